Source: an optimization exercise on an open RTL-to-GDS flow (aim: small area, a short achievable clock period and few clock cycles per item). Production flows keep margins and buffers that such runs may drop. Where RTL was checked, it was by simulation tests only, not by an equivalence proof against the original. Runs are listed by start time; runs that overlapped did not see each other's results, and the first one shown may already differ from the original design. Some runs may be left out. An edit can pass the tests and still lose a function that they never use. The RTL of runs 3, 4 and 7 to 9 was laid out without a check of its function. Power is estimated from default activity; no workload was simulated.

==> run.sh <==
#!/bin/bash
# synth_recipe.tcl (not shown) runs the flow's synth.tcl, then flattens the netlist and writes it again
# the make line also repeats each setting of config.mk as NAME=value (left out here)
make -C /OpenROAD-flow-scripts/flow DESIGN_CONFIG=/design/flow/config.mk WORK_HOME=/design/flow/orfs CLKGATE_MAP_FILE= SYNTH_SCRIPT=/design/flow/synth_recipe.tcl finish
==> config.mk <==
export PLATFORM = sky130hd
export DESIGN_NAME = lg_encoder
export DESIGN_NICKNAME = lg_encoder
export VERILOG_FILES = /design/flow/design.v
export SDC_FILE = /design/flow/constraint.sdc
export NUM_CORES = 4
export LEC_CHECK = 0
export CAP_MARGIN = 20
export CORE_MARGIN = 2
export CORE_UTILIZATION = 40
export SLEW_MARGIN = 20
==> constraint.sdc <==
create_clock -name core_clock -period 10.0 [get_ports {clk}]
set_input_delay 2.0000 -clock core_clock [delete_from_list [all_inputs] [get_ports {clk}]]
set_output_delay 2.0000 -clock core_clock [all_outputs]
set_load 0.01 [all_outputs]
==> design.v <==
module lg_encoder (
    input  wire        clk,
    input  wire        rst,
    input  wire        in_valid,
    output wire        in_ready,
    input  wire [63:0] in_word,
    output wire        out_valid,
    input  wire        out_ready,
    output wire [63:0] out_word,
    output wire [2:0]  out_code,
    output wire        out_last
);
    localparam [1:0] T_ZERO = 2'b00, T_REPEAT = 2'b01, T_DELTA = 2'b10, T_LIT = 2'b11;
    localparam [2:0] S_IN   = 3'd0,
                     S_DEC  = 3'd1,
                     S_ZERO = 3'd2,
                     S_RAW  = 3'd3,
                     S_PACK = 3'd4;
    reg [2:0]  state;
    reg [63:0] words [0:31];
    reg [1:0]  tags  [0:31];
    reg [63:0] prev;           
    reg [5:0]  in_cnt;         
    reg [5:0]  n_delta;        
    reg [5:0]  n_lit;          
    reg        all_zero;
    reg [2:0]  code;
    reg [5:0]  total_beats;    
    reg [5:0]  beat;           
    reg [5:0]  widx;           
    reg [127:0] acc;           
    reg [4:0]  acc_n;          
    wire [63:0] in_diff = in_word - prev;
    wire        in_small = (in_diff[63:15] == {49{1'b0}}) || (in_diff[63:15] == {49{1'b1}});
    reg  [1:0]  in_tag;
    always @(*) begin
        if (in_word == 64'd0)
            in_tag = T_ZERO;
        else if (in_word == prev)
            in_tag = T_REPEAT;
        else if (in_small)
            in_tag = T_DELTA;
        else
            in_tag = T_LIT;
    end
    assign in_ready = (state == S_IN);
    wire in_fire = in_valid && in_ready;
    wire [9:0] blk_size = 10'd8 + {3'd0, n_delta, 1'b0} + {1'b0, n_lit, 3'b000};
    wire [2:0] n_sect   = (blk_size <= 10'd64)  ? 3'd1 :
                          (blk_size <= 10'd128) ? 3'd2 :
                          (blk_size <= 10'd192) ? 3'd3 : 3'd4;
    wire [4:0]  widx_lo   = widx[4:0];
    wire [1:0]  p_tag     = tags[widx_lo];
    wire [63:0] p_word    = words[widx_lo];
    wire [63:0] p_prev    = (widx_lo == 5'd0) ? 64'd0 : words[widx_lo - 5'd1];
    wire [15:0] p_delta   = p_word[15:0] - p_prev[15:0];
    reg  [63:0] p_bytes;
    reg  [3:0]  p_len;
    always @(*) begin
        case (p_tag)
            T_DELTA: begin p_bytes = {48'd0, p_delta}; p_len = 4'd2; end
            T_LIT:   begin p_bytes = p_word;           p_len = 4'd8; end
            default: begin p_bytes = 64'd0;            p_len = 4'd0; end
        endcase
    end
    reg         pk_valid;
    always @(*) begin
        pk_valid = (acc_n >= 5'd8) || (widx == 6'd32 && beat < total_beats);
    end
    wire        out_fire = out_valid && out_ready;
    wire [4:0]   n1 = (state == S_PACK && out_fire) ? ((acc_n >= 5'd8) ? acc_n - 5'd8 : 5'd0) : acc_n;
    wire [127:0] a1 = (state == S_PACK && out_fire) ? {64'd0, acc[127:64]} : acc;
    wire         can_app = (widx != 6'd32) && (n1 <= 5'd8);
    wire [127:0] a2 = can_app ? (a1 | ({64'd0, p_bytes} << {n1, 3'b000})) : a1;
    wire [4:0]   n2 = can_app ? n1 + {1'b0, p_len} : n1;
    reg [63:0] header;
    integer h;
    always @(*) begin
        for (h = 0; h < 32; h = h + 1)
            header[2*h +: 2] = tags[h];
    end
    always @(posedge clk) begin
        if (in_fire) begin
            words[in_cnt[4:0]] <= in_word;
            tags[in_cnt[4:0]]  <= in_tag;
        end
    end
    always @(posedge clk) begin
        if (rst) begin
            state    <= S_IN;
            prev     <= 64'd0;
            in_cnt   <= 6'd0;
            n_delta  <= 6'd0;
            n_lit    <= 6'd0;
            all_zero <= 1'b1;
            code     <= 3'd0;
            total_beats <= 6'd0;
            beat     <= 6'd0;
            widx     <= 6'd0;
            acc      <= 128'd0;
            acc_n    <= 5'd0;
        end else begin
            case (state)
                S_IN: begin
                    if (in_fire) begin
                        prev   <= in_word;
                        in_cnt <= in_cnt + 6'd1;
                        if (in_tag == T_DELTA) n_delta <= n_delta + 6'd1;
                        if (in_tag == T_LIT)   n_lit   <= n_lit + 6'd1;
                        if (in_word != 64'd0)  all_zero <= 1'b0;
                        if (in_cnt == 6'd31)   state <= S_DEC;
                    end
                end
                S_DEC: begin
                    beat <= 6'd0;
                    widx <= 6'd0;
                    if (all_zero) begin
                        code  <= 3'd0;
                        state <= S_ZERO;
                    end else if (blk_size > 10'd256) begin
                        code  <= 3'd5;
                        state <= S_RAW;
                    end else begin
                        code        <= n_sect;
                        total_beats <= {n_sect, 3'b000};
                        acc         <= {64'd0, header};
                        acc_n       <= 5'd8;
                        state       <= S_PACK;
                    end
                end
                S_ZERO: begin
                    if (out_fire) state <= S_IN;
                end
                S_RAW: begin
                    if (out_fire) begin
                        beat <= beat + 6'd1;
                        if (beat == 6'd31) state <= S_IN;
                    end
                end
                S_PACK: begin
                    acc   <= a2;
                    acc_n <= n2;
                    if (can_app) widx <= widx + 6'd1;
                    if (out_fire) begin
                        beat <= beat + 6'd1;
                        if (beat == total_beats - 6'd1) state <= S_IN;
                    end
                end
                default: state <= S_IN;
            endcase
            if (state != S_IN) begin
                prev     <= 64'd0;
                in_cnt   <= 6'd0;
                n_delta  <= 6'd0;
                n_lit    <= 6'd0;
                all_zero <= 1'b1;
            end
        end
    end
    assign out_valid = (state == S_ZERO) || (state == S_RAW) || (state == S_PACK && pk_valid);
    assign out_code  = code;
    assign out_word  = (state == S_RAW)  ? words[beat[4:0]] :
                       (state == S_PACK) ? acc[63:0] : 64'd0;
    assign out_last  = (state == S_ZERO) ||
                       (state == S_RAW  && beat == 6'd31) ||
                       (state == S_PACK && beat == total_beats - 6'd1);
endmodule
==> flow_results.org, run 1 <==
** Outcome
- The run finished with no timing, DRC or antenna violations.

** Drt
- Post-detailed-routing wire length :: 437 mm
- Average wire length per cell after detail routing :: 38.0 um
- Routed vias :: 77,900
- DRT Pass-1 Iters :: 8
- The detailed router finished its first iteration with 12,200 violations.
- Routed Antenna Nets :: 0
- In the routed design, unresolved DRC markers number 0.
- Detailed-route vias per instance :: 6.78

** STA
- The clock arrives with 0.0458 ns of skew.
- Max-slew headroom at the worst pin :: 13.1%
- At the pin with the least slew margin, the transition time is 1.29 ns.
- Total setup violations reported at the end of the flow :: 0
- The routed design could run at a clock period as short as 7.59 ns.
- The count of endpoints failing hold in the final timing report is 0.
- Final max-slew violation count :: 0
- Final period util :: 75.9%
- Total negative slack for setup checks :: 0 ns
- Unrepaired setup endpoints after global routing :: false
- Static timing analysis puts the maximum clock frequency at 132 MHz.
- Final hold analysis gives a worst-case slack of 0.461 ns.

** Power
- Total power divided by cell area :: 187 nW/um^2
- Largest voltage drop on the vdd net :: 0.128 mV
- For this design the static power due to leakage is 40.4 nW.
- PnR Total Power :: 0.0253 W

** CTS
- TritonCTS sink count :: 2,359
- CTS tree :: done
- Number of buffers added for setup after CTS :: 0
- At the later pin of the worst-skew pair, clock insertion delay measures 0.89 ns.
- H-tree depth :: 5
- After clock tree synthesis, the clock-pin slew on the worst setup and hold paths is 0.06 ns.
- Count of instances resized after the clock tree is built :: 0
- For this design, the CTS-stage hold fixing added 0 buffers.
- The clock passes through at most 4 buffers.
- Inserted Clock Buffers :: 267
- CTS placed an instance of sky130_fd_sc_hd__clkbuf_16 at the clock tree root.

** GRT
- Overall overflow remaining after global route :: 0
- The first global-routing pass estimated 602 mm of wire.
- Global route hottest layer :: met2
- For met3 alone, demand over resource in global routing was 7.51%.
- Entering global routing, the biggest net connects 156 pins.
- The number of antenna violations at the first check in global routing was 27.
- For this run, the total global-route usage over all layers was measured as 27.9%.
- For met2 alone, demand over resource in global routing was 42.0%.
- Global Route met1 Usage :: 38.8%
- The via count of the first global-routing pass is 76,800.

** Layout
- Fraction of layout instances using a drive strength above 1 :: 29.1%
- Compared with the post-synthesis result, the final layout area differs by 12.3%.
- Total number of nets in the final design :: 7,490
- After routing the design area is 136,000 um^2.
- Once layout is complete, the utilization of the core stands at 45.2%.

** Synth
- The largest total area in the synthesized netlist belongs to sky130_fd_sc_hd__edfxtp_1.
- Sorting the synthesized cells by area gives the leading types as sky130_fd_sc_hd__edfxtp_1 53%, sky130_fd_sc_hd__mux4_2 27%, sky130_fd_sc_hd__dfxtp_1 4.1%.
- Gate count after technology mapping :: 7,236
- For this run, asynchronously set or reset flops after synthesis account for 0%.
- Synthesis inferred 2,359 register bits.
- For this run, the number of Yosys warnings is 1.
- Per-instance average area after synthesis :: 16.7 um^2
- Among all flip-flop cells after synthesis, the most frequent one is sky130_fd_sc_hd__edfxtp_1.
- Of the post-synthesis cell area, the dominant cell type holds 52.5%.
- The mapped netlist covers 121,000 um^2.
- Leading post-synthesis cells by instance count :: 2,112 x sky130_fd_sc_hd__edfxtp_1, 1,429 x sky130_fd_sc_hd__mux4_2, 501 x sky130_fd_sc_hd__nand2_1
- Counting every net in the synthesized netlist gives 7,409.
- EDFF count, synth :: 2,112
- Leading cell type by number of instances after synthesis :: sky130_fd_sc_hd__edfxtp_1
- Sequential area share after synthesis :: 56.6%
- Counting distinct cell types in the post-synthesis netlist gives 95.

** Floorplanning
- Die Width :: 554 um
- The initialized floorplan defines 201 standard-cell rows.
- Total core area :: 300,000 um^2
- Pin placement for this block handled 138 I/O pins.
- The die covers 306,000 um^2.
- The die is 554 um tall.
- Initial Utilization :: 40.3%

** Placement
- At the end of routability-driven placement, the weighted congestion stood at 0.968.
- After legalization and detailed placement, the total HPWL measured 263 mm.
- During placement, the flow inserted port buffers numbering 137.
- Cell area reported after detailed placement :: 127,000 um^2

** Critical path
- The worst setup path is launched from a flip-flop.
- Number of cells traversed by the worst register-to-register path :: 22
- Critical path class :: reg -> out
- For this run, the slowest stage of the critical path takes 0.72 ns.
- Critical Path Slowest Stage Cell :: sky130_fd_sc_hd__mux2i_1
- Cell-by-cell trace of the critical path :: buf_4 -> buf_4 -> mux4_2 -> mux4_2 -> mux2i_1 -> o21ai_0 -> clkdlybuf4s50_1
- In this run the worst path has a maximum fanout of 27.
- The worst setup path is captured at a primary output.
- Data on the critical path arrives at its endpoint at 5.59 ns.
- STA puts the critical path data required time at 8.00 ns.

** Hold path
- Type of the worst min-delay path :: reg -> reg
- Worst hold path depth :: 2

** Flow run
- Max-cap violations in this run came to 0.
-- layout by cell type (no fill, tap or decap), types with 27 or more instances in the layout --
master                               n
sky130_fd_sc_hd__a311oi_1           50
sky130_fd_sc_hd__nand3_1            68
sky130_fd_sc_hd__edfxtp_1         2112
sky130_fd_sc_hd__buf_4             211
sky130_fd_sc_hd__o21ai_0           185
sky130_fd_sc_hd__clkbuf_16         273
sky130_fd_sc_hd__a22oi_1            44
sky130_fd_sc_hd__nand4_1            63
sky130_fd_sc_hd__mux2i_1           261
sky130_fd_sc_hd__ha_1              102
sky130_fd_sc_hd__clkinv_1           56
sky130_fd_sc_hd__nor2_1            361
sky130_fd_sc_hd__dfxtp_1           236
sky130_fd_sc_hd__a21oi_1           270
sky130_fd_sc_hd__mux4_2           1429
sky130_fd_sc_hd__xnor2_1            28
sky130_fd_sc_hd__nand2_1           498
sky130_fd_sc_hd__nor3_1            108
sky130_fd_sc_hd__and2_1             37
sky130_fd_sc_hd__a211oi_1           49
sky130_fd_sc_hd__inv_1             111
sky130_fd_sc_hd__clkinv_2           39
sky130_fd_sc_hd__buf_12             35
sky130_fd_sc_hd__nor2_4             33
sky130_fd_sc_hd__clkbuf_1           52
sky130_fd_sc_hd__clkdlybuf4s50_1   133
sky130_fd_sc_hd__a31oi_1            27
sky130_fd_sc_hd__nor4_1             37
-- cells by family after synthesis --
family / share of synthesized area [%]
AO/OA/AOI/OAI: 5.34
XOR/XNOR: 0.384
adder cells (fa/ha/maj): 1.10
buffers and inverters: 2.45
flip-flops: 56.6
multiplexers: 29.1
AND/OR/NAND/NOR: 5.03
-- metal layers --
layer | vias up | part of all wire [%]
li1 | 30500 | -
met1 | 41400 | 39
met2 | 5089 | 45
met3 | 846 | 12
met4 | 8 | 4.3
met5 | - | 0.014
-- report_power, final --
group / total (W) / leakage, nW / internal [W] / switching [W]
Clock: 0.00956 / 4.07 / 0.00549 / 0.00407
Combinational: 0.00457 / 15.1 / 0.00161 / 0.00296
Sequential: 0.0112 / 21.2 / 0.0110 / 0.000181
-- cell type report --
| cell class | count | area, um^2 |
|---|---|---|
| well taps | 3958 | 4950 |
| flip-flops and latches | 2359 | 68400 |
| fillers | 25700 | 164000 |
| clock buffers | 336 | 7180 |
| clock inverters | 133 | 1150 |
| repair buffers | 381 | 3630 |
| multi-input cells | 4195 | 49900 |
| inverters | 113 | 424 |
| diodes | 9 | 22.5 |
-- final timing paths --
path	from	slack, ns	to
setup / recovery	flip-flop	2.41	out_word[36]
hold / removal	acc[125]	0.46	acc[125]
setup reg to reg	widx[0]	2.82	acc[58]
hold reg to reg	acc[125]	0.46	acc[125]
-- sequential cells by signal (all words and copies together), names as in the netlist, 3 cells and up, named ones only --
name,flops
words,2048
acc,128
prev,64
tags,64
beat,6
in_cnt,6
n_delta,6
n_lit,6
widx,6
acc_n,5
code,3
state,3
total_beats,3
-- worst max-delay path: cells and delay by family (launching register included) --
family	cells	cell delay [ns]
multiplexers	3	1.78
flip-flops	1	0.57
buffers and inverters	3	1.80
AO/OA/AOI/OAI	1	0.53
-- stage by stage --
stage / worst slack, ns / instances
after floorplan: 2.74 / 7236
after global placement: 2.11 / 11000
after detailed placement: 2.11 / 11000
after CTS: 2.40 / 11500
after global routing: 2.17 / 11500
final: 2.41 / 11500
Testbench counts, summed over its fixed seeds: cycles 155,055, groups 2,400.
==> run 2, diff against run 1 <==
==> design.v (replaced) <==
module lg_encoder (
    input  wire        clk,
    input  wire        rst,
    input  wire        in_valid,
    output wire        in_ready,
    input  wire [63:0] in_word,
    output wire        out_valid,
    input  wire        out_ready,
    output wire [63:0] out_word,
    output wire [2:0]  out_code,
    output wire        out_last
);
    localparam [1:0] T_ZERO = 2'b00, T_REPEAT = 2'b01, T_DELTA = 2'b10, T_LIT = 2'b11;
    localparam [1:0] M_ZERO = 2'd0, M_COMP = 2'd1, M_RAW = 2'd2;
    reg  [63:0] in_r;
    reg         in_v;
    reg  [63:0] prev;          
    reg  [4:0]  wc;            
    reg  [8:0]  pbytes;        
    reg         allz;          
    reg         hasd;          
    reg  [4:0]  dpos;          
    reg  [63:0] hdr_acc;       
    reg  [63:0] acc;           
    reg  [3:0]  an;            
    reg         flush;         
    reg  [63:0] wbuf;
    reg         wbuf_v;
    reg  [63:0] mem [0:31];
    reg  [4:0]  wp;
    reg  [31:0] rsel;          
    reg  [5:0]  cnt;           
    reg         q_v;
    reg  [1:0]  q_mode;
    reg  [2:0]  q_code;
    reg  [63:0] q_hdr;
    reg  [5:0]  q_nb;          
    reg  [4:0]  q_last;        
    reg         q_hd;
    reg  [4:0]  q_d;
    reg         cur_v;
    reg  [1:0]  cur_mode;
    reg  [4:0]  k;             
    reg  [5:0]  cur_nb;
    reg  [4:0]  cur_last;
    reg         cur_hd;
    reg  [4:0]  cur_d;
    reg  [63:0] ob;
    reg         ob_v;
    reg  [2:0]  ob_code;
    reg         ob_last;
    reg  [47:0] pb;            
    wire        first = (wc == 5'd0);
    wire [63:0] a = in_r;
    wire [63:0] b = prev;
    wire        is_zero = (a == 64'd0);
    wire        is_eq   = (a == b);
    wire [48:0] ah = a[63:15];
    wire [48:0] bh = b[63:15];
    wire        brw = (a[14:0] < b[14:0]);
    reg  [48:0] cp, cm;
    integer ii;
    always @(*) begin
        cp[0] = 1'b1; cm[0] = 1'b1;
        for (ii = 1; ii < 49; ii = ii + 1) begin
            cp[ii] = cp[ii-1] & bh[ii-1];     
            cm[ii] = cm[ii-1] & ah[ii-1];     
        end
    end
    wire        hi_eq = (ah == bh);
    wire        hi_p1 = ((ah ^ bh ^ cp) == 49'd0);    
    wire        hi_m1 = ((ah ^ bh ^ cm) == 49'd0);    
    wire        small_n = hi_eq | (brw ? hi_p1 : hi_m1);
    wire        small_f = (a[63:15] == {49{1'b0}}) || (a[63:15] == {49{1'b1}});
    wire [15:0] dlt = a[15:0] - (first ? 16'd0 : b[15:0]);
    reg  [1:0]  tag;
    always @(*) begin
        if (is_zero)                  tag = T_ZERO;
        else if (!first && is_eq)     tag = T_REPEAT;
        else if (first ? small_f : small_n) tag = T_DELTA;
        else                          tag = T_LIT;
    end
    wire        can_write = (cnt != 6'd32);
    wire        adv = !(wbuf_v && !can_write) && !(flush && q_v);
    assign in_ready = adv;
    wire        take = adv && in_v;                   
    wire [3:0]  plen = !take ? 4'd0 : (tag == T_LIT) ? 4'd8 : (tag == T_DELTA) ? 4'd2 : 4'd0;
    wire [63:0] pay  = plen[3] ? a : plen[1] ? {48'd0, dlt} : 64'd0;
    reg  [127:0] comb;
    always @(*) begin
        case (an)
            4'd0:    comb = {64'd0, pay};
            4'd2:    comb = {48'd0, pay, acc[15:0]};
            4'd4:    comb = {32'd0, pay, acc[31:0]};
            4'd6:    comb = {16'd0, pay, acc[47:0]};
            default: comb = {pay, acc};
        endcase
    end
    wire [4:0]  ctot = {1'b0, an} + {1'b0, plen};
    wire        do_flush = flush && (an != 4'd0);
    wire        emit = adv && (do_flush || ctot >= 5'd8);
    wire [63:0] emit_beat = do_flush ? acc : comb[63:0];
    wire        raw_g  = (pbytes > 9'd248);
    wire [2:0]  nsec   = (pbytes <= 9'd56) ? 3'd1 : (pbytes <= 9'd120) ? 3'd2 :
                         (pbytes <= 9'd184) ? 3'd3 : 3'd4;
    wire [5:0]  nbeats = pbytes[8:3] + {5'd0, pbytes[2:0] != 3'd0};
    always @(posedge clk) begin
        if (adv) in_r <= in_word;
        if (take) prev <= a;
        if (take) hdr_acc <= {tag, hdr_acc[63:2]};
        if (adv) begin
            if (do_flush) begin
                acc <= pay;
            end else if (ctot >= 5'd8) begin
                acc <= comb[127:64];
            end else begin
                acc <= comb[63:0];
            end
        end
        if (emit) wbuf <= emit_beat;
        if (wbuf_v && can_write) mem[wp] <= wbuf;
    end
    always @(posedge clk) begin
        if (rst) begin
            in_v   <= 1'b0;
            wc     <= 5'd0;
            pbytes <= 9'd0;
            allz   <= 1'b1;
            hasd   <= 1'b0;
            an     <= 4'd0;
            flush  <= 1'b0;
            wbuf_v <= 1'b0;
            wp     <= 5'd0;
        end else begin
            if (adv) begin
                in_v  <= in_valid;
                flush <= take && (wc == 5'd31);
                if (do_flush)
                    an <= plen;
                else if (ctot >= 5'd8)
                    an <= ctot[3:0] - 4'd8;
                else
                    an <= ctot[3:0];
            end
            if (adv) wbuf_v <= emit;
            else if (can_write) wbuf_v <= 1'b0;
            if (flush && adv) begin
                pbytes <= {5'd0, plen};
                allz   <= !take || is_zero;
                hasd   <= take && tag == T_DELTA;
                dpos   <= 5'd0;
                wc     <= take ? 5'd1 : 5'd0;
            end else if (take) begin
                pbytes <= pbytes + {5'd0, plen};
                if (!is_zero) allz <= 1'b0;
                if (tag == T_DELTA) begin hasd <= 1'b1; dpos <= wc; end
                wc <= wc + 5'd1;
            end
            if (wbuf_v && can_write) wp <= wp + 5'd1;
        end
    end
    reg [63:0] rd;
    integer r;
    always @(*) begin
        rd = 64'd0;
        for (r = 0; r < 32; r = r + 1)
            rd = rd | ({64{rsel[r]}} & mem[r]);
    end
    wire        from_q   = !cur_v;
    wire [1:0]  s_mode   = from_q ? q_mode : cur_mode;
    wire [4:0]  s_k      = from_q ? 5'd0 : k;
    wire [5:0]  s_nb     = from_q ? q_nb : cur_nb;
    wire [4:0]  s_last   = from_q ? q_last : cur_last;
    wire        s_hd     = from_q ? q_hd : cur_hd;
    wire [4:0]  s_d      = from_q ? q_d : cur_d;
    wire        nx_avail = cur_v || q_v;
    wire        raw_at    = s_hd && (s_k == s_d);
    wire        raw_after = s_hd && (s_k > s_d);
    wire [63:0] prevw     = (s_k == 5'd0) ? 64'd0 : ob;
    wire [63:0] dsum      = prevw + {{48{rd[15]}}, rd[15:0]};
    wire        comp_mem  = (s_k != 5'd0) && ({1'b0, s_k} <= s_nb);
    reg  [63:0] nx_word;
    reg         nx_read;
    always @(*) begin
        nx_read = 1'b0;
        case (s_mode)
            M_RAW: begin
                nx_read = 1'b1;
                if (raw_at)         nx_word = dsum;
                else if (raw_after) nx_word = {rd[15:0], pb};
                else                nx_word = rd;
            end
            M_COMP: begin
                if (s_k == 5'd0)    nx_word = q_hdr;
                else if (comp_mem) begin nx_word = rd; nx_read = 1'b1; end
                else                nx_word = 64'd0;
            end
            default:                nx_word = 64'd0;
        endcase
    end
    wire load = (!ob_v || out_ready) && nx_avail;
    wire rdo  = load && nx_read;
    always @(posedge clk) begin
        if (load) begin
            ob      <= nx_word;
            ob_code <= from_q ? q_code : ob_code;
            ob_last <= (s_k == s_last);
        end
        if (rdo) pb <= rd[63:16];
        if (load && from_q) begin
            cur_mode <= q_mode;
            cur_nb   <= q_nb;
            cur_last <= q_last;
            cur_hd   <= q_hd;
            cur_d    <= q_d;
        end
        if (flush && adv) begin
            q_hdr  <= hdr_acc;
            q_nb   <= nbeats;
            q_hd   <= hasd && raw_g;
            q_d    <= dpos;
            if (allz) begin
                q_mode <= M_ZERO; q_code <= 3'd0; q_last <= 5'd0;
            end else if (raw_g) begin
                q_mode <= M_RAW;  q_code <= 3'd5; q_last <= 5'd31;
            end else begin
                q_mode <= M_COMP; q_code <= nsec; q_last <= {nsec[1:0] - 2'd1, 3'b111};
            end
        end
    end
    always @(posedge clk) begin
        if (rst) begin
            ob_v  <= 1'b0;
            q_v   <= 1'b0;
            cur_v <= 1'b0;
            k     <= 5'd0;
            rsel  <= 32'd1;
            cnt   <= 6'd0;
        end else begin
            if (load) ob_v <= 1'b1;
            else if (out_ready) ob_v <= 1'b0;
            if (load) begin
                if (s_k == s_last) begin
                    cur_v <= 1'b0;
                end else begin
                    cur_v <= 1'b1;
                    k     <= s_k + 5'd1;
                end
            end
            if (flush && adv) q_v <= 1'b1;
            else if (load && from_q) q_v <= 1'b0;
            if (rdo) rsel <= {rsel[30:0], rsel[31]};
            cnt <= cnt + {5'd0, (wbuf_v && can_write)} - {5'd0, rdo};
        end
    end
    assign out_valid = ob_v;
    assign out_word  = ob;
    assign out_code  = ob_code;
    assign out_last  = ob_last;
endmodule
==> run 2 against run 1 <==
Net effect:
- still clean
- hold slack worse by 0.042 ns
- global-route usage up 0.32 points
- sequential power up 24%
- combinational power down 52%
- clock skew up 0.023 ns
- cell count down 4.3%
- critical path type is now reg -> reg
==> flow_results.org, run 2 <==
** Synth
- Sequential area share after synthesis :: 73.7% (was 56.6%)
- Post-synth design cell area :: 107,000 um^2 (was 121,000 um^2)
- Largest cells by area after synthesis :: sky130_fd_sc_hd__edfxtp_1 72%, sky130_fd_sc_hd__a22oi_1 5.7%, sky130_fd_sc_hd__ha_1 1.5% (was sky130_fd_sc_hd__edfxtp_1 53%, sky130_fd_sc_hd__mux4_2 27%, sky130_fd_sc_hd__dfxtp_1 4.1%)
- The area share of the largest cell type after synthesis came to 72.4% (was 52.5%).
- The number of unique standard cell types used by synthesis came to 94 (was 95).
- The number of instances in the synthesized netlist came to 6,997 (was 7,236).
- The synthesized netlist net count is 7,198 (was 7,409).
- Register bit total from synthesis :: 2,662 (was 2,359)
- The number of synthesized flops with an enable pin was 2,590 (was 2,112).
- Leading post-synthesis cells by instance count: 2,590 x sky130_fd_sc_hd__edfxtp_1, 821 x sky130_fd_sc_hd__a22oi_1, 323 x sky130_fd_sc_hd__nand2_1 (was 2,112 x sky130_fd_sc_hd__edfxtp_1, 1,429 x sky130_fd_sc_hd__mux4_2, 501 x sky130_fd_sc_hd__nand2_1).
- Primary flip-flop cell chosen by synthesis mapping :: sky130_fd_sc_hd__edfxtp_1 (unchanged)
- Cell type contributing the most total cell area after synthesis :: sky130_fd_sc_hd__edfxtp_1 (unchanged)
- Number of warnings issued by yosys :: 1 (unchanged)
- Ys async rst share :: 0% (unchanged)
- Per-instance average area after synthesis :: 15.4 um^2 (was 16.7 um^2)
- The leading cell type by number of instances after synthesis is sky130_fd_sc_hd__edfxtp_1 (unchanged).

** Flow run
- Maximum Capacitance Violations :: 0 (unchanged)

** Drt
- DRC Markers :: 0 (unchanged)
- Routed vias :: 71,900 (was 77,900)
- The number of vias per cell after detailed routing came to 6.54 (was 6.78).
- The antenna violation net count after detailed routing was 0 (unchanged).
- Post-detailed-routing wire length :: 396 mm (was 437 mm)
- The per-cell routed wire length came to 36.0 um (was 38.0 um).
- Detailed router's first-iteration violation count :: 11,700 (was 12,200)
- DRT Pass-1 Iters :: 11 (was 8)

** Floorplanning
- The effective utilization at floorplan is 40.2% (was 40.3%).
- Count of standard-cell rows :: 190 (was 201)
- The die span in y came to 522 um (was 554 um).
- Die ar. :: 273,000 um^2 (was 306,000 um^2)
- The core area came to 268,000 um^2 (was 300,000 um^2).
- Ports placed on the boundary :: 138 (unchanged)
- The x dimension of the die came to 522 um (was 554 um).

** Critical path
- Number of cells traversed by the worst register-to-register path :: 23 (was 22)
- Cell-by-cell trace of the critical path :: nand3_1 -> nor4_2 -> nand4_1 -> a32o_1 -> a2111oi_2 -> nand4_1 -> or3_1 -> nand3_1 -> o21ai_4 -> buf_4 -> nand2_2 -> inv_1 -> ha_1 -> nand2_1 -> a21oi_1 -> nor2_1 -> or2_2 -> nor2_2 -> buf_4 -> nor2_2 -> a222oi_1 -> nor2_1 -> a221o_1 (was buf_4 -> buf_4 -> mux4_2 -> mux4_2 -> mux2i_1 -> o21ai_0 -> clkdlybuf4s50_1)
- The highest-delay cell along the critical path is sky130_fd_sc_hd__edfxtp_1 (was sky130_fd_sc_hd__mux2i_1).
- Critical path class :: reg -> reg (was reg -> out)
- The data arrival at the endpoint of the critical path was 7.67 ns (was 5.59 ns).
- Worst path top cell family by delay :: simple AND/OR/NAND/NOR gates (was buffers and inverters)
- The maximum fanout encountered on the critical timing path came to 53 (was 27).
- Launch point of the worst reg-to-reg path :: in_r[24] (was widx[0])
- Crit-path max cell delay :: 0.73 ns (was 0.72 ns)
- The nature of the critical path startpoint is a flip-flop (unchanged).
- Worst path bufs/invs :: 3 (unchanged)
- The category of the worst setup path capture point was a flip-flop (was primary output).
- The worst path required time was 10.57 ns (was 8.00 ns).
- The capture instance of the worst register-to-register path was acc[37] (was acc[58]).
- The setup slack on the worst flop-to-flop path was 2.91 ns (was 2.82 ns).

** CTS
- Count of instances resized after the clock tree is built :: 0 (unchanged)
- The depth of the CTS H-tree is 5 (unchanged).
- The number of hold buffers added after CTS is 0 (unchanged).
- Clk root buf :: sky130_fd_sc_hd__clkbuf_16 (unchanged)
- TritonCTS sink count :: 2,662 (was 2,359)
- The clock slew seen by the registers of the worst setup and hold paths is 0.06 ns (about the same).
- CTS max path bufs :: 4 (unchanged)
- The clock network latency to the later pin of the worst-skew pair was 0.88 ns (was 0.89 ns).
- The count of buffers added by post-CTS timing repair for setup was 0 (unchanged).
- The clock tree from TritonCTS was done (unchanged).
- Inserted Clock Buffers :: 284 (was 267)

** Power
- The switching share of power is 25.0% (was 28.5%).
- Part of the power in combinational logic :: 8.2% (was 18.0%)
- The part of the total power dissipated in sequential elements is 52.4% (was 44.2%).
- The largest vdd supply drop is 0.148 mV (was 0.128 mV).
- Leakage :: 39.8 nW (was 40.4 nW)
- Fraction of power consumed by the clock network :: 39.4% (was 37.7%)
- The internal power contribution came to 0.0200 W (was 0.0181 W).
- Total power divided by cell area :: 216 nW/um^2 (was 187 nW/um^2)
- PnR Total Power :: 0.0266 W (was 0.0253 W)
- Switching power :: 0.00666 W (was 0.00721 W)

** Layout
- The leading cell type in the layout, fill and taps excluded is sky130_fd_sc_hd__edfxtp_1 (unchanged).
- The total of fill cells in the finished design was 23,100 (was 25,700).
- The count of placed standard cells in the final layout, fillers left out is 11,000 (was 11,500).
- The area added between synthesis and finish is 14.5% (was 12.3%).
- Area taken by multi-input logic gates :: 26,600 um^2 (was 49,900 um^2)
- Most frequent cells in the layout: 2,590 x sky130_fd_sc_hd__edfxtp_1, 821 x sky130_fd_sc_hd__a22oi_1, 323 x sky130_fd_sc_hd__nand2_1 (was 2,112 x sky130_fd_sc_hd__edfxtp_1, 1,429 x sky130_fd_sc_hd__mux4_2, 498 x sky130_fd_sc_hd__nand2_1).
- The flip-flop count of the largest register, all copies and words added came to 2,048 (unchanged).
- The area taken by flip-flops and latches was 79,300 um^2 (was 68,400 um^2).
- The final net count was 7,408 (was 7,490).
- The share of cells above drive strength 1 came to 10.5% (was 29.1%).
- Finished Cell Area :: 123,000 um^2 (was 136,000 um^2)

** STA
- The setup-violating endpoint count in the final report is 0 (unchanged).
- Max-slew headroom at the worst pin :: 16.4% (was 13.1%)
- Time the worst path needs with I/O delays and setup :: 7.09 ns (was 7.59 ns)
- The portion of the clock cycle consumed by the worst path in the final layout was 70.9% (was 75.9%).
- Final max-slew violation count :: 0 (unchanged)
- Fin Clk Skew :: 0.0684 ns (was 0.0458 ns)
- The transition at the pin with the smallest max-transition slack came to 1.24 ns (was 1.29 ns).
- Total negative slack for setup checks :: 0 ns (unchanged)
- Fin. Hold Viols :: 0 (unchanged)
- Achievable Freq :: 141 MHz (was 132 MHz)
- Unrepaired setup endpoints after global routing :: false (unchanged)

** Hold path
- Hold Path Origin :: q_code[0] (was acc[125])
- The class of the tightest hold or removal check is reg -> reg (unchanged).
- The number of cells on the worst hold path was 0 (was 2).
- Hold-critical path endpoint :: ob_code[0] (was acc[125])

** Placement
- HPWL after detailed placement :: 231 mm (was 263 mm)
- Cell area reported after detailed placement :: 114,000 um^2 (was 127,000 um^2)
- The count of input and output buffers was 137 (unchanged).
- Placer's final routability congestion estimate :: 0.907 (was 0.968)
- The number of placed cells counting well taps was 10,500 (was 11,000).

** GRT
- The number of antenna violations at the first check in global routing came to 13 (was 27).
- The total global routing overflow is 0 (unchanged).
- Vias in the first global route :: 68,000 (was 76,800)
- The wire length of the first global-routing pass came to 543 mm (was 602 mm).
- Total global-route track usage :: 28.2% (was 27.9%)
- The pin count of the biggest net entering global routing was 85 (was 156).

** Outcome
- Result of the run :: complete, no violations (unchanged)
[run 2: cell types whose count changed after synthesis, moves of 162 or more]
cell                       delta
sky130_fd_sc_hd__nand2_1    -178
sky130_fd_sc_hd__a22oi_1    +777
sky130_fd_sc_hd__dfxtp_1    -175
sky130_fd_sc_hd__edfxtp_1   +478
sky130_fd_sc_hd__mux2i_1    -162
sky130_fd_sc_hd__mux4_2    -1429
[run 2: how the worst max path moves through the flow]
stage,end,depth (start not counted),startpoint,slack (ns)
CTS,acc[37],23,in_r[24],3.02
global placement,acc[30],24,in_r[24],3.07
global route,acc[37],23,in_r[24],2.50
finish,acc[37],23,in_r[24],2.91
floorplan,wbuf[0],23,cnt[2],0.75
detailed placement,acc[37],23,in_r[24],3.05
[run 2: worst reg2reg max path, stage by stage (launching register included)]
cell	delay, ns
sky130_fd_sc_hd__edfxtp_1	0.73
sky130_fd_sc_hd__nand3_1	0.40
sky130_fd_sc_hd__nor4_2	0.69
sky130_fd_sc_hd__nand4_1	0.42
sky130_fd_sc_hd__a32o_1	0.34
sky130_fd_sc_hd__a2111oi_2	0.29
sky130_fd_sc_hd__nand4_1	0.16
sky130_fd_sc_hd__or3_1	0.46
sky130_fd_sc_hd__nand3_1	0.17
sky130_fd_sc_hd__o21ai_4	0.07
sky130_fd_sc_hd__buf_4	0.37
sky130_fd_sc_hd__nand2_2	0.18
sky130_fd_sc_hd__inv_1	0.08
sky130_fd_sc_hd__ha_1	0.34
sky130_fd_sc_hd__nand2_1	0.07
sky130_fd_sc_hd__a21oi_1	0.12
sky130_fd_sc_hd__nor2_1	0.07
sky130_fd_sc_hd__or2_2	0.32
sky130_fd_sc_hd__nor2_2	0.11
sky130_fd_sc_hd__buf_4	0.44
sky130_fd_sc_hd__nor2_2	0.25
sky130_fd_sc_hd__a222oi_1	0.41
sky130_fd_sc_hd__nor2_1	0.09
sky130_fd_sc_hd__a221o_1	0.28
[run 2: logic make-up after synthesis]
kind of cell	after synthesis	synth area share (%)
AND/OR/NAND/NOR	1481	7.16
flip-flops	2662	73.7
AO/OA/AOI/OAI	1884	12.9
multiplexers	157	1.55
buffers and inverters	524	1.89
XOR/XNOR	156	1.27
adder cells (fa/ha/maj)	133	1.57
[run 2: final cells by class]
class | count | share of cell area [%]
Timing Repair Buffer | 356 | 2.68
Tap cell | 3552 | 3.61
Clock inverter | 149 | 1.21
Antenna cell | 18 | 0.0366
Multi-Input combinational cell | 3811 | 21.6
Clock buffer | 347 | 6.15
Inverter | 92 | 0.293
Sequential cell | 2662 | 64.5
[run 2: power groups by stage]
stage | sequential (W) | clock, W | combinational (W)
after floorplan | 0.0139 | 0 | 0.00112
after global placement | 0.0142 | 0 | 0.00189
after detailed placement | 0.0142 | 0 | 0.00198
after CTS | 0.0140 | 0.0105 | 0.00198
after global routing | 0.0140 | 0.0110 | 0.00230
final | 0.0139 | 0.0105 | 0.00219
[run 2: routing by layer]
| layer | share of wire, % | track usage (%) |
|---|---|---|
| met5 | 0.0073 | 0 |
| met4 | 5.4 | 13.3 |
| met3 | 12 | 6.40 |
| met2 | 45 | 43.9 |
| met1 | 37 | 37.7 |
[run 2: stage by stage]
| step | hold WS (ns) | utilization, % | setup WS, ns |
|---|---|---|---|
| final | 0.418 | 46.0 | 2.91 |
| after global routing | 0.422 | 46.0 | 2.50 |
| after CTS | 0.417 | 45.9 | 3.02 |
| after detailed placement | 0.405 | 42.5 | 3.05 |
| after global placement | 0.401 | 42.4 | 3.07 |
| after floorplan | 0.400 | - | 0.751 |
Testbench counts for the RTL of run 2, summed over its fixed seeds: cycles 77,046, groups 2,400.
==> run 3, diff against run 2 <==
--- a/design.v
+++ b/design.v
@@ -17,3 +17,8 @@
     reg  [63:0] prev;          
-    reg  [4:0]  wc;            
+    reg  [4:0]  wt;            
+    reg         tg_v;          
+    reg  [1:0]  tg;            
+    reg  [15:0] tg_d;          
+    reg         tg_last;       
+    reg  [4:0]  wp_n;          
     reg  [8:0]  pbytes;        
@@ -26,4 +31,2 @@
     reg         flush;         
-    reg  [63:0] wbuf;
-    reg         wbuf_v;
     reg  [63:0] mem [0:31];
@@ -52,3 +55,5 @@
     reg  [47:0] pb;            
-    wire        first = (wc == 5'd0);
+    wire        adv = !(flush && q_v) && ((cnt != 6'd32) || (flush && an == 4'd0));
+    assign in_ready = adv;
+    wire        first = (wt == 5'd0);
     wire [63:0] a = in_r;
@@ -82,8 +87,5 @@
     end
-    wire        can_write = (cnt != 6'd32);
-    wire        adv = !(wbuf_v && !can_write) && !(flush && q_v);
-    assign in_ready = adv;
-    wire        take = adv && in_v;                   
-    wire [3:0]  plen = !take ? 4'd0 : (tag == T_LIT) ? 4'd8 : (tag == T_DELTA) ? 4'd2 : 4'd0;
-    wire [63:0] pay  = plen[3] ? a : plen[1] ? {48'd0, dlt} : 64'd0;
+    wire        take = adv && tg_v;
+    wire [3:0]  plen = !tg_v ? 4'd0 : (tg == T_LIT) ? 4'd8 : (tg == T_DELTA) ? 4'd2 : 4'd0;
+    wire [63:0] pay  = plen[3] ? prev : plen[1] ? {48'd0, tg_d} : 64'd0;
     reg  [127:0] comb;
@@ -99,5 +101,5 @@
     wire [4:0]  ctot = {1'b0, an} + {1'b0, plen};
-    wire        do_flush = flush && (an != 4'd0);
-    wire        emit = adv && (do_flush || ctot >= 5'd8);
-    wire [63:0] emit_beat = do_flush ? acc : comb[63:0];
+    wire        full8 = (ctot >= 5'd8);
+    wire        emit = adv && (flush ? (an != 4'd0) : full8);
+    wire [63:0] emit_beat = flush ? acc : comb[63:0];
     wire        raw_g  = (pbytes > 9'd248);
@@ -107,16 +109,21 @@
     always @(posedge clk) begin
-        if (adv) in_r <= in_word;
-        if (take) prev <= a;
-        if (take) hdr_acc <= {tag, hdr_acc[63:2]};
         if (adv) begin
-            if (do_flush) begin
+            in_r <= in_word;
+            if (in_v) begin
+                prev <= a;
+                tg   <= tag;
+                tg_d <= dlt;
+                tg_last <= (wt == 5'd31);
+            end
+        end
+        if (take) hdr_acc <= {tg, hdr_acc[63:2]};
+        if (adv) begin
+            if (flush)
                 acc <= pay;
-            end else if (ctot >= 5'd8) begin
+            else if (full8)
                 acc <= comb[127:64];
-            end else begin
+            else
                 acc <= comb[63:0];
-            end
-        end
-        if (emit) wbuf <= emit_beat;
-        if (wbuf_v && can_write) mem[wp] <= wbuf;
+        end
+        if (emit) mem[wp] <= emit_beat;
     end
@@ -125,3 +132,5 @@
             in_v   <= 1'b0;
-            wc     <= 5'd0;
+            wt     <= 5'd0;
+            tg_v   <= 1'b0;
+            wp_n   <= 5'd0;
             pbytes <= 9'd0;
@@ -131,3 +140,2 @@
             flush  <= 1'b0;
-            wbuf_v <= 1'b0;
             wp     <= 5'd0;
@@ -135,7 +143,9 @@
             if (adv) begin
-                in_v  <= in_valid;
-                flush <= take && (wc == 5'd31);
-                if (do_flush)
+                in_v <= in_valid;
+                tg_v <= in_v;
+                if (in_v) wt <= wt + 5'd1;
+                flush <= take && tg_last;
+                if (flush)
                     an <= plen;
-                else if (ctot >= 5'd8)
+                else if (full8)
                     an <= ctot[3:0] - 4'd8;
@@ -144,17 +154,15 @@
             end
-            if (adv) wbuf_v <= emit;
-            else if (can_write) wbuf_v <= 1'b0;
             if (flush && adv) begin
                 pbytes <= {5'd0, plen};
-                allz   <= !take || is_zero;
-                hasd   <= take && tag == T_DELTA;
+                allz   <= !take || tg == T_ZERO;
+                hasd   <= take && tg == T_DELTA;
                 dpos   <= 5'd0;
-                wc     <= take ? 5'd1 : 5'd0;
+                wp_n   <= take ? 5'd1 : 5'd0;
             end else if (take) begin
                 pbytes <= pbytes + {5'd0, plen};
-                if (!is_zero) allz <= 1'b0;
-                if (tag == T_DELTA) begin hasd <= 1'b1; dpos <= wc; end
-                wc <= wc + 5'd1;
-            end
-            if (wbuf_v && can_write) wp <= wp + 5'd1;
+                if (tg != T_ZERO) allz <= 1'b0;
+                if (tg == T_DELTA) begin hasd <= 1'b1; dpos <= wp_n; end
+                wp_n <= wp_n + 5'd1;
+            end
+            if (emit) wp <= wp + 5'd1;
         end
@@ -178,5 +186,11 @@
     wire        raw_after = s_hd && (s_k > s_d);
-    wire [63:0] prevw     = (s_k == 5'd0) ? 64'd0 : ob;
-    wire [63:0] dsum      = prevw + {{48{rd[15]}}, rd[15:0]};
-    wire        comp_mem  = (s_k != 5'd0) && ({1'b0, s_k} <= s_nb);
+    wire        k0     = (s_k == 5'd0);
+    wire [16:0] lo_sum = {1'b0, k0 ? 16'd0 : ob[15:0]} + {1'b0, rd[15:0]};
+    wire [47:0] hi_inc = ob[63:16] + 48'd1;
+    wire [47:0] hi_dec = ob[63:16] - 48'd1;
+    wire [47:0] hi_sum = k0 ? {48{rd[15]}} :
+                         (rd[15] == lo_sum[16]) ? ob[63:16] :
+                         rd[15] ? hi_dec : hi_inc;
+    wire [63:0] dsum   = {hi_sum, lo_sum[15:0]};
+    wire        comp_mem  = !k0 && ({1'b0, s_k} <= s_nb);
     reg  [63:0] nx_word;
@@ -193,3 +207,3 @@
             M_COMP: begin
-                if (s_k == 5'd0)    nx_word = q_hdr;
+                if (k0)             nx_word = q_hdr;
                 else if (comp_mem) begin nx_word = rd; nx_read = 1'b1; end
@@ -252,3 +266,3 @@
             if (rdo) rsel <= {rsel[30:0], rsel[31]};
-            cnt <= cnt + {5'd0, (wbuf_v && can_write)} - {5'd0, rdo};
+            cnt <= cnt + {5'd0, emit} - {5'd0, rdo};
         end
--- a/config.mk
+++ b/config.mk
@@ -9,3 +9,4 @@
 export CORE_MARGIN = 2
-export CORE_UTILIZATION = 40
+export CORE_UTILIZATION = 60
+export SETUP_SLACK_MARGIN = 5
 export SLEW_MARGIN = 20
==> run 3 against run 2 <==
Net effect:
- total power decreased by 10%
- still clean
- wire length decreased by 3.4%
- sequential share of layout area about the same
- register-to-register slack improved by 2.1 ns
- area after synthesis decreased by 1.8%
- critical path depth decreased by 6
- cell count decreased by 11%
- design area decreased by 1.6%
==> flow_results.org, run 3 <==
** Drt
- The total via count in the routed design was 72,700 (was 71,900).
- Average wire length per cell after detail routing :: 39.3 um (was 36.0 um)
- The length of the first detailed-routing pass in iterations is 9 (was 11).
- The antenna violation net count after detailed routing came to 0 (unchanged).
- Post-detailed-routing wire length :: 382 mm (was 396 mm)
- The starting DRC count in detailed routing was 12,800 (was 11,700).
- Detailed-route vias per instance :: 7.47 (was 6.54)
- The final routed DRC violation total was 0 (unchanged).

** Critical path
- Critical Path Slowest Stage Cell :: sky130_fd_sc_hd__or4_4 (was sky130_fd_sc_hd__edfxtp_1)
- Crit-path max cell delay :: 0.55 ns (was 0.73 ns)
- Crit path capture type :: flip-flop (unchanged)
- The data arrival at the endpoint of the critical path came to 5.63 ns (was 7.67 ns).
- Critical path launch point type :: flip-flop (unchanged)
- Worst Path Max Fanout :: 21 (was 53)
- Total stage count of the critical path :: 17 (was 23)
- Worst path bufs/invs :: 3 (unchanged)
- The logic depth of the worst register-to-register path came to 17 (was 23).
- The critical path class is reg -> reg (unchanged).
- The capture instance of the worst register-to-register path is ob[52] (was acc[37]).
- The setup slack on the worst flop-to-flop path is 4.98 ns (was 2.91 ns).
- Critical path required time :: 10.61 ns (was 10.57 ns)
- Launch point of the worst reg-to-reg path :: rsel[25] (was in_r[24])
- Cell-by-cell trace of the critical path: a221oi_2 -> nand3_2 -> buf_12 -> or4_4 -> buf_8 -> ha_2 -> nand2_1 -> nor4_4 -> o2111ai_2 -> a21oi_2 -> buf_4 -> nor2_2 -> o31a_1 -> o21ai_1 -> mux2_2 -> o32ai_2 -> a21oi_1 (was nand3_1 -> nor4_2 -> nand4_1 -> a32o_1 -> a2111oi_2 -> nand4_1 -> or3_1 -> nand3_1 -> o21ai_4 -> buf_4 -> nand2_2 -> inv_1 -> ha_1 -> nand2_1 -> a21oi_1 -> nor2_1 -> or2_2 -> nor2_2 -> buf_4 -> nor2_2 -> a222oi_1 -> nor2_1 -> a221o_1).
- The critical path's top delay family is compound AO/OA/AOI/OAI gates (was simple AND/OR/NAND/NOR gates).

** Layout
- Most frequent standard cell in the layout excluding fill and tap cells :: sky130_fd_sc_hd__edfxtp_1 (unchanged)
- The post-layout utilization of the core was 69.5% (was 46.0%).
- Final non-filler cell total :: 9,732 (was 11,000)
- Fraction of layout instances using a drive strength above 1 :: 12.5% (was 10.5%)
- Area Overhead vs Synth :: 14.8% (was 14.5%)
- Most frequent cells in the layout: 2,545 x sky130_fd_sc_hd__edfxtp_1, 838 x sky130_fd_sc_hd__a22oi_1, 297 x sky130_fd_sc_hd__nand2_1 (was 2,590 x sky130_fd_sc_hd__edfxtp_1, 821 x sky130_fd_sc_hd__a22oi_1, 323 x sky130_fd_sc_hd__nand2_1).
- The final net count came to 7,379 (was 7,408).
- Max FFs per register :: 2,048 (unchanged)

** Synth
- The synthesis-stage register bit count came to 2,622 (was 2,662).
- The combined area of all synthesized cells was 106,000 um^2 (was 107,000 um^2).
- Ys async rst share :: 0% (unchanged)
- Syn Nets :: 7,114 (was 7,198)
- Leading post-synthesis cells by instance count :: 2,545 x sky130_fd_sc_hd__edfxtp_1, 838 x sky130_fd_sc_hd__a22oi_1, 339 x sky130_fd_sc_hd__clkbuf_1 (was 2,590 x sky130_fd_sc_hd__edfxtp_1, 821 x sky130_fd_sc_hd__a22oi_1, 323 x sky130_fd_sc_hd__nand2_1)
- Per-instance average area after synthesis :: 15.3 um^2 (was 15.4 um^2)
- The yosys synthesis warning count was 1 (unchanged).
- The number of instances in the synthesized netlist came to 6,912 (was 6,997).
- The sequential area share after synthesis is 73.9% (was 73.7%).
- The leading cell type by number of instances after synthesis is sky130_fd_sc_hd__edfxtp_1 (unchanged).
- Primary flip-flop cell chosen by synthesis mapping :: sky130_fd_sc_hd__edfxtp_1 (unchanged)
- Portion of synthesized cell area occupied by the leading cell type :: 72.4% (about the same)
- Largest cells by area after synthesis :: sky130_fd_sc_hd__edfxtp_1 72%, sky130_fd_sc_hd__a22oi_1 6.0%, sky130_fd_sc_hd__ha_1 1.5% (was sky130_fd_sc_hd__edfxtp_1 72%, sky130_fd_sc_hd__a22oi_1 5.7%, sky130_fd_sc_hd__ha_1 1.5%)
- EDFF count, synth :: 2,545 (was 2,590)
- Number of distinct library cells after synthesis :: 89 (was 94)
- Cell type contributing the most total cell area after synthesis :: sky130_fd_sc_hd__edfxtp_1 (unchanged)

** Placement
- Count of input and output buffers :: 137 (unchanged)
- The placer's final routability congestion estimate was 0.918 (was 0.907).
- Number of cells after detailed placement :: 9,109 (was 10,500)
- HPWL after detailed placement :: 209 mm (was 231 mm)

** GRT
- The total global routing overflow was 0 (unchanged).
- Global-route wire length before repair :: 522 mm (was 543 mm)
- The pin count of the biggest net entering global routing was 76 (was 85).
- Vias in the first global route :: 67,500 (was 68,000)
- Total global-route track usage :: 41.8% (was 28.2%)
- Antenna violations before repair :: 23 (was 13)

** Power
- Leakage :: 39.7 nW (was 39.8 nW)
- Switching share of total power :: 22.9% (was 25.0%)
- Part of the power in combinational logic :: 6.7% (was 8.2%)
- The largest vdd supply drop was 0.212 mV (was 0.148 mV).
- The internal power contribution is 0.0185 W (was 0.0200 W).
- The ratio of total power to cell area was 198 nW/um^2 (was 216 nW/um^2).
- Switching power :: 0.00547 W (was 0.00666 W)
- The part of the total power dissipated in sequential elements is 52.7% (was 52.4%).
- The fraction of power consumed by the clock network came to 40.7% (was 39.4%).

** Floorplanning
- The effective utilization at floorplan came to 60.6% (was 40.2%).
- The number of placement rows was 153 (was 190).
- The die span in y is 423 um (was 522 um).
- The boundary pin count is 138 (unchanged).
- Die Width :: 423 um (was 522 um)
- Die ar. :: 179,000 um^2 (was 273,000 um^2)
- Total core area :: 174,000 um^2 (was 268,000 um^2)

** Hold path
- The worst hold path endpoint was q_hdr[0] (was ob_code[0]).
- Worst hold path depth :: 0 (unchanged)
- Type of the worst min-delay path :: reg -> reg (unchanged)
- Hold Path Origin :: hdr_acc[0] (was q_code[0])

** STA
- The count of pins over their slew limit is 0 (unchanged).
- Max-slew headroom at the worst pin :: 21.1% (was 16.4%)
- Fin Clk Skew :: 0.0651 ns (was 0.0684 ns)
- Total setup violations reported at the end of the flow :: 0 (unchanged)
- Actual transition at the worst max-transition pin :: 1.18 ns (was 1.24 ns)
- Unrepaired setup endpoints after global routing :: true (was false)
- The highest attainable clock frequency came to 199 MHz (was 141 MHz).
- The count of endpoints failing hold in the final timing report is 0 (unchanged).
- The portion of the clock cycle consumed by the worst path in the final layout came to 50.2% (was 70.9%).
- The time the final worst path needs with I/O delays and setup is 5.02 ns (was 7.09 ns).
- Total negative slack for setup checks :: 0 ns (unchanged)

** CTS
- Hold-fix buffers at CTS :: 0 (unchanged)
- The maximum clock path buffer count came to 4 (unchanged).
- TritonCTS sink count :: 2,622 (was 2,662)
- Clk root buf :: sky130_fd_sc_hd__clkbuf_16 (unchanged)
- The TritonCTS buffer count came to 278 (was 284).
- The depth of the CTS H-tree came to 5 (unchanged).
- The clock network latency to the later pin of the worst-skew pair came to 0.95 ns (was 0.88 ns).
- The clock slew seen by the registers of the worst setup and hold paths came to 0.07 ns (was 0.06 ns).
- CTS tree :: done (unchanged)

** Flow run
- Maximum Capacitance Violations :: 0 (unchanged)

** Outcome
- Result of the run :: complete, no violations (unchanged)
[run 3: logic make-up after synthesis]
kind of cell,Yosys count,share of synthesized area (%)
xor gates and xnor gates,153,1.27
muxes,96,0.933
and+or+nand+nor,1363,6.58
adders and majority gates,134,1.62
buffers and inverters,545,1.97
DFF,2622,73.9
AOI/OAI and AO/OA,1999,13.7
[run 3: repair_timing]
| action | in CTS | in global routing |
|---|---|---|
| resized for setup | 97 | 105 |
| pin swaps | 24 | 28 |
| gates cloned | 5 | 8 |
| endpoints found under the setup margin | 1598 | 1932 |
| setup buffers | 65 | 33 |
[run 3: final cells by class]
type | count | area (um^2)
Clock inverter | 126 | 971
Tap cell | 2325 | 2910
Fill cell | 11500 | 53100
Clock buffer | 345 | 7370
Inverter | 90 | 365
Timing Repair Buffer | 435 | 4770
Sequential cell | 2622 | 78100
Multi-Input combinational cell | 3750 | 26600
Antenna cell | 39 | 97.6
[run 3: power groups by stage]
stage	clock network, W	logic, W	registers, W
3_5_place_dp	0	0.00147	0.0128
3_3_place_gp	0	0.00145	0.0128
4_1_cts	0.00973	0.00150	0.0126
6_report	0.00973	0.00159	0.0126
2_1_floorplan	0	0.000942	0.0127
5_1_grt	0.0101	0.00169	0.0126
[run 3: metrics by stage]
stage                     total power, W  hold WS, ns  instance area [um^2]  setup slack (ns)
after floorplan                   0.0137        0.400                106000              4.57
after global placement            0.0143        0.402                110000              3.86
after detailed placement          0.0143        0.405                110000              3.91
after CTS                         0.0238        0.396                120000              4.43
after global routing              0.0245        0.412                121000              4.88
final                             0.0239        0.399                121000              4.98
[run 3: worst max path at each step]
stage               from          to  slack, ns
5_1_grt         rsel[24]      ob[52]       4.88
3_3_place_gp   out_ready      cnt[4]       3.86
2_1_floorplan      an[2]  mem[12][0]       4.57
3_5_place_dp   out_ready      cnt[4]       3.91
6_report        rsel[25]      ob[52]       4.98
4_1_cts            an[3]    in_ready       4.43
[run 3: routing by layer]
layer | up-vias | track usage, % | routed length [um]
met5 | - | 0 | 140
met4 | 12 | 22.3 | 24500
met3 | 1254 | 11.2 | 57000
met2 | 6424 | 60.3 | 165000
met1 | 36300 | 58.4 | 136000
li1 | 28700 | - | -
==> run 4, diff against run 3 <==
--- a/config.mk
+++ b/config.mk
@@ -7,2 +7,3 @@
 export LEC_CHECK = 0
+export ABC_CLOCK_PERIOD_IN_PS = 3000
 export CAP_MARGIN = 20
==> run 4 against run 3 <==
Net effect:
- register-to-register slack is essentially flat
- flip-flop and latch count stayed put
- total power unchanged
- critical path depth did not move
- fmax is the same
- non-clock buffer count did not move
- combinational power barely moved
- first-iteration DRC count unchanged
- via count did not move
==> flow_results.org, run 4 <==
** Floorplanning
- Die ar. :: 179,000 um^2 (unchanged)
- The die span in y is 423 um (unchanged).
- The x dimension of the die was 423 um (unchanged).
- The number of placement rows was 153 (unchanged).
- Total core area :: 174,000 um^2 (unchanged)
- The boundary pin count was 138 (unchanged).
- The effective utilization at floorplan was 60.6% (unchanged).

** Layout
- Final non-filler cell total :: 9,732 (unchanged)
- The area added between synthesis and finish came to 14.8% (unchanged).
- The flip-flop count of the largest register, all copies and words added is 2,048 (unchanged).
- The final net count is 7,379 (unchanged).
- The final non-filler cell area came to 121,000 um^2 (unchanged).
- Most frequent standard cell in the layout excluding fill and tap cells :: sky130_fd_sc_hd__edfxtp_1 (unchanged)
- Most frequent cells in the layout: 2,545 x sky130_fd_sc_hd__edfxtp_1, 838 x sky130_fd_sc_hd__a22oi_1, 297 x sky130_fd_sc_hd__nand2_1 (unchanged).
- The share of cells above drive strength 1 is 12.5% (unchanged).

** Synth
- EDFF count, synth :: 2,545 (unchanged)
- Sequential area share after synthesis :: 73.9% (unchanged)
- Number of distinct library cells after synthesis :: 89 (unchanged)
- Primary flip-flop cell chosen by synthesis mapping :: sky130_fd_sc_hd__edfxtp_1 (unchanged)
- The synthesized netlist net count is 7,114 (unchanged).
- The number of instances in the synthesized netlist is 6,912 (unchanged).
- Leading post-synthesis cells by instance count :: 2,545 x sky130_fd_sc_hd__edfxtp_1, 838 x sky130_fd_sc_hd__a22oi_1, 339 x sky130_fd_sc_hd__clkbuf_1 (unchanged)
- Largest cells by area after synthesis: sky130_fd_sc_hd__edfxtp_1 72%, sky130_fd_sc_hd__a22oi_1 6.0%, sky130_fd_sc_hd__ha_1 1.5% (unchanged).
- Post-synth design cell area :: 106,000 um^2 (unchanged)
- Cell type contributing the most total cell area after synthesis :: sky130_fd_sc_hd__edfxtp_1 (unchanged)
- The leading cell type by number of instances after synthesis was sky130_fd_sc_hd__edfxtp_1 (unchanged).
- The mean area per synthesized cell was 15.3 um^2 (unchanged).
- Ys async rst share :: 0% (unchanged)
- The synthesis-stage register bit count came to 2,622 (unchanged).
- The yosys synthesis warning count was 1 (unchanged).
- Portion of synthesized cell area occupied by the leading cell type :: 72.4% (unchanged)

** STA
- Time the worst path needs with I/O delays and setup :: 5.02 ns (unchanged)
- Unrepaired setup endpoints after global routing: true (unchanged).
- Fin Clk Skew :: 0.0651 ns (unchanged)
- Total negative slack for setup checks :: 0 ns (unchanged)
- Actual transition at the worst max-transition pin :: 1.18 ns (unchanged)
- Worst hold margin :: 0.399 ns (unchanged)
- The portion of the clock cycle consumed by the worst path in the final layout is 50.2% (unchanged).
- Total setup violations reported at the end of the flow :: 0 (unchanged)
- The tightest slew margin relative to the limit was 21.1% (unchanged).
- Fin. Hold Viols :: 0 (unchanged)
- The count of pins over their slew limit was 0 (unchanged).
- The highest attainable clock frequency came to 199 MHz (unchanged).

** Critical path
- Arrival time reported for the critical path endpoint :: 5.63 ns (about the same)
- Crit path capture type :: flip-flop (unchanged)
- The nature of the critical path startpoint is a flip-flop (unchanged).
- Launch point of the worst path :: rsel[25] (unchanged)
- The capture instance of the worst register-to-register path is ob[52] (unchanged).
- The critical path class is reg -> reg (unchanged).
- Number of cells traversed by the worst register-to-register path :: 17 (unchanged)
- The startpoint of the worst register-to-register path was rsel[25] (unchanged).
- The worst path required time is 10.61 ns (about the same).
- The maximum fanout encountered on the critical timing path is 21 (unchanged).
- Register-to-register path setup slack :: 4.98 ns (about the same)
- The destination of the critical timing path is ob[52] (unchanged).

** CTS
- The number of hold buffers added after CTS is 0 (unchanged).
- CTS max path bufs :: 4 (unchanged)
- The clock sink total is 2,622 (unchanged).
- Clk root buf :: sky130_fd_sc_hd__clkbuf_16 (unchanged)
- CTS tree :: done (unchanged)
- The clock slew seen by the registers of the worst setup and hold paths was 0.07 ns (about the same).
- The depth of the CTS H-tree was 5 (unchanged).
- The TritonCTS buffer count came to 278 (unchanged).
- The clock network latency to the later pin of the worst-skew pair is 0.95 ns (about the same).

** Drt
- The number of vias per cell after detailed routing came to 7.47 (unchanged).
- DRC Markers :: 0 (unchanged)
- The antenna violation net count after detailed routing is 0 (unchanged).
- The length of the first detailed-routing pass in iterations is 9 (unchanged).
- Detailed router's first-iteration violation count :: 12,800 (unchanged)
- Post-detailed-routing wire length :: 382 mm (unchanged)
- The total via count in the routed design came to 72,700 (unchanged).
- The per-cell routed wire length is 39.3 um (unchanged).

** Power
- Part of the power in combinational logic :: 6.7% (about the same)
- The final total power came to 0.0239 W (unchanged).
- The fraction of power consumed by the clock network is 40.7% (about the same).
- The part of the total power dissipated in sequential elements came to 52.7% (about the same).
- The total net switching power was 0.00547 W (unchanged).
- The switching share of power came to 22.9% (unchanged).
- The ratio of total power to cell area came to 198 nW/um^2 (unchanged).
- Largest voltage drop on the vdd net :: 0.212 mV (unchanged)
- Design internal power :: 0.0185 W (unchanged)
- The leakage power of the design is 39.7 nW (unchanged).

** Placement
- The placed cell area was 110,000 um^2 (unchanged).
- The number of placed cells counting well taps is 9,109 (unchanged).
- HPWL after detailed placement :: 209 mm (unchanged)
- The count of input and output buffers came to 137 (unchanged).
- Placer's final routability congestion estimate :: 0.918 (unchanged)

** Outcome
- Result of the run: complete, no violations (unchanged).

** Flow run
- The max-cap check violation count was 0 (unchanged).

** GRT
- Vias in the first global route :: 67,500 (unchanged)
- Largest net degree at the start of global routing :: 76 (unchanged)
- Overall overflow remaining after global route :: 0 (unchanged)
- Global-route wire length before repair :: 522 mm (unchanged)
- Antenna violations before repair :: 23 (unchanged)
- The global router's overall resource usage was 41.8% (unchanged).

** Hold path
- Type of the worst min-delay path :: reg -> reg (unchanged)
- Hold Path Origin :: hdr_acc[0] (unchanged)
[run 4: cell type report]
type	count	area, um^2
clock inverter	126	971
multi-input combinational	3750	26600
fill	11500	53100
inverter	90	365
antenna	39	97.6
timing repair buffer	435	4770
tap	2325	2910
clock buffer	345	7370
sequential	2622	78100
[run 4: per-stage QoR]
stage	setup WS, ns	utilization, %
after floorplan	4.57	-
final	4.98	69.5
after global routing	4.88	69.5
after CTS	4.43	68.9
after detailed placement	3.91	63.3
after global placement	3.86	63.3
[run 4: kinds of logic (layout without fill, tap and decap cells)]
| family | count (synthesis) | in the layout | share of synthesized area (%) |
|---|---|---|---|
| buf+inv | 545 | 996 | 1.97 |
| xor+xnor | 153 | 153 | 1.27 |
| other cells | 0 | 39 | 0 |
| flops | 2622 | 2622 | 73.9 |
| fa+ha+maj | 134 | 134 | 1.62 |
| simple gates | 1363 | 1368 | 6.58 |
| mux | 96 | 96 | 0.933 |
| compound gates | 1999 | 1999 | 13.7 |
[run 4: worst min path at each step]
stage	to	slack, ns	cells past startpoint
6_report	q_hdr[0]	0.40	0
5_1_grt	q_d[4]	0.41	0
4_1_cts	q_d[4]	0.40	0
3_5_place_dp	q_hdr[0]	0.40	0
3_3_place_gp	q_d[2]	0.40	0
2_1_floorplan	ob_code[0]	0.40	0
[run 4: metal layers]
layer  vias up  GRT usage (%)  share of wire, %
met2      6424           60.3                43
met5         -              0             0.037
li1      28700              -                 -
met3      1254           11.2                15
met1     36300           58.4                36
met4        12           22.3               6.4
[run 4: critical path, cell delays in order (launching register included)]
cell	delay, ns
sky130_fd_sc_hd__dfxtp_4	0.51
sky130_fd_sc_hd__a221oi_2	0.31
sky130_fd_sc_hd__nand3_2	0.14
sky130_fd_sc_hd__buf_12	0.17
sky130_fd_sc_hd__or4_4	0.55
sky130_fd_sc_hd__buf_8	0.19
sky130_fd_sc_hd__ha_2	0.40
sky130_fd_sc_hd__nand2_1	0.13
sky130_fd_sc_hd__nor4_4	0.32
sky130_fd_sc_hd__o2111ai_2	0.24
sky130_fd_sc_hd__a21oi_2	0.29
sky130_fd_sc_hd__buf_4	0.17
sky130_fd_sc_hd__nor2_2	0.05
sky130_fd_sc_hd__o31a_1	0.32
sky130_fd_sc_hd__o21ai_1	0.15
sky130_fd_sc_hd__mux2_2	0.35
sky130_fd_sc_hd__o32ai_2	0.26
sky130_fd_sc_hd__a21oi_1	0.09
[run 4: power groups by stage]
stage,combinational (W),sequential (W),clock [W]
4_1_cts,0.00150,0.0126,0.00973
3_3_place_gp,0.00145,0.0128,0
5_1_grt,0.00169,0.0126,0.0101
2_1_floorplan,0.000942,0.0127,0
3_5_place_dp,0.00147,0.0128,0
6_report,0.00159,0.0126,0.00973
[run 4: repair_timing]
item	4_1_cts	5_1_grt
setup buffers	65	33
setup endpoints to repair	1598	1932
gates resized for setup	97	105
gates cloned	5	8
endpoints found under the hold margin	0	0
pin swaps	24	28
==> run 5, diff against run 4 <==
--- a/design.v
+++ b/design.v
@@ -22,2 +22,3 @@
     reg         tg_last;       
+    reg  [1:0]  tg_c;          
     reg  [4:0]  wp_n;          
@@ -27,2 +28,4 @@
     reg  [4:0]  dpos;          
+    reg  [15:0] g_wlo;         
+    reg  [1:0]  g_c;           
     reg  [63:0] hdr_acc;       
@@ -43,2 +46,4 @@
     reg  [4:0]  q_d;
+    reg  [15:0] q_wlo;
+    reg  [1:0]  q_c;
     reg         cur_v;
@@ -50,2 +55,4 @@
     reg  [4:0]  cur_d;
+    reg  [15:0] cur_wlo;
+    reg  [1:0]  cur_c;
     reg  [63:0] ob;
@@ -55,4 +62,5 @@
     reg  [47:0] pb;            
-    wire        adv = !(flush && q_v) && ((cnt != 6'd32) || (flush && an == 4'd0));
-    assign in_ready = adv;
+    reg         adv;
+    reg         in_ready_r;
+    assign in_ready = in_ready_r;
     wire        first = (wt == 5'd0);
@@ -65,17 +73,15 @@
     wire        brw = (a[14:0] < b[14:0]);
-    reg  [48:0] cp, cm;
-    integer ii;
-    always @(*) begin
-        cp[0] = 1'b1; cm[0] = 1'b1;
-        for (ii = 1; ii < 49; ii = ii + 1) begin
-            cp[ii] = cp[ii-1] & bh[ii-1];     
-            cm[ii] = cm[ii-1] & ah[ii-1];     
-        end
-    end
-    wire        hi_eq = (ah == bh);
-    wire        hi_p1 = ((ah ^ bh ^ cp) == 49'd0);    
-    wire        hi_m1 = ((ah ^ bh ^ cm) == 49'd0);    
+    wire [48:0] hx  = ah ^ bh;
+    wire [48:0] hxs = {1'b0, hx[48:1]};
+    wire [48:0] run = ~hxs | hx;                       
+    wire [48:0] tp  = run & (~hx | (hxs ^ ah));
+    wire [48:0] tm  = run & (~hx | (hxs ^ bh));
+    wire        hi_eq = (hx == 49'd0);
+    wire        hi_p1 = (hx[0] && (&tp)) || ((&hx) && (ah == 49'd0));    
+    wire        hi_m1 = (hx[0] && (&tm)) || ((&hx) && (bh == 49'd0));    
     wire        small_n = hi_eq | (brw ? hi_p1 : hi_m1);
     wire        small_f = (a[63:15] == {49{1'b0}}) || (a[63:15] == {49{1'b1}});
-    wire [15:0] dlt = a[15:0] - (first ? 16'd0 : b[15:0]);
+    wire [16:0] dlt17 = {1'b0, a[15:0]} - {1'b0, (first ? 16'd0 : b[15:0])};
+    wire [15:0] dlt = dlt17[15:0];
+    wire [1:0]  cdir = {!dlt[15] && dlt17[16], dlt[15] && !dlt17[16]};
     reg  [1:0]  tag;
@@ -116,2 +122,3 @@
                 tg_last <= (wt == 5'd31);
+                tg_c <= cdir;
             end
@@ -119,2 +126,6 @@
         if (take) hdr_acc <= {tg, hdr_acc[63:2]};
+        if (take && tg == T_DELTA) begin
+            g_wlo <= prev[15:0];
+            g_c   <= tg_c;
+        end
         if (adv) begin
@@ -127,3 +138,3 @@
         end
-        if (emit) mem[wp] <= emit_beat;
+        if (cnt != 6'd32) mem[wp] <= emit_beat;
     end
@@ -143,13 +154,8 @@
             if (adv) begin
-                in_v <= in_valid;
+                in_v <= in_valid && in_ready_r;
                 tg_v <= in_v;
                 if (in_v) wt <= wt + 5'd1;
-                flush <= take && tg_last;
-                if (flush)
-                    an <= plen;
-                else if (full8)
-                    an <= ctot[3:0] - 4'd8;
-                else
-                    an <= ctot[3:0];
-            end
+                end
+            flush <= flush_n;
+            an    <= an_n;
             if (flush && adv) begin
@@ -176,43 +182,76 @@
     end
+    localparam integer P_HDR = 0, P_MEM = 1, P_FUN = 2, P_DLT = 3;
+    reg  [3:0]  pl_sel;        
+    reg         pl_last;       
+    reg         pl_k0;         
     wire        from_q   = !cur_v;
-    wire [1:0]  s_mode   = from_q ? q_mode : cur_mode;
-    wire [4:0]  s_k      = from_q ? 5'd0 : k;
-    wire [5:0]  s_nb     = from_q ? q_nb : cur_nb;
-    wire [4:0]  s_last   = from_q ? q_last : cur_last;
-    wire        s_hd     = from_q ? q_hd : cur_hd;
-    wire [4:0]  s_d      = from_q ? q_d : cur_d;
     wire        nx_avail = cur_v || q_v;
-    wire        raw_at    = s_hd && (s_k == s_d);
-    wire        raw_after = s_hd && (s_k > s_d);
-    wire        k0     = (s_k == 5'd0);
-    wire [16:0] lo_sum = {1'b0, k0 ? 16'd0 : ob[15:0]} + {1'b0, rd[15:0]};
+    wire        nx_read  = pl_sel[P_MEM] || pl_sel[P_FUN] || pl_sel[P_DLT];
+    wire [15:0] s_wlo  = from_q ? q_wlo : cur_wlo;
+    wire [1:0]  s_c    = from_q ? q_c : cur_c;
     wire [47:0] hi_inc = ob[63:16] + 48'd1;
     wire [47:0] hi_dec = ob[63:16] - 48'd1;
-    wire [47:0] hi_sum = k0 ? {48{rd[15]}} :
-                         (rd[15] == lo_sum[16]) ? ob[63:16] :
-                         rd[15] ? hi_dec : hi_inc;
-    wire [63:0] dsum   = {hi_sum, lo_sum[15:0]};
-    wire        comp_mem  = !k0 && ({1'b0, s_k} <= s_nb);
-    reg  [63:0] nx_word;
-    reg         nx_read;
-    always @(*) begin
-        nx_read = 1'b0;
-        case (s_mode)
-            M_RAW: begin
-                nx_read = 1'b1;
-                if (raw_at)         nx_word = dsum;
-                else if (raw_after) nx_word = {rd[15:0], pb};
-                else                nx_word = rd;
-            end
-            M_COMP: begin
-                if (k0)             nx_word = q_hdr;
-                else if (comp_mem) begin nx_word = rd; nx_read = 1'b1; end
-                else                nx_word = 64'd0;
-            end
-            default:                nx_word = 64'd0;
-        endcase
-    end
+    wire [47:0] hi_sum = pl_k0 ? {48{s_c[0]}} :
+                         s_c[1] ? hi_inc : s_c[0] ? hi_dec : ob[63:16];
+    wire [63:0] dsum   = {hi_sum, s_wlo};
+    wire [63:0] nx_word = ({64{pl_sel[P_HDR]}} & q_hdr) |
+                          ({64{pl_sel[P_MEM]}} & rd) |
+                          ({64{pl_sel[P_FUN]}} & {rd[15:0], pb}) |
+                          ({64{pl_sel[P_DLT]}} & dsum);
     wire load = (!ob_v || out_ready) && nx_avail;
     wire rdo  = load && nx_read;
+    wire        push     = flush && adv;
+    wire        loadq    = load && from_q;
+    wire        cur_v_n  = load ? !pl_last : cur_v;
+    wire [4:0]  k_n      = !load ? k : from_q ? 5'd1 : k + 5'd1;
+    wire [1:0]  cmode_n  = loadq ? q_mode : cur_mode;
+    wire [5:0]  cnb_n    = loadq ? q_nb   : cur_nb;
+    wire [4:0]  clast_n  = loadq ? q_last : cur_last;
+    wire        chd_n    = loadq ? q_hd   : cur_hd;
+    wire [4:0]  cd_n     = loadq ? q_d    : cur_d;
+    wire        q_v_n    = push || (q_v && !loadq);
+    wire [1:0]  new_mode = allz ? M_ZERO : raw_g ? M_RAW : M_COMP;
+    wire [2:0]  new_code = allz ? 3'd0 : raw_g ? 3'd5 : nsec;
+    wire [4:0]  new_last = allz ? 5'd0 : raw_g ? 5'd31 : {nsec[1:0] - 2'd1, 3'b111};
+    wire        new_hd   = hasd && raw_g;
+    wire [1:0]  qmode_n  = push ? new_mode : q_mode;
+    wire        qhd_n    = push ? new_hd : q_hd;
+    wire [4:0]  qd_n     = push ? dpos : q_d;
+    wire [4:0]  qlast_n  = push ? new_last : q_last;
+    reg  [3:0]  plan_sel;
+    reg         plan_last, plan_k0;
+    always @(*) begin
+        plan_sel  = 4'd0;
+        plan_k0   = 1'b0;
+        if (cur_v_n) begin
+            plan_last = (k_n == clast_n);
+            case (cmode_n)
+                M_RAW: begin
+                    if (chd_n && k_n == cd_n)     plan_sel[P_DLT] = 1'b1;
+                    else if (chd_n && k_n > cd_n) plan_sel[P_FUN] = 1'b1;
+                    else                          plan_sel[P_MEM] = 1'b1;
+                end
+                M_COMP: if ({1'b0, k_n} <= cnb_n) plan_sel[P_MEM] = 1'b1;
+                default: ;
+            endcase
+        end else begin
+            plan_last = (qlast_n == 5'd0);
+            case (qmode_n)
+                M_RAW: begin
+                    if (qhd_n && qd_n == 5'd0) begin plan_sel[P_DLT] = 1'b1; plan_k0 = 1'b1; end
+                    else                              plan_sel[P_MEM] = 1'b1;
+                end
+                M_COMP:                               plan_sel[P_HDR] = 1'b1;
+                default: ;
+            endcase
+        end
+    end
+    wire [5:0]  cnt_n   = cnt + {5'd0, emit} - {5'd0, rdo};
+    wire        flush_n = adv ? (take && tg_last) : flush;
+    wire [3:0]  an_n    = !adv ? an : flush ? plen : full8 ? ctot[3:0] - 4'd8 : ctot[3:0];
+    wire        adv_n   = !(flush_n && q_v_n) && ((cnt_n != 6'd32) || (flush_n && an_n == 4'd0));
     always @(posedge clk) begin
+        pl_sel  <= plan_sel;
+        pl_last <= plan_last;
+        pl_k0   <= plan_k0;
         if (load) begin
@@ -220,25 +259,25 @@
             ob_code <= from_q ? q_code : ob_code;
-            ob_last <= (s_k == s_last);
+            ob_last <= pl_last;
         end
         if (rdo) pb <= rd[63:16];
-        if (load && from_q) begin
-            cur_mode <= q_mode;
-            cur_nb   <= q_nb;
-            cur_last <= q_last;
-            cur_hd   <= q_hd;
-            cur_d    <= q_d;
-        end
-        if (flush && adv) begin
+        cur_mode <= cmode_n;
+        cur_nb   <= cnb_n;
+        cur_last <= clast_n;
+        cur_hd   <= chd_n;
+        cur_d    <= cd_n;
+        if (loadq) begin
+            cur_wlo  <= q_wlo;
+            cur_c    <= q_c;
+        end
+        if (push) begin
             q_hdr  <= hdr_acc;
             q_nb   <= nbeats;
-            q_hd   <= hasd && raw_g;
-            q_d    <= dpos;
-            if (allz) begin
-                q_mode <= M_ZERO; q_code <= 3'd0; q_last <= 5'd0;
-            end else if (raw_g) begin
-                q_mode <= M_RAW;  q_code <= 3'd5; q_last <= 5'd31;
-            end else begin
-                q_mode <= M_COMP; q_code <= nsec; q_last <= {nsec[1:0] - 2'd1, 3'b111};
-            end
-        end
+            q_wlo  <= g_wlo;
+            q_c    <= g_c;
+            q_code <= new_code;
+        end
+        q_mode <= qmode_n;
+        q_hd   <= qhd_n;
+        q_d    <= qd_n;
+        q_last <= qlast_n;
     end
@@ -246,2 +285,4 @@
         if (rst) begin
+            adv   <= 1'b1;
+            in_ready_r <= 1'b0;
             ob_v  <= 1'b0;
@@ -253,16 +294,11 @@
         end else begin
+            adv        <= adv_n;
+            in_ready_r <= adv_n;
             if (load) ob_v <= 1'b1;
             else if (out_ready) ob_v <= 1'b0;
-            if (load) begin
-                if (s_k == s_last) begin
-                    cur_v <= 1'b0;
-                end else begin
-                    cur_v <= 1'b1;
-                    k     <= s_k + 5'd1;
-                end
-            end
-            if (flush && adv) q_v <= 1'b1;
-            else if (load && from_q) q_v <= 1'b0;
+            cur_v <= cur_v_n;
+            k     <= k_n;
+            q_v   <= q_v_n;
             if (rdo) rsel <= {rsel[30:0], rsel[31]};
-            cnt <= cnt + {5'd0, emit} - {5'd0, rdo};
+            cnt <= cnt_n;
         end
==> flow/run.sh (new file) <==
#!/bin/bash
# The standard layout, with timing repair aiming for 6.5 ns of setup slack
# (a 3.5 ns clock) instead of ORFS's default. Make's output goes to flow.log;
# each ORFS step keeps its own log under orfs/logs/.
set -euo pipefail
bash standard.sh SETUP_SLACK_MARGIN=6.5 finish > flow.log 2>&1
==> standard.sh (new file) <==
#!/bin/bash
# synth_recipe.tcl (not shown) runs the flow's synth.tcl, then flattens the netlist and writes it again
# the make line also repeats each setting of config.mk as NAME=value (left out here)
make -C /OpenROAD-flow-scripts/flow DESIGN_CONFIG=/design/flow/config.mk WORK_HOME=/design/flow/orfs CLKGATE_MAP_FILE= SYNTH_SCRIPT=/design/flow/synth_recipe.tcl "${@:-finish}"
--- a/config.mk
+++ b/config.mk
@@ -7,7 +7,5 @@
 export LEC_CHECK = 0
-export ABC_CLOCK_PERIOD_IN_PS = 3000
 export CAP_MARGIN = 20
 export CORE_MARGIN = 2
-export CORE_UTILIZATION = 60
-export SETUP_SLACK_MARGIN = 5
+export CORE_UTILIZATION = 55
 export SLEW_MARGIN = 20
removed: run.sh
==> run 5 against run 4 <==
Net effect:
- the layout now fails its checks (capacitance limit, slew limit)
- non-clock buffer count grew 30
- fmax grew 29%
- combinational power fell by 31%
- global-route usage fell by 3.1 points
- first-iteration DRC count shrank 14%
- via count fell by 3.0%
- highest routed layer unchanged
- clock skew down 0.0023 ns
- wire length up 0.82%
- hold slack improved by 0.015 ns
- cell count grew 0.59%
- die area up 9.1%
- flip-flop and latch count rose by 69
==> flow_results.org, run 5 <==
** GRT
- Vias in the first global route :: 65,400 (was 67,500)
- Antenna violations before repair :: 17 (was 23)
- Total global-route track usage :: 38.7% (was 41.8%)
- The wire length of the first global-routing pass is 526 mm (was 522 mm).
- The pin count of the biggest net entering global routing is 68 (was 76).
- The total global routing overflow is 0 (unchanged).

** Critical path
- The critical path class is in -> reg (was reg -> reg).
- Critical path launch point type :: primary input (was flip-flop)
- Arrival time reported for the critical path endpoint :: 4.67 ns (was 5.63 ns)
- Critical path required time :: 10.78 ns (was 10.61 ns)
- Cell-by-cell trace of the critical path :: buf_6 -> nand2b_4 -> o21ai_4 -> clkinvlp_4 -> nand2b_4 -> buf_12 -> inv_16 -> ha_4 -> inv_2 -> ha_4 -> fa_2 -> buf_4 -> xor2_1 -> nor3_1 -> nand3_1 -> a31oi_1 -> a221oi_2 -> or2_4 (was a221oi_2 -> nand3_2 -> buf_12 -> or4_4 -> buf_8 -> ha_2 -> nand2_1 -> nor4_4 -> o2111ai_2 -> a21oi_2 -> buf_4 -> nor2_2 -> o31a_1 -> o21ai_1 -> mux2_2 -> o32ai_2 -> a21oi_1)
- Critical Path Slowest Stage Cell :: sky130_fd_sc_hd__fa_2 (was sky130_fd_sc_hd__or4_4)
- The critical path's top delay family is simple AND/OR/NAND/NOR gates (was compound AO/OA/AOI/OAI gates).
- Worst Path Max Fanout :: 3 (was 21)
- The category of the worst setup path capture point is a flip-flop (unchanged).
- Worst path bufs/invs :: 6 (was 3)
- Crit-path max cell delay :: 0.35 ns (was 0.55 ns)

** Drt
- Detailed router's first-iteration violation count :: 11,100 (was 12,800)
- Average wire length per cell after detail routing :: 39.4 um (was 39.3 um)
- Routed vias :: 70,500 (was 72,700)
- The total met2 wirelength after detailed routing came to 170 mm (was 165 mm).
- DRT Pass-1 Iters :: 8 (was 9)
- The antenna violation net count after detailed routing came to 0 (unchanged).
- The amount of wire on met3 after detailed routing came to 49.5 mm (was 57.0 mm).
- The number of vias per cell after detailed routing came to 7.20 (was 7.47).
- Highest signal layer in the routed design :: met5 (unchanged)
- Post-detailed-routing wire length :: 385 mm (was 382 mm)
- The wire length the detailed router placed on met1 is 145 mm (was 136 mm).
- DRC Markers :: 0 (unchanged)

** Layout
- The share of cells above drive strength 1 came to 15.0% (was 12.5%).
- Most frequent cells in the layout: 2,573 x sky130_fd_sc_hd__edfxtp_1, 835 x sky130_fd_sc_hd__a22oi_1, 421 x sky130_fd_sc_hd__nand2_1 (was 2,545 x sky130_fd_sc_hd__edfxtp_1, 838 x sky130_fd_sc_hd__a22oi_1, 297 x sky130_fd_sc_hd__nand2_1).
- Total number of nets in the final design :: 7,200 (was 7,379)
- Max FFs per register :: 2,048 (unchanged)
- The area added between synthesis and finish was 14.5% (was 14.8%).
- The leading cell type in the layout, fill and taps excluded is sky130_fd_sc_hd__edfxtp_1 (unchanged).
- The total of fill cells in the finished design was 13,800 (was 11,500).

** Synth
- Number of distinct library cells after synthesis :: 81 (was 89)
- Sequential area share after synthesis :: 75.4% (was 73.9%)
- The combined area of all synthesized cells was 106,000 um^2 (about the same).
- The yosys synthesis warning count is 1 (unchanged).
- Gate count after technology mapping :: 6,755 (was 6,912)
- Cell type contributing the most total cell area after synthesis :: sky130_fd_sc_hd__edfxtp_1 (unchanged)
- The synthesized netlist net count is 6,897 (was 7,114).
- Per-instance average area after synthesis :: 15.6 um^2 (was 15.3 um^2)
- Ys async rst share :: 0% (unchanged)
- Leading post-synthesis cells by instance count: 2,573 x sky130_fd_sc_hd__edfxtp_1, 835 x sky130_fd_sc_hd__a22oi_1, 424 x sky130_fd_sc_hd__nand2_1 (was 2,545 x sky130_fd_sc_hd__edfxtp_1, 838 x sky130_fd_sc_hd__a22oi_1, 339 x sky130_fd_sc_hd__clkbuf_1).
- Primary flip-flop cell chosen by synthesis mapping :: sky130_fd_sc_hd__edfxtp_1 (unchanged)
- Largest cells by area after synthesis: sky130_fd_sc_hd__edfxtp_1 73%, sky130_fd_sc_hd__a22oi_1 5.9%, sky130_fd_sc_hd__dfxtp_1 2.2% (was sky130_fd_sc_hd__edfxtp_1 72%, sky130_fd_sc_hd__a22oi_1 6.0%, sky130_fd_sc_hd__ha_1 1.5%).
- The area share of the largest cell type after synthesis is 73.2% (was 72.4%).
- The leading cell type by number of instances after synthesis is sky130_fd_sc_hd__edfxtp_1 (unchanged).
- EDFF count, synth :: 2,573 (was 2,545)
- The synthesis-stage register bit count came to 2,691 (was 2,622).

** CTS
- Clk pin slew, worst setup/hold paths :: 0.06 ns (was 0.07 ns)
- H-tree depth :: 5 (unchanged)
- CTS max path bufs :: 4 (unchanged)
- The clock sink total came to 2,691 (was 2,622).
- The TritonCTS buffer count came to 291 (was 278).
- Clock latency at the later pin of the worst-skew pair :: 0.94 ns (was 0.95 ns)
- Hold-fix buffers at CTS :: 0 (unchanged)
- The root buffer cell was sky130_fd_sc_hd__clkbuf_16 (unchanged).
- CTS tree :: done (unchanged)

** Outcome
- The run did not pass the layout checks because of capacitance limit, slew limit.
- Result of the run :: finished with violations (was complete, no violations)

** STA
- Final max-slew violation count :: 4 (was 0)
- The post-route clock skew is 0.0628 ns (was 0.0651 ns).
- Fin. Hold Viols :: 0 (unchanged)
- Unrepaired setup endpoints after global routing: true (unchanged).
- Total setup violations reported at the end of the flow :: 0 (unchanged)
- Time the worst path needs with I/O delays and setup :: 3.89 ns (was 5.02 ns)
- Actual transition at the worst max-transition pin :: 1.76 ns (was 1.18 ns)
- The final sum of negative setup slack came to 0 ns (unchanged).
- Achievable Freq :: 257 MHz (was 199 MHz)
- The tightest slew margin relative to the limit is -17.6% (was 21.1%).
- The portion of the clock cycle consumed by the worst path in the final layout came to 38.9% (was 50.2%).
- The worst hold margin is 0.413 ns (was 0.399 ns).

** Floorplanning
- Die Width :: 442 um (was 423 um)
- Die Y :: 442 um (was 423 um)
- The effective utilization at floorplan came to 55.5% (was 60.6%).
- The boundary pin count was 138 (unchanged).
- The overall die area came to 195,000 um^2 (was 179,000 um^2).
- The number of placement rows came to 160 (was 153).
- The core area came to 190,000 um^2 (was 174,000 um^2).

** Placement
- The total half-perimeter wirelength after legalization and detailed placement was 213 mm (was 209 mm).
- Placer's final routability congestion estimate :: 0.910 (was 0.918)
- Count of input and output buffers :: 137 (unchanged)

** Power
- The ratio of total power to cell area is 196 nW/um^2 (was 198 nW/um^2).
- Largest voltage drop on the vdd net :: 0.183 mV (was 0.212 mV)
- The leakage power of the design is 39.8 nW (was 39.7 nW).

** Flow run
- The max-cap check violation count is 1 (was 0).

** Hold path
- Type of the worst min-delay path :: reg -> reg (unchanged)
==> run 5: final timing paths <==
check / from / endpoint / slack (ns) / cells after the start
setup / recovery: out_ready / adv / 6.11 / 18
hold / removal: hdr_acc[8] / hdr_acc[6] / 0.41 / 0
setup reg to reg: tg[1] / adv / 6.24 / 19
hold reg to reg: hdr_acc[8] / hdr_acc[6] / 0.41 / 0
==> run 5: layer usage <==
layer | global-route usage, % | up-vias
met3 | 8.37 | 902
met1 | 55.2 | 36300
li1 | - | 28100
met4 | 18.6 | 4
met2 | 57.0 | 5237
met5 | 0 | -
==> run 5: cell families (layout without fill, tap and decap cells) <==
| logic type | count (synthesis) | count (layout) | share of synthesized area (%) |
|---|---|---|---|
| DFF | 2691 | 2691 | 75.4 |
| AOI/OAI and AO/OA | 1742 | 1744 | 12.2 |
| and+or+nand+nor | 1409 | 1410 | 6.84 |
| buffers and inverters | 541 | 1031 | 1.94 |
| muxes | 156 | 156 | 1.55 |
| xor gates and xnor gates | 139 | 139 | 1.15 |
| adders and majority gates | 77 | 77 | 0.920 |
| other | 0 | 30 | 0 |
==> run 5: report_power, final <==
part           internal, W  switching [W]  total (W)
clock network      0.00565        0.00428    0.00993
logic             0.000358       0.000744    0.00110
registers           0.0125       0.000155     0.0126
==> run 5: metrics by stage <==
stage	power (W)	std cells	util [%]	setup slack [ns]	instance area, um^2
after global routing	0.0242	9764	63.5	6.01	121000
after detailed placement	0.0139	9159	58.2	3.79	111000
final	0.0237	9789	63.5	6.11	121000
after floorplan	0.0134	6755	-	4.26	106000
after CTS	0.0236	9722	63.1	6.11	120000
after global placement	0.0139	9157	58.1	3.82	111000
==> run 5: final cells by class <==
cell class / count / area, um^2 / area share (%)
multi-input combinational: 3526 / 25000 / 20.7
antenna: 30 / 75.1 / 0.0621
sequential: 2691 / 79800 / 66.0
clock inverter: 111 / 746 / 0.617
timing repair inverter: 1 / 8.76 / 0.00724
clock buffer: 372 / 7760 / 6.42
tap: 2511 / 3140 / 2.60
inverter: 82 / 335 / 0.277
timing repair buffer: 465 / 4040 / 3.34
==> run 5: repair_timing <==
item | 4_1_cts | 5_1_grt
gates cloned | 7 | 1
pin swaps | 30 | 35
endpoints found under the hold margin | 0 | 0
setup buffers | 73 | 36
endpoints found under the setup margin | 1640 | 728
resized for setup | 417 | 83
Testbench counts for the RTL of run 5, summed over its fixed seeds: cycles 77,294, groups 2,400.
==> run 6, diff against run 5 <==
==> run.sh (new file) <==
#!/bin/bash
# synth_recipe.tcl (not shown) runs the flow's synth.tcl, then flattens the netlist and writes it again
# the make line also repeats each setting of config.mk as NAME=value (left out here)
make -C /OpenROAD-flow-scripts/flow DESIGN_CONFIG=/design/flow/config.mk WORK_HOME=/design/flow/orfs CLKGATE_MAP_FILE= SYNTH_SCRIPT=/design/flow/synth_recipe.tcl finish
--- a/config.mk
+++ b/config.mk
@@ -10,2 +10,3 @@
 export CORE_UTILIZATION = 55
+export SETUP_SLACK_MARGIN = 5
 export SLEW_MARGIN = 20
removed: flow/run.sh
removed: standard.sh
==> run 6 against run 5 <==
Net effect:
- now clean on timing, DRC and antenna
- combinational power is 5% lower
- clock-buffer cell count is 2 higher
- global-route usage is 0.49 points lower
- non-clock buffer count is 112 lower
- critical path type unchanged
- largest cell class unchanged
- largest power group unchanged
==> flow_results.org, run 6 <==
** Synth
- The library cell occupying the most area in the post-synthesis netlist was sky130_fd_sc_hd__edfxtp_1 (unchanged).
- The async set or reset register ratio after synthesis is 0% (unchanged).
- Xor and xnor area share after synthesis :: 1.15% (unchanged)
- The prevailing post-synth register cell is sky130_fd_sc_hd__edfxtp_1 (unchanged).
- Per-instance average area after synthesis :: 15.6 um^2 (unchanged)
- The number of unique standard cell types used by synthesis came to 81 (unchanged).
- The number of instances in the synthesized netlist came to 6,755 (unchanged).
- Share of cell area taken by muxes after synthesis :: 1.55% (unchanged)
- Portion of synthesized cell area occupied by the leading cell type :: 73.2% (unchanged)
- The synthesized netlist net count was 6,897 (unchanged).
- The complex-gate fraction of the synthesized area is 12.2% (unchanged).
- Leading post-synthesis cells by instance count :: 2,573 x sky130_fd_sc_hd__edfxtp_1, 835 x sky130_fd_sc_hd__a22oi_1, 424 x sky130_fd_sc_hd__nand2_1 (unchanged)
- Main combinational cell family by area after synthesis :: compound AO/OA/AOI/OAI gates (unchanged)
- Largest cells by area after synthesis :: sky130_fd_sc_hd__edfxtp_1 73%, sky130_fd_sc_hd__a22oi_1 5.9%, sky130_fd_sc_hd__dfxtp_1 2.2% (unchanged)
- Register bit total from synthesis :: 2,691 (unchanged)
- Leading cell type by number of instances after synthesis :: sky130_fd_sc_hd__edfxtp_1 (unchanged)
- Synthesized-area fraction occupied by and/or/nand/nor cells :: 6.84% (unchanged)
- The yosys synthesis warning count came to 1 (unchanged).
- The combined area of all synthesized cells came to 106,000 um^2 (unchanged).
- The fraction of the mapped netlist area in adder cells came to 0.920% (unchanged).
- The number of synthesized flops with an enable pin came to 2,573 (unchanged).
- The sequential area share after synthesis came to 75.4% (unchanged).

** Drt
- Post-detailed-routing wire length :: 379 mm (was 385 mm)
- Average wire length per cell after detail routing :: 39.3 um (was 39.4 um)
- The antenna violation net count after detailed routing came to 0 (unchanged).
- The number of vias per cell after detailed routing is 7.23 (was 7.20).
- Routed vias :: 69,800 (was 70,500)
- The length of the first detailed-routing pass in iterations is 6 (was 8).
- Detailed router's first-iteration violation count :: 11,300 (was 11,100)
- DRC Markers :: 0 (unchanged)

** Floorplanning
- Die ar. :: 195,000 um^2 (unchanged)
- The die span in y was 442 um (unchanged).
- Total core area :: 190,000 um^2 (unchanged)
- Die Width :: 442 um (unchanged)
- The number of placement rows was 160 (unchanged).
- The boundary pin count was 138 (unchanged).
- The effective utilization at floorplan came to 55.5% (unchanged).

** Layout
- Final non-filler cell total :: 9,648 (was 9,789)
- Most frequent standard cell in the layout excluding fill and tap cells :: sky130_fd_sc_hd__edfxtp_1 (unchanged)
- The total of fill cells in the finished design was 13,800 (about the same).
- Most frequent cells in the layout: 2,573 x sky130_fd_sc_hd__edfxtp_1, 835 x sky130_fd_sc_hd__a22oi_1, 423 x sky130_fd_sc_hd__nand2_1 (was 2,573 x sky130_fd_sc_hd__edfxtp_1, 835 x sky130_fd_sc_hd__a22oi_1, 421 x sky130_fd_sc_hd__nand2_1).
- Finished Cell Area :: 120,000 um^2 (was 121,000 um^2)
- Max FFs per register :: 2,048 (unchanged)
- The final net count came to 7,083 (was 7,200).
- Fraction of layout instances using a drive strength above 1 :: 11.3% (was 15.0%)
- Area Overhead vs Synth :: 13.3% (was 14.5%)

** STA
- The tightest slew margin relative to the limit was 18.4% (was -17.6%).
- Unrepaired setup endpoints after global routing: false (was true).
- Fin Clk Skew :: 0.0561 ns (was 0.0628 ns)
- Total setup violations reported at the end of the flow :: 0 (unchanged)
- The final sum of negative setup slack is 0 ns (unchanged).
- Final period util :: 48.2% (was 38.9%)
- The highest attainable clock frequency is 207 MHz (was 257 MHz).
- Time the worst path needs with I/O delays and setup :: 4.82 ns (was 3.89 ns)
- Final max-slew violation count :: 0 (was 4)
- The transition at the pin with the smallest max-transition slack is 1.22 ns (was 1.76 ns).
- Fin. Hold Viols :: 0 (unchanged)

** Power
- Largest voltage drop on the vdd net :: 0.158 mV (was 0.183 mV)
- The final total power came to 0.0238 W (was 0.0237 W).
- The ratio of total power to cell area came to 199 nW/um^2 (was 196 nW/um^2).
- Leakage :: 39.1 nW (was 39.8 nW)

** Placement
- Placer's final routability congestion estimate :: 0.935 (was 0.910)
- Number of cells after detailed placement :: 9,157 (was 9,159)
- The placed cell area is 111,000 um^2 (about the same).
- The total half-perimeter wirelength after legalization and detailed placement is 211 mm (was 213 mm).
- Count of input and output buffers :: 137 (unchanged)

** CTS
- The depth of the CTS H-tree is 5 (unchanged).
- The clock tree from TritonCTS is done (unchanged).
- Clk pin slew, worst setup/hold paths :: 0.06 ns (about the same)
- The clock sink total is 2,691 (unchanged).
- The TritonCTS buffer count is 290 (was 291).
- The clock network latency to the later pin of the worst-skew pair came to 0.93 ns (was 0.94 ns).
- CTS max path bufs :: 4 (unchanged)
- The root buffer cell is sky130_fd_sc_hd__clkbuf_16 (unchanged).

** GRT
- Antenna violations before repair :: 17 (unchanged)
- Global-route wire length before repair :: 519 mm (was 526 mm)
- Overall overflow remaining after global route :: 0 (unchanged)
- Total global-route track usage :: 38.2% (was 38.7%)
- Largest net degree at the start of global routing :: 72 (was 68)
- Vias in the first global route :: 64,400 (was 65,400)

** Flow run
- Maximum Capacitance Violations :: 0 (was 1)

** Critical path
- The category of the worst setup path capture point was a flip-flop (unchanged).
- Critical path required time :: 10.77 ns (was 10.78 ns)
- Worst Path Max Fanout :: 33 (was 3)
- The data arrival at the endpoint of the critical path was 5.59 ns (was 4.67 ns).
- Critical path class :: in -> reg (unchanged)
- The nature of the critical path startpoint is a primary input (unchanged).

** Outcome
- Result of the run: complete, no violations (was finished with violations).

** Hold path
- The class of the tightest hold or removal check is reg -> reg (unchanged).
-- run 6: cell counts after synthesis --
No cell type changed its count.
-- run 6: through the flow --
step	utilization (%)	worst slack [ns]	hold slack, ns
floorplan	-	4.25	0.400
global placement	58.2	3.67	0.401
detailed placement	58.2	3.72	0.405
CTS	62.8	5.08	0.414
global route	62.8	5.01	0.419
finish	62.8	5.18	0.414
-- run 6: layer usage --
layer,global-route usage (%),wire length (um)
met1,55.1,144000
met2,56.9,168000
met3,8.37,50100
met4,15.2,17000
met5,0.244,336
-- run 6: logic make-up (layout without fill, tap and decap cells) --
kind of cell,Yosys count,after routing
xor gates and xnor gates,139,139
muxes,156,156
AOI/OAI and AO/OA,1742,1742
buffers and inverters,541,913
other,0,10
adders and majority gates,77,77
DFF,2691,2691
and+or+nand+nor,1409,1409
-- run 6: worst max-delay path: stages --
cell and delay [ns]:
sky130_fd_sc_hd__clkdlybuf4s50_1 0.39, sky130_fd_sc_hd__nand2b_4 0.17, sky130_fd_sc_hd__o21ai_4 0.15, sky130_fd_sc_hd__clkinvlp_4 0.26, sky130_fd_sc_hd__nand2b_1 0.16, sky130_fd_sc_hd__buf_8 0.25, sky130_fd_sc_hd__clkinv_8 0.23, sky130_fd_sc_hd__ha_4 0.32
sky130_fd_sc_hd__inv_2 0.03, sky130_fd_sc_hd__ha_4 0.15, sky130_fd_sc_hd__fa_2 0.35, sky130_fd_sc_hd__a21oi_2 0.12, sky130_fd_sc_hd__o21bai_1 0.09, sky130_fd_sc_hd__xnor2_1 0.21, sky130_fd_sc_hd__nand3_1 0.11, sky130_fd_sc_hd__a31oi_1 0.17
sky130_fd_sc_hd__a221oi_1 0.12, sky130_fd_sc_hd__or2_4 0.23
-- run 6: timing repair --
item / CTS / global route
gates resized for setup: 2 / 3
hold buffers: 0 / 0
setup buffers: 0 / 2
endpoints found under the setup margin: 2 / 2
cloned: 0 / 0
-- run 6: path summary, 6_finish.rpt --
path                                 from  endpoint  slack [ns]  depth (start not counted)
worst max-delay path            out_ready       adv        5.18                         18
worst min-delay path             g_wlo[5]  q_wlo[5]        0.41                          0
worst max register to register      tg[0]       adv        5.49                         21
worst min register to register   g_wlo[5]  q_wlo[5]        0.41                          0
-- run 6: power by group --
| group | switching, W | total, W | internal (W) |
|---|---|---|---|
| logic | 0.000725 | 0.00104 | 0.000315 |
| clock network | 0.00426 | 0.0101 | 0.00588 |
| registers | 0.000158 | 0.0126 | 0.0125 |
-- run 6: layout make-up --
cell class | instances | area [um^2] | area share [%]
tap | 2511 | 3140 | 2.63
antenna | 10 | 25.0 | 0.0209
clock buffer | 374 | 7840 | 6.55
sequential | 2691 | 79800 | 66.7
multi-input combinational | 3523 | 24600 | 20.5
inverter | 82 | 329 | 0.275
timing repair buffer | 353 | 3090 | 2.58
clock inverter | 104 | 868 | 0.726
==> run 7, diff against run 6 <==
--- a/design.v
+++ b/design.v
@@ -31,2 +31,4 @@
     reg  [63:0] hdr_acc;       
+    reg  [1:0]  hdr_ext;       
+    reg         hdr_sh;        
     reg  [63:0] acc;           
@@ -38,2 +40,3 @@
     reg  [5:0]  cnt;           
+    reg         wok;           
     reg         q_v;
@@ -41,3 +44,2 @@
     reg  [2:0]  q_code;
-    reg  [63:0] q_hdr;
     reg  [5:0]  q_nb;          
@@ -55,4 +57,3 @@
     reg  [4:0]  cur_d;
-    reg  [15:0] cur_wlo;
-    reg  [1:0]  cur_c;
+    reg         dlt_pend;      
     reg  [63:0] ob;
@@ -110,6 +111,13 @@
     wire [63:0] emit_beat = flush ? acc : comb[63:0];
-    wire        raw_g  = (pbytes > 9'd248);
-    wire [2:0]  nsec   = (pbytes <= 9'd56) ? 3'd1 : (pbytes <= 9'd120) ? 3'd2 :
-                         (pbytes <= 9'd184) ? 3'd3 : 3'd4;
-    wire [5:0]  nbeats = pbytes[8:3] + {5'd0, pbytes[2:0] != 3'd0};
+    wire        t_dl   = (tg == T_DELTA);
+    wire [8:0]  pb_fin = pbytes + {5'd0, plen};
+    wire        allz_fin = allz && (tg == T_ZERO);
+    wire        hasd_fin = hasd || t_dl;
+    wire [4:0]  dpos_fin = t_dl ? wp_n : dpos;
+    wire [15:0] wlo_fin  = t_dl ? prev[15:0] : g_wlo;
+    wire [1:0]  c_fin    = t_dl ? tg_c : g_c;
+    wire        raw_g  = (pb_fin > 9'd248);
+    wire [2:0]  nsec   = (pb_fin <= 9'd56) ? 3'd1 : (pb_fin <= 9'd120) ? 3'd2 :
+                         (pb_fin <= 9'd184) ? 3'd3 : 3'd4;
+    wire [5:0]  nbeats = pb_fin[8:3] + {5'd0, pb_fin[2:0] != 3'd0};
     always @(posedge clk) begin
@@ -125,3 +133,6 @@
         end
-        if (take) hdr_acc <= {tg, hdr_acc[63:2]};
+        if (take) begin
+            hdr_acc <= {tg, hdr_acc[63:2]};
+            hdr_ext <= hdr_acc[1:0];
+        end
         if (take && tg == T_DELTA) begin
@@ -138,3 +149,3 @@
         end
-        if (cnt != 6'd32) mem[wp] <= emit_beat;
+        if (wok) mem[wp] <= emit_beat;
     end
@@ -151,2 +162,3 @@
             flush  <= 1'b0;
+            hdr_sh <= 1'b0;
             wp     <= 5'd0;
@@ -160,14 +172,16 @@
             an    <= an_n;
-            if (flush && adv) begin
-                pbytes <= {5'd0, plen};
-                allz   <= !take || tg == T_ZERO;
-                hasd   <= take && tg == T_DELTA;
-                dpos   <= 5'd0;
-                wp_n   <= take ? 5'd1 : 5'd0;
-            end else if (take) begin
-                pbytes <= pbytes + {5'd0, plen};
-                if (tg != T_ZERO) allz <= 1'b0;
-                if (tg == T_DELTA) begin hasd <= 1'b1; dpos <= wp_n; end
+            if (take) begin
+                if (tg_last) begin
+                    pbytes <= 9'd0;
+                    allz   <= 1'b1;
+                    hasd   <= 1'b0;
+                end else begin
+                    pbytes <= pb_fin;
+                    if (tg != T_ZERO) allz <= 1'b0;
+                    if (t_dl) begin hasd <= 1'b1; dpos <= wp_n; end
+                end
                 wp_n <= wp_n + 5'd1;
             end
+            if (push) hdr_sh <= 1'b0;
+            else if (take) hdr_sh <= 1'b1;
             if (emit) wp <= wp + 5'd1;
@@ -189,4 +203,4 @@
     wire        nx_read  = pl_sel[P_MEM] || pl_sel[P_FUN] || pl_sel[P_DLT];
-    wire [15:0] s_wlo  = from_q ? q_wlo : cur_wlo;
-    wire [1:0]  s_c    = from_q ? q_c : cur_c;
+    wire [15:0] s_wlo  = q_wlo;
+    wire [1:0]  s_c    = q_c;
     wire [47:0] hi_inc = ob[63:16] + 48'd1;
@@ -196,2 +210,3 @@
     wire [63:0] dsum   = {hi_sum, s_wlo};
+    wire [63:0] q_hdr   = hdr_sh ? {hdr_acc[61:0], hdr_ext} : hdr_acc;
     wire [63:0] nx_word = ({64{pl_sel[P_HDR]}} & q_hdr) |
@@ -202,3 +217,3 @@
     wire rdo  = load && nx_read;
-    wire        push     = flush && adv;
+    wire        push     = take && tg_last;
     wire        loadq    = load && from_q;
@@ -212,34 +227,36 @@
     wire        q_v_n    = push || (q_v && !loadq);
-    wire [1:0]  new_mode = allz ? M_ZERO : raw_g ? M_RAW : M_COMP;
-    wire [2:0]  new_code = allz ? 3'd0 : raw_g ? 3'd5 : nsec;
-    wire [4:0]  new_last = allz ? 5'd0 : raw_g ? 5'd31 : {nsec[1:0] - 2'd1, 3'b111};
-    wire        new_hd   = hasd && raw_g;
+    wire [1:0]  new_mode = allz_fin ? M_ZERO : raw_g ? M_RAW : M_COMP;
+    wire [2:0]  new_code = allz_fin ? 3'd0 : raw_g ? 3'd5 : nsec;
+    wire [4:0]  new_last = allz_fin ? 5'd0 : raw_g ? 5'd31 : {nsec[1:0] - 2'd1, 3'b111};
+    wire        new_hd   = hasd_fin && raw_g;
     wire [1:0]  qmode_n  = push ? new_mode : q_mode;
     wire        qhd_n    = push ? new_hd : q_hd;
-    wire [4:0]  qd_n     = push ? dpos : q_d;
+    wire [4:0]  qd_n     = push ? dpos_fin : q_d;
     wire [4:0]  qlast_n  = push ? new_last : q_last;
-    reg  [3:0]  plan_sel;
-    reg         plan_last, plan_k0;
-    always @(*) begin
-        plan_sel  = 4'd0;
-        plan_k0   = 1'b0;
-        if (cur_v_n) begin
-            plan_last = (k_n == clast_n);
-            case (cmode_n)
-                M_RAW: begin
-                    if (chd_n && k_n == cd_n)     plan_sel[P_DLT] = 1'b1;
-                    else if (chd_n && k_n > cd_n) plan_sel[P_FUN] = 1'b1;
-                    else                          plan_sel[P_MEM] = 1'b1;
-                end
-                M_COMP: if ({1'b0, k_n} <= cnb_n) plan_sel[P_MEM] = 1'b1;
+    function [5:0] plan_first;       
+        input [1:0] mode; input hd; input [4:0] d; input [4:0] last;
+        begin
+            plan_first = {1'b0, last == 5'd0, 4'd0};
+            case (mode)
+                M_RAW:  if (hd && d == 5'd0) plan_first[5] = 1'b1;
                 default: ;
             endcase
-        end else begin
-            plan_last = (qlast_n == 5'd0);
-            case (qmode_n)
+            case (mode)
+                M_RAW:  if (hd && d == 5'd0) plan_first[P_DLT] = 1'b1; else plan_first[P_MEM] = 1'b1;
+                M_COMP: plan_first[P_HDR] = 1'b1;
+                default: ;
+            endcase
+        end
+    endfunction
+    function [5:0] plan_next;
+        input [4:0] kk; input [1:0] mode; input [5:0] nb; input [4:0] last; input hd; input [4:0] d;
+        begin
+            plan_next = {1'b0, kk == last, 4'd0};
+            case (mode)
                 M_RAW: begin
-                    if (qhd_n && qd_n == 5'd0) begin plan_sel[P_DLT] = 1'b1; plan_k0 = 1'b1; end
-                    else                              plan_sel[P_MEM] = 1'b1;
+                    if (hd && kk == d)     plan_next[P_DLT] = 1'b1;
+                    else if (hd && kk > d) plan_next[P_FUN] = 1'b1;
+                    else                   plan_next[P_MEM] = 1'b1;
                 end
-                M_COMP:                               plan_sel[P_HDR] = 1'b1;
+                M_COMP: if ({1'b0, kk} <= nb) plan_next[P_MEM] = 1'b1;
                 default: ;
@@ -247,7 +264,25 @@
         end
-    end
-    wire [5:0]  cnt_n   = cnt + {5'd0, emit} - {5'd0, rdo};
+    endfunction
+    wire [5:0]  pq      = plan_first(qmode_n, qhd_n, qd_n, qlast_n);
+    wire [5:0]  pk      = from_q ? plan_next(5'd1, q_mode, q_nb, q_last, q_hd, q_d)
+                                 : plan_next(k + 5'd1, cur_mode, cur_nb, cur_last, cur_hd, cur_d);
+    wire [5:0]  p_load  = pl_last ? pq : pk;
+    wire [5:0]  p_hold  = cur_v ? {pl_k0, pl_last, pl_sel} : pq;
+    wire [5:0]  plan_n  = load ? p_load : p_hold;
+    wire [3:0]  plan_sel  = plan_n[3:0];
+    wire        plan_last = plan_n[4];
+    wire        plan_k0   = plan_n[5];
+    wire [5:0]  cnt_p1  = cnt + 6'd1;
+    wire [5:0]  cnt_m1  = cnt - 6'd1;
+    wire [5:0]  cnt_n   = (emit && !rdo) ? cnt_p1 : (rdo && !emit) ? cnt_m1 : cnt;
     wire        flush_n = adv ? (take && tg_last) : flush;
     wire [3:0]  an_n    = !adv ? an : flush ? plen : full8 ? ctot[3:0] - 4'd8 : ctot[3:0];
-    wire        adv_n   = !(flush_n && q_v_n) && ((cnt_n != 6'd32) || (flush_n && an_n == 4'd0));
+    wire        full_n  = ((cnt == 6'd32) && !(rdo && !emit)) || ((cnt == 6'd31) && emit && !rdo);
+    wire        dlt_pend_n = (loadq && q_hd && !pl_sel[P_DLT]) || (dlt_pend && !(load && pl_sel[P_DLT]));
+    wire        tg_v_n  = adv ? in_v : tg_v;
+    wire        tg_l_n  = (adv && in_v) ? (wt == 5'd31) : tg_last;
+    wire        hp_n    = q_v_n && qmode_n == M_COMP;
+    wire        sh_n    = !push && (take || hdr_sh);
+    wire        adv_n   = !(tg_v_n && tg_l_n && (q_v_n || dlt_pend_n)) && !(hp_n && sh_n) &&
+                          (!full_n || (flush_n && an_n == 4'd0));
     always @(posedge clk) begin
@@ -267,11 +302,6 @@
         cur_d    <= cd_n;
-        if (loadq) begin
-            cur_wlo  <= q_wlo;
-            cur_c    <= q_c;
-        end
         if (push) begin
-            q_hdr  <= hdr_acc;
             q_nb   <= nbeats;
-            q_wlo  <= g_wlo;
-            q_c    <= g_c;
+            q_wlo  <= wlo_fin;
+            q_c    <= c_fin;
             q_code <= new_code;
@@ -290,2 +320,3 @@
             cur_v <= 1'b0;
+            dlt_pend <= 1'b0;
             k     <= 5'd0;
@@ -293,2 +324,3 @@
             cnt   <= 6'd0;
+            wok   <= 1'b1;
         end else begin
@@ -299,2 +331,3 @@
             cur_v <= cur_v_n;
+            dlt_pend <= dlt_pend_n;
             k     <= k_n;
@@ -303,2 +336,3 @@
             cnt <= cnt_n;
+            wok <= !full_n;
         end
==> flow/run.sh (new file) <==
#!/bin/bash
# The standard layout, with timing repair aiming for 6.8 ns of setup slack
# (a 3.2 ns clock) instead of ORFS's default. Make's output goes to flow.log;
# each ORFS step keeps its own log under orfs/logs/.
set -euo pipefail
bash standard.sh SETUP_SLACK_MARGIN=6.8 finish > flow.log 2>&1
==> standard.sh (new file) <==
#!/bin/bash
# synth_recipe.tcl (not shown) runs the flow's synth.tcl, then flattens the netlist and writes it again
# the make line also repeats each setting of config.mk as NAME=value (left out here)
make -C /OpenROAD-flow-scripts/flow DESIGN_CONFIG=/design/flow/config.mk WORK_HOME=/design/flow/orfs CLKGATE_MAP_FILE= SYNTH_SCRIPT=/design/flow/synth_recipe.tcl "${@:-finish}"
--- a/config.mk
+++ b/config.mk
@@ -7,6 +7,7 @@
 export LEC_CHECK = 0
-export CAP_MARGIN = 20
+export CAP_MARGIN = 30
 export CORE_MARGIN = 2
-export CORE_UTILIZATION = 55
-export SETUP_SLACK_MARGIN = 5
-export SLEW_MARGIN = 20
+export CORE_UTILIZATION = 45
+export CTS_CLUSTER_DIAMETER = 80
+export CTS_CLUSTER_SIZE = 30
+export SLEW_MARGIN = 30
removed: run.sh
==> run 7 against run 6 <==
Net effect:
- die area grew 20%
- core utilization shrank 11 points
- global-route usage shrank 5.9 points
- clock skew shrank 0.0032 ns
- via count grew 1.2%
- critical path depth shrank 17
- critical endpoint is now out_word[48]
- largest power group unchanged
==> flow_results.org, run 7 <==
** Placement
- The placer's final routability congestion estimate came to 0.916 (was 0.935).
- The placed cell area was 110,000 um^2 (was 111,000 um^2).
- HPWL after detailed placement :: 212 mm (was 211 mm)
- Worst setup slack before clock tree synthesis :: 3.71 ns (was 3.72 ns)
- The count of input and output buffers is 137 (unchanged).

** Flow run
- Maximum Capacitance Violations :: 0 (unchanged)

** Synth
- Leading post-synthesis cells by instance count :: 2,518 x sky130_fd_sc_hd__edfxtp_1, 799 x sky130_fd_sc_hd__a22oi_1, 457 x sky130_fd_sc_hd__nand2_1 (was 2,573 x sky130_fd_sc_hd__edfxtp_1, 835 x sky130_fd_sc_hd__a22oi_1, 424 x sky130_fd_sc_hd__nand2_1)
- The number of synthesized flops with an enable pin came to 2,518 (was 2,573).
- The number of unique standard cell types used by synthesis came to 76 (was 81).
- Number of warnings issued by yosys :: 1 (unchanged)
- The number of instances in the synthesized netlist was 6,774 (was 6,755).
- Syn Nets :: 6,916 (was 6,897)
- The mean area per synthesized cell was 15.3 um^2 (was 15.6 um^2).
- The combined area of all synthesized cells came to 104,000 um^2 (was 106,000 um^2).
- The async set or reset register ratio after synthesis came to 0% (unchanged).
- The leading cell type by number of instances after synthesis was sky130_fd_sc_hd__edfxtp_1 (unchanged).
- Portion of synthesized cell area occupied by the leading cell type :: 72.7% (was 73.2%)
- The prevailing post-synth register cell is sky130_fd_sc_hd__edfxtp_1 (unchanged).
- Cell type contributing the most total cell area after synthesis :: sky130_fd_sc_hd__edfxtp_1 (unchanged)
- Largest cells by area after synthesis: sky130_fd_sc_hd__edfxtp_1 73%, sky130_fd_sc_hd__a22oi_1 5.8%, sky130_fd_sc_hd__dfxtp_1 1.8% (was sky130_fd_sc_hd__edfxtp_1 73%, sky130_fd_sc_hd__a22oi_1 5.9%, sky130_fd_sc_hd__dfxtp_1 2.2%).
- The sequential area share after synthesis came to 74.6% (was 75.4%).
- The synthesis-stage register bit count came to 2,614 (was 2,691).

** Critical path
- The startpoint of the worst register-to-register path was tg[1] (was tg[0]).
- Worst Path Max Fanout :: 2 (was 33)
- Critical path required time :: 8.00 ns (was 10.77 ns)
- Critical Path Slowest Stage Cell :: sky130_fd_sc_hd__edfxtp_1 (was sky130_fd_sc_hd__clkdlybuf4s50_1)
- Number of cells traversed by the worst register-to-register path :: 22 (was 21)
- The critical path class is reg -> out (was in -> reg).
- Arrival time reported for the critical path endpoint :: 1.55 ns (was 5.59 ns)
- The worst stage delay on the critical path came to 0.51 ns (was 0.39 ns).
- The setup slack on the worst flop-to-flop path came to 6.60 ns (was 5.49 ns).
- The category of the worst setup path capture point was a primary output (was flip-flop).
- Cell-by-cell trace of the critical path :: buf_2 (was clkdlybuf4s50_1 -> nand2b_4 -> o21ai_4 -> clkinvlp_4 -> nand2b_1 -> buf_8 -> clkinv_8 -> ha_4 -> inv_2 -> ha_4 -> fa_2 -> a21oi_2 -> o21bai_1 -> xnor2_1 -> nand3_1 -> a31oi_1 -> a221oi_1 -> or2_4)
- Critical path launch point type :: flip-flop (was primary input)
- The capture instance of the worst register-to-register path is cnt[5] (was adv).
- The critical path's top delay family is flip-flops (was buffers and inverters).
- Worst path bufs/invs :: 1 (was 5)

** Floorplanning
- Ports placed on the boundary :: 138 (unchanged)
- Die Y :: 485 um (was 442 um)
- Die ar. :: 235,000 um^2 (was 195,000 um^2)
- The core area came to 230,000 um^2 (was 190,000 um^2).
- The number of placement rows was 176 (was 160).
- The effective utilization at floorplan is 45.2% (was 55.5%).
- Die Width :: 485 um (was 442 um)

** STA
- The setup-violating endpoint count in the final report came to 0 (unchanged).
- Total negative slack for setup checks :: 0 ns (unchanged)
- The least setup slack across all paths after layout was 6.45 ns (was 5.18 ns).
- Time the worst path needs with I/O delays and setup :: 3.55 ns (was 4.82 ns)
- The portion of the clock cycle consumed by the worst path in the final layout was 35.5% (was 48.2%).
- The worst hold margin came to 0.439 ns (was 0.414 ns).
- The highest attainable clock frequency came to 282 MHz (was 207 MHz).
- The post-route clock skew was 0.0528 ns (was 0.0561 ns).
- Unrepaired setup endpoints after global routing :: true (was false)
- The transition at the pin with the smallest max-transition slack was 1.07 ns (was 1.22 ns).
- Final max-slew violation count :: 0 (unchanged)
- Max-slew headroom at the worst pin :: 28.1% (was 18.4%)
- The count of endpoints failing hold in the final timing report came to 0 (unchanged).

** GRT
- Overall overflow remaining after global route :: 0 (unchanged)
- Antenna violations before repair :: 19 (was 17)
- Vias in the first global route :: 65,000 (was 64,400)
- Total global-route track usage :: 32.3% (was 38.2%)
- Largest net degree at the start of global routing :: 76 (was 72)
- Global-route wire length before repair :: 531 mm (was 519 mm)

** CTS
- Hold-fix buffers at CTS :: 0 (unchanged)
- The depth of the CTS H-tree was 3 (was 5).
- The clock network latency to the later pin of the worst-skew pair was 0.86 ns (was 0.93 ns).
- Inserted Clock Buffers :: 120 (was 290)
- The maximum clock path buffer count was 3 (was 4).
- CTS tree :: done (unchanged)
- The clock slew seen by the registers of the worst setup and hold paths is 0.11 ns (was 0.06 ns).
- TritonCTS sink count :: 2,614 (was 2,691)
- The root buffer cell is sky130_fd_sc_hd__clkbuf_16 (unchanged).

** Drt
- WL met2 :: 174 mm (was 168 mm)
- Routed Antenna Nets :: 0 (unchanged)
- The number of vias per cell after detailed routing was 6.94 (was 7.23).
- Post-route met1 wirelength :: 148 mm (was 144 mm)
- The amount of wire on met3 after detailed routing was 51.5 mm (was 50.1 mm).
- DRT Pass-1 Iters :: 8 (was 6)
- Average wire length per cell after detail routing :: 38.6 um (was 39.3 um)
- Highest signal layer in the routed design :: met5 (unchanged)
- The starting DRC count in detailed routing was 12,200 (was 11,300).
- Post-detailed-routing wire length :: 393 mm (was 379 mm)
- The total via count in the routed design came to 70,600 (was 69,800).
- DRC Markers :: 0 (unchanged)

** Hold path
- Hold-critical path endpoint :: ob_code[1] (was q_wlo[5])
- The startpoint of the tightest hold check path is q_code[1] (was g_wlo[5]).
- Type of the worst min-delay path :: reg -> reg (unchanged)
- The number of cells on the worst hold path came to 0 (unchanged).

** Layout
- The total of fill cells in the finished design is 19,000 (was 13,800).
- Max FFs per register :: 2,048 (unchanged)
- Most frequent cells in the layout :: 2,518 x sky130_fd_sc_hd__edfxtp_1, 792 x sky130_fd_sc_hd__a22oi_1, 448 x sky130_fd_sc_hd__nand2_1 (was 2,573 x sky130_fd_sc_hd__edfxtp_1, 835 x sky130_fd_sc_hd__a22oi_1, 423 x sky130_fd_sc_hd__nand2_1)
- The leading cell type in the layout, fill and taps excluded is sky130_fd_sc_hd__edfxtp_1 (unchanged).
- Finished Cell Area :: 119,000 um^2 (was 120,000 um^2)
- Fraction of layout instances using a drive strength above 1 :: 16.5% (was 11.3%)
- Share of the core filled with cells in the final layout :: 51.6% (was 62.8%)
- Area Overhead vs Synth :: 14.0% (was 13.3%)
- Total number of nets in the final design :: 7,196 (was 7,083)

** Power
- Total power divided by cell area :: 163 nW/um^2 (was 199 nW/um^2)
- Largest voltage drop on the vdd net :: 0.165 mV (was 0.158 mV)
- The leakage power of the design was 38.1 nW (was 39.1 nW).

** Outcome
- Result of the run: complete, no violations (unchanged).
## run 7: cell types whose count changed after synthesis, sizes merged, moves of 22 or more
cell    delta
a21oi     +36
a22o      +29
nand2     +33
nor2b     -29
o21ai     +56
xor2      +33
edfxtp    -55
dfxtp     -22
a22oi     -36
a221oi    +22
## run 7: final cells by class
type                       count  area, um^2  share of cell area [%]
antenna                       22        55.1                  0.0465
clock buffer                 126        3040                    2.56
clock inverter                76        1060                   0.895
inverter                      81         390                   0.329
multi-input combinational   3627       26500                    22.4
sequential                  2614       77700                    65.5
tap                         3026        3790                    3.19
timing repair buffer         608        5990                    5.06
timing repair inverter         2        16.3                  0.0137
## run 7: cells by family after synthesis
family | count (synthesis) | synth area share (%)
flops | 2614 | 74.6
compound gates | 1801 | 12.6
simple gates | 1416 | 6.89
buf+inv | 537 | 1.95
xor+xnor | 168 | 1.42
mux | 164 | 1.67
fa+ha+maj | 74 | 0.905
## run 7: how the worst max path moves through the flow
| stage | start | endpoint | cells past startpoint |
|---|---|---|---|
| 2_1_floorplan | out_ready | cnt[5] | 15 |
| 3_3_place_gp | out_ready | adv | 11 |
| 5_1_grt | ob[60] | out_word[60] | 1 |
| 3_5_place_dp | out_ready | adv | 11 |
| 6_report | ob[48] | out_word[48] | 1 |
| 4_1_cts | ob[60] | out_word[60] | 1 |
## run 7: where the power goes
group | internal [W] | switching, W | leakage, nW
Sequential | 0.0120 | 0.000111 | 23.9
Combinational | 0.000323 | 0.000599 | 12.3
Clock | 0.00254 | 0.00372 | 1.98
Total | 0.0149 | 0.00443 | 38.1
## run 7: routing by layer
metal,vias to the layer above,track usage (%)
li1,27900,-
met1,36500,46.0
met2,5359,48.9
met3,817,6.85
met4,4,12.5
met5,-,0
## run 7: what timing repair did
item | in CTS | in global routing
setup endpoints to repair | 2225 | 485
pin swaps | 47 | 69
gates cloned | 11 | 7
resized for setup | 546 | 132
setup buffers | 141 | 99
## run 7: stage by stage
stage	std cells	power [W]
3_5_place_dp	9695	0.0132
6_report	10200	0.0193
3_3_place_gp	9689	0.0131
4_1_cts	10000	0.0192
2_1_floorplan	6774	0.0128
5_1_grt	10200	0.0197
==> run 8, diff against run 7 <==
--- a/config.mk
+++ b/config.mk
@@ -11,3 +11,3 @@
 export CTS_CLUSTER_DIAMETER = 80
-export CTS_CLUSTER_SIZE = 30
+export CTS_CLUSTER_SIZE = 24
 export SLEW_MARGIN = 30
==> run 8 against run 7 <==
Net effect:
- wire length down 0.15%
- total power up 0.68%
- design area about the same
- critical endpoint unchanged
- largest cell class unchanged
==> flow_results.org, run 8 <==
** Outcome
- Result of the run :: complete, no violations (unchanged)

** Synth
- Syn Nets :: 6,916 (unchanged)
- Synthesized-area fraction occupied by and/or/nand/nor cells :: 6.89% (unchanged)
- Post-synth design cell area :: 104,000 um^2 (unchanged)
- The number of unique standard cell types used by synthesis is 76 (unchanged).
- EDFF count, synth :: 2,518 (unchanged)
- The sequential area share after synthesis was 74.6% (unchanged).
- Gate count after technology mapping :: 6,774 (unchanged)
- Xor and xnor area share after synthesis :: 1.42% (unchanged)
- The prevailing post-synth register cell is sky130_fd_sc_hd__edfxtp_1 (unchanged).
- Leading post-synthesis cells by instance count :: 2,518 x sky130_fd_sc_hd__edfxtp_1, 799 x sky130_fd_sc_hd__a22oi_1, 457 x sky130_fd_sc_hd__nand2_1 (unchanged)
- The async set or reset register ratio after synthesis is 0% (unchanged).
- The fraction of the mapped netlist area in adder cells is 0.905% (unchanged).
- The complex-gate fraction of the synthesized area was 12.6% (unchanged).
- Largest cells by area after synthesis: sky130_fd_sc_hd__edfxtp_1 73%, sky130_fd_sc_hd__a22oi_1 5.8%, sky130_fd_sc_hd__dfxtp_1 1.8% (unchanged).
- Share of cell area taken by muxes after synthesis :: 1.67% (unchanged)
- The synthesis-stage register bit count came to 2,614 (unchanged).
- The mean area per synthesized cell came to 15.3 um^2 (unchanged).
- The yosys synthesis warning count came to 1 (unchanged).
- Main combinational cell family by area after synthesis :: compound AO/OA/AOI/OAI gates (unchanged)
- Leading cell type by number of instances after synthesis :: sky130_fd_sc_hd__edfxtp_1 (unchanged)
- The library cell occupying the most area in the post-synthesis netlist is sky130_fd_sc_hd__edfxtp_1 (unchanged).
- The area share of the largest cell type after synthesis was 72.7% (unchanged).

** STA
- Actual transition at the worst max-transition pin :: 1.36 ns (was 1.07 ns)
- Worst hold margin :: 0.441 ns (was 0.439 ns)
- The final sum of negative setup slack was 0 ns (unchanged).
- Time the worst path needs with I/O delays and setup :: 3.54 ns (was 3.55 ns)
- Max-slew headroom at the worst pin :: 8.40% (was 28.1%)
- Fin. Hold Viols :: 0 (unchanged)
- The highest attainable clock frequency was 283 MHz (was 282 MHz).
- The setup-violating endpoint count in the final report was 0 (unchanged).
- The portion of the clock cycle consumed by the worst path in the final layout was 35.4% (was 35.5%).
- Fin Clk Skew :: 0.0453 ns (was 0.0528 ns)
- Unrepaired setup endpoints after global routing: true (unchanged).
- The count of pins over their slew limit came to 0 (unchanged).

** CTS
- CTS tree :: done (unchanged)
- Clk pin slew, worst setup/hold paths :: 0.09 ns (was 0.11 ns)
- Inserted Clock Buffers :: 138 (was 120)
- Clk root buf :: sky130_fd_sc_hd__clkbuf_16 (unchanged)
- H-tree depth :: 4 (was 3)
- The clock network latency to the later pin of the worst-skew pair was 0.85 ns (was 0.86 ns).
- The clock sink total was 2,614 (unchanged).
- The number of hold buffers added after CTS was 0 (unchanged).
- CTS max path bufs :: 3 (unchanged)

** Critical path
- Critical Path Slowest Stage Cell :: sky130_fd_sc_hd__edfxtp_1 (unchanged)
- The destination of the critical timing path is out_word[48] (unchanged).
- The timing startpoint of the critical path is ob[48] (unchanged).
- Worst Path Max Fanout :: 2 (unchanged)
- The worst path required time was 8.00 ns (about the same).
- The startpoint of the worst register-to-register path is tg[0] (was tg[1]).
- Number of cells traversed by the worst register-to-register path :: 21 (was 22)
- Critical path class :: reg -> out (unchanged)
- Cell-by-cell trace of the critical path :: buf_2 (unchanged)
- Total stage count of the critical path :: 1 (unchanged)
- The capture instance of the worst register-to-register path was cnt[5] (unchanged).
- Arrival time reported for the critical path endpoint :: 1.54 ns (was 1.55 ns)
- The critical path's top delay family is flip-flops (unchanged).
- The count of buffer and inverter cells on the critical path came to 1 (unchanged).
- Register-to-register path setup slack :: 6.52 ns (was 6.60 ns)
- Critical path launch point type :: flip-flop (unchanged)
- Crit-path max cell delay :: 0.50 ns (was 0.51 ns)
- Crit path capture type :: primary output (unchanged)

** Layout
- Max FFs per register :: 2,048 (unchanged)
- Most frequent cells in the layout: 2,518 x sky130_fd_sc_hd__edfxtp_1, 794 x sky130_fd_sc_hd__a22oi_1, 449 x sky130_fd_sc_hd__nand2_1 (was 2,518 x sky130_fd_sc_hd__edfxtp_1, 792 x sky130_fd_sc_hd__a22oi_1, 448 x sky130_fd_sc_hd__nand2_1).
- The total of fill cells in the finished design was 19,000 (about the same).
- The share of cells above drive strength 1 came to 16.2% (was 16.5%).
- The area taken by flip-flops and latches came to 77,700 um^2 (about the same).
- Area taken by multi-input logic gates :: 26,400 um^2 (was 26,500 um^2)
- The final net count is 7,211 (was 7,196).
- Area Overhead vs Synth :: 13.9% (was 14.0%)
- The leading cell type in the layout, fill and taps excluded was sky130_fd_sc_hd__edfxtp_1 (unchanged).

** Drt
- Detailed router's first-iteration violation count :: 12,000 (was 12,200)
- DRT Pass-1 Iters :: 9 (was 8)
- DRC Markers :: 0 (unchanged)
- The per-cell routed wire length came to 38.6 um (about the same).
- The number of vias per cell after detailed routing is 6.94 (about the same).
- Routed Antenna Nets :: 0 (unchanged)
- The aggregate routed wire length is 393 mm (about the same).
- The total via count in the routed design came to 70,600 (about the same).

** Power
- Total power divided by cell area :: 164 nW/um^2 (was 163 nW/um^2)
- The leakage power of the design came to 38.2 nW (was 38.1 nW).
- Largest voltage drop on the vdd net :: 0.166 mV (was 0.165 mV)

** Floorplanning
- The boundary pin count was 138 (unchanged).
- The core area is 230,000 um^2 (unchanged).
- Initial Utilization :: 45.2% (unchanged)
- Die Y :: 485 um (unchanged)
- Die Width :: 485 um (unchanged)
- Die ar. :: 235,000 um^2 (unchanged)
- Count of standard-cell rows :: 176 (unchanged)

** GRT
- Antenna violations before repair :: 17 (was 19)
- The pin count of the biggest net entering global routing came to 76 (unchanged).
- The total global routing overflow was 0 (unchanged).
- Global-route wire length before repair :: 531 mm (unchanged)
- Total global-route track usage :: 32.4% (was 32.3%)
- Vias in the first global route :: 65,200 (was 65,000)

** Placement
- The placer's final routability congestion estimate was 0.916 (unchanged).
- The total half-perimeter wirelength after legalization and detailed placement was 212 mm (unchanged).
- Count of input and output buffers :: 137 (unchanged)

** Hold path
- Type of the worst min-delay path :: reg -> reg (unchanged)

** Flow run
- Maximum Capacitance Violations :: 0 (unchanged)
## run 8: cell counts after synthesis
No cell type changed its count.
## run 8: timing repair
action / in CTS / in global routing
setup buffers: 141 / 99
cloned: 11 / 4
endpoints found under the setup margin: 2240 / 541
pin swaps: 49 / 62
gates resized for setup: 541 / 120
## run 8: how the worst min path moves through the flow
stage,start,to,slack [ns],cells past startpoint
6_report,q_last[1],cur_last[1],0.44,0
3_5_place_dp,q_last[1],cur_last[1],0.42,0
4_1_cts,q_last[1],cur_last[1],0.44,0
2_1_floorplan,q_code[0],ob_code[0],0.40,0
3_3_place_gp,q_last[1],cur_last[1],0.42,0
5_1_grt,q_code[1],ob_code[1],0.45,0
## run 8: stage by stage
step	cells	total power (W)	utilization [%]	setup WS [ns]	instance area (um^2)
2_1_floorplan	6774	0.0128	-	5.72	104000
3_3_place_gp	9689	0.0131	47.8	3.82	110000
3_5_place_dp	9695	0.0132	47.9	3.71	110000
4_1_cts	10000	0.0194	50.8	6.41	117000
5_1_grt	10200	0.0199	51.5	6.35	118000
6_report	10200	0.0194	51.5	6.46	118000
## run 8: layer usage
layer	global-route usage, %	share of wire [%]	up-vias
li1	-	-	27900
met1	45.8	37	36400
met2	48.0	44	5323
met3	7.34	13	880
met4	14.5	5.5	8
met5	0	0.014	-
## run 8: final cells by class
type / instances / area share (%)
diodes: 16 / 0.0338
multi-input cells: 3627 / 22.3
well taps: 3026 / 3.20
flip-flops and latches: 2614 / 65.6
clock inverters: 38 / 0.409
inverters: 81 / 0.320
repair buffers: 607 / 5.02
clock buffers: 162 / 3.14
## run 8: logic make-up after synthesis
kind of cell,count (synthesis)
multiplexers,164
XOR/XNOR,168
adder cells (fa/ha/maj),74
AND/OR/NAND/NOR,1416
AO/OA/AOI/OAI,1801
flip-flops,2614
buffers and inverters,537
## run 8: power by group
part	internal, W	switching (W)
Sequential	0.0120	0.000113
Clock	0.00281	0.00360
Combinational	0.000317	0.000593
Total	0.0151	0.00431
## run 8: worst register-to-register path, delay by kind of cell, from the launching register on
| family | cells | cell delay [ns] |
|---|---|---|
| AO/OA/AOI/OAI | 7 | 0.97 |
| AND/OR/NAND/NOR | 5 | 0.82 |
| adder cells (fa/ha/maj) | 4 | 0.63 |
| flip-flops | 1 | 0.46 |
| buffers and inverters | 4 | 0.42 |
| XOR/XNOR | 1 | 0.11 |
==> run 9, diff against run 8 <==
--- a/design.v
+++ b/design.v
@@ -18,2 +18,3 @@
     reg  [4:0]  wt;            
+    reg         first;         
     reg         tg_v;          
@@ -66,3 +67,2 @@
     assign in_ready = in_ready_r;
-    wire        first = (wt == 5'd0);
     wire [63:0] a = in_r;
@@ -155,2 +155,3 @@
             wt     <= 5'd0;
+            first  <= 1'b1;
             tg_v   <= 1'b0;
@@ -169,2 +170,3 @@
                 if (in_v) wt <= wt + 5'd1;
+                if (in_v) first <= (wt == 5'd31);
                 end
@@ -205,6 +207,6 @@
     wire [1:0]  s_c    = q_c;
-    wire [47:0] hi_inc = ob[63:16] + 48'd1;
-    wire [47:0] hi_dec = ob[63:16] - 48'd1;
+    wire [47:0] hi_inc = pb + 48'd1;
+    wire [47:0] hi_dec = pb - 48'd1;
     wire [47:0] hi_sum = pl_k0 ? {48{s_c[0]}} :
-                         s_c[1] ? hi_inc : s_c[0] ? hi_dec : ob[63:16];
+                         s_c[1] ? hi_inc : s_c[0] ? hi_dec : pb;
     wire [63:0] dsum   = {hi_sum, s_wlo};
==> flow/run.sh (replaced) <==
#!/bin/bash
# The standard layout, with timing repair aiming for 7.0 ns of setup slack
# (a 3.0 ns clock) instead of ORFS's default. Make's output goes to flow.log;
# each ORFS step keeps its own log under orfs/logs/.
set -euo pipefail
bash standard.sh SETUP_SLACK_MARGIN=7.0 finish > flow.log 2>&1
==> run 9 against run 8 <==
Net effect:
- wire length up 8.7%
- register-to-register slack got worse by 0.06 ns
- core utilization grew 1.7 points
==> flow_results.org, run 9 <==
** Outcome
- Result of the run :: complete, no violations (unchanged)

** GRT
- Overall overflow remaining after global route :: 0 (unchanged)
- Largest net degree at the start of global routing :: 86 (was 76)
- The global router's overall resource usage came to 34.6% (was 32.4%).
- The number of antenna violations at the first check in global routing came to 26 (was 17).
- Global-route wire length before repair :: 562 mm (was 531 mm)
- The via count of the first global-routing pass is 66,700 (was 65,200).

** Synth
- Ys async rst share :: 0% (unchanged)
- Main combinational cell family by area after synthesis :: compound AO/OA/AOI/OAI gates (unchanged)
- The sequential area share after synthesis was 74.4% (was 74.6%).
- Cell type contributing the most total cell area after synthesis :: sky130_fd_sc_hd__edfxtp_1 (unchanged)
- The area share of the largest cell type after synthesis came to 72.6% (was 72.7%).
- Synthesized-area fraction occupied by and/or/nand/nor cells :: 7.21% (was 6.89%)
- Xor and xnor area share after synthesis :: 1.34% (was 1.42%)
- Leading post-synthesis cells by instance count: 2,518 x sky130_fd_sc_hd__edfxtp_1, 797 x sky130_fd_sc_hd__a22oi_1, 420 x sky130_fd_sc_hd__nand2_1 (was 2,518 x sky130_fd_sc_hd__edfxtp_1, 799 x sky130_fd_sc_hd__a22oi_1, 457 x sky130_fd_sc_hd__nand2_1).
- The prevailing post-synth register cell is sky130_fd_sc_hd__edfxtp_1 (unchanged).
- Post-synth design cell area :: 104,000 um^2 (about the same)
- The number of synthesized flops with an enable pin was 2,518 (unchanged).
- Syn Nets :: 6,958 (was 6,916)
- Post-synthesis share of cell area spent on full adders, half adders and majority gates :: 0.891% (was 0.905%)
- Largest cells by area after synthesis: sky130_fd_sc_hd__edfxtp_1 73%, sky130_fd_sc_hd__a22oi_1 5.7%, sky130_fd_sc_hd__dfxtp_1 1.9% (was sky130_fd_sc_hd__edfxtp_1 73%, sky130_fd_sc_hd__a22oi_1 5.8%, sky130_fd_sc_hd__dfxtp_1 1.8%).
- The mux cell area share after synthesis is 1.68% (was 1.67%).
- Gate count after technology mapping :: 6,817 (was 6,774)
- The mean area per synthesized cell came to 15.3 um^2 (about the same).
- Leading cell type by number of instances after synthesis :: sky130_fd_sc_hd__edfxtp_1 (unchanged)
- Number of distinct library cells after synthesis :: 82 (was 76)
- Post-synthesis compound-gate area fraction :: 12.5% (was 12.6%)
- The synthesis-stage register bit count came to 2,615 (was 2,614).
- The yosys synthesis warning count was 1 (unchanged).

** Critical path
- The maximum fanout encountered on the critical timing path came to 4 (was 2).
- The count of buffer and inverter cells on the critical path came to 5 (was 1).
- The highest-delay cell along the critical path is sky130_fd_sc_hd__edfxtp_1 (unchanged).
- Critical path launch point type :: flip-flop (unchanged)
- The data arrival at the endpoint of the critical path came to 4.31 ns (was 1.54 ns).
- Cell-by-cell trace of the critical path: buf_6 -> buf_8 -> nand2b_4 -> nor2_4 -> ha_4 -> ha_4 -> nand2_2 -> a21oi_2 -> o21bai_2 -> buf_6 -> nand2b_4 -> nand3_4 -> clkinv_4 -> ha_4 -> clkinv_4 -> ha_4 -> a21o_1 -> a21oi_4 -> o21bai_1 -> a21oi_2 -> xnor2_1 -> or3_1 -> a21oi_1 (was buf_2).
- The worst stage delay on the critical path is 0.45 ns (was 0.50 ns).
- Worst path top cell family by delay :: compound AO/OA/AOI/OAI gates (was flip-flops)
- Cell mode on critical path :: sky130_fd_sc_hd__ha_4
- The critical path class is reg -> reg (was reg -> out).
- The worst path required time was 10.78 ns (was 8.00 ns).
- Crit path capture type :: flip-flop (was primary output)

** Floorplanning
- The x dimension of the die was 485 um (about the same).
- The boundary pin count was 138 (unchanged).
- Total core area :: 230,000 um^2 (about the same)
- The die span in y is 485 um (about the same).
- Initial Utilization :: 45.3% (was 45.2%)
- Die ar. :: 235,000 um^2 (about the same)
- Count of standard-cell rows :: 176 (unchanged)

** CTS
- The depth of the CTS H-tree is 4 (unchanged).
- The clock network latency to the later pin of the worst-skew pair is 0.88 ns (was 0.85 ns).
- Hold-fix buffers at CTS :: 0 (unchanged)
- TritonCTS sink count :: 2,615 (was 2,614)
- The maximum clock path buffer count came to 3 (unchanged).
- Clk pin slew, worst setup/hold paths :: 0.09 ns (about the same)
- CTS tree :: done (unchanged)
- Clk root buf :: sky130_fd_sc_hd__clkbuf_16 (unchanged)
- Inserted Clock Buffers :: 140 (was 138)

** Drt
- DRC Markers :: 0 (unchanged)
- Post-detailed-routing wire length :: 427 mm (was 393 mm)
- Highest signal layer in the routed design :: met5 (unchanged)
- The starting DRC count in detailed routing came to 14,600 (was 12,000).
- Detailed-route vias per instance :: 7.06 (was 6.94)
- WL met2 :: 184 mm (was 172 mm)
- Post-route met1 wirelength :: 150 mm (was 147 mm)
- Amount of wire on met3 after detailed routing :: 66.2 mm (was 52.2 mm)
- Routed Antenna Nets :: 0 (unchanged)
- DRT Pass-1 Iters :: 9 (unchanged)
- Routed vias :: 73,500 (was 70,600)
- The per-cell routed wire length was 41.0 um (was 38.6 um).

** STA
- The highest attainable clock frequency came to 283 MHz (about the same).
- Worst hold margin :: 0.433 ns (was 0.441 ns)
- Unrepaired setup endpoints after global routing :: true (unchanged)
- Time the worst path needs with I/O delays and setup :: 3.54 ns (about the same)
- The count of endpoints failing hold in the final timing report came to 0 (unchanged).
- Fin Clk Skew :: 0.0442 ns (was 0.0453 ns)
- Actual transition at the worst max-transition pin :: 1.10 ns (was 1.36 ns)
- Max-slew headroom at the worst pin :: 26.4% (was 8.40%)
- Final max-slew violation count :: 0 (unchanged)
- The final sum of negative setup slack is 0 ns (unchanged).
- Total setup violations reported at the end of the flow :: 0 (unchanged)
- The portion of the clock cycle consumed by the worst path in the final layout is 35.4% (about the same).

** Layout
- Filler cells :: 18,400 (was 19,000)
- Most frequent cells in the layout: 2,518 x sky130_fd_sc_hd__edfxtp_1, 782 x sky130_fd_sc_hd__a22oi_1, 430 x sky130_fd_sc_hd__buf_4 (was 2,518 x sky130_fd_sc_hd__edfxtp_1, 794 x sky130_fd_sc_hd__a22oi_1, 449 x sky130_fd_sc_hd__nand2_1).
- The flip-flop count of the largest register, all copies and words added was 2,048 (unchanged).
- The post-layout utilization of the core is 53.2% (was 51.5%).
- The final net count is 7,461 (was 7,211).
- Fraction of layout instances using a drive strength above 1 :: 19.6% (was 16.2%)
- The area added between synthesis and finish is 17.4% (was 13.9%).
- The leading cell type in the layout, fill and taps excluded was sky130_fd_sc_hd__edfxtp_1 (unchanged).

** Placement
- HPWL after detailed placement :: 215 mm (was 212 mm)
- The count of input and output buffers came to 137 (unchanged).
- Placer's final routability congestion estimate :: 0.932 (was 0.916)

** Power
- Largest voltage drop on the vdd net :: 0.171 mV (was 0.166 mV)
- Total power divided by cell area :: 160 nW/um^2 (was 164 nW/um^2)
- Leakage :: 40.2 nW (was 38.2 nW)

** Hold path
- Type of the worst min-delay path :: reg -> reg (unchanged)

** Flow run
- Maximum Capacitance Violations :: 0 (unchanged)
==> run 9: changes by cell type after synthesis, moves of 11 or more <==
cell	previous run	this run
sky130_fd_sc_hd__nand2_1	457	420
sky130_fd_sc_hd__nor2_1	183	219
sky130_fd_sc_hd__nand2b_1	69	92
sky130_fd_sc_hd__a22o_1	164	146
sky130_fd_sc_hd__o211ai_1	24	6
sky130_fd_sc_hd__o2bb2ai_1	17	0
sky130_fd_sc_hd__nor4_1	71	87
sky130_fd_sc_hd__a31oi_1	18	31
sky130_fd_sc_hd__nor2b_1	25	37
sky130_fd_sc_hd__a21oi_1	162	173
sky130_fd_sc_hd__o21ai_0	262	273
==> run 9: kinds of logic after synthesis <==
| family | after synthesis |
|---|---|
| buffers and inverters | 537 |
| adder cells (fa/ha/maj) | 73 |
| AO/OA/AOI/OAI | 1801 |
| flip-flops | 2615 |
| XOR/XNOR | 160 |
| AND/OR/NAND/NOR | 1466 |
| multiplexers | 165 |
==> run 9: timing repair <==
item / in CTS / in global routing
pin swaps: 74 / 100
gates cloned: 38 / 16
setup endpoints to repair: 3103 / 1059
setup buffers: 245 / 188
resized for setup: 728 / 187
==> run 9: final timing paths <==
kind              from         end  slack (ns)  cells past startpoint
max              tg[1]      cnt[5]        6.46                     23
min          q_code[1]  ob_code[1]        0.43                      0
max reg2reg      tg[1]      cnt[5]        6.46                     23
min reg2reg  q_code[1]  ob_code[1]        0.43                      0
==> run 9: routing by layer <==
layer | vias up | track usage [%]
met1 | 37400 | 46.9
met3 | 1243 | 10.3
met2 | 6279 | 51.5
met4 | 28 | 15.8
met5 | - | 0.572
li1 | 28600 | -
==> run 9: area by class of cell <==
cell class                      count  area, um^2  area share, %
Sequential cell                  2615       77700           63.5
Antenna cell                       12        30.0         0.0245
Clock buffer                      156        3640           2.97
Tap cell                         3026        3790           3.09
Clock inverter                     44         583          0.476
Timing Repair inverter              1        8.76        0.00716
Timing Repair Buffer              804        8850           7.23
Multi-Input combinational cell   3686       27500           22.4
Inverter                           72         324          0.265
==> run 9: per-stage QoR <==
step                      power, W  worst slack (ns)  instances  area (um^2)
after global placement      0.0132              4.01       9713       110000
after floorplan             0.0128              5.83       6817       105000
after detailed placement    0.0132              4.09       9716       110000
after CTS                   0.0195              6.41      10200       119000
after global routing        0.0200              6.32      10400       122000
final                       0.0196              6.46      10400       122000
==> run 9: where the power goes <==
group,internal [W],switching [W],total [W]
Sequential,0.0120,0.000109,0.0121
Clock,0.00273,0.00370,0.00643
Combinational,0.000342,0.000677,0.00102
Total,0.0151,0.00449,0.0196
==> run 10, diff against run 9 <==
--- a/design.v
+++ b/design.v
@@ -18,3 +18,2 @@
     reg  [4:0]  wt;            
-    reg         first;         
     reg         tg_v;          
@@ -67,2 +66,3 @@
     assign in_ready = in_ready_r;
+    wire        first = (wt == 5'd0);
     wire [63:0] a = in_r;
@@ -155,3 +155,2 @@
             wt     <= 5'd0;
-            first  <= 1'b1;
             tg_v   <= 1'b0;
@@ -170,3 +169,2 @@
                 if (in_v) wt <= wt + 5'd1;
-                if (in_v) first <= (wt == 5'd31);
                 end
--- a/config.mk
+++ b/config.mk
@@ -11,3 +11,3 @@
 export CTS_CLUSTER_DIAMETER = 80
-export CTS_CLUSTER_SIZE = 24
+export CTS_CLUSTER_SIZE = 26
 export SLEW_MARGIN = 30
==> run 10 against run 9 <==
Net effect:
- flip-flop and latch count down 1
- critical path depth shrank 22
- hold slack got worse by 0.028 ns
- die area decreased by 0.27%
- wire length is 5.1% lower
==> flow_results.org, run 10 <==
** Layout
- Most frequent standard cell in the layout excluding fill and tap cells :: sky130_fd_sc_hd__edfxtp_1 (unchanged)
- Most frequent cells in the layout: 2,518 x sky130_fd_sc_hd__edfxtp_1, 785 x sky130_fd_sc_hd__a22oi_1, 446 x sky130_fd_sc_hd__nand2_1 (was 2,518 x sky130_fd_sc_hd__edfxtp_1, 782 x sky130_fd_sc_hd__a22oi_1, 430 x sky130_fd_sc_hd__buf_4).
- Fraction of layout instances using a drive strength above 1 :: 17.6% (was 19.6%)
- The final net count is 7,259 (was 7,461).
- Max FFs per register :: 2,048 (unchanged)
- Area Overhead vs Synth :: 15.2% (was 17.4%)

** Floorplanning
- Count of standard-cell rows :: 176 (unchanged)
- The boundary pin count came to 138 (unchanged).
- Die Width :: 485 um (about the same)
- Die Y :: 485 um (about the same)
- The core area came to 230,000 um^2 (about the same).
- Initial Utilization :: 45.2% (was 45.3%)
- Die ar. :: 235,000 um^2 (about the same)

** CTS
- The clock sink total came to 2,614 (was 2,615).
- CTS max path bufs :: 3 (unchanged)
- The clock network latency to the later pin of the worst-skew pair was 0.87 ns (was 0.88 ns).
- The depth of the CTS H-tree was 4 (unchanged).
- The number of hold buffers added after CTS was 0 (unchanged).
- Clk pin slew, worst setup/hold paths :: 0.10 ns (was 0.09 ns)
- The root buffer cell is sky130_fd_sc_hd__clkbuf_16 (unchanged).
- The clock tree from TritonCTS is done (unchanged).
- The TritonCTS buffer count is 133 (was 140).

** Synth
- The library cell occupying the most area in the post-synthesis netlist is sky130_fd_sc_hd__edfxtp_1 (unchanged).
- The area share of the largest cell type after synthesis came to 72.8% (was 72.6%).
- The number of synthesized flops with an enable pin came to 2,518 (unchanged).
- The async set or reset register ratio after synthesis was 0% (unchanged).
- Sequential area share after synthesis :: 74.6% (was 74.4%)
- Syn Nets :: 6,937 (was 6,958)
- The leading cell type by number of instances after synthesis is sky130_fd_sc_hd__edfxtp_1 (unchanged).
- Gate count after technology mapping :: 6,795 (was 6,817)
- Post-synth design cell area :: 104,000 um^2 (about the same)
- Register bit total from synthesis :: 2,614 (was 2,615)
- The yosys synthesis warning count was 1 (unchanged).
- Largest cells by area after synthesis: sky130_fd_sc_hd__edfxtp_1 73%, sky130_fd_sc_hd__a22oi_1 5.8%, sky130_fd_sc_hd__dfxtp_1 1.8% (was sky130_fd_sc_hd__edfxtp_1 73%, sky130_fd_sc_hd__a22oi_1 5.7%, sky130_fd_sc_hd__dfxtp_1 1.9%).
- The mean area per synthesized cell is 15.3 um^2 (about the same).
- Number of distinct library cells after synthesis :: 76 (was 82)
- Primary flip-flop cell chosen by synthesis mapping :: sky130_fd_sc_hd__edfxtp_1 (unchanged)
- Leading post-synthesis cells by instance count :: 2,518 x sky130_fd_sc_hd__edfxtp_1, 804 x sky130_fd_sc_hd__a22oi_1, 458 x sky130_fd_sc_hd__nand2_1 (was 2,518 x sky130_fd_sc_hd__edfxtp_1, 797 x sky130_fd_sc_hd__a22oi_1, 420 x sky130_fd_sc_hd__nand2_1)

** Power
- Leakage :: 39.0 nW (was 40.2 nW)
- The final total power was 0.0194 W (was 0.0196 W).
- The ratio of total power to cell area came to 162 nW/um^2 (was 160 nW/um^2).
- Largest voltage drop on the vdd net :: 0.167 mV (was 0.171 mV)

** Drt
- The number of vias per cell after detailed routing was 6.98 (was 7.06).
- DRT Pass-1 Iters :: 7 (was 9)
- The starting DRC count in detailed routing came to 13,000 (was 14,600).
- The aggregate routed wire length is 405 mm (was 427 mm).
- The total met2 wirelength after detailed routing is 175 mm (was 184 mm).
- Highest signal layer in the routed design :: met5 (unchanged)
- Amount of wire on met3 after detailed routing :: 56.6 mm (was 66.2 mm)
- Routed vias :: 71,300 (was 73,500)
- Routed Antenna Nets :: 0 (unchanged)
- Average wire length per cell after detail routing :: 39.6 um (was 41.0 um)
- The final routed DRC violation total is 0 (unchanged).
- The wire length the detailed router placed on met1 is 148 mm (was 150 mm).

** STA
- Fin. Hold Viols :: 0 (unchanged)
- Unrepaired setup endpoints after global routing: true (unchanged).
- The least setup slack across all paths after layout is 6.50 ns (was 6.46 ns).
- Achievable Freq :: 285 MHz (was 283 MHz)
- Actual transition at the worst max-transition pin :: 1.05 ns (was 1.10 ns)
- The post-route clock skew is 0.0542 ns (was 0.0442 ns).
- Final period util :: 35.0% (was 35.4%)
- The worst hold margin is 0.405 ns (was 0.433 ns).
- Time the worst path needs with I/O delays and setup :: 3.50 ns (was 3.54 ns)
- Max-slew headroom at the worst pin :: 30.1% (was 26.4%)
- Total negative slack for setup checks :: 0 ns (unchanged)
- The count of pins over their slew limit came to 0 (unchanged).
- The setup-violating endpoint count in the final report came to 0 (unchanged).

** Critical path
- The maximum fanout encountered on the critical timing path came to 1 (was 4).
- Critical path class :: reg -> out (was reg -> reg)
- Crit path capture type :: primary output (was flip-flop)
- Worst path top cell family by delay :: flip-flops (was compound AO/OA/AOI/OAI gates)
- Worst path bufs/invs :: 1 (was 5)
- Critical path required time :: 8.00 ns (was 10.78 ns)
- The data arrival at the endpoint of the critical path was 1.50 ns (was 4.31 ns).
- The highest-delay cell along the critical path is sky130_fd_sc_hd__edfxtp_1 (unchanged).
- The worst stage delay on the critical path is 0.48 ns (was 0.45 ns).
- Cell-by-cell trace of the critical path: buf_2 (was buf_6 -> buf_8 -> nand2b_4 -> nor2_4 -> ha_4 -> ha_4 -> nand2_2 -> a21oi_2 -> o21bai_2 -> buf_6 -> nand2b_4 -> nand3_4 -> clkinv_4 -> ha_4 -> clkinv_4 -> ha_4 -> a21o_1 -> a21oi_4 -> o21bai_1 -> a21oi_2 -> xnor2_1 -> or3_1 -> a21oi_1).
- The setup slack on the worst flop-to-flop path is 6.56 ns (was 6.46 ns).
- The nature of the critical path startpoint is a flip-flop (unchanged).

** Placement
- Placer's final routability congestion estimate :: 0.940 (was 0.932)
- Worst setup slack before clock tree synthesis :: 4.18 ns (was 4.09 ns)
- Count of input and output buffers :: 137 (unchanged)
- HPWL after detailed placement :: 215 mm (about the same)

** GRT
- The pin count of the biggest net entering global routing was 85 (was 86).
- The wire length of the first global-routing pass was 543 mm (was 562 mm).
- The via count of the first global-routing pass was 65,800 (was 66,700).
- The total global routing overflow was 0 (unchanged).
- The global router's overall resource usage came to 33.3% (was 34.6%).
- The number of antenna violations at the first check in global routing came to 22 (was 26).

** Hold path
- The class of the tightest hold or removal check was reg -> reg (unchanged).

** Outcome
- Result of the run :: complete, no violations (unchanged)

** Flow run
- Maximum Capacitance Violations :: 0 (unchanged)
-- run 10: power breakdown --
part           total [W]  switching, W  internal [W]
Clock            0.00632       0.00365       0.00267
Sequential        0.0121      0.000111        0.0120
Combinational   0.000941      0.000617      0.000324
Total             0.0194       0.00438        0.0150
-- run 10: what timing repair did --
action,4_1_cts,5_1_grt
pin swaps,87,61
setup buffers,165,100
gates cloned,26,9
resized for setup,709,196
endpoints found under the setup margin,3117,1211
-- run 10: per-layer routing --
metal / track usage, % / vias to the layer above
met5: 0.265 / -
met4: 16.5 / 20
li1: - / 28100
met2: 49.4 / 5635
met1: 46.3 / 36500
met3: 7.63 / 1035
-- run 10: layout make-up --
class / instances / area, um^2
antenna: 15 / 37.5
inverter: 86 / 369
clock inverter: 53 / 679
fill: 18900 / 110000
tap: 3026 / 3790
multi-input combinational: 3650 / 26900
timing repair buffer: 631 / 6800
timing repair inverter: 1 / 8.76
clock buffer: 148 / 3450
sequential: 2614 / 77700
-- run 10: kinds of logic (layout without fill, tap and decap cells) --
group,after synthesis,in the layout,synth area share [%]
AO/OA/AOI/OAI,1803,1814,12.5
multiplexers,169,169,1.72
flip-flops,2614,2614,74.6
XOR/XNOR,155,155,1.31
other,0,15,0
adder cells (fa/ha/maj),74,74,0.905
AND/OR/NAND/NOR,1433,1438,6.94
buffers and inverters,547,919,1.99
-- run 10: path summary, 6_finish.rpt --
path                            startpoint      endpoint  depth (start not counted)
worst max-delay path                ob[22]  out_word[22]                          1
worst min-delay path             q_last[1]   cur_last[1]                          0
worst max register to register       tg[0]        cnt[5]                         21
worst min register to register   q_last[1]   cur_last[1]                          0
-- run 10: per-stage QoR --
step / cell area [um^2] / std cells / util (%)
after floorplan: 105000 / 6795 / -
after global placement: 110000 / 9703 / 47.8
after detailed placement: 110000 / 9706 / 47.9
after CTS: 118000 / 10100 / 51.2
after global routing: 120000 / 10200 / 52.1
final: 120000 / 10200 / 52.1
Testbench counts for the RTL of run 10, summed over its fixed seeds: cycles 77,008, groups 2,400.
==> run 11, diff against run 10 <==
==> flow/run.sh (replaced) <==
#!/bin/bash
# The standard layout, with timing repair aiming for 6.8 ns of setup slack
# (a 3.2 ns clock) instead of ORFS's default. Make's output goes to flow.log;
# each ORFS step keeps its own log under orfs/logs/.
set -euo pipefail
bash standard.sh SETUP_SLACK_MARGIN=6.8 finish > flow.log 2>&1
--- a/config.mk
+++ b/config.mk
@@ -9,4 +9,4 @@
 export CORE_MARGIN = 2
-export CORE_UTILIZATION = 45
-export CTS_CLUSTER_DIAMETER = 80
+export CORE_UTILIZATION = 58
+export CTS_CLUSTER_DIAMETER = 70
 export CTS_CLUSTER_SIZE = 26
==> run 11 against run 10 <==
Net effect:
- still clean
- cell count shrank 7.3%
- global-route usage grew 9.0 points
- core utilization grew 14 points
- sequential share of layout area grew 1.2 points
- clock skew shrank 0.013 ns
- register-to-register slack is essentially flat
- clock power grew 6.2%
- setup slack gained 0.026 ns
==> flow_results.org, run 11 <==
** STA
- Time the worst path needs with I/O delays and setup :: 3.48 ns (was 3.50 ns)
- Fin Clk Skew :: 0.0414 ns (was 0.0542 ns)
- Worst hold margin :: 0.457 ns (was 0.405 ns)
- The least setup slack across all paths after layout was 6.52 ns (was 6.50 ns).
- Max-slew headroom at the worst pin :: 19.2% (was 30.1%)
- Unrepaired setup endpoints after global routing: true (unchanged).
- Actual transition at the worst max-transition pin :: 1.19 ns (was 1.05 ns)
- Achievable Freq :: 288 MHz (was 285 MHz)
- The final sum of negative setup slack was 0 ns (unchanged).
- The portion of the clock cycle consumed by the worst path in the final layout is 34.8% (was 35.0%).
- The setup-violating endpoint count in the final report is 0 (unchanged).
- Final max-slew violation count :: 0 (unchanged)
- The count of endpoints failing hold in the final timing report came to 0 (unchanged).

** Synth
- Largest cells by area after synthesis: sky130_fd_sc_hd__edfxtp_1 73%, sky130_fd_sc_hd__a22oi_1 5.8%, sky130_fd_sc_hd__dfxtp_1 1.8% (unchanged).
- Post-synth design cell area :: 104,000 um^2 (unchanged)
- The sequential area share after synthesis is 74.6% (unchanged).
- Register bit total from synthesis :: 2,614 (unchanged)
- EDFF count, synth :: 2,518 (unchanged)
- Primary flip-flop cell chosen by synthesis mapping :: sky130_fd_sc_hd__edfxtp_1 (unchanged)
- Ys async rst share :: 0% (unchanged)
- The yosys synthesis warning count came to 1 (unchanged).
- The synthesized netlist net count came to 6,937 (unchanged).
- The library cell occupying the most area in the post-synthesis netlist was sky130_fd_sc_hd__edfxtp_1 (unchanged).
- Leading cell type by number of instances after synthesis :: sky130_fd_sc_hd__edfxtp_1 (unchanged)
- The number of unique standard cell types used by synthesis was 76 (unchanged).
- The area share of the largest cell type after synthesis came to 72.8% (unchanged).
- Leading post-synthesis cells by instance count :: 2,518 x sky130_fd_sc_hd__edfxtp_1, 804 x sky130_fd_sc_hd__a22oi_1, 458 x sky130_fd_sc_hd__nand2_1 (unchanged)
- The number of instances in the synthesized netlist is 6,795 (unchanged).
- The mean area per synthesized cell is 15.3 um^2 (unchanged).

** Drt
- Post-detailed-routing wire length :: 396 mm (was 405 mm)
- The per-cell routed wire length came to 41.8 um (was 39.6 um).
- Routed vias :: 71,400 (was 71,300)
- Detailed-route vias per instance :: 7.53 (was 6.98)
- The final routed DRC violation total is 0 (unchanged).
- The antenna violation net count after detailed routing is 0 (unchanged).
- The length of the first detailed-routing pass in iterations was 9 (was 7).
- The starting DRC count in detailed routing was 12,700 (was 13,000).

** Floorplanning
- Die Y :: 427 um (was 485 um)
- The core area was 178,000 um^2 (was 230,000 um^2).
- The overall die area was 183,000 um^2 (was 235,000 um^2).
- Die Width :: 427 um (was 485 um)
- Count of standard-cell rows :: 155 (was 176)
- Initial Utilization :: 58.3% (was 45.2%)
- The boundary pin count was 138 (unchanged).

** Power
- Switching share of total power :: 22.5% (was 22.6%)
- The ratio of total power to cell area is 168 nW/um^2 (was 162 nW/um^2).
- The largest vdd supply drop is 0.205 mV (was 0.167 mV).
- Switching power :: 0.00445 W (was 0.00438 W)
- The part of the total power dissipated in sequential elements came to 61.4% (was 62.5%).
- Fraction of power consumed by the clock network :: 34.0% (was 32.6%)
- The relative contribution of combinational cells to total power was 4.6% (was 4.9%).
- Leakage :: 38.3 nW (was 39.0 nW)
- The internal power contribution is 0.0153 W (was 0.0150 W).

** GRT
- Total global-route track usage :: 42.3% (was 33.3%)
- The pin count of the biggest net entering global routing is 76 (was 85).
- The number of antenna violations at the first check in global routing came to 11 (was 22).
- The wire length of the first global-routing pass is 527 mm (was 543 mm).
- Vias in the first global route :: 64,500 (was 65,800)
- Overall overflow remaining after global route :: 0 (unchanged)

** Critical path
- Cell-by-cell trace of the critical path: buf_6 (was buf_2).
- The worst stage delay on the critical path came to 0.46 ns (was 0.48 ns).
- The highest-delay cell along the critical path is sky130_fd_sc_hd__edfxtp_1 (unchanged).
- Arrival time reported for the critical path endpoint :: 1.48 ns (was 1.50 ns)
- The critical path class is reg -> out (unchanged).
- The category of the worst setup path capture point is a primary output (unchanged).
- Worst path top cell family by delay :: flip-flops (unchanged)
- The nature of the critical path startpoint is a flip-flop (unchanged).
- The worst path required time came to 8.00 ns (about the same).
- Worst Path Max Fanout :: 1 (unchanged)
- The count of buffer and inverter cells on the critical path is 1 (unchanged).

** CTS
- The depth of the CTS H-tree was 4 (unchanged).
- The root buffer cell is sky130_fd_sc_hd__clkbuf_16 (unchanged).
- The clock network latency to the later pin of the worst-skew pair is 0.86 ns (was 0.87 ns).
- CTS max path bufs :: 3 (unchanged)
- The TritonCTS buffer count came to 142 (was 133).
- Clk pin slew, worst setup/hold paths :: 0.10 ns (about the same)
- The clock sink total came to 2,614 (unchanged).
- The clock tree from TritonCTS was done (unchanged).

** Layout
- The final net count is 7,166 (was 7,259).
- Most frequent cells in the layout: 2,518 x sky130_fd_sc_hd__edfxtp_1, 789 x sky130_fd_sc_hd__a22oi_1, 449 x sky130_fd_sc_hd__nand2_1 (was 2,518 x sky130_fd_sc_hd__edfxtp_1, 785 x sky130_fd_sc_hd__a22oi_1, 446 x sky130_fd_sc_hd__nand2_1).
- The leading cell type in the layout, fill and taps excluded is sky130_fd_sc_hd__edfxtp_1 (unchanged).
- The area taken by flip-flops and latches is 77,700 um^2 (about the same).
- Max FFs per register :: 2,048 (unchanged)
- Fraction of layout instances using a drive strength above 1 :: 15.8% (was 17.6%)
- The total of fill cells in the finished design was 12,500 (was 18,900).
- The area added between synthesis and finish was 13.0% (was 15.2%).
- Finished Cell Area :: 117,000 um^2 (was 120,000 um^2)
- The area of combinational cells with multiple inputs was 26,500 um^2 (was 26,900 um^2).
- Share of the core filled with cells in the final layout :: 65.9% (was 52.1%)

** Placement
- Count of input and output buffers :: 137 (unchanged)
- The placer's final routability congestion estimate was 0.938 (was 0.940).
- The total half-perimeter wirelength after legalization and detailed placement was 212 mm (was 215 mm).
- Cell area reported after detailed placement :: 109,000 um^2 (was 110,000 um^2)
- Worst setup slack before clock tree synthesis :: 3.89 ns (was 4.18 ns)

** Outcome
- Result of the run :: complete, no violations (unchanged)

** Flow run
- The max-cap check violation count was 0 (unchanged).

** Hold path
- Type of the worst min-delay path :: reg -> reg (unchanged)
## run 11: cell counts after synthesis
No cell type changed its count.
## run 11: final cells by class
cell class / instances / share of cell area, %
multi-input cells: 3649 / 22.5
flip-flops and latches: 2614 / 66.1
repair buffers: 528 / 4.45
inverters: 86 / 0.332
repair inverters: 3 / 0.0415
clock inverters: 72 / 0.717
diodes: 10 / 0.0213
clock buffers: 165 / 3.27
well taps: 2355 / 2.51
## run 11: path summary, 6_finish.rpt
check        startpoint  slack (ns)   endpoint  cells after the start
max             ob_last        6.52   out_last                      1
min             q_nb[2]        0.46  cur_nb[2]                      0
max reg2reg       tg[0]        6.56     cnt[5]                     20
min reg2reg     q_nb[2]        0.46  cur_nb[2]                      0
## run 11: kinds of logic (layout without fill, tap and decap cells)
logic type               after synthesis  after routing  share of synthesized area, %
buffers and inverters                547            854                          1.99
flip-flops                          2614           2614                          74.6
XOR/XNOR                             155            155                          1.31
AND/OR/NAND/NOR                     1433           1434                          6.94
other                                  0             10                             0
AO/OA/AOI/OAI                       1803           1817                          12.5
adder cells (fa/ha/maj)               74             74                         0.905
multiplexers                         169            169                          1.72
## run 11: power groups by stage
| stage | combinational [W] | sequential, W | clock (W) |
|---|---|---|---|
| 2_1_floorplan | 0.000487 | 0.0123 | 0 |
| 3_3_place_gp | 0.000806 | 0.0124 | 0 |
| 3_5_place_dp | 0.000816 | 0.0124 | 0 |
| 4_1_cts | 0.000862 | 0.0121 | 0.00672 |
| 5_1_grt | 0.000957 | 0.0121 | 0.00707 |
| 6_report | 0.000917 | 0.0121 | 0.00671 |
## run 11: layer usage
layer	routed length [um]	track usage (%)	vias to the layer above
met3	58100	9.98	1131
met2	169000	61.1	6006
met5	95	0	-
met4	29600	24.6	14
li1	-	-	27900
met1	139000	59.0	36400
## run 11: timing repair
action / in CTS / in global routing
cloned: 19 / 5
setup endpoints to repair: 3008 / 994
resized for setup: 539 / 139
setup buffers: 110 / 87
hold buffers: 0 / 0
pin swaps: 59 / 70
## run 11: through the flow
stage | instances | total power (W)
after global placement | 9012 | 0.0132
after detailed placement | 9013 | 0.0132
final | 9482 | 0.0198
after floorplan | 6795 | 0.0128
after global routing | 9473 | 0.0202
after CTS | 9379 | 0.0197
==> run 12, diff against run 11 <==
--- a/config.mk
+++ b/config.mk
@@ -9,3 +9,3 @@
 export CORE_MARGIN = 2
-export CORE_UTILIZATION = 58
+export CORE_UTILIZATION = 65
 export CTS_CLUSTER_DIAMETER = 70
==> run 12 against run 11 <==
Net effect:
- combinational power shrank 0.7%
- area after synthesis is the same
- setup slack gained 0.0033 ns
- synthesized cell count is the same
- wire length shrank 3.7%
- sequential share of layout area grew 0.81 points
- design area shrank 1.2%
- clock skew grew 0.010 ns
- sequential power is essentially flat
- still clean on timing, DRC and antenna
- largest power group unchanged
- cell count shrank 3.7%
- total power shrank 2.0%
- largest cell class unchanged
==> flow_results.org, run 12 <==
** Synth
- The number of instances in the synthesized netlist was 6,795 (unchanged).
- The library cell occupying the most area in the post-synthesis netlist is sky130_fd_sc_hd__edfxtp_1 (unchanged).
- The mean area per synthesized cell came to 15.3 um^2 (unchanged).
- The area share of the largest cell type after synthesis was 72.8% (unchanged).
- Sequential area share after synthesis :: 74.6% (unchanged)
- Post-synth design cell area :: 104,000 um^2 (unchanged)
- The synthesized netlist net count was 6,937 (unchanged).
- The synthesis-stage register bit count came to 2,614 (unchanged).
- Largest cells by area after synthesis :: sky130_fd_sc_hd__edfxtp_1 73%, sky130_fd_sc_hd__a22oi_1 5.8%, sky130_fd_sc_hd__dfxtp_1 1.8% (unchanged)
- Leading post-synthesis cells by instance count: 2,518 x sky130_fd_sc_hd__edfxtp_1, 804 x sky130_fd_sc_hd__a22oi_1, 458 x sky130_fd_sc_hd__nand2_1 (unchanged).
- EDFF count, synth :: 2,518 (unchanged)
- The prevailing post-synth register cell is sky130_fd_sc_hd__edfxtp_1 (unchanged).
- Number of distinct library cells after synthesis :: 76 (unchanged)
- The yosys synthesis warning count was 1 (unchanged).
- Ys async rst share :: 0% (unchanged)
- Leading cell type by number of instances after synthesis :: sky130_fd_sc_hd__edfxtp_1 (unchanged)

** Drt
- Detailed router's first-iteration violation count :: 13,600 (was 12,700)
- The length of the first detailed-routing pass in iterations came to 9 (unchanged).
- Routed vias :: 71,000 (was 71,400)
- The per-cell routed wire length is 41.8 um (about the same).
- Routed Antenna Nets :: 0 (unchanged)
- DRC Markers :: 0 (unchanged)
- The aggregate routed wire length came to 381 mm (was 396 mm).
- Detailed-route vias per instance :: 7.78 (was 7.53)

** GRT
- The wire length of the first global-routing pass came to 513 mm (was 527 mm).
- The via count of the first global-routing pass came to 66,100 (was 64,500).
- Total global-route track usage :: 45.8% (was 42.3%)
- Largest net degree at the start of global routing :: 67 (was 76)
- Overall overflow remaining after global route :: 0 (unchanged)
- Antenna violations before repair :: 5 (was 11)

** Critical path
- The category of the worst setup path capture point was a flip-flop (was primary output).
- Worst Path Max Fanout :: 5 (was 1)
- Worst path top cell family by delay :: simple AND/OR/NAND/NOR gates (was flip-flops)
- The critical path class is in -> reg (was reg -> out).
- The highest-delay cell along the critical path is sky130_fd_sc_hd__or3_4 (was sky130_fd_sc_hd__edfxtp_1).
- The nature of the critical path startpoint is a primary input (was flip-flop).
- The worst stage delay on the critical path was 0.41 ns (was 0.46 ns).
- The count of buffer and inverter cells on the critical path was 3 (was 1).
- The data arrival at the endpoint of the critical path came to 4.26 ns (was 1.48 ns).
- The worst path required time came to 10.78 ns (was 8.00 ns).
- Cell-by-cell trace of the critical path :: buf_2 -> nor2b_4 -> or3_4 -> buf_12 -> ha_4 -> inv_6 -> ha_4 -> a21o_1 -> a21oi_2 -> o21bai_1 -> a21oi_2 -> xnor2_1 -> or3_1 -> a21oi_1 (was buf_6)

** STA
- The time the final worst path needs with I/O delays and setup came to 3.47 ns (was 3.48 ns).
- The post-route clock skew is 0.0516 ns (was 0.0414 ns).
- Unrepaired setup endpoints after global routing :: true (unchanged)
- The setup-violating endpoint count in the final report came to 0 (unchanged).
- Max-slew headroom at the worst pin :: 22.6% (was 19.2%)
- The portion of the clock cycle consumed by the worst path in the final layout is 34.7% (was 34.8%).
- Actual transition at the worst max-transition pin :: 1.15 ns (was 1.19 ns)
- Achievable Freq :: 288 MHz (about the same)
- Final max-slew violation count :: 0 (unchanged)
- Total negative slack for setup checks :: 0 ns (unchanged)
- Fin. Hold Viols :: 0 (unchanged)

** CTS
- The clock tree from TritonCTS was done (unchanged).
- Clk pin slew, worst setup/hold paths :: 0.10 ns (about the same)
- TritonCTS sink count :: 2,614 (unchanged)
- Clk root buf :: sky130_fd_sc_hd__clkbuf_16 (unchanged)
- The clock network latency to the later pin of the worst-skew pair is 0.85 ns (was 0.86 ns).
- CTS max path bufs :: 3 (unchanged)
- H-tree depth :: 4 (unchanged)
- Inserted Clock Buffers :: 137 (was 142)

** Layout
- Total number of nets in the final design :: 7,106 (was 7,166)
- The total of fill cells in the finished design came to 10,000 (was 12,500).
- The flip-flop count of the largest register, all copies and words added came to 2,048 (unchanged).
- The area added between synthesis and finish came to 11.7% (was 13.0%).
- Most frequent standard cell in the layout excluding fill and tap cells :: sky130_fd_sc_hd__edfxtp_1 (unchanged)
- The share of cells above drive strength 1 came to 14.8% (was 15.8%).
- The area taken by flip-flops and latches was 77,700 um^2 (about the same).
- Share of the core filled with cells in the final layout :: 73.2% (was 65.9%)
- Area taken by multi-input logic gates :: 26,400 um^2 (was 26,500 um^2)
- Most frequent cells in the layout :: 2,518 x sky130_fd_sc_hd__edfxtp_1, 789 x sky130_fd_sc_hd__a22oi_1, 451 x sky130_fd_sc_hd__nand2_1 (was 2,518 x sky130_fd_sc_hd__edfxtp_1, 789 x sky130_fd_sc_hd__a22oi_1, 449 x sky130_fd_sc_hd__nand2_1)

** Power
- The largest vdd supply drop came to 0.215 mV (was 0.205 mV).
- The ratio of total power to cell area came to 167 nW/um^2 (was 168 nW/um^2).
- Leakage :: 37.8 nW (was 38.3 nW)

** Floorplanning
- Initial Utilization :: 65.5% (was 58.3%)
- Count of standard-cell rows :: 146 (was 155)
- Total core area :: 159,000 um^2 (was 178,000 um^2)
- Die ar. :: 163,000 um^2 (was 183,000 um^2)
- Die Width :: 404 um (was 427 um)
- The boundary pin count was 138 (unchanged).
- Die Y :: 404 um (was 427 um)

** Flow run
- Maximum Capacitance Violations :: 0 (unchanged)

** Hold path
- Type of the worst min-delay path :: reg -> reg (unchanged)

** Placement
- The total half-perimeter wirelength after legalization and detailed placement came to 206 mm (was 212 mm).
- The placer's final routability congestion estimate came to 0.949 (was 0.938).
- The count of input and output buffers came to 137 (unchanged).

** Outcome
- Result of the run: complete, no violations (unchanged).
run 12: cell counts after synthesis:
No cell type changed its count.
run 12: worst paths after layout:
path                                 from     endpoint  slack [ns]  cells after the start
worst max register to register      tg[0]       cnt[5]        6.60                     21
worst max-delay path            out_ready       cnt[5]        6.53                     14
worst min register to register  q_last[1]  cur_last[1]        0.44                      0
worst min-delay path            q_last[1]  cur_last[1]        0.44                      0
run 12: cells by family after synthesis:
| family | synth area share, % |
|---|---|
| fa+ha+maj | 0.905 |
| simple gates | 6.94 |
| buf+inv | 1.99 |
| mux | 1.72 |
| flops | 74.6 |
| compound gates | 12.5 |
| xor+xnor | 1.31 |
run 12: repair_timing:
action | 4_1_cts | 5_1_grt
pin swaps | 54 | 65
setup endpoints to repair | 2365 | 911
hold buffers | 0 | 0
setup buffers | 73 | 72
resized for setup | 530 | 151
gates cloned | 16 | 6
run 12: worst register-to-register path: cells and delay by family (launching register included):
family,cells,cell delay [ns]
AOI/OAI and AO/OA,7,0.87
xor gates and xnor gates,1,0.09
adders and majority gates,4,0.68
buffers and inverters,3,0.27
DFF,1,0.48
and+or+nand+nor,6,0.99
run 12: area by class of cell:
class	instances	area share, %
clock buffer	164	3.12
sequential	2614	66.9
tap	2072	2.23
timing repair buffer	475	3.98
timing repair inverter	5	0.0496
inverter	86	0.336
antenna	8	0.0173
clock inverter	59	0.557
multi-input combinational	3645	22.8
run 12: layer usage:
metal	part of all wire, %	GRT usage [%]	up-vias	routed length, um
met5	0.012	0	-	47
met4	8.2	29.0	6	31500
met3	17	13.9	1402	65100
met2	42	65.7	6840	161000
met1	32	61.7	35000	123000
li1	-	-	27800	-
run 12: metrics by stage:
stage | hold WS (ns) | power (W) | instances | worst slack [ns] | instance area, um^2
floorplan | 0.400 | 0.0128 | 6795 | 5.78 | 104000
global placement | 0.417 | 0.0132 | 8727 | 4.83 | 108000
detailed placement | 0.430 | 0.0132 | 8728 | 4.86 | 109000
CTS | 0.450 | 0.0193 | 9040 | 6.49 | 115000
global route | 0.471 | 0.0197 | 9120 | 6.43 | 116000
finish | 0.443 | 0.0194 | 9128 | 6.53 | 116000
run 12: where the power goes:
| group | internal (W) | switching (W) | leakage [nW] | total (W) |
|---|---|---|---|---|
| Sequential | 0.0120 | 0.000116 | 24.3 | 0.0121 |
| Clock | 0.00275 | 0.00357 | 2.08 | 0.00632 |
| Combinational | 0.000304 | 0.000607 | 11.4 | 0.000911 |
| Total | 0.0151 | 0.00429 | 37.8 | 0.0194 |
==> run 13, diff against run 12 <==
--- a/config.mk
+++ b/config.mk
@@ -9,5 +9,6 @@
 export CORE_MARGIN = 2
-export CORE_UTILIZATION = 65
+export CORE_UTILIZATION = 58
 export CTS_CLUSTER_DIAMETER = 70
 export CTS_CLUSTER_SIZE = 26
+export GPL_TIMING_DRIVEN = 0
 export SLEW_MARGIN = 30
==> run 13 against run 12 <==
Net effect:
- area after synthesis unchanged
- hold slack got worse by 0.015 ns
- global-route usage is 3.3 points higher
- die area rose by 12%
- cell count is 11% higher
- combinational power rose by 16%
- core utilization decreased by 0.88 points
- register-to-register slack worse by 0.59 ns
- via count rose by 8.6%
- setup slack got worse by 0.52 ns
- critical path depth grew 3
- largest power group unchanged
==> flow_results.org, run 13 <==
** Placement
- HPWL after detailed placement :: 317 mm (was 206 mm)
- Count of input and output buffers :: 137 (unchanged)
- Placer's final routability congestion estimate :: 0.990 (was 0.949)

** Synth
- The number of instances in the synthesized netlist was 6,795 (unchanged).
- Syn Nets :: 6,937 (unchanged)
- The leading cell type by number of instances after synthesis is sky130_fd_sc_hd__edfxtp_1 (unchanged).
- The combined area of all synthesized cells came to 104,000 um^2 (unchanged).
- The async set or reset register ratio after synthesis is 0% (unchanged).
- Per-instance average area after synthesis :: 15.3 um^2 (unchanged)
- Primary flip-flop cell chosen by synthesis mapping :: sky130_fd_sc_hd__edfxtp_1 (unchanged)
- The library cell occupying the most area in the post-synthesis netlist is sky130_fd_sc_hd__edfxtp_1 (unchanged).
- The sequential area share after synthesis is 74.6% (unchanged).
- The number of synthesized flops with an enable pin is 2,518 (unchanged).
- Leading post-synthesis cells by instance count: 2,518 x sky130_fd_sc_hd__edfxtp_1, 804 x sky130_fd_sc_hd__a22oi_1, 458 x sky130_fd_sc_hd__nand2_1 (unchanged).
- Largest cells by area after synthesis :: sky130_fd_sc_hd__edfxtp_1 73%, sky130_fd_sc_hd__a22oi_1 5.8%, sky130_fd_sc_hd__dfxtp_1 1.8% (unchanged)
- The yosys synthesis warning count came to 1 (unchanged).
- The synthesis-stage register bit count was 2,614 (unchanged).
- Portion of synthesized cell area occupied by the leading cell type :: 72.8% (unchanged)
- Number of distinct library cells after synthesis :: 76 (unchanged)

** Layout
- The share of cells above drive strength 1 is 22.9% (was 14.8%).
- Max FFs per register :: 2,048 (unchanged)
- Most frequent cells in the layout :: 2,518 x sky130_fd_sc_hd__edfxtp_1, 743 x sky130_fd_sc_hd__a22oi_1, 427 x sky130_fd_sc_hd__nand2_1 (was 2,518 x sky130_fd_sc_hd__edfxtp_1, 789 x sky130_fd_sc_hd__a22oi_1, 451 x sky130_fd_sc_hd__nand2_1)
- Total number of nets in the final design :: 7,807 (was 7,106)
- The area added between synthesis and finish was 24.0% (was 11.7%).
- Most frequent standard cell in the layout excluding fill and tap cells :: sky130_fd_sc_hd__edfxtp_1 (unchanged)

** Critical path
- Crit path capture type :: flip-flop (unchanged)
- Launch point of the worst reg-to-reg path :: tg[0] (unchanged)
- Arrival time reported for the critical path endpoint :: 4.59 ns (was 4.26 ns)
- Critical path launch point type :: flip-flop (was primary input)
- The setup slack on the worst flop-to-flop path is 6.01 ns (was 6.60 ns).
- The critical path class is reg -> reg (was in -> reg).
- The maximum fanout encountered on the critical timing path is 4 (was 5).
- R2r endpoint :: pl_sel[1] (was cnt[5])
- Number of cells traversed by the worst register-to-register path :: 17 (was 21)
- Critical path required time :: 10.59 ns (was 10.78 ns)

** Drt
- Post-detailed-routing wire length :: 456 mm (was 381 mm)
- DRT Pass-1 Iters :: 11 (was 9)
- Detailed router's first-iteration violation count :: 15,800 (was 13,600)
- Detailed-route vias per instance :: 7.60 (was 7.78)
- The total via count in the routed design was 77,200 (was 71,000).
- DRC Markers :: 0 (unchanged)
- Routed Antenna Nets :: 0 (unchanged)
- Average wire length per cell after detail routing :: 44.9 um (was 41.8 um)

** GRT
- Total global-route track usage :: 49.1% (was 45.8%)
- The number of antenna violations at the first check in global routing came to 45 (was 5).
- Overall overflow remaining after global route :: 0 (unchanged)
- The via count of the first global-routing pass was 69,700 (was 66,100).
- Largest net degree at the start of global routing :: 76 (was 67)
- The wire length of the first global-routing pass was 597 mm (was 513 mm).

** CTS
- Clk pin slew, worst setup/hold paths :: 0.10 ns (about the same)
- The maximum clock path buffer count came to 3 (unchanged).
- H-tree depth :: 4 (unchanged)
- The root buffer cell is sky130_fd_sc_hd__clkbuf_16 (unchanged).
- TritonCTS sink count :: 2,614 (unchanged)
- Hold-fix buffers at CTS :: 0 (unchanged)
- The clock tree from TritonCTS was done (unchanged).
- Inserted Clock Buffers :: 140 (was 137)
- The clock network latency to the later pin of the worst-skew pair was 0.87 ns (was 0.85 ns).

** Power
- The leakage power of the design was 43.2 nW (was 37.8 nW).
- Largest voltage drop on the vdd net :: 0.167 mV (was 0.215 mV)
- Total power divided by cell area :: 155 nW/um^2 (was 167 nW/um^2)

** Flow run
- Maximum Capacitance Violations :: 0 (unchanged)

** STA
- The portion of the clock cycle consumed by the worst path in the final layout came to 39.9% (was 34.7%).
- Final max-slew violation count :: 0 (unchanged)
- Fin Clk Skew :: 0.0424 ns (was 0.0516 ns)
- Max-slew headroom at the worst pin :: 27.2% (was 22.6%)
- The final sum of negative setup slack came to 0 ns (unchanged).
- The time the final worst path needs with I/O delays and setup was 3.99 ns (was 3.47 ns).
- The count of endpoints failing hold in the final timing report is 0 (unchanged).
- The worst hold margin was 0.428 ns (was 0.443 ns).
- The highest attainable clock frequency came to 250 MHz (was 288 MHz).
- The transition at the pin with the smallest max-transition slack came to 1.09 ns (was 1.15 ns).
- The setup-violating endpoint count in the final report came to 0 (unchanged).
- Unrepaired setup endpoints after global routing: true (unchanged).

** Hold path
- The startpoint of the tightest hold check path is q_nb[1] (was q_last[1]).
- Type of the worst min-delay path :: reg -> reg (unchanged)
- The worst hold path endpoint is cur_nb[1] (was cur_last[1]).
- The number of cells on the worst hold path was 0 (unchanged).

** Floorplanning
- Total core area :: 178,000 um^2 (was 159,000 um^2)
- The number of placement rows was 155 (was 146).
- The effective utilization at floorplan was 58.3% (was 65.5%).
- The boundary pin count was 138 (unchanged).
- Die Y :: 427 um (was 404 um)
- Die ar. :: 183,000 um^2 (was 163,000 um^2)
- The x dimension of the die is 427 um (was 404 um).

** Outcome
- Result of the run: complete, no violations (unchanged).
run 13: cell counts after synthesis:
No cell type changed its count.
run 13: kinds of logic after synthesis:
kind of cell / Yosys count / share of synthesized area [%]
buf+inv: 547 / 1.99
compound gates: 1803 / 12.5
flops: 2614 / 74.6
fa+ha+maj: 74 / 0.905
xor+xnor: 155 / 1.31
simple gates: 1433 / 6.94
mux: 169 / 1.72
run 13: through the flow:
step / instance area, um^2 / setup WS [ns] / power (W) / std cells / utilization [%]
floorplan: 104000 / 5.78 / 0.0128 / 6795 / -
global placement: 109000 / 0.338 / 0.0132 / 9287 / 61.0
detailed placement: 118000 / 3.67 / 0.0133 / 9596 / 66.1
CTS: 126000 / 6.02 / 0.0198 / 10000 / 71.0
global route: 129000 / 5.92 / 0.0203 / 10100 / 72.3
finish: 129000 / 6.01 / 0.0200 / 10200 / 72.3
run 13: where the power goes:
group / internal, W / total [W] / switching [W]
registers: 0.0120 / 0.0121 / 0.000109
clock network: 0.00302 / 0.00681 / 0.00378
logic: 0.000370 / 0.00106 / 0.000691
total: 0.0154 / 0.0200 / 0.00458
run 13: worst max path at each step:
stage,startpoint,to,slack [ns]
after floorplan,wp[3],mem[10][0],5.78
after global placement,wp[3],mem[8][2],0.34
after detailed placement,tg[1],cnt[5],3.67
after CTS,tg[0],cnt[5],6.02
after global routing,tg[0],cnt[5],5.92
final,tg[0],pl_sel[1],6.01
run 13: repair_timing:
| action | 4_1_cts | 5_1_grt |
|---|---|---|
| hold endpoints to repair | 0 | 0 |
| pin swaps | 151 | 177 |
| setup endpoints to repair | 2331 | 1290 |
| gates resized for setup | 987 | 470 |
| setup buffers | 168 | 98 |
| gates cloned | 8 | 7 |
run 13: worst max-delay path, cell delays in order, from the launching register on:
cell                         delay [ns]
sky130_fd_sc_hd__edfxtp_1          0.46
sky130_fd_sc_hd__buf_12            0.19
sky130_fd_sc_hd__nand3_4           0.08
sky130_fd_sc_hd__clkinvlp_4        0.21
sky130_fd_sc_hd__clkbuf_16         0.23
sky130_fd_sc_hd__clkbuf_16         0.14
sky130_fd_sc_hd__clkbuf_16         0.15
sky130_fd_sc_hd__buf_4             0.13
sky130_fd_sc_hd__buf_8             0.13
sky130_fd_sc_hd__ha_4              0.33
sky130_fd_sc_hd__a31oi_4           0.13
sky130_fd_sc_hd__buf_12            0.16
sky130_fd_sc_hd__xor2_4            0.18
sky130_fd_sc_hd__or4_4             0.54
sky130_fd_sc_hd__o211ai_1          0.27
sky130_fd_sc_hd__nand4b_1          0.20
sky130_fd_sc_hd__inv_1             0.11
sky130_fd_sc_hd__o22ai_2           0.07
run 13: routing by layer:
layer / wire length (um) / track usage, % / up-vias / share of wire, %
met2: 185000 / 68.0 / 7997 / 40
met1: 144000 / 61.7 / 38000 / 32
met4: 46300 / 37.2 / 38 / 10
met5: 422 / 0.0529 / - / 0.093
met3: 80400 / 20.2 / 1906 / 18
li1: - / - / 29200 / -
run 13: cell type report:
class	count	area, um^2
fill	11000	49300
timing repair buffer	724	11700
clock inverter	69	858
buffer	461	3990
multi-input combinational	3638	27500
antenna	34	85.1
inverter	86	377
sequential	2614	77600
clock buffer	169	3830
tap	2355	2950
==> run 14, diff against run 13 <==
--- a/config.mk
+++ b/config.mk
@@ -12,2 +12,3 @@
 export CTS_CLUSTER_SIZE = 26
+export GPL_ROUTABILITY_DRIVEN = 0
 export GPL_TIMING_DRIVEN = 0
==> run 14 against run 13 <==
Net effect:
- global-route usage is 0.64 points lower
- total power is 0.10% higher
- synthesized cell count stayed put
- hold slack better by 0.0076 ns
- flip-flop and latch count stayed put
- setup slack better by 0.15 ns
- cell count is 0.24% lower
- clock power hardly changed
- first-iteration DRC count hardly changed
- critical path depth is 6 higher
- via count is 0.71% lower
- critical path type unchanged
- critical endpoint is now cnt[5]
- largest cell class unchanged
- largest power group unchanged
==> flow_results.org, run 14 <==
** Outcome
- Result of the run: complete, no violations (unchanged).

** CTS
- Inserted Clock Buffers :: 141 (was 140)
- Clk root buf :: sky130_fd_sc_hd__clkbuf_16 (unchanged)
- The clock tree from TritonCTS is done (unchanged).
- Clk pin slew, worst setup/hold paths :: 0.09 ns (was 0.10 ns)
- The clock sink total is 2,614 (unchanged).
- H-tree depth :: 4 (unchanged)
- CTS max path bufs :: 3 (unchanged)
- Clock latency at the later pin of the worst-skew pair :: 0.87 ns (about the same)

** Power
- Total power divided by cell area :: 157 nW/um^2 (was 155 nW/um^2)
- The leakage power of the design came to 42.8 nW (was 43.2 nW).
- The largest vdd supply drop is 0.176 mV (was 0.167 mV).

** Floorplanning
- The die span in y was 427 um (unchanged).
- The boundary pin count was 138 (unchanged).
- Count of standard-cell rows :: 155 (unchanged)
- The x dimension of the die came to 427 um (unchanged).
- Total core area :: 178,000 um^2 (unchanged)
- The overall die area came to 183,000 um^2 (unchanged).
- Initial Utilization :: 58.3% (unchanged)

** Hold path
- Hold Path Origin :: q_code[1] (was q_nb[1])
- Type of the worst min-delay path :: reg -> reg (unchanged)

** Synth
- Number of distinct library cells after synthesis :: 76 (unchanged)
- Leading post-synthesis cells by instance count :: 2,518 x sky130_fd_sc_hd__edfxtp_1, 804 x sky130_fd_sc_hd__a22oi_1, 458 x sky130_fd_sc_hd__nand2_1 (unchanged)
- Per-instance average area after synthesis :: 15.3 um^2 (unchanged)
- Largest cells by area after synthesis: sky130_fd_sc_hd__edfxtp_1 73%, sky130_fd_sc_hd__a22oi_1 5.8%, sky130_fd_sc_hd__dfxtp_1 1.8% (unchanged).
- Syn Nets :: 6,937 (unchanged)
- Main combinational cell family by area after synthesis :: compound AO/OA/AOI/OAI gates (unchanged)
- The sequential area share after synthesis is 74.6% (unchanged).
- The number of synthesized flops with an enable pin came to 2,518 (unchanged).
- Post-synth design cell area :: 104,000 um^2 (unchanged)
- Primary flip-flop cell chosen by synthesis mapping :: sky130_fd_sc_hd__edfxtp_1 (unchanged)
- The synthesis-stage register bit count was 2,614 (unchanged).
- The yosys synthesis warning count is 1 (unchanged).
- The parity-gate share of the synthesized area counting xor and xnor cells came to 1.31% (unchanged).
- Post-synthesis compound-gate area fraction :: 12.5% (unchanged)
- Portion of synthesized cell area occupied by the leading cell type :: 72.8% (unchanged)
- Share of cell area taken by muxes after synthesis :: 1.72% (unchanged)
- Synthesized-area fraction occupied by and/or/nand/nor cells :: 6.94% (unchanged)
- The fraction of the mapped netlist area in adder cells was 0.905% (unchanged).
- Ys async rst share :: 0% (unchanged)
- Gate count after technology mapping :: 6,795 (unchanged)
- The leading cell type by number of instances after synthesis is sky130_fd_sc_hd__edfxtp_1 (unchanged).
- The library cell occupying the most area in the post-synthesis netlist is sky130_fd_sc_hd__edfxtp_1 (unchanged).

** STA
- The post-route clock skew is 0.0446 ns (was 0.0424 ns).
- Achievable Freq :: 260 MHz (was 250 MHz)
- The final sum of negative setup slack is 0 ns (unchanged).
- The setup-violating endpoint count in the final report was 0 (unchanged).
- The tightest slew margin relative to the limit came to 28.1% (was 27.2%).
- The time the final worst path needs with I/O delays and setup was 3.84 ns (was 3.99 ns).
- The portion of the clock cycle consumed by the worst path in the final layout was 38.4% (was 39.9%).
- Unrepaired setup endpoints after global routing: true (unchanged).
- Final max-slew violation count :: 0 (unchanged)
- The count of endpoints failing hold in the final timing report was 0 (unchanged).
- The transition at the pin with the smallest max-transition slack is 1.07 ns (was 1.09 ns).

** Critical path
- Crit path capture type :: flip-flop (unchanged)
- The worst path required time is 10.78 ns (was 10.59 ns).
- The startpoint of the worst register-to-register path is tg[1] (was tg[0]).
- Critical path launch point type :: flip-flop (unchanged)
- Worst Path Max Fanout :: 4 (unchanged)
- The timing startpoint of the critical path is tg[1] (was tg[0]).
- The critical path class is reg -> reg (unchanged).
- Arrival time reported for the critical path endpoint :: 4.62 ns (was 4.59 ns)

** GRT
- The number of antenna violations at the first check in global routing is 29 (was 45).
- Vias in the first global route :: 67,800 (was 69,700)
- Overall overflow remaining after global route :: 0 (unchanged)
- The wire length of the first global-routing pass was 588 mm (was 597 mm).
- Total global-route track usage :: 48.5% (was 49.1%)
- Largest net degree at the start of global routing :: 76 (unchanged)

** Drt
- The aggregate routed wire length was 450 mm (was 456 mm).
- The starting DRC count in detailed routing is 15,800 (about the same).
- The number of vias per cell after detailed routing is 7.56 (was 7.60).
- The per-cell routed wire length came to 44.4 um (was 44.9 um).
- DRT Pass-1 Iters :: 10 (was 11)
- The antenna violation net count after detailed routing came to 0 (unchanged).
- Routed vias :: 76,600 (was 77,200)
- DRC Markers :: 0 (unchanged)

** Layout
- The share of cells above drive strength 1 was 21.0% (was 22.9%).
- The leading cell type in the layout, fill and taps excluded is sky130_fd_sc_hd__edfxtp_1 (unchanged).
- The final non-filler cell area came to 128,000 um^2 (was 129,000 um^2).
- Most frequent cells in the layout: 2,518 x sky130_fd_sc_hd__edfxtp_1, 757 x sky130_fd_sc_hd__a22oi_1, 445 x sky130_fd_sc_hd__nand2_1 (was 2,518 x sky130_fd_sc_hd__edfxtp_1, 743 x sky130_fd_sc_hd__a22oi_1, 427 x sky130_fd_sc_hd__nand2_1).
- Max FFs per register :: 2,048 (unchanged)
- Area taken by multi-input logic gates :: 26,900 um^2 (was 27,500 um^2)
- Area Overhead vs Synth :: 23.0% (was 24.0%)
- Sequential cell area :: 77,600 um^2 (about the same)
- Filler cells :: 11,400 (was 11,000)
- The final net count was 7,778 (was 7,807).

** Placement
- The count of input and output buffers was 137 (unchanged).
- HPWL after detailed placement :: 318 mm (was 317 mm)
- The placed cell area came to 118,000 um^2 (about the same).

** Flow run
- The max-cap check violation count is 0 (unchanged).
==> run 14: layout make-up <==
class / instances / area share (%)
sequential: 2614 / 60.7
multi-input combinational: 3634 / 21.0
clock buffer: 166 / 3.03
clock inverter: 73 / 0.664
inverter: 86 / 0.294
buffer: 461 / 2.84
timing repair buffer: 698 / 9.07
tap: 2355 / 2.31
antenna: 39 / 0.0764
==> run 14: power breakdown <==
| part | internal [W] | total, W | switching [W] |
|---|---|---|---|
| Clock | 0.00307 | 0.00684 | 0.00377 |
| Sequential | 0.0120 | 0.0121 | 0.000113 |
| Combinational | 0.000366 | 0.00104 | 0.000675 |
| Total | 0.0155 | 0.0200 | 0.00456 |
==> run 14: kinds of logic (layout without fill, tap and decap cells) <==
| group | after synthesis | after routing |
|---|---|---|
| AOI/OAI and AO/OA | 1803 | 1803 |
| xor gates and xnor gates | 155 | 155 |
| adders and majority gates | 74 | 74 |
| buffers and inverters | 547 | 1484 |
| DFF | 2614 | 2614 |
| muxes | 169 | 169 |
| other | 0 | 39 |
| and+or+nand+nor | 1433 | 1433 |
==> run 14: repair_timing <==
action / CTS / global route
gates cloned: 2 / 4
gates resized for setup: 872 / 329
hold buffers: 0 / 0
setup buffers: 131 / 91
setup endpoints to repair: 2149 / 944
pin swaps: 139 / 137
==> run 14: critical path: stages (launching register included) <==
cell and delay (ns):
sky130_fd_sc_hd__edfxtp_1 0.44, sky130_fd_sc_hd__buf_12 0.18, sky130_fd_sc_hd__nand3_4 0.13, sky130_fd_sc_hd__inv_6 0.06, sky130_fd_sc_hd__clkbuf_16 0.16, sky130_fd_sc_hd__clkbuf_16 0.15, sky130_fd_sc_hd__clkbuf_16 0.15, sky130_fd_sc_hd__ha_4 0.25
sky130_fd_sc_hd__nand2_4 0.07, sky130_fd_sc_hd__a21oi_2 0.03, sky130_fd_sc_hd__o21bai_2 0.17, sky130_fd_sc_hd__nand2b_4 0.17, sky130_fd_sc_hd__nand3_4 0.15, sky130_fd_sc_hd__clkinv_4 0.09, sky130_fd_sc_hd__ha_4 0.16, sky130_fd_sc_hd__inv_6 0.04
sky130_fd_sc_hd__buf_4 0.13, sky130_fd_sc_hd__ha_4 0.28, sky130_fd_sc_hd__a21oi_2 0.06, sky130_fd_sc_hd__o21bai_1 0.15, sky130_fd_sc_hd__a21oi_2 0.07, sky130_fd_sc_hd__xnor2_1 0.12, sky130_fd_sc_hd__or3_1 0.34, sky130_fd_sc_hd__a21oi_2 0.16
==> run 14: metrics by stage <==
step | utilization [%] | worst slack [ns] | cells | power (W) | hold WS [ns]
finish | 71.7 | 6.16 | 10100 | 0.0200 | 0.435
CTS | 70.7 | 6.21 | 9992 | 0.0199 | 0.433
global route | 71.7 | 6.06 | 10100 | 0.0203 | 0.445
global placement | 61.0 | 0.466 | 9287 | 0.0132 | 0.408
floorplan | - | 5.78 | 6795 | 0.0128 | 0.400
detailed placement | 66.3 | 3.97 | 9620 | 0.0133 | 0.415
==> run 14: path summary, 6_finish.rpt <==
| path | endpoint | slack (ns) | depth (start not counted) |
|---|---|---|---|
| setup reg to reg | cnt[5] | 6.16 | 23 |
| setup / recovery | cnt[5] | 6.16 | 23 |
| hold / removal | ob_code[1] | 0.44 | 0 |
| hold reg to reg | ob_code[1] | 0.44 | 0 |
==> run 14: routing by layer <==
metal | up-vias | track usage (%) | part of all wire, %
li1 | 29200 | - | -
met3 | 1773 | 19.1 | 18
met2 | 7907 | 65.5 | 40
met4 | 24 | 37.0 | 10
met1 | 37700 | 62.7 | 32
met5 | - | 0.847 | 0.031
==> run 15, diff against run 14 <==
--- a/design.v
+++ b/design.v
@@ -18,2 +18,3 @@
     reg  [4:0]  wt;            
+    reg         first;         
     reg         tg_v;          
@@ -40,2 +41,3 @@
     reg  [5:0]  cnt;           
+    reg         rdo_r;         
     reg         wok;           
@@ -66,3 +68,2 @@
     assign in_ready = in_ready_r;
-    wire        first = (wt == 5'd0);
     wire [63:0] a = in_r;
@@ -155,2 +156,3 @@
             wt     <= 5'd0;
+            first  <= 1'b1;
             tg_v   <= 1'b0;
@@ -169,2 +171,3 @@
                 if (in_v) wt <= wt + 5'd1;
+                if (in_v) first <= (wt == 5'd31);
                 end
@@ -274,8 +277,6 @@
     wire        plan_k0   = plan_n[5];
-    wire [5:0]  cnt_p1  = cnt + 6'd1;
-    wire [5:0]  cnt_m1  = cnt - 6'd1;
-    wire [5:0]  cnt_n   = (emit && !rdo) ? cnt_p1 : (rdo && !emit) ? cnt_m1 : cnt;
+    wire [5:0]  cnt_n   = cnt + {5'd0, emit} - {5'd0, rdo_r};
     wire        flush_n = adv ? (take && tg_last) : flush;
     wire [3:0]  an_n    = !adv ? an : flush ? plen : full8 ? ctot[3:0] - 4'd8 : ctot[3:0];
-    wire        full_n  = ((cnt == 6'd32) && !(rdo && !emit)) || ((cnt == 6'd31) && emit && !rdo);
+    wire        full_n  = rdo ? (cnt_n == 6'd33) : (cnt_n == 6'd32);
     wire        dlt_pend_n = (loadq && q_hd && !pl_sel[P_DLT]) || (dlt_pend && !(load && pl_sel[P_DLT]));
@@ -324,2 +325,3 @@
             cnt   <= 6'd0;
+            rdo_r <= 1'b0;
             wok   <= 1'b1;
@@ -336,2 +338,3 @@
             cnt <= cnt_n;
+            rdo_r <= rdo;
             wok <= !full_n;
--- a/config.mk
+++ b/config.mk
@@ -12,4 +12,2 @@
 export CTS_CLUSTER_SIZE = 26
-export GPL_ROUTABILITY_DRIVEN = 0
-export GPL_TIMING_DRIVEN = 0
 export SLEW_MARGIN = 30
==> run 15 against run 14 <==
Net effect:
- area after synthesis increased by 0.22%
- register-to-register slack improved by 0.03 ns
- wire length decreased by 16%
- first-iteration DRC count decreased by 20%
- sequential share of layout area increased by 6.1 points
- hold slack improved by 0.0068 ns
- clock power decreased by 0.6%
- setup slack improved by 0.034 ns
- core utilization decreased by 6.5 points
- cell count decreased by 7.3%
- flip-flop and latch count increased by 2
- clock skew increased by 0.0095 ns
- largest cell class unchanged
- largest power group unchanged
- highest routed layer unchanged
==> flow_results.org, run 15 <==
** STA
- Final period util :: 38.1% (was 38.4%)
- The tightest slew margin relative to the limit was 28.0% (was 28.1%).
- The time the final worst path needs with I/O delays and setup is 3.81 ns (was 3.84 ns).
- The count of pins over their slew limit was 0 (unchanged).
- The highest attainable clock frequency came to 263 MHz (was 260 MHz).
- The final sum of negative setup slack was 0 ns (unchanged).
- The worst hold margin came to 0.442 ns (was 0.435 ns).
- The setup-violating endpoint count in the final report is 0 (unchanged).
- Unrepaired setup endpoints after global routing: true (unchanged).
- The least setup slack across all paths after layout was 6.19 ns (was 6.16 ns).
- Fin. Hold Viols :: 0 (unchanged)
- The transition at the pin with the smallest max-transition slack came to 1.08 ns (was 1.07 ns).
- The post-route clock skew is 0.0540 ns (was 0.0446 ns).

** Synth
- Primary flip-flop cell chosen by synthesis mapping :: sky130_fd_sc_hd__edfxtp_1 (unchanged)
- The area share of the largest cell type after synthesis is 72.6% (was 72.8%).
- Synthesized-area fraction occupied by and/or/nand/nor cells :: 6.98% (was 6.94%)
- Gate count after technology mapping :: 6,776 (was 6,795)
- Number of warnings issued by yosys :: 1 (unchanged)
- Post-synthesis compound-gate area fraction :: 12.2% (was 12.5%)
- Per-instance average area after synthesis :: 15.4 um^2 (was 15.3 um^2)
- The sequential area share after synthesis is 74.5% (was 74.6%).
- The synthesized netlist net count came to 6,917 (was 6,937).
- Ys async rst share :: 0% (unchanged)
- The mux cell area share after synthesis was 2.08% (was 1.72%).
- The main combinational cell family by area after synthesis is compound AO/OA/AOI/OAI gates (unchanged).
- The leading cell type by number of instances after synthesis is sky130_fd_sc_hd__edfxtp_1 (unchanged).
- Number of distinct library cells after synthesis :: 82 (was 76)
- Xor and xnor area share after synthesis :: 1.37% (was 1.31%)
- The synthesis-stage register bit count came to 2,616 (was 2,614).
- Largest cells by area after synthesis: sky130_fd_sc_hd__edfxtp_1 73%, sky130_fd_sc_hd__a22oi_1 6.0%, sky130_fd_sc_hd__dfxtp_1 1.9% (was sky130_fd_sc_hd__edfxtp_1 73%, sky130_fd_sc_hd__a22oi_1 5.8%, sky130_fd_sc_hd__dfxtp_1 1.8%).
- Post-synth design cell area :: 104,000 um^2 (about the same)
- The number of synthesized flops with an enable pin is 2,518 (unchanged).
- Leading post-synthesis cells by instance count: 2,518 x sky130_fd_sc_hd__edfxtp_1, 827 x sky130_fd_sc_hd__a22oi_1, 441 x sky130_fd_sc_hd__nand2_1 (was 2,518 x sky130_fd_sc_hd__edfxtp_1, 804 x sky130_fd_sc_hd__a22oi_1, 458 x sky130_fd_sc_hd__nand2_1).
- The library cell occupying the most area in the post-synthesis netlist was sky130_fd_sc_hd__edfxtp_1 (unchanged).
- Post-synthesis share of cell area spent on full adders, half adders and majority gates :: 0.891% (was 0.905%)

** GRT
- Total global-route track usage :: 40.3% (was 48.5%)
- Vias in the first global route :: 63,600 (was 67,800)
- Global-route wire length before repair :: 508 mm (was 588 mm)
- Overall overflow remaining after global route :: 0 (unchanged)
- The number of antenna violations at the first check in global routing was 18 (was 29).
- Largest net degree at the start of global routing :: 81 (was 76)

** Power
- The largest vdd supply drop is 0.215 mV (was 0.176 mV).
- The ratio of total power to cell area came to 195 nW/um^2 (was 157 nW/um^2).
- The part of the total power dissipated in sequential elements was 57.4% (was 60.6%).
- Switching power :: 0.00600 W (was 0.00456 W)
- Part of the power in combinational logic :: 12.6% (was 5.2%)
- The switching share of power came to 26.5% (was 22.8%).
- Fraction of power consumed by the clock network :: 30.0% (was 34.2%)
- The leakage power of the design is 37.6 nW (was 42.8 nW).
- Design internal power :: 0.0167 W (was 0.0155 W)

** Critical path
- Number of cells traversed by the worst register-to-register path :: 23 (unchanged)
- The startpoint of the worst register-to-register path was tg[1] (unchanged).
- The highest-delay cell along the critical path is sky130_fd_sc_hd__edfxtp_1 (unchanged).
- Worst path bufs/invs :: 5 (was 8)
- Cell mode on critical path :: sky130_fd_sc_hd__ha_4 (was sky130_fd_sc_hd__a21oi_2)
- Crit path capture type :: flip-flop (unchanged)
- The critical path class is reg -> reg (unchanged).
- The worst stage delay on the critical path came to 0.40 ns (was 0.44 ns).
- The timing startpoint of the critical path is tg[1] (unchanged).
- Worst Path Max Fanout :: 3 (was 4)
- Worst path top cell family by delay :: simple AND/OR/NAND/NOR gates (was buffers and inverters)
- Register-to-register path setup slack :: 6.19 ns (was 6.16 ns)
- Cell-by-cell trace of the critical path :: buf_6 -> nand2b_4 -> nor2_4 -> ha_4 -> ha_4 -> and2_4 -> a21oi_4 -> or3_4 -> and3_4 -> inv_4 -> ha_4 -> inv_4 -> ha_4 -> inv_2 -> fa_2 -> inv_2 -> a21oi_2 -> o21bai_1 -> xnor2_1 -> nand2_1 -> nor3_4 -> a211oi_2 -> or2_4 (was buf_12 -> nand3_4 -> inv_6 -> clkbuf_16 -> clkbuf_16 -> clkbuf_16 -> ha_4 -> nand2_4 -> a21oi_2 -> o21bai_2 -> nand2b_4 -> nand3_4 -> clkinv_4 -> ha_4 -> inv_6 -> buf_4 -> ha_4 -> a21oi_2 -> o21bai_1 -> a21oi_2 -> xnor2_1 -> or3_1 -> a21oi_2)
- The capture instance of the worst register-to-register path is adv (was cnt[5]).
- The data arrival at the endpoint of the critical path came to 4.53 ns (was 4.62 ns).
- Critical path required time :: 10.72 ns (was 10.78 ns)
- The logic depth of the worst setup path including buffers came to 23 (unchanged).
- The destination of the critical timing path was adv (was cnt[5]).
- Critical path launch point type :: flip-flop (unchanged)

** CTS
- The maximum clock path buffer count was 3 (unchanged).
- The number of hold buffers added after CTS is 0 (unchanged).
- The clock slew seen by the registers of the worst setup and hold paths came to 0.08 ns (was 0.09 ns).
- The clock tree from TritonCTS is done (unchanged).
- Inserted Clock Buffers :: 143 (was 141)
- TritonCTS sink count :: 2,616 (was 2,614)
- The root buffer cell is sky130_fd_sc_hd__clkbuf_16 (unchanged).
- The clock network latency to the later pin of the worst-skew pair came to 0.86 ns (was 0.87 ns).
- The depth of the CTS H-tree came to 4 (unchanged).

** Floorplanning
- The overall die area came to 183,000 um^2 (about the same).
- The boundary pin count is 138 (unchanged).
- Initial Utilization :: 58.4% (was 58.3%)
- Die Width :: 428 um (was 427 um)
- The number of placement rows came to 155 (unchanged).
- The core area is 178,000 um^2 (about the same).
- Die Y :: 428 um (was 427 um)

** Layout
- Most frequent cells in the layout :: 2,518 x sky130_fd_sc_hd__edfxtp_1, 815 x sky130_fd_sc_hd__a22oi_1, 432 x sky130_fd_sc_hd__nand2_1 (was 2,518 x sky130_fd_sc_hd__edfxtp_1, 757 x sky130_fd_sc_hd__a22oi_1, 445 x sky130_fd_sc_hd__nand2_1)
- Fraction of layout instances using a drive strength above 1 :: 14.6% (was 21.0%)
- Max FFs per register :: 2,048 (unchanged)
- Most frequent standard cell in the layout excluding fill and tap cells :: sky130_fd_sc_hd__edfxtp_1 (unchanged)
- The post-layout utilization of the core came to 65.2% (was 71.7%).
- Total number of nets in the final design :: 7,073 (was 7,778)
- The area added between synthesis and finish is 11.7% (was 23.0%).
- Final non-filler cell total :: 9,387 (was 10,100)

** Drt
- Detailed-route vias per instance :: 7.44 (was 7.56)
- DRT Pass-1 Iters :: 10 (unchanged)
- The per-cell routed wire length is 40.4 um (was 44.4 um).
- Post-detailed-routing wire length :: 380 mm (was 450 mm)
- Routed vias :: 69,900 (was 76,600)
- The final routed DRC violation total was 0 (unchanged).
- Routed Antenna Nets :: 0 (unchanged)
- Detailed router's first-iteration violation count :: 12,600 (was 15,800)

** Hold path
- Worst hold path depth :: 0 (unchanged)
- Type of the worst min-delay path :: reg -> reg (unchanged)

** Placement
- The total half-perimeter wirelength after legalization and detailed placement is 205 mm (was 318 mm).
- Placer's final routability congestion estimate :: 0.946
- Worst setup slack before clock tree synthesis :: 5.23 ns (was 3.97 ns)
- Number of cells after detailed placement :: 9,010 (was 9,620)
- The count of input and output buffers was 137 (unchanged).

** Flow run
- Maximum Capacitance Violations :: 0 (unchanged)

** Outcome
- Result of the run: complete, no violations (unchanged).
[run 15: cell count changes in the layout (fill, tap and decap cells not counted), sizes merged, moves of 17 or more]
cell,delta
a22oi,+23
mux2i,+17
nor2,-42
mux2,+18
a31oi,-19
diode,-30
nand2,-17
nor4,+18
clkbuf,-341
nand2b,+51
buf,-375
a221oi,-26
[run 15: per-layer routing]
| layer | part of all wire (%) | up-vias | GRT usage [%] |
|---|---|---|---|
| li1 | - | 27700 | - |
| met1 | 35 | 35400 | 56.3 |
| met2 | 44 | 5761 | 60.4 |
| met3 | 14 | 1052 | 8.62 |
| met4 | 6.2 | 16 | 20.7 |
| met5 | 0.043 | - | 0 |
[run 15: layout make-up]
cell class / instances / area, um^2
inverters: 78 / 353
fillers: 12700 / 62100
diodes: 9 / 22.5
flip-flops and latches: 2616 / 77700
clock inverters: 67 / 885
repair buffers: 441 / 4060
multi-input cells: 3652 / 26500
well taps: 2355 / 2950
clock buffers: 169 / 3900
[run 15: cells by family (layout without fill, tap and decap cells)]
group,count (synthesis),in the layout
buffers and inverters,535,755
AO/OA/AOI/OAI,1768,1789
other,0,9
XOR/XNOR,158,158
adder cells (fa/ha/maj),73,73
AND/OR/NAND/NOR,1422,1428
flip-flops,2616,2616
multiplexers,204,204
[run 15: through the flow]
| step | cell area, um^2 | total power, W |
|---|---|---|
| final | 116000 | 0.0227 |
| after global routing | 116000 | 0.0232 |
| after CTS | 115000 | 0.0224 |
| after detailed placement | 109000 | 0.0157 |
| after global placement | 109000 | 0.0157 |
| after floorplan | 105000 | 0.0145 |
[run 15: power by group through the flow]
stage / clock [W] / combinational (W) / sequential [W]
2_1_floorplan: 0 / 0.00145 / 0.0131
3_3_place_gp: 0 / 0.00243 / 0.0133
3_5_place_dp: 0 / 0.00244 / 0.0133
4_1_cts: 0.00681 / 0.00260 / 0.0130
5_1_grt: 0.00717 / 0.00297 / 0.0130
6_report: 0.00680 / 0.00286 / 0.0130
[run 15: how the worst min path moves through the flow]
stage / end / slack [ns] / startpoint
final: ob_code[2] / 0.44 / q_code[2]
after detailed placement: ob_code[2] / 0.42 / q_code[2]
after global placement: ob_code[2] / 0.43 / q_code[2]
after global routing: ob_code[2] / 0.46 / q_code[2]
after CTS: ob_code[2] / 0.44 / q_code[2]
after floorplan: ob_code[0] / 0.40 / q_code[0]
[run 15: what timing repair did]
item                                     CTS  global route
setup buffers                             50            53
gates resized for setup                  437           119
pin swaps                                 20            39
cloned                                     6            23
endpoints found under the setup margin  2350          1207
Testbench counts for the RTL of run 15, summed over its fixed seeds: cycles 77,008, groups 2,400.
==> run 16, diff against run 15 <==
--- a/design.v
+++ b/design.v
@@ -280,3 +280,5 @@
     wire [3:0]  an_n    = !adv ? an : flush ? plen : full8 ? ctot[3:0] - 4'd8 : ctot[3:0];
-    wire        full_n  = rdo ? (cnt_n == 6'd33) : (cnt_n == 6'd32);
+    wire        c31 = (cnt == 6'd31), c32 = (cnt == 6'd32), c33 = (cnt == 6'd33);
+    wire        full_n  = emit ? ((!rdo_r && !rdo && c31) || ((rdo_r ^ rdo) && c32) || (rdo_r && rdo && c33))
+                               : ((!rdo_r && !rdo && c32) || ((rdo_r ^ rdo) && c33));
     wire        dlt_pend_n = (loadq && q_hd && !pl_sel[P_DLT]) || (dlt_pend && !(load && pl_sel[P_DLT]));
==> run 16 against run 15 <==
Net effect:
- still clean
- core utilization increased by 0.52 points
- die area increased by 0.23%
- non-clock buffer count increased by 102
- largest power group unchanged
==> flow_results.org, run 16 <==
** Outcome
- Result of the run: complete, no violations (unchanged).

** Layout
- The final net count is 7,122 (was 7,073).
- Most frequent cells in the layout: 2,518 x sky130_fd_sc_hd__edfxtp_1, 814 x sky130_fd_sc_hd__a22oi_1, 349 x sky130_fd_sc_hd__nand2_1 (was 2,518 x sky130_fd_sc_hd__edfxtp_1, 815 x sky130_fd_sc_hd__a22oi_1, 432 x sky130_fd_sc_hd__nand2_1).
- Most frequent standard cell in the layout excluding fill and tap cells :: sky130_fd_sc_hd__edfxtp_1 (unchanged)
- Filler cells :: 12,600 (was 12,700)
- Sequential cell area :: 77,700 um^2 (about the same)
- The area added between synthesis and finish was 12.5% (was 11.7%).
- The area of combinational cells with multiple inputs was 26,400 um^2 (was 26,500 um^2).
- Max FFs per register :: 2,048 (unchanged)
- The share of cells above drive strength 1 was 15.9% (was 14.6%).

** STA
- Time the worst path needs with I/O delays and setup :: 3.52 ns (was 3.81 ns)
- The highest attainable clock frequency was 284 MHz (was 263 MHz).
- Max-slew headroom at the worst pin :: 25.1% (was 28.0%)
- The count of pins over their slew limit was 0 (unchanged).
- Total setup violations reported at the end of the flow :: 0 (unchanged)
- Unrepaired setup endpoints after global routing: true (unchanged).
- Fin. Hold Viols :: 0 (unchanged)
- Final setup margin :: 6.48 ns (was 6.19 ns)
- The post-route clock skew came to 0.0456 ns (was 0.0540 ns).
- The transition at the pin with the smallest max-transition slack came to 1.12 ns (was 1.08 ns).
- The portion of the clock cycle consumed by the worst path in the final layout came to 35.2% (was 38.1%).
- The final sum of negative setup slack was 0 ns (unchanged).

** GRT
- Vias in the first global route :: 64,500 (was 63,600)
- The pin count of the biggest net entering global routing is 87 (was 81).
- The number of antenna violations at the first check in global routing was 16 (was 18).
- Global-route wire length before repair :: 520 mm (was 508 mm)
- Total global-route track usage :: 40.9% (was 40.3%)
- The total global routing overflow came to 0 (unchanged).

** Synth
- Largest cells by area after synthesis :: sky130_fd_sc_hd__edfxtp_1 72%, sky130_fd_sc_hd__a22oi_1 5.9%, sky130_fd_sc_hd__dfxtp_1 1.9% (was sky130_fd_sc_hd__edfxtp_1 73%, sky130_fd_sc_hd__a22oi_1 6.0%, sky130_fd_sc_hd__dfxtp_1 1.9%)
- The sequential area share after synthesis came to 74.3% (was 74.5%).
- Register bit total from synthesis :: 2,616 (unchanged)
- The number of instances in the synthesized netlist was 6,741 (was 6,776).
- Leading cell type by number of instances after synthesis :: sky130_fd_sc_hd__edfxtp_1 (unchanged)
- The mean area per synthesized cell was 15.5 um^2 (was 15.4 um^2).
- The async set or reset register ratio after synthesis came to 0% (unchanged).
- The synthesized netlist net count is 6,888 (was 6,917).
- The prevailing post-synth register cell is sky130_fd_sc_hd__edfxtp_1 (unchanged).
- Number of distinct library cells after synthesis :: 81 (was 82)
- Number of warnings issued by yosys :: 1 (unchanged)
- Cell type contributing the most total cell area after synthesis :: sky130_fd_sc_hd__edfxtp_1 (unchanged)
- Leading post-synthesis cells by instance count :: 2,518 x sky130_fd_sc_hd__edfxtp_1, 815 x sky130_fd_sc_hd__a22oi_1, 370 x sky130_fd_sc_hd__clkbuf_1 (was 2,518 x sky130_fd_sc_hd__edfxtp_1, 827 x sky130_fd_sc_hd__a22oi_1, 441 x sky130_fd_sc_hd__nand2_1)
- EDFF count, synth :: 2,518 (unchanged)
- Post-synth design cell area :: 104,000 um^2 (about the same)
- Portion of synthesized cell area occupied by the leading cell type :: 72.4% (was 72.6%)

** Critical path
- Crit-path max cell delay :: 0.49 ns (was 0.40 ns)
- Critical Path Slowest Stage Cell :: sky130_fd_sc_hd__edfxtp_1 (unchanged)
- Launch point of the worst reg-to-reg path :: rsel[2] (was tg[1])
- Worst Path Max Fanout :: 1 (was 3)
- Cell-by-cell trace of the critical path :: buf_2 (was buf_6 -> nand2b_4 -> nor2_4 -> ha_4 -> ha_4 -> and2_4 -> a21oi_4 -> or3_4 -> and3_4 -> inv_4 -> ha_4 -> inv_4 -> ha_4 -> inv_2 -> fa_2 -> inv_2 -> a21oi_2 -> o21bai_1 -> xnor2_1 -> nand2_1 -> nor3_4 -> a211oi_2 -> or2_4)
- The worst path required time is 8.00 ns (was 10.72 ns).
- Critical path launch point type :: flip-flop (unchanged)
- The count of buffer and inverter cells on the critical path is 1 (was 5).
- Launch point of the worst path :: ob[62] (was tg[1])
- Critical path class :: reg -> out (was reg -> reg)
- Arrival time reported for the critical path endpoint :: 1.52 ns (was 4.53 ns)
- The category of the worst setup path capture point is a primary output (was flip-flop).
- Register-to-register path setup slack :: 6.71 ns (was 6.19 ns)
- The critical path's top delay family is flip-flops (was simple AND/OR/NAND/NOR gates).

** Floorplanning
- Initial Utilization :: 58.4% (about the same)
- The die span in y was 428 um (about the same).
- Die Width :: 428 um (about the same)
- The core area was 179,000 um^2 (was 178,000 um^2).
- Ports placed on the boundary :: 138 (unchanged)
- The overall die area is 183,000 um^2 (about the same).
- The number of placement rows was 155 (unchanged).

** CTS
- CTS max path bufs :: 3 (unchanged)
- Clock latency at the later pin of the worst-skew pair :: 0.86 ns (about the same)
- CTS tree :: done (unchanged)
- Inserted Clock Buffers :: 141 (was 143)
- Clk pin slew, worst setup/hold paths :: 0.09 ns (was 0.08 ns)
- The depth of the CTS H-tree came to 4 (unchanged).
- The number of hold buffers added after CTS is 0 (unchanged).
- The clock sink total is 2,616 (unchanged).
- Clk root buf :: sky130_fd_sc_hd__clkbuf_16 (unchanged)

** Drt
- The per-cell routed wire length was 40.9 um (was 40.4 um).
- Routed Antenna Nets :: 0 (unchanged)
- The number of vias per cell after detailed routing was 7.45 (was 7.44).
- DRT Pass-1 Iters :: 9 (was 10)
- DRC Markers :: 0 (unchanged)
- Post-detailed-routing wire length :: 386 mm (was 380 mm)
- Detailed router's first-iteration violation count :: 12,900 (was 12,600)
- The total via count in the routed design is 70,300 (was 69,900).

** Power
- Share of power burned in registers :: 60.2% (was 57.4%)
- The largest vdd supply drop was 0.201 mV (was 0.215 mV).
- The leakage power of the design is 38.4 nW (was 37.6 nW).
- PnR Total Power :: 0.0205 W (was 0.0227 W)
- Switching power :: 0.00489 W (was 0.00600 W)
- The switching share of power came to 23.9% (was 26.5%).
- Total power divided by cell area :: 175 nW/um^2 (was 195 nW/um^2)
- Design internal power :: 0.0156 W (was 0.0167 W)
- The fraction of power consumed by the clock network came to 32.4% (was 30.0%).
- The relative contribution of combinational cells to total power is 7.4% (was 12.6%).

** Placement
- Worst setup slack before clock tree synthesis :: 5.06 ns (was 5.23 ns)
- The count of input and output buffers came to 137 (unchanged).
- HPWL after detailed placement :: 209 mm (was 205 mm)
- The placer's final routability congestion estimate is 0.915 (was 0.946).

** Hold path
- Type of the worst min-delay path :: reg -> reg (unchanged)
- The startpoint of the tightest hold check path is q_code[1] (was q_code[2]).

** Flow run
- Maximum Capacitance Violations :: 0 (unchanged)
## run 16: cell types whose count changed after synthesis, moves of 16 or more
cell,before,now
sky130_fd_sc_hd__o21a_1,11,27
sky130_fd_sc_hd__a221oi_1,134,160
sky130_fd_sc_hd__a21oi_1,182,124
sky130_fd_sc_hd__mux2i_1,108,89
sky130_fd_sc_hd__a22o_1,132,159
sky130_fd_sc_hd__o22ai_1,8,57
sky130_fd_sc_hd__a211oi_1,9,25
sky130_fd_sc_hd__nor2b_1,41,81
sky130_fd_sc_hd__nand2b_1,93,44
sky130_fd_sc_hd__and3_1,19,37
sky130_fd_sc_hd__o21ai_0,259,216
sky130_fd_sc_hd__nand2_1,441,353
## run 16: timing repair
action | 4_1_cts | 5_1_grt
setup buffers | 109 | 74
gates cloned | 15 | 7
hold endpoints to repair | 0 | 0
resized for setup | 462 | 113
endpoints found under the setup margin | 1937 | 361
pin swaps | 33 | 42
## run 16: cell families after synthesis
family	synth area share, %
simple gates	6.86
mux	1.88
fa+ha+maj	0.961
xor+xnor	1.27
buf+inv	1.97
compound gates	12.8
flops	74.3
## run 16: metrics by stage
| stage | util, % | area (um^2) | std cells | hold WS, ns |
|---|---|---|---|---|
| finish | 65.7 | 117000 | 9444 | 0.427 |
| detailed placement | 61.4 | 110000 | 8980 | 0.409 |
| global route | 65.7 | 117000 | 9422 | 0.434 |
| floorplan | - | 105000 | 6741 | 0.400 |
| CTS | 64.9 | 116000 | 9338 | 0.429 |
| global placement | 61.3 | 110000 | 8977 | 0.407 |
## run 16: layout make-up
| cell class | instances | share of cell area (%) |
|---|---|---|
| repair buffers | 543 | 4.43 |
| flip-flops and latches | 2616 | 66.2 |
| inverters | 80 | 0.327 |
| multi-input cells | 3586 | 22.5 |
| clock buffers | 168 | 3.29 |
| diodes | 23 | 0.0490 |
| repair inverters | 7 | 0.0714 |
| well taps | 2355 | 2.51 |
| clock inverters | 66 | 0.627 |
## run 16: worst paths after layout
check	endpoint	cells after the start
max reg2reg	ob[50]	6
min reg2reg	ob_code[1]	0
max	out_word[62]	1
min	ob_code[1]	0
## run 16: per-layer routing
layer  part of all wire [%]  wire (um)  up-vias  global-route usage [%]
met5                  0.037        142        -                       0
met1                     36     138000    35800                    56.7
li1                       -          -    27900                       -
met3                     14      54300      942                    9.49
met2                     44     171000     5632                    61.4
met4                    5.8      22500       20                    20.4
## run 16: power groups by stage
stage                     Combinational, W  Clock [W]  Sequential [W]
after floorplan                   0.000752          0          0.0125
after global placement             0.00132          0          0.0126
after detailed placement           0.00133          0          0.0126
after CTS                          0.00144    0.00664          0.0124
after global routing               0.00158    0.00699          0.0124
final                              0.00152    0.00664          0.0123
Testbench counts for the RTL of run 16, summed over its fixed seeds: cycles 77,008, groups 2,400.

==> separate check: timing with driven ports <==
The results above use ideal ports. As a check the final layouts listed here were re-extracted and re-timed, cells and wires unchanged. Step 1 assumes that a clkbuf_16 drives the clock port and a buf_2 every other input. Step 2 moves the port delays by t, midway between the first and last clock arrival at a register: inputs arrive t later, outputs are due t later. That takes back most of the time a late clock gives input paths. Three values: ideal ports, drivers, drivers and shift; two values: the first two.
run | t (ns) | slack for setup (ns) | worst setup path at the end | latest minus earliest clock arrival (ns) | pins driven straight from the clock port
run 1 | 0.958 | 2.409 / 2.322 / 2.014 | input to register | 0.062 / 0.062 | 1
run 2 | 0.944 | 2.905 / 2.905 / 2.905 | register to register | 0.073 / 0.073 | 1
run 3 | 1.007 | 4.981 / 4.981 / 4.776 | input to register | 0.065 / 0.066 | 1
run 4 | 1.007 | 4.981 / 4.981 / 4.776 | input to register | 0.065 / 0.066 | 1
run 5 | 1.006 | 6.109 / 6.170 / 5.164 | input to register | 0.065 / 0.065 | 1
run 6 | 0.990 | 5.181 / 5.235 / 4.246 | input to register | 0.057 / 0.057 | 1
run 7 | 0.931 | 6.451 / 6.352 / 5.705 | input to register | 0.061 / 0.061 | 1
run 8 | 0.932 | 6.465 / 6.367 / 5.675 | input to register | 0.054 / 0.053 | 1
run 9 | 0.951 | 6.461 / 6.371 / 5.562 | input to register | 0.057 / 0.057 | 1
run 10 | 0.933 | 6.497 / 6.405 / 5.659 | input to register | 0.062 / 0.062 | 1
run 11 | 0.930 | 6.523 / 6.429 / 5.692 | input to register | 0.043 / 0.043 | 1
run 12 | 0.912 | 6.526 / 6.446 / 5.655 | input to register | 0.052 / 0.052 | 1
run 13 | 0.944 | 6.007 / 6.007 / 5.237 | input to register | 0.047 / 0.047 | 1
run 14 | 0.943 | 6.161 / 6.161 / 5.478 | input to register | 0.047 / 0.046 | 1
run 15 | 0.926 | 6.194 / 6.194 / 5.656 | input to register | 0.060 / 0.061 | 1
run 16 | 0.935 | 6.479 / 6.382 / 5.973 | input to register | 0.046 / 0.045 | 1
For run 5, which loses most, drivers alone change the setup slack by +0.061 ns; drivers and shift together by -0.945 ns.
